Source: an optimization exercise on an open RTL-to-GDS flow (aim: small area, a short achievable clock period and few clock cycles per item). Production flows keep margins and buffers that such runs may drop. The RTL was checked by simulation tests, not by an equivalence proof against the original design. The runs stand in the order in which they began. Some may have run side by side, so a run need not build on the results above it, and the first need not be the original design. Not every run is shown, and edits may drop behaviour that the tests do not exercise.

### flow/config.mk
export PLATFORM = sky130hd
export DESIGN_NAME = sha256_fp
export DESIGN_NICKNAME = sha256_fp
export VERILOG_FILES = /design/flow/design.v
export SDC_FILE = /design/flow/constraint.sdc
export NUM_CORES = 4
export LEC_CHECK = 0
export CAP_MARGIN = 20
export CORE_MARGIN = 2
export CORE_UTILIZATION = 40
export SLEW_MARGIN = 20
### flow/constraint.sdc
create_clock -name core_clock -period 12.0 [get_ports {clk}]
set_input_delay 2.4000 -clock core_clock [delete_from_list [all_inputs] [get_ports {clk}]]
set_output_delay 2.4000 -clock core_clock [all_outputs]
set_load 0.01 [all_outputs]
### flow/design.v
module sha256_fp (
    input  wire         clk,
    input  wire         rst,         
    input  wire         in_valid,
    input  wire [63:0]  in_data,
    output wire         in_ready,
    output reg          fp_valid,
    output reg  [255:0] fp
);
    localparam [1:0] S_LOAD = 2'd0,    
                     S_RUN  = 2'd1,    
                     S_ADD  = 2'd2;    
    reg [1:0]   state;
    reg [2:0]   beat;        
    reg [5:0]   chunk;       
    reg         pad;         
    reg [5:0]   rnd;
    reg [511:0] w;           
    reg [31:0]  a, b, c, d, e, f, g, h;
    reg [31:0]  h0, h1, h2, h3, h4, h5, h6, h7;
    assign in_ready = (state == S_LOAD) && !pad;
    wire accept = in_valid && in_ready;
    reg [31:0] kt;           
    always @(*) begin
        case (rnd)
            6'd0: kt = 32'h428a2f98; 6'd1: kt = 32'h71374491; 6'd2: kt = 32'hb5c0fbcf; 6'd3: kt = 32'he9b5dba5;
            6'd4: kt = 32'h3956c25b; 6'd5: kt = 32'h59f111f1; 6'd6: kt = 32'h923f82a4; 6'd7: kt = 32'hab1c5ed5;
            6'd8: kt = 32'hd807aa98; 6'd9: kt = 32'h12835b01; 6'd10: kt = 32'h243185be; 6'd11: kt = 32'h550c7dc3;
            6'd12: kt = 32'h72be5d74; 6'd13: kt = 32'h80deb1fe; 6'd14: kt = 32'h9bdc06a7; 6'd15: kt = 32'hc19bf174;
            6'd16: kt = 32'he49b69c1; 6'd17: kt = 32'hefbe4786; 6'd18: kt = 32'h0fc19dc6; 6'd19: kt = 32'h240ca1cc;
            6'd20: kt = 32'h2de92c6f; 6'd21: kt = 32'h4a7484aa; 6'd22: kt = 32'h5cb0a9dc; 6'd23: kt = 32'h76f988da;
            6'd24: kt = 32'h983e5152; 6'd25: kt = 32'ha831c66d; 6'd26: kt = 32'hb00327c8; 6'd27: kt = 32'hbf597fc7;
            6'd28: kt = 32'hc6e00bf3; 6'd29: kt = 32'hd5a79147; 6'd30: kt = 32'h06ca6351; 6'd31: kt = 32'h14292967;
            6'd32: kt = 32'h27b70a85; 6'd33: kt = 32'h2e1b2138; 6'd34: kt = 32'h4d2c6dfc; 6'd35: kt = 32'h53380d13;
            6'd36: kt = 32'h650a7354; 6'd37: kt = 32'h766a0abb; 6'd38: kt = 32'h81c2c92e; 6'd39: kt = 32'h92722c85;
            6'd40: kt = 32'ha2bfe8a1; 6'd41: kt = 32'ha81a664b; 6'd42: kt = 32'hc24b8b70; 6'd43: kt = 32'hc76c51a3;
            6'd44: kt = 32'hd192e819; 6'd45: kt = 32'hd6990624; 6'd46: kt = 32'hf40e3585; 6'd47: kt = 32'h106aa070;
            6'd48: kt = 32'h19a4c116; 6'd49: kt = 32'h1e376c08; 6'd50: kt = 32'h2748774c; 6'd51: kt = 32'h34b0bcb5;
            6'd52: kt = 32'h391c0cb3; 6'd53: kt = 32'h4ed8aa4a; 6'd54: kt = 32'h5b9cca4f; 6'd55: kt = 32'h682e6ff3;
            6'd56: kt = 32'h748f82ee; 6'd57: kt = 32'h78a5636f; 6'd58: kt = 32'h84c87814; 6'd59: kt = 32'h8cc70208;
            6'd60: kt = 32'h90befffa; 6'd61: kt = 32'ha4506ceb; 6'd62: kt = 32'hbef9a3f7; default: kt = 32'hc67178f2;
        endcase
    end
    localparam [255:0] H_INIT = {32'h6a09e667, 32'hbb67ae85, 32'h3c6ef372, 32'ha54ff53a,
                                 32'h510e527f, 32'h9b05688c, 32'h1f83d9ab, 32'h5be0cd19};
    localparam [511:0] PAD_CHUNK = {32'h80000000, 416'd0, 64'd32768};
    function [31:0] rotr;
        input [31:0] x;
        input integer n;
        rotr = (x >> n) | (x << (32 - n));
    endfunction
    wire [31:0] wt  = w[511:480];
    wire [31:0] s1  = rotr(e, 6) ^ rotr(e, 11) ^ rotr(e, 25);
    wire [31:0] ch  = (e & f) ^ (~e & g);
    wire [31:0] t1  = h + s1 + ch + kt + wt;
    wire [31:0] s0  = rotr(a, 2) ^ rotr(a, 13) ^ rotr(a, 22);
    wire [31:0] maj = (a & b) ^ (a & c) ^ (b & c);
    wire [31:0] t2  = s0 + maj;
    wire [31:0] w1  = w[479:448];        
    wire [31:0] w9  = w[223:192];        
    wire [31:0] w14 = w[63:32];          
    wire [31:0] sg0 = rotr(w1, 7) ^ rotr(w1, 18) ^ (w1 >> 3);
    wire [31:0] sg1 = rotr(w14, 17) ^ rotr(w14, 19) ^ (w14 >> 10);
    wire [31:0] w16 = wt + sg0 + w9 + sg1;
    wire [31:0] beat_w0 = {in_data[7:0],   in_data[15:8],  in_data[23:16], in_data[31:24]};
    wire [31:0] beat_w1 = {in_data[39:32], in_data[47:40], in_data[55:48], in_data[63:56]};
    function [255:0] digest_bytes;
        input [255:0] hv;        
        integer k;
        begin
            for (k = 0; k < 32; k = k + 1)
                digest_bytes[8*k +: 8] = hv[255-8*k -: 8];
        end
    endfunction
    wire [31:0] n0 = h0 + a, n1 = h1 + b, n2 = h2 + c, n3 = h3 + d;
    wire [31:0] n4 = h4 + e, n5 = h5 + f, n6 = h6 + g, n7 = h7 + h;
    always @(posedge clk) begin
        if (rst) begin
            state    <= S_LOAD;
            beat     <= 3'd0;
            chunk    <= 6'd0;
            pad      <= 1'b0;
            fp_valid <= 1'b0;
            {h0, h1, h2, h3, h4, h5, h6, h7} <= H_INIT;
        end else begin
            fp_valid <= 1'b0;
            case (state)
                S_LOAD: begin
                    if (pad) begin
                        w     <= PAD_CHUNK;
                        state <= S_RUN;
                        rnd   <= 6'd0;
                        {a, b, c, d, e, f, g, h} <= {h0, h1, h2, h3, h4, h5, h6, h7};
                    end else if (accept) begin
                        w    <= {w[447:0], beat_w0, beat_w1};
                        beat <= beat + 3'd1;
                        if (beat == 3'd7) begin
                            state <= S_RUN;
                            rnd   <= 6'd0;
                            {a, b, c, d, e, f, g, h} <= {h0, h1, h2, h3, h4, h5, h6, h7};
                        end
                    end
                end
                S_RUN: begin
                    {a, b, c, d, e, f, g, h} <= {t1 + t2, a, b, c, d + t1, e, f, g};
                    w   <= {w[479:0], w16};
                    rnd <= rnd + 6'd1;
                    if (rnd == 6'd63)
                        state <= S_ADD;
                end
                default: begin   
                    state <= S_LOAD;
                    if (pad) begin
                        fp_valid <= 1'b1;
                        fp       <= digest_bytes({n0, n1, n2, n3, n4, n5, n6, n7});
                        pad      <= 1'b0;
                        chunk    <= 6'd0;
                        {h0, h1, h2, h3, h4, h5, h6, h7} <= H_INIT;
                    end else begin
                        {h0, h1, h2, h3, h4, h5, h6, h7} <= {n0, n1, n2, n3, n4, n5, n6, n7};
                        chunk <= chunk + 6'd1;
                        if (chunk == 6'd63)
                            pad <= 1'b1;
                    end
                end
            endcase
        end
    end
endmodule
### flow/run.sh
#!/bin/bash
# synth_recipe.tcl (not shown) runs the flow's synth.tcl, then flattens the netlist and writes it again
# the make line also repeats each setting of config.mk as NAME=value (left out here)
make -C /OpenROAD-flow-scripts/flow DESIGN_CONFIG=/design/flow/config.mk WORK_HOME=/design/flow/orfs CLKGATE_MAP_FILE= SYNTH_SCRIPT=/design/flow/synth_recipe.tcl finish
==> flow_summary_export.csv, run 1 <==
group,metric,value,unit
sta,period_needed,7.80,ns
sta,fmax,128,MHz
synthesis,syn_area,80000,µm²
synthesis,synth-edff-count,1030,
sta,hold_viol_final,0,
critical_path,crit_type,"reg2reg",
clock_tree,ctsHoldBuffers,0,
route,wl_met1,119000,µm
die,row_count,164,
synthesis,netlist_instances,8102,
run_status,status,"finished clean",
grt,grt_pass1_wl,387000,µm
route,routed_wl,264000,µm
critical_path,worst_ep_arrival_time,8.36,ns
sta,period_share,65.0,%
final_layout,syn_to_final_growth,13.3,%
sta,finalMaxSlewViolations,0,
clock_tree,clockBufferDepth,3,
sta,slew_headroom,19.4,%
clock_tree,clock_sinks,1331,
clock_tree,cts_made_buffers,152,
grt,track_usage,25.3,%
sta,setup-tns-final,0,ns
clock_tree,tritoncts,"built",
die,die_h,451,µm
route,ant_nets,0,
synthesis,ys_ff_latch,1331,
final_layout,reg_top3,"w (512), fp (256)",
synthesis,synth_cell_types,103,
place,placed_area,85500,µm²
synthesis,yosys_warnings,1,
clock_tree,cts_resized,0,
critical_path,critPathMaxFanout,6,
route,drt-initial-drc-count,6440,
synthesis,ys_seq_area_share,46.2,%
clock_tree,htreeDepth,4,
die,start_util,40.2,%
clock_tree,cts_setup_buffers,0,
final_layout,largest_reg_flops,512,
final_layout,regMostFlops,"w",
grt,grt_max_degree,241,
power_and_ir_drop,peakVddDrop,0.143,mV
route,dr_wl_met3,16500,µm
final_layout,instances_no_fill,10963,
hold_path,worstHoldPathType,"reg2reg",
route,avgViaCountPerCell,5.57,
final_layout,nNetsFinal,8833,
power_and_ir_drop,p_leak,35.9,nW
synthesis,synthesis.nets,8756,
clock_tree,cts.reportedPaths.clkPinSlew,0.06,ns
clock_tree,cts_root_buf,"clkbuf_16",
power_and_ir_drop,finalPower,11.5,mW
grt,gr-total-overflow,0,
grt,antenna_found_initial,8,
sta,setup_viol,0,
run,cap_violations,0,
sta,rsz0062_at_grt,"no",
final_layout,fin_area,90600,µm²
synthesis,async_flop_share,0,%
critical_path,worstSetupEndpointType,"register",
final_layout,final_common_cell,"nand2_1",
place,routabilityCongestion,0.953,
final_layout,drive_above_1_share,4.54,%
sta,hold_ws,0.506,ns
sta,tightestPinTransition,1.21,ns
route,drtPass1Iterations,6,
die,die-area,204000,µm²
route,vias,61033,
critical_path,critical_path.max_stage_delay,0.65,ns
place,dp_hpwl,190000,µm
die,die_w,451,µm
synthesis,syn_avg_cell_area,9.88,µm²
critical_path,critPathRequiredTime,12.56,ns
clock_tree,clkLatencyLatePin,0.85,ns
route,dr_wl_met2,117000,µm
power_and_ir_drop,powerDensity,127,nW/µm²
sta,skew,0.0542,ns
route,drc,0,
place,numPortBuffers,324,
route,wire_per_inst,24.0,µm
route,top_layer,"met5",
die,ioPinCount,325,
die,core_region_area,199000,µm²
place,placed_cells,10681,
critical_path,critPathLaunchType,"register",
grt,grt_pass1_vias,58023,
critical_path,critical-path-slowest-cell,"edfxtp_1",
final_layout,layout_common_cells,"1,742 x nand2_1, 1,030 x edfxtp_1, 516 x inv_1, 490 x nand3b_1, 392 x ha_1",
synthesis,synthFlopType,"edfxtp_1",
## final timing paths
kind | from | end | slack (ns) | depth (start not counted)
setup / recovery | e[12]$_DFFE_PP_ | a[31]$_DFFE_PP_ | 4.20 | 28
hold / removal | beat[2]$_SDFFE_PP0P_ | beat[2]$_SDFFE_PP0P_ | 0.51 | 2
setup reg to reg | e[12]$_DFFE_PP_ | a[31]$_DFFE_PP_ | 4.20 | 28
hold reg to reg | beat[2]$_SDFFE_PP0P_ | beat[2]$_SDFFE_PP0P_ | 0.51 | 2
## report_power, final
part           switching, mW  internal (mW)
registers             0.0567           5.01
clock network           2.06           2.79
logic                   1.00          0.609
## cell usage after synthesis, types with 20 or more instances
cell      instances  share of area [%]
and3_1           25               0.20
nand3_1          90               0.56
o21ai_1          20               0.13
a21oi_1         359                2.2
edfxtp_1       1030                 39
a22o_1          117                1.3
o21a_1           61               0.57
nor2_1          264                1.2
a31oi_1          54               0.42
or3_1            24               0.19
and2_1           20               0.16
o22a_1          128                1.4
o21bai_1         46               0.43
o21ai_0         372                2.3
nand3b_1        490                4.6
nor3_1           72               0.45
a211oi_1         42               0.39
clkbuf_1        417                2.0
ha_1            392                6.1
xnor2_1         386                4.2
nand2b_1         41               0.32
dfxtp_1         301                7.5
xor2_1          201                2.2
buf_2            22               0.14
nor2b_1          41               0.32
fa_1            195                4.9
nand4_1          21               0.16
a21o_1          182                1.7
mux2i_1          30               0.38
inv_1           517                2.4
o31ai_1          52               0.49
o211ai_1         39               0.37
nand2_1        1743                8.2
## final cells by class
type                            count  area [µm²]
Fill cell                       18761      109000
Multi-Input combinational cell   5794       39400
Sequential cell                  1331       37000
Clock buffer                      191        4110
Timing Repair Buffer              382        3790
Tap cell                         2656        3320
Inverter                          518        1950
Clock inverter                     86        1060
Antenna cell                        5        12.5
## per-layer routing
layer | vias to the layer above | global-route usage [%]
met2 | 2123 | 38.7
met4 | 2 | 9.77
met5 | - | 0
met3 | 375 | 3.70
met1 | 29960 | 36.1
li1 | 28573 | -
## kinds of logic (layout without fill, tap and decap cells)
group,after synthesis,count (layout),synth area share [%]
XOR/XNOR,588,588,6.45
multiplexers,39,39,0.507
AO/OA/AOI/OAI,1673,1673,14.1
adder cells (fa/ha/maj),589,589,11.0
other,0,5,0
buffers and inverters,977,1177,4.66
AND/OR/NAND/NOR,2905,2905,17.1
flip-flops,1331,1331,46.2
## metrics by stage
step,utilization [%],setup slack (ns)
after floorplan,-,0.000218
after global placement,42.9,4.23
after detailed placement,42.9,4.28
after CTS,45.5,4.38
after global routing,45.5,3.78
final,45.5,4.20
## critical path, delay by kind of cell (launching register included)
family | cells | cell delay (ns)
fa+ha+maj | 5 | 2.13
flops | 1 | 0.65
buf+inv | 2 | 0.13
compound gates | 12 | 2.79
xor+xnor | 4 | 1.16
simple gates | 5 | 0.68
Testbench counts, summed over its fixed seeds: cycles 151,624, blocks 32.
==> run 2, diff against run 1 <==
==> flow/design.v (replaced) <==
module sha256_fp (
    input  wire         clk,
    input  wire         rst,         
    input  wire         in_valid,
    input  wire [63:0]  in_data,
    output wire         in_ready,
    output reg          fp_valid,
    output wire [255:0] fp
);
    reg [511:0] w;           
    reg [31:0]  a, b, c, d, e, f, g, h;
    reg [31:0]  h0, h1, h2, h3, h4, h5, h6, h7;
    reg [31:0]  kw;          
    reg [63:0]  hb;          
    reg         hbv;
    reg [5:0]   rnd;         
    reg         run;         
    reg         rpad;        
    reg [3:0]   nb;          
    reg [6:0]   lc;          
    localparam [255:0] H_INIT = {32'h6a09e667, 32'hbb67ae85, 32'h3c6ef372, 32'ha54ff53a,
                                 32'h510e527f, 32'h9b05688c, 32'h1f83d9ab, 32'h5be0cd19};
    wire [5:0] kidx = rnd + 6'd1;
    reg [31:0] kt;
    always @(*) begin
        case (kidx)
            6'd0: kt = 32'h428a2f98; 6'd1: kt = 32'h71374491; 6'd2: kt = 32'hb5c0fbcf; 6'd3: kt = 32'he9b5dba5;
            6'd4: kt = 32'h3956c25b; 6'd5: kt = 32'h59f111f1; 6'd6: kt = 32'h923f82a4; 6'd7: kt = 32'hab1c5ed5;
            6'd8: kt = 32'hd807aa98; 6'd9: kt = 32'h12835b01; 6'd10: kt = 32'h243185be; 6'd11: kt = 32'h550c7dc3;
            6'd12: kt = 32'h72be5d74; 6'd13: kt = 32'h80deb1fe; 6'd14: kt = 32'h9bdc06a7; 6'd15: kt = 32'hc19bf174;
            6'd16: kt = 32'he49b69c1; 6'd17: kt = 32'hefbe4786; 6'd18: kt = 32'h0fc19dc6; 6'd19: kt = 32'h240ca1cc;
            6'd20: kt = 32'h2de92c6f; 6'd21: kt = 32'h4a7484aa; 6'd22: kt = 32'h5cb0a9dc; 6'd23: kt = 32'h76f988da;
            6'd24: kt = 32'h983e5152; 6'd25: kt = 32'ha831c66d; 6'd26: kt = 32'hb00327c8; 6'd27: kt = 32'hbf597fc7;
            6'd28: kt = 32'hc6e00bf3; 6'd29: kt = 32'hd5a79147; 6'd30: kt = 32'h06ca6351; 6'd31: kt = 32'h14292967;
            6'd32: kt = 32'h27b70a85; 6'd33: kt = 32'h2e1b2138; 6'd34: kt = 32'h4d2c6dfc; 6'd35: kt = 32'h53380d13;
            6'd36: kt = 32'h650a7354; 6'd37: kt = 32'h766a0abb; 6'd38: kt = 32'h81c2c92e; 6'd39: kt = 32'h92722c85;
            6'd40: kt = 32'ha2bfe8a1; 6'd41: kt = 32'ha81a664b; 6'd42: kt = 32'hc24b8b70; 6'd43: kt = 32'hc76c51a3;
            6'd44: kt = 32'hd192e819; 6'd45: kt = 32'hd6990624; 6'd46: kt = 32'hf40e3585; 6'd47: kt = 32'h106aa070;
            6'd48: kt = 32'h19a4c116; 6'd49: kt = 32'h1e376c08; 6'd50: kt = 32'h2748774c; 6'd51: kt = 32'h34b0bcb5;
            6'd52: kt = 32'h391c0cb3; 6'd53: kt = 32'h4ed8aa4a; 6'd54: kt = 32'h5b9cca4f; 6'd55: kt = 32'h682e6ff3;
            6'd56: kt = 32'h748f82ee; 6'd57: kt = 32'h78a5636f; 6'd58: kt = 32'h84c87814; 6'd59: kt = 32'h8cc70208;
            6'd60: kt = 32'h90befffa; 6'd61: kt = 32'ha4506ceb; 6'd62: kt = 32'hbef9a3f7; default: kt = 32'hc67178f2;
        endcase
    end
    wire [3:0] ph   = rnd[3:0];
    wire       free = rnd[5:4] == 2'b11;             
    wire       l63  = rnd == 6'd63;
    wire       padl = lc[6];                         
    wire       slot = free && ph[0] && !nb[3] && (ph[3:1] == nb[2:0]);
    wire       ins  = slot && (padl || hbv);
    wire       drain = slot && !padl && hbv;
    wire       start = l63 && (nb[3] || (nb[2:0] == 3'd7 && ins)) && !(run && rpad);
    assign in_ready = !hbv;
    wire accept = in_valid && !hbv;
    wire [31:0] bw0 = padl ? {nb[2:0] == 3'd0, 31'd0} : hb[63:32];
    wire [31:0] bw1 = padl ? {16'd0, nb[2:0] == 3'd7, 15'd0} : hb[31:0];
    function [31:0] rotr;
        input [31:0] x;
        input integer n;
        rotr = (x >> n) | (x << (32 - n));
    endfunction
    wire [31:0] s1  = rotr(e, 6) ^ rotr(e, 11) ^ rotr(e, 25);
    wire [31:0] ch  = (e & f) ^ (~e & g);
    wire [31:0] s0  = rotr(a, 2) ^ rotr(a, 13) ^ rotr(a, 22);
    wire [31:0] maj = (a & b) ^ (a & c) ^ (b & c);
    wire [31:0] ff0 = l63 ? h0 : 32'd0;              
    wire [31:0] ff4 = l63 ? h4 : 32'd0;
    wire [31:0] a_n = h + kw + ff0 + s1 + ch + s0 + maj;
    wire [31:0] e_n = d + h + kw + ff4 + s1 + ch;
    wire [31:0] w0  = w[31:0];
    wire [31:0] w1  = w[63:32];
    wire [31:0] w9  = w[319:288];
    wire [31:0] w14 = w[479:448];
    wire [31:0] w15 = w[511:480];
    wire [31:0] sg0 = rotr(w1, 7) ^ rotr(w1, 18) ^ (w1 >> 3);
    wire [31:0] sg1 = rotr(w14, 17) ^ rotr(w14, 19) ^ (w14 >> 10);
    wire [31:0] w16 = w0 + sg0 + w9 + sg1;
    wire [31:0] hsa = (rnd[1:0] == 2'd1) ? h3 : (rnd[1:0] == 2'd2) ? h2 : h1;
    wire [31:0] hse = (rnd[1:0] == 2'd1) ? h7 : (rnd[1:0] == 2'd2) ? h6 : h5;
    wire [31:0] ffa = hsa + (run ? a : 32'd0);
    wire [31:0] ffe = hse + (run ? e : 32'd0);
    function [255:0] digest_bytes;
        input [255:0] hv;        
        integer k;
        begin
            for (k = 0; k < 32; k = k + 1)
                digest_bytes[8*k +: 8] = hv[255-8*k -: 8];
        end
    endfunction
    assign fp = digest_bytes({h0, h1, h2, h3, h4, h5, h6, h7});
    always @(posedge clk) begin
        w[447:0]   <= w[479:32];
        w[479:448] <= ins ? bw0 : w15;
        w[511:480] <= ins ? bw1 : (free ? w0 : w16);
        kw <= kt + w1;
        a <= (l63 && !run) ? h0 : a_n;
        b <= l63 ? ffa : a;
        c <= l63 ? h2  : b;
        d <= l63 ? h3  : c;
        e <= (l63 && !run) ? h4 : e_n;
        f <= l63 ? ffe : e;
        g <= l63 ? h6  : f;
        h <= l63 ? h7  : g;
        if (accept)
            hb <= {in_data[7:0],   in_data[15:8],  in_data[23:16], in_data[31:24],
                   in_data[39:32], in_data[47:40], in_data[55:48], in_data[63:56]};
        if (rst || fp_valid) begin
            {h0, h1, h2, h3, h4, h5, h6, h7} <= H_INIT;
        end else if (run) begin
            if (rnd == 6'd61) begin h3 <= ffa; h7 <= ffe; end
            if (rnd == 6'd62) begin h2 <= ffa; h6 <= ffe; end
            if (l63) begin
                h1 <= ffa; h5 <= ffe;
                h0 <= a_n; h4 <= e_n;
            end
        end
    end
    always @(posedge clk) begin
        if (rst) begin
            hbv      <= 1'b0;
            rnd      <= 6'd48;
            run      <= 1'b0;
            rpad     <= 1'b0;
            nb       <= 4'd0;
            lc       <= 7'd0;
            fp_valid <= 1'b0;
        end else begin
            if (accept)
                hbv <= 1'b1;
            else if (drain)
                hbv <= 1'b0;
            fp_valid <= l63 && run && rpad;
            if (l63) begin
                rnd <= start ? 6'd0 : 6'd48;
                run <= start;
            end else begin
                rnd <= rnd + 6'd1;
            end
            if (start) begin
                nb   <= 4'd0;
                rpad <= padl;
                lc   <= padl ? 7'd0 : lc + 7'd1;
            end else if (ins) begin
                nb <= nb + 4'd1;
            end
        end
    end
endmodule
==> flow_summary_export.csv, run 2 <==
group,metric,value,unit
place,placed_area,62100,µm²
place,routabilityCongestion,0.958,
final_layout,nNetsFinal,7074,
grt,track_usage,27.6,%
synthesis,synth_top_cell_area_share,37.7,%
sta,slew_headroom,25.6,%
critical_path,crit_type,"reg2reg",
final_layout,final_common_cell,"nand2_1",
sta,hold_ws,0.299,ns
critical_path,critical_path.max_stage_delay,0.83,ns
critical_path,critical-path-slowest-cell,"nor2_4",
synthesis,netlist_instances,6297,
route,avgViaCountPerCell,5.28,
synthesis,synth-simple-area-share,13.3,%
critical_path,worstSetupEndpointType,"register",
synthesis,synth_compound_area_share,14.2,%
critical_path,crit_family,"adder cells",
die,core_region_area,142000,µm²
clock_tree,cts.reportedPaths.clkPinSlew,0.07,ns
grt,grt_pass1_wl,297000,µm
route,wl_met1,84800,µm
sta,period_needed,7.48,ns
clock_tree,clock_sinks,1141,
sta,rsz0062_at_grt,"no",
die,die_w,382,µm
route,ant_nets,0,
route,top_layer,"met4",
clock_tree,tritoncts,"built",
die,die-area,146000,µm²
route,drc,0,
clock_tree,htreeDepth,3,
clock_tree,cts_root_buf,"clkbuf_16",
critical_path,critPathMaxFanout,48,
clock_tree,cts_resized,0,
sta,fmax,134,MHz
route,dr_wl_met3,14000,µm
final_layout,syn_to_final_growth,16.0,%
synthesis,ys_ff_latch,1141,
synthesis,syn_avg_cell_area,9.08,µm²
critical_path,critPathLaunchType,"register",
sta,period_share,62.3,%
place,dp_hpwl,156000,µm
run,cap_violations,0,
clock_tree,cts_setup_buffers,0,
sta,setup-tns-final,0,ns
sta,tightestPinTransition,1.11,ns
grt,gr-total-overflow,0,
synthesis,synthesis.nets,6916,
synthesis,syn_area,57200,µm²
critical_path,worst_ep_arrival_time,8.16,ns
synthesis,synthAdderAreaFrac,16.3,%
route,wire_per_inst,24.3,µm
route,dr_wl_met2,94900,µm
synthesis,ys_seq_area_share,41.1,%
critical_path,critPathRequiredTime,12.68,ns
synthesis,ys_top_cells_by_area,"dfxtp_1 38%, fa_1 11%, nand2_1 7.5%",
synthesis,synth_comb_area_leader,"adder cells",
critical_path,cp_num_buf_inv,6,
die,row_count,138,
sta,fin_ws,4.52,ns
clock_tree,clkLatencyLatePin,0.78,ns
die,die_h,382,µm
synthesis,synth.most_common_cell,"nand2_1",
final_layout,regMostFlops,"w",
grt,antenna_found_initial,4,
route,drt-initial-drc-count,3887,
place,pre_cts_ws,4.58,ns
synthesis,async_flop_share,0,%
synthesis,synth-edff-count,64,
place,numPortBuffers,324,
synthesis,synth_xor_area_share,7.14,%
final_layout,layout_common_cells,"1,133 x nand2_1, 1,076 x dfxtp_1, 574 x inv_1, 378 x o21ai_0, 351 x a21oi_1",
final_layout,largest_reg_flops,512,
run_status,status,"finished clean",
route,vias,44583,
synthesis,synth_area_leader_cell,"dfxtp_1",
clock_tree,clockBufferDepth,3,
final_layout,fin_area,66300,µm²
sta,skew,0.0705,ns
sta,setup_viol,0,
hold_path,worstHoldPathType,"reg2reg",
grt,grt_pass1_vias,43222,
final_layout,nFillCells,13581,
clock_tree,ctsHoldBuffers,0,
synthesis,synthTopCellsByCount,"1,136 x nand2_1, 1,077 x dfxtp_1, 574 x inv_1",
critical_path,ff2ff_setup_slack,4.52,ns
synthesis,synthFlopType,"dfxtp_1",
die,start_util,40.3,%
sta,finalMaxSlewViolations,0,
final_layout,drive_above_1_share,4.93,%
synthesis,synth_mux_area_share,1.88,%
clock_tree,cts_made_buffers,117,
sta,hold_viol_final,0,
die,ioPinCount,325,
synthesis,synth_cell_types,83,
final_layout,reg_top3,"w (512), hb (64)",
synthesis,yosys_warnings,1,
route,routed_wl,205000,µm
route,drtPass1Iterations,6,
grt,grt_max_degree,106,
run 2: cell families after synthesis:
family,count (synthesis)
adders and majority gates,556
muxes,106
buffers and inverters,923
and+or+nand+nor,1813
AOI/OAI and AO/OA,1292
xor gates and xnor gates,466
DFF,1141
run 2: layout make-up:
cell class / count / area, µm² / share of cell area (%)
Sequential cell: 1141 / 23500 / 35.4
Inverter: 576 / 2160 / 3.26
Clock buffer: 164 / 3500 / 5.28
Timing Repair Buffer: 386 / 3720 / 5.61
Multi-Input combinational cell: 4233 / 30400 / 45.8
Clock inverter: 51 / 673 / 1.02
Tap cell: 1890 / 2360 / 3.57
Antenna cell: 3 / 7.51 / 0.0113
run 2: metrics by stage:
step | utilization [%] | std cells
floorplan | - | 6297
global placement | 43.8 | 8226
detailed placement | 43.8 | 8226
CTS | 46.8 | 8441
global route | 46.8 | 8442
finish | 46.8 | 8444
run 2: path summary, 6_finish.rpt:
check                                      endpoint  cells after the start         startpoint
worst max-delay path            h4[20]$_SDFFE_PP0P_                     25  rnd[0]$_SDFF_PP0_
worst min-delay path                 w[140]$_DFF_P_                      0     w[172]$_DFF_P_
worst max register to register  h4[20]$_SDFFE_PP0P_                     25  rnd[0]$_SDFF_PP0_
worst min register to register       w[140]$_DFF_P_                      0     w[172]$_DFF_P_
run 2: worst reg2reg max path: stages (launching register included):
cell and delay [ns]:
dfxtp_1 0.31, buf_4 0.30, ha_1 0.21, buf_4 0.25
nand3_1 0.45, nor2_4 0.83, buf_4 0.70, and2_1 0.25
ha_1 0.25, fa_1 0.54, inv_1 0.05, fa_1 0.36
inv_1 0.07, ha_1 0.19, inv_1 0.07, fa_1 0.45
nor2b_1 0.12, o21ai_0 0.11, a21oi_1 0.31, o21ai_0 0.24
o41ai_1 0.68, o21ba_2 0.21, nor2_1 0.05, xnor2_1 0.21
nand2_1 0.07, a21oi_1 0.14
run 2: routing by layer:
layer  vias to the layer above  global-route usage [%]
li1                      21017                       -
met1                     21662                    35.6
met2                      1543                    45.1
met3                       361                    4.74
met4                         0                    13.2
met5                         -                       0
Testbench counts for the RTL of run 2, summed over its fixed seeds: cycles 133,760, blocks 32.
Power of run 2 is not shown: default switching activity piles up to over one toggle a cycle in this logic, so the estimate is an artifact.
==> run 3, diff against run 2 <==
--- a/flow/design.v
+++ b/flow/design.v
@@ -18,9 +18,11 @@
     reg         rpad;        
     reg [3:0]   nb;          
     reg [6:0]   lc;          
+    reg         f61, f62, f63, f63i;     
+    reg [5:0]   kidx;        
+    localparam FASTA = 1;         
     localparam [255:0] H_INIT = {32'h6a09e667, 32'hbb67ae85, 32'h3c6ef372, 32'ha54ff53a,
                                  32'h510e527f, 32'h9b05688c, 32'h1f83d9ab, 32'h5be0cd19};
-    wire [5:0] kidx = rnd + 6'd1;
     reg [31:0] kt;
     always @(*) begin
         case (kidx)
@@ -44,7 +46,7 @@
     end
     wire [3:0] ph   = rnd[3:0];
     wire       free = rnd[5:4] == 2'b11;             
-    wire       l63  = rnd == 6'd63;
+    wire       l63  = f63;
     wire       padl = lc[6];                         
     wire       slot = free && ph[0] && !nb[3] && (ph[3:1] == nb[2:0]);
     wire       ins  = slot && (padl || hbv);
@@ -63,10 +65,22 @@
     wire [31:0] ch  = (e & f) ^ (~e & g);
     wire [31:0] s0  = rotr(a, 2) ^ rotr(a, 13) ^ rotr(a, 22);
     wire [31:0] maj = (a & b) ^ (a & c) ^ (b & c);
-    wire [31:0] ff0 = l63 ? h0 : 32'd0;              
-    wire [31:0] ff4 = l63 ? h4 : 32'd0;
-    wire [31:0] a_n = h + kw + ff0 + s1 + ch + s0 + maj;
-    wire [31:0] e_n = d + h + kw + ff4 + s1 + ch;
+    wire [31:0] x1_s, x1_c, x2_s, x2_c, x3_s, x3_c, x4_s, x4_c;
+    csa u_x1 (h,    kw,   ch,   x1_s, x1_c);
+    csa u_x2 (s1,   s0,   maj,  x2_s, x2_c);
+    csa u_x3 (x1_s, x1_c, x2_s, x3_s, x3_c);
+    csa u_x4 (x3_s, x3_c, x2_c, x4_s, x4_c);
+    wire [31:0] a_n;
+    add32 #(.FAST(FASTA)) u_an (x4_s, x4_c, 1'b0, a_n);
+    wire [31:0] y1_s, y1_c, y2_s, y2_c, y3_s, y3_c;
+    csa u_y1 (d,    h,    kw,   y1_s, y1_c);
+    csa u_y2 (y1_s, y1_c, ch,   y2_s, y2_c);
+    csa u_y3 (y2_s, y2_c, s1,   y3_s, y3_c);
+    wire [31:0] e_n;
+    add32 #(.FAST(FASTA)) u_en (y3_s, y3_c, 1'b0, e_n);
+    wire [31:0] df_s, df_c, df;
+    csa u_df (c, h4, ~h0, df_s, df_c);
+    add32 u_df2 (df_s, df_c, 1'b1, df);
     wire [31:0] w0  = w[31:0];
     wire [31:0] w1  = w[63:32];
     wire [31:0] w9  = w[319:288];
@@ -74,11 +88,18 @@
     wire [31:0] w15 = w[511:480];
     wire [31:0] sg0 = rotr(w1, 7) ^ rotr(w1, 18) ^ (w1 >> 3);
     wire [31:0] sg1 = rotr(w14, 17) ^ rotr(w14, 19) ^ (w14 >> 10);
-    wire [31:0] w16 = w0 + sg0 + w9 + sg1;
-    wire [31:0] hsa = (rnd[1:0] == 2'd1) ? h3 : (rnd[1:0] == 2'd2) ? h2 : h1;
-    wire [31:0] hse = (rnd[1:0] == 2'd1) ? h7 : (rnd[1:0] == 2'd2) ? h6 : h5;
-    wire [31:0] ffa = hsa + (run ? a : 32'd0);
-    wire [31:0] ffe = hse + (run ? e : 32'd0);
+    wire [31:0] ws_s, ws_c, wt_s, wt_c, w16;
+    csa u_w1 (w0,   w9,   sg0,  ws_s, ws_c);
+    csa u_w2 (ws_s, ws_c, sg1,  wt_s, wt_c);
+    add32 u_w16 (wt_s, wt_c, 1'b0, w16);
+    wire [31:0] k_s, k_c, kw_n;
+    csa u_k (kt, w1, f62 ? h0 : 32'd0, k_s, k_c);
+    add32 u_kw (k_s, k_c, 1'b0, kw_n);
+    wire [31:0] hsa = f61 ? h3 : f62 ? h2 : h1;
+    wire [31:0] hse = f61 ? h7 : f62 ? h6 : h5;
+    wire [31:0] ffa, ffe;
+    add32 u_ffa (hsa, run ? a : 32'd0, 1'b0, ffa);
+    add32 u_ffe (hse, run ? e : 32'd0, 1'b0, ffe);
     function [255:0] digest_bytes;
         input [255:0] hv;        
         integer k;
@@ -92,24 +113,24 @@
         w[447:0]   <= w[479:32];
         w[479:448] <= ins ? bw0 : w15;
         w[511:480] <= ins ? bw1 : (free ? w0 : w16);
-        kw <= kt + w1;
-        a <= (l63 && !run) ? h0 : a_n;
-        b <= l63 ? ffa : a;
-        c <= l63 ? h2  : b;
-        d <= l63 ? h3  : c;
-        e <= (l63 && !run) ? h4 : e_n;
-        f <= l63 ? ffe : e;
-        g <= l63 ? h6  : f;
-        h <= l63 ? h7  : g;
+        kw <= kw_n;
+        a <= f63i ? h0 : a_n;
+        b <= f63 ? ffa : a;
+        c <= f63 ? h2  : b;
+        d <= f63 ? h3  : f62 ? df : c;
+        e <= f63i ? h4 : e_n;
+        f <= f63 ? ffe : e;
+        g <= f63 ? h6  : f;
+        h <= f63 ? h7  : g;
         if (accept)
             hb <= {in_data[7:0],   in_data[15:8],  in_data[23:16], in_data[31:24],
                    in_data[39:32], in_data[47:40], in_data[55:48], in_data[63:56]};
         if (rst || fp_valid) begin
             {h0, h1, h2, h3, h4, h5, h6, h7} <= H_INIT;
         end else if (run) begin
-            if (rnd == 6'd61) begin h3 <= ffa; h7 <= ffe; end
-            if (rnd == 6'd62) begin h2 <= ffa; h6 <= ffe; end
-            if (l63) begin
+            if (f61) begin h3 <= ffa; h7 <= ffe; end
+            if (f62) begin h2 <= ffa; h6 <= ffe; end
+            if (f63) begin
                 h1 <= ffa; h5 <= ffe;
                 h0 <= a_n; h4 <= e_n;
             end
@@ -119,6 +140,11 @@
         if (rst) begin
             hbv      <= 1'b0;
             rnd      <= 6'd48;
+            kidx     <= 6'd49;
+            f61      <= 1'b0;
+            f62      <= 1'b0;
+            f63      <= 1'b0;
+            f63i     <= 1'b0;
             run      <= 1'b0;
             rpad     <= 1'b0;
             nb       <= 4'd0;
@@ -131,11 +157,17 @@
                 hbv <= 1'b0;
             fp_valid <= l63 && run && rpad;
             if (l63) begin
-                rnd <= start ? 6'd0 : 6'd48;
-                run <= start;
+                rnd  <= start ? 6'd0 : 6'd48;
+                kidx <= start ? 6'd1 : 6'd49;
+                run  <= start;
             end else begin
-                rnd <= rnd + 6'd1;
+                rnd  <= rnd + 6'd1;
+                kidx <= kidx + 6'd1;
             end
+            f61  <= rnd == 6'd60;
+            f62  <= rnd == 6'd61;
+            f63  <= rnd == 6'd62;
+            f63i <= rnd == 6'd62 && !run;
             if (start) begin
                 nb   <= 4'd0;
                 rpad <= padl;
@@ -146,3 +178,39 @@
         end
     end
 endmodule
+module csa (
+    input  wire [31:0] x,
+    input  wire [31:0] y,
+    input  wire [31:0] z,
+    output wire [31:0] s,
+    output wire [31:0] c
+);
+    assign s = x ^ y ^ z;
+    wire [31:0] m = (x & y) | (x & z) | (y & z);
+    assign c = {m[30:0], 1'b0};
+endmodule
+module add32 #(parameter FAST = 0) (
+    input  wire [31:0] x,
+    input  wire [31:0] y,
+    input  wire        ci,
+    output wire [31:0] s
+);
+    generate if (FAST) begin : g_tool
+        assign s = x + y + {31'd0, ci};
+    end else begin : g_skl
+        wire [31:0] p0 = x ^ y;
+        reg  [31:0] G, P;
+        integer l, i;
+        always @(*) begin
+            G = (x & y) | {31'd0, p0[0] & ci};
+            P = p0;
+            for (l = 0; l < 5; l = l + 1)
+                for (i = 31; i >= 0; i = i - 1)
+                    if (i & (1 << l)) begin
+                        G[i] = G[i] | (P[i] & G[((i >> l) << l) - 1]);
+                        P[i] = P[i] & P[((i >> l) << l) - 1];
+                    end
+        end
+        assign s = p0 ^ {G[30:0], ci};
+    end endgenerate
+endmodule
==> flow_summary_export.csv, run 3 <==
group,metric,value,unit
critical_path,critPathRequiredTime,12.68,ns
sta,slew_headroom,23.5,%
hold_path,min_from,"w[352]$_DFF_P_",
clock_tree,cts.reportedPaths.clkPinSlew,0.07,ns
synthesis,synthesis.nets,6679,
clock_tree,cts_resized,0,
run,cap_violations,0,
sta,finalMaxSlewViolations,0,
grt,grt_max_degree,82,
grt,gr-total-overflow,0,
synthesis,synth_xor_area_share,6.42,%
route,wire_per_inst,24.5,µm
critical_path,r2r_cells,18,
final_layout,final_common_cell,"dfxtp_1",
critical_path,cp_num_buf_inv,4,
synthesis,async_flop_share,0,%
run_status,status,"finished clean",
clock_tree,clockBufferDepth,3,
critical_path,path_cells,"clkdlybuf4s50_1 -> buf_4 -> nor2_1 -> nand2b_2 -> inv_1 -> buf_4 -> nand2_1 -> a21oi_1 -> a211oi_1 -> o31ai_1 -> a21oi_1 -> a21oi_1",
synthesis,ys_ff_latch,1183,
grt,track_usage,26.7,%
place,placed_cells,7991,
synthesis,syn_area,58500,µm²
critical_path,r2r_start,"e[27]$_DFF_P_",
synthesis,syn_avg_cell_area,9.73,µm²
synthesis,synth_area_leader_cell,"dfxtp_1",
place,numPortBuffers,324,
grt,grt_pass1_wl,296000,µm
synthesis,synth_cell_types,80,
die,die_w,387,µm
grt,grt_busiest_layer,"met2",
die,ioPinCount,325,
hold_path,worstHoldPathType,"reg2reg",
synthesis,ys_seq_area_share,41.6,%
grt,met1_usage,37.2,%
clock_tree,clock_sinks,1183,
route,avgViaCountPerCell,5.34,
clock_tree,cts_root_buf,"clkbuf_16",
critical_path,worst-path-stages,12,
final_layout,instances_no_fill,8237,
critical_path,cp_common_cell,"a21oi_1",
sta,period_share,50.7,%
route,drc,0,
final_layout,syn_to_final_growth,16.5,%
synthesis,synth_comb_area_leader,"adder cells",
synthesis,synthAdderAreaFrac,17.4,%
synthesis,synth_mux_area_share,5.06,%
critical_path,worstSetupEndpointType,"register",
grt,grt_pass1_vias,42953,
critical_path,worst_ep_arrival_time,6.76,ns
critical_path,critical_path.max_stage_delay,0.89,ns
sta,rsz0062_at_grt,"no",
final_layout,layout_common_cells,"1,114 x dfxtp_1, 642 x nand2_1, 603 x inv_1, 378 x o21ai_0, 361 x fa_1",
critical_path,ff2ff_setup_slack,5.95,ns
synthesis,synthTopCellsByCount,"1,119 x dfxtp_1, 645 x nand2_1, 604 x inv_1",
synthesis,synthFlopType,"dfxtp_1",
synthesis,yosys_warnings,2,
route,drtPass1Iterations,5,
die,start_util,40.3,%
grt,grtUsageMet3,5.34,%
grt,grtUsageMet2,41.3,%
die,die-area,149000,µm²
place,dp_hpwl,154000,µm
clock_tree,cts_made_buffers,133,
die,core_region_area,145000,µm²
synthesis,synth.most_common_cell,"dfxtp_1",
critical_path,cp-endpoint,"u_k.x[7]$_DFF_P_",
sta,period_needed,6.08,ns
critical_path,cp-startpoint,"rst",
critical_path,critPathMaxFanout,39,
synthesis,ys_top_cells_by_area,"dfxtp_1 38%, fa_1 12%, ha_1 5.1%",
sta,hold_viol_final,0,
route,drt-initial-drc-count,4073,
clock_tree,ctsHoldBuffers,0,
final_layout,nNetsFinal,6874,
synthesis,synth_compound_area_share,13.0,%
critical_path,crit_family,"buffers and inverters",
final_layout,drive_above_1_share,7.34,%
clock_tree,tritoncts,"built",
die,die_h,387,µm
synthesis,synth-simple-area-share,10.5,%
critical_path,critPathLaunchType,"input pin",
clock_tree,htreeDepth,4,
synthesis,netlist_instances,6014,
sta,tightestPinTransition,1.14,ns
clock_tree,cts_setup_buffers,0,
sta,setup-tns-final,0,ns
critical_path,r2r-end,"a[28]$_DFF_P_",
route,vias,43946,
final_layout,fin_util,46.9,%
place,routabilityCongestion,0.966,
final_layout,regMostFlops,"w",
sta,hold_ws,0.317,ns
sta,setup_viol,0,
synthesis,synth-edff-count,64,
synthesis,synth_top_cell_area_share,38.3,%
sta,fmax,164,MHz
final_layout,largest_reg_flops,512,
route,routed_wl,202000,µm
sta,skew,0.0813,ns
clock_tree,clkLatencyLatePin,0.81,ns
die,row_count,140,
route,ant_nets,0,
critical_path,crit_type,"in2reg",
grt,antenna_found_initial,5,
critical_path,critical-path-slowest-cell,"inv_1",
final_layout,reg_top3,"w (512), hb (64)",
==> run 3: changes by cell type in the layout (fill, tap and decap cells not counted), sizes merged, moves of 23 or more <==
cell,delta
nand2,-492
mux2,+135
fa,+45
dfxtp,+42
a21oi,-36
inv,+33
xor2,-31
nor2,-28
clkbuf,+27
and2,+24
mux2i,+23
==> run 3: cell families after synthesis <==
family / count (synthesis)
simple gates: 1379
compound gates: 1222
flops: 1183
buf+inv: 931
fa+ha+maj: 600
xor+xnor: 429
mux: 270
==> run 3: worst min path at each step <==
stage / endpoint / depth (start not counted)
finish: w[320]$_DFF_P_ / 0
global route: w[74]$_DFF_P_ / 0
CTS: w[320]$_DFF_P_ / 0
detailed placement: w[165]$_DFF_P_ / 0
global placement: w[37]$_DFF_P_ / 0
floorplan: w[100]$_DFF_P_ / 0
==> run 3: routing by layer <==
| metal | wire, µm | vias to the layer above |
|---|---|---|
| met5 | 0 | - |
| met4 | 7200 | 0 |
| met3 | 15500 | 309 |
| met2 | 88900 | 1697 |
| met1 | 90500 | 21534 |
| li1 | - | 20406 |
==> run 3: area by class of cell <==
class	count	area [µm²]
antenna	2	5.00
clock buffer	191	3840
clock inverter	53	903
fill	13640	77200
inverter	609	2290
multi-input combinational	3900	30700
sequential	1183	24300
tap	1917	2400
timing repair buffer	382	3680
==> run 3: per-stage QoR <==
step / instance area, µm² / worst slack [ns]
global placement: 63500 / 5.16
floorplan: 58500 / 6.29
finish: 68200 / 5.92
CTS: 68200 / 6.01
detailed placement: 63500 / 5.23
global route: 68200 / 5.73
Testbench counts for the RTL of run 3, summed over its fixed seeds: cycles 133,760, blocks 32.
Power of run 3 is left out for the same reason.
==> run 4, diff against run 3 <==
==> flow/flow/run.sh (new file) <==
#!/bin/bash
set -euo pipefail
bash standard.sh SETUP_SLACK_MARGIN=7.5 finish > standard.log 2>&1
==> flow/standard.sh (new file) <==
#!/bin/bash
# synth_recipe.tcl (not shown) runs the flow's synth.tcl, then flattens the netlist and writes it again
# the make line also repeats each setting of config.mk as NAME=value (left out here)
make -C /OpenROAD-flow-scripts/flow DESIGN_CONFIG=/design/flow/config.mk WORK_HOME=/design/flow/orfs CLKGATE_MAP_FILE= SYNTH_SCRIPT=/design/flow/synth_recipe.tcl "${@:-finish}"
--- a/flow/config.mk
+++ b/flow/config.mk
@@ -7,5 +7,6 @@
 export LEC_CHECK = 0
 export CAP_MARGIN = 20
 export CORE_MARGIN = 2
-export CORE_UTILIZATION = 40
+export CORE_UTILIZATION = 60
+export PLACE_DENSITY = 0.7
 export SLEW_MARGIN = 20
removed: flow/run.sh
==> flow_summary_export.csv, run 4 <==
group,metric,value,unit
run_status,status,"finished clean",
grt,grtUsageMet2,62.1,%
sta,fmax,204,MHz
clock_tree,htreeDepth,3,
hold_path,whs_path_depth,0,
clock_tree,ctsHoldBuffers,0,
critical_path,crit_family,"compound AO/OA/AOI/OAI gates",
critical_path,critPathMaxFanout,5,
clock_tree,cts_root_buf,"clkbuf_16",
sta,tightestPinTransition,1.09,ns
route,routed_wl,197000,µm
clock_tree,cts.reportedPaths.clkPinSlew,0.06,ns
critical_path,worst_ep_arrival_time,5.50,ns
route,drtPass1Iterations,6,
critical_path,cp_num_buf_inv,3,
die,die_h,316,µm
sta,period_needed,4.90,ns
sta,period_share,40.8,%
sta,rsz0062_at_grt,"yes",
final_layout,diodes,0,
die,core_region_area,96700,µm²
route,vias,45863,
critical_path,worstSetupEndpointType,"register",
clock_tree,clkLatencyLatePin,0.75,ns
synthesis,synthFlopType,"dfxtp_1",
synthesis,synth.most_common_cell,"dfxtp_1",
synthesis,synth-edff-count,64,
sta,setup_viol,0,
final_layout,reg_top3,"w (512), hb (64)",
hold_path,worstHoldPathType,"reg2reg",
die,row_count,114,
synthesis,syn_area,58500,µm²
die,die_w,316,µm
final_layout,drive_above_1_share,13.8,%
synthesis,ys_seq_area_share,41.6,%
clock_tree,cts_made_buffers,117,
final_layout,regMostFlops,"w",
synthesis,synthesis.nets,6679,
grt,grt_pass1_wl,286000,µm
grt,gr-total-overflow,0,
synthesis,ys_top_cells_by_area,"dfxtp_1 38%, fa_1 12%, ha_1 5.1%",
critical_path,critPathLaunchType,"register",
synthesis,synthTopCellsByCount,"1,119 x dfxtp_1, 645 x nand2_1, 604 x inv_1",
die,start_util,60.5,%
sta,setup-tns-final,0,ns
synthesis,async_flop_share,0,%
synthesis,ys_ff_latch,1183,
sta,hold_viol_final,0,
grt,antenna_found_initial,2,
route,drc,0,
run,cap_violations,0,
critical_path,critical-path-slowest-cell,"fa_1",
grt,grtUsageMet3,7.03,%
place,dp_hpwl,141000,µm
critical_path,r2r_cells,18,
critical_path,critPathRequiredTime,12.61,ns
synthesis,yosys_warnings,2,
critical_path,cp_common_cell,"fa_1",
final_layout,layout_common_cells,"1,030 x dfxtp_1, 630 x nand2_1, 589 x inv_1, 357 x fa_1, 334 x o21ai_0",
synthesis,netlist_instances,6014,
grt,track_usage,38.7,%
critical_path,cp-startpoint,"e[27]$_DFF_P_",
clock_tree,tritoncts,"built",
sta,finalMaxSlewViolations,0,
sta,slew_headroom,27.2,%
synthesis,synth_top_cell_area_share,38.3,%
final_layout,final_common_cell,"dfxtp_1",
route,avgViaCountPerCell,5.97,
sta,skew,0.0522,ns
route,drt-initial-drc-count,4987,
synthesis,synth_cell_types,80,
die,die-area,100000,µm²
place,routabilityCongestion,0.984,
grt,grt_max_degree,80,
clock_tree,clockBufferDepth,3,
grt,met1_usage,49.8,%
final_layout,nNetsFinal,6980,
critical_path,r2r-end,"h0[19]$_SDFFE_PP1P_",
critical_path,ff2ff_setup_slack,7.10,ns
place,numPortBuffers,324,
final_layout,syn_to_final_growth,19.3,%
grt,grt_busiest_layer,"met2",
synthesis,syn_avg_cell_area,9.73,µm²
die,ioPinCount,325,
clock_tree,clock_sinks,1183,
route,wire_per_inst,25.7,µm
critical_path,path_cells,"xor2_4 -> xnor2_2 -> buf_6 -> fa_1 -> fa_1 -> inv_1 -> fa_1 -> ha_2 -> buf_4 -> a211o_1 -> a211oi_2 -> o21ai_2 -> a31o_4 -> a311o_1 -> a21o_1 -> a21oi_2 -> xor2_1 -> o21ai_1",
hold_path,min_from,"w[410]$_DFF_P_",
final_layout,nFillCells,6913,
critical_path,r2r_start,"e[27]$_DFF_P_",
grt,grt_pass1_vias,44850,
synthesis,synth_area_leader_cell,"dfxtp_1",
critical_path,crit_type,"reg2reg",
final_layout,largest_reg_flops,512,
route,ant_nets,0,
hold_path,worstHoldEndpoint,"w[378]$_DFF_P_",
critical_path,critical_path.max_stage_delay,0.51,ns
## run 4: cell counts after synthesis
Identical to the previous run, type by type.
## run 4: metrics by stage
stage	hold slack [ns]	area, µm²	std cells	setup WS (ns)	util [%]
after floorplan	0.310	58600	6014	7.47	-
after global placement	0.310	62600	7345	4.91	64.8
after detailed placement	0.312	62700	7345	5.01	64.8
after CTS	0.316	68300	7619	7.13	70.6
after global routing	0.315	69800	7688	7.01	72.2
final	0.307	69800	7688	7.10	72.2
## run 4: metal layers
metal  vias up  share of wire (%)
li1      20629                  -
met1     22351                 39
met2      2344                 46
met3       539                8.7
met4         0                6.3
met5         -                  0
## run 4: cells by family (layout without fill, tap and decap cells)
family | Yosys count | in the layout | synth area share (%)
AND/OR/NAND/NOR | 1379 | 1379 | 10.5
AO/OA/AOI/OAI | 1222 | 1222 | 13.0
flip-flops | 1183 | 1183 | 41.6
buffers and inverters | 931 | 1329 | 6.00
adder cells (fa/ha/maj) | 600 | 600 | 17.4
XOR/XNOR | 429 | 429 | 6.42
multiplexers | 270 | 270 | 5.06
## run 4: cell type report
type / instances / area (µm²) / area share (%)
clock buffer: 150 / 3220 / 4.62
clock inverter: 66 / 756 / 1.08
inverter: 609 / 2310 / 3.31
multi-input combinational: 3900 / 32400 / 46.5
sequential: 1183 / 24600 / 35.2
tap: 1276 / 1600 / 2.29
timing repair buffer: 503 / 4910 / 7.04
timing repair inverter: 1 / 5.00 / 0.00717
## run 4: worst register-to-register path, delay by kind of cell, from the launching register on
family / cells / cell delay (ns)
adders and majority gates: 4 / 1.61
buffers and inverters: 3 / 0.35
DFF: 1 / 0.45
AOI/OAI and AO/OA: 8 / 1.83
xor gates and xnor gates: 3 / 0.57
## run 4: worst max path at each step
stage,end,slack [ns],cells past startpoint
final,h0[19]$_SDFFE_PP1P_,7.10,18
after CTS,a[30]$_DFF_P_,7.13,18
after global placement,u_k.x[7]$_DFF_P_,4.91,13
after detailed placement,u_k.x[7]$_DFF_P_,5.01,13
after global routing,a[19]$_DFF_P_,7.01,18
after floorplan,h0[28]$_SDFFE_PP0P_,7.47,17
## run 4: timing repair
| action | CTS | global route |
|---|---|---|
| setup endpoints to repair | 279 | 137 |
| hold endpoints to repair | 0 | 0 |
| resized for setup | 317 | 208 |
| cloned | 1 | 2 |
| setup buffers | 57 | 67 |
| pin swaps | 84 | 112 |
Power of run 4 is left out for the same reason.
==> run 5, diff against run 4 <==
==> flow/design.v (replaced) <==
module sha256_fp (
    input  wire         clk,
    input  wire         rst,         
    input  wire         in_valid,
    input  wire [63:0]  in_data,
    output wire         in_ready,
    output reg          fp_valid,
    output wire [255:0] fp
);
    reg [511:0] w;           
    reg [31:0]  a, b, c, d, e, f, g, h;
    reg [31:0]  ha0, ha1, ha2, ha3;      
    reg [31:0]  he0, he1, he2, he3;      
    reg [31:0]  kw;          
    reg [63:0]  hb;          
    reg         hbv;
    reg [5:0]   rnd;         
    reg         run;         
    reg         rpad;        
    reg [3:0]   nb;          
    reg [6:0]   lc;          
    reg         f62, f63;    
    reg         f63i;        
    reg         upd;         
    localparam FASTA = 1;    
    localparam [31:0] I0 = 32'h6a09e667, I1 = 32'hbb67ae85, I2 = 32'h3c6ef372, I3 = 32'ha54ff53a,
                      I4 = 32'h510e527f, I5 = 32'h9b05688c, I6 = 32'h1f83d9ab, I7 = 32'h5be0cd19;
    reg [31:0] kt;
    always @(*) begin
        case (rnd)
            6'd0: kt = 32'h71374491; 6'd1: kt = 32'hb5c0fbcf; 6'd2: kt = 32'he9b5dba5; 6'd3: kt = 32'h3956c25b;
            6'd4: kt = 32'h59f111f1; 6'd5: kt = 32'h923f82a4; 6'd6: kt = 32'hab1c5ed5; 6'd7: kt = 32'hd807aa98;
            6'd8: kt = 32'h12835b01; 6'd9: kt = 32'h243185be; 6'd10: kt = 32'h550c7dc3; 6'd11: kt = 32'h72be5d74;
            6'd12: kt = 32'h80deb1fe; 6'd13: kt = 32'h9bdc06a7; 6'd14: kt = 32'hc19bf174; 6'd15: kt = 32'he49b69c1;
            6'd16: kt = 32'hefbe4786; 6'd17: kt = 32'h0fc19dc6; 6'd18: kt = 32'h240ca1cc; 6'd19: kt = 32'h2de92c6f;
            6'd20: kt = 32'h4a7484aa; 6'd21: kt = 32'h5cb0a9dc; 6'd22: kt = 32'h76f988da; 6'd23: kt = 32'h983e5152;
            6'd24: kt = 32'ha831c66d; 6'd25: kt = 32'hb00327c8; 6'd26: kt = 32'hbf597fc7; 6'd27: kt = 32'hc6e00bf3;
            6'd28: kt = 32'hd5a79147; 6'd29: kt = 32'h06ca6351; 6'd30: kt = 32'h14292967; 6'd31: kt = 32'h27b70a85;
            6'd32: kt = 32'h2e1b2138; 6'd33: kt = 32'h4d2c6dfc; 6'd34: kt = 32'h53380d13; 6'd35: kt = 32'h650a7354;
            6'd36: kt = 32'h766a0abb; 6'd37: kt = 32'h81c2c92e; 6'd38: kt = 32'h92722c85; 6'd39: kt = 32'ha2bfe8a1;
            6'd40: kt = 32'ha81a664b; 6'd41: kt = 32'hc24b8b70; 6'd42: kt = 32'hc76c51a3; 6'd43: kt = 32'hd192e819;
            6'd44: kt = 32'hd6990624; 6'd45: kt = 32'hf40e3585; 6'd46: kt = 32'h106aa070; 6'd47: kt = 32'h19a4c116;
            6'd48: kt = 32'h1e376c08; 6'd49: kt = 32'h2748774c; 6'd50: kt = 32'h34b0bcb5; 6'd51: kt = 32'h391c0cb3;
            6'd52: kt = 32'h4ed8aa4a; 6'd53: kt = 32'h5b9cca4f; 6'd54: kt = 32'h682e6ff3; 6'd55: kt = 32'h748f82ee;
            6'd56: kt = 32'h78a5636f; 6'd57: kt = 32'h84c87814; 6'd58: kt = 32'h8cc70208; 6'd59: kt = 32'h90befffa;
            6'd60: kt = 32'ha4506ceb; 6'd61: kt = 32'hbef9a3f7; 6'd62: kt = 32'hc67178f2; default: kt = 32'h428a2f98;
        endcase
    end
    wire [3:0] ph   = rnd[3:0];
    wire       free = rnd[5:4] == 2'b11;             
    wire       padl = lc[6];                         
    wire       slot = free && ph[0] && !nb[3] && (ph[3:1] == nb[2:0]);
    wire       ins  = slot && (padl || hbv);
    wire       drain = slot && !padl && hbv;
    wire       start = f63 && (nb[3] || (nb[2:0] == 3'd7 && ins)) && !(run && rpad);
    assign in_ready = !hbv;
    wire accept = in_valid && !hbv;
    wire ld63   = f63 && run && !rst;                
    wire [31:0] bw0 = padl ? {nb[2:0] == 3'd0, 31'd0} : hb[63:32];
    wire [31:0] bw1 = padl ? {16'd0, nb[2:0] == 3'd7, 15'd0} : hb[31:0];
    function [31:0] rotr;
        input [31:0] x;
        input integer n;
        rotr = (x >> n) | (x << (32 - n));
    endfunction
    wire [31:0] s1  = rotr(e, 6) ^ rotr(e, 11) ^ rotr(e, 25);
    wire [31:0] ch  = (e & f) ^ (~e & g);
    wire [31:0] s0  = rotr(a, 2) ^ rotr(a, 13) ^ rotr(a, 22);
    wire [31:0] maj = (a & b) ^ (a & c) ^ (b & c);
    wire [31:0] b_s, b_c, x1_s, x1_c, x2_s, x2_c, x3_s, x3_c, y1_s, y1_c, y2_s, y2_c;
    csa u_b  (h,    kw,   ch,   b_s,  b_c);
    csa u_x1 (s1,   s0,   maj,  x1_s, x1_c);
    csa u_x2 (x1_s, x1_c, b_s,  x2_s, x2_c);
    csa u_x3 (x2_s, x2_c, b_c,  x3_s, x3_c);
    csa u_y1 (b_s,  b_c,  d,    y1_s, y1_c);
    csa u_y2 (y1_s, y1_c, s1,   y2_s, y2_c);
    wire [31:0] a_n, e_n;
    add32 #(.FAST(FASTA)) u_an (x3_s, x3_c, 1'b0, a_n);
    add32 #(.FAST(FASTA)) u_en (y2_s, y2_c, 1'b0, e_n);
    wire [31:0] df_s, df_c, df;
    csa u_df (c, he2, ~ha2, df_s, df_c);
    add32 u_dfa (df_s, df_c, 1'b1, df);
    wire [31:0] w0  = w[31:0];
    wire [31:0] w1  = w[63:32];
    wire [31:0] w9  = w[319:288];
    wire [31:0] w14 = w[479:448];
    wire [31:0] w15 = w[511:480];
    wire [31:0] sg0 = rotr(w1, 7) ^ rotr(w1, 18) ^ (w1 >> 3);
    wire [31:0] sg1 = rotr(w14, 17) ^ rotr(w14, 19) ^ (w14 >> 10);
    wire [31:0] ws_s, ws_c, wt_s, wt_c, w16;
    csa u_w1 (w0,   w9,   sg0,  ws_s, ws_c);
    csa u_w2 (ws_s, ws_c, sg1,  wt_s, wt_c);
    add32 u_w16 (wt_s, wt_c, 1'b0, w16);
    wire [31:0] k_s, k_c, kw_n;
    csa u_k (kt, w1, f62 ? ha2 : 32'd0, k_s, k_c);
    add32 u_kw (k_s, k_c, 1'b0, kw_n);
    wire [31:0] ffa, ffe;
    add32 u_ffa (ha0, upd ? a : 32'd0, 1'b0, ffa);
    add32 u_ffe (he0, upd ? e : 32'd0, 1'b0, ffe);
    function [255:0] digest_bytes;
        input [255:0] hv;        
        integer k;
        begin
            for (k = 0; k < 32; k = k + 1)
                digest_bytes[8*k +: 8] = hv[255-8*k -: 8];
        end
    endfunction
    assign fp = digest_bytes({ha0, ha3, ha2, ha1, he0, he3, he2, he1});
    always @(posedge clk) begin
        w[447:0]   <= w[479:32];
        w[479:448] <= ins ? bw0 : w15;
        w[511:480] <= ins ? bw1 : (free ? w0 : w16);
        kw <= kw_n;
        a <= f63i ? ha1 : a_n;
        b <= f63 ? ffa : a;
        c <= f63 ? ha3 : b;
        d <= f63 ? ha2 : f62 ? df : c;
        e <= f63i ? he1 : e_n;
        f <= f63 ? ffe : e;
        g <= f63 ? he3 : f;
        h <= f63 ? he2 : g;
        if (accept)
            hb <= {in_data[7:0],   in_data[15:8],  in_data[23:16], in_data[31:24],
                   in_data[39:32], in_data[47:40], in_data[55:48], in_data[63:56]};
        if (ld63) begin
            ha0 <= a_n;
            he0 <= e_n;
        end else if (rst) begin
            ha0 <= I0;
            he0 <= I4;
        end else if (fp_valid) begin
            ha0 <= I3;
            he0 <= I7;
        end else begin
            ha0 <= ha1;
            he0 <= he1;
        end
        if (rst) begin
            {ha1, ha2, ha3} <= {I3, I2, I1};
            {he1, he2, he3} <= {I7, I6, I5};
        end else if (fp_valid) begin
            {ha1, ha2, ha3} <= {I2, I1, I0};
            {he1, he2, he3} <= {I6, I5, I4};
        end else begin
            ha1 <= ha2;
            ha2 <= ha3;
            ha3 <= ffa;
            he1 <= he2;
            he2 <= he3;
            he3 <= ffe;
        end
    end
    always @(posedge clk) begin
        if (rst) begin
            hbv      <= 1'b0;
            rnd      <= 6'd48;
            run      <= 1'b0;
            rpad     <= 1'b0;
            nb       <= 4'd0;
            lc       <= 7'd0;
            f62      <= 1'b0;
            f63      <= 1'b0;
            f63i     <= 1'b0;
            upd      <= 1'b0;
            fp_valid <= 1'b0;
        end else begin
            if (accept)
                hbv <= 1'b1;
            else if (drain)
                hbv <= 1'b0;
            fp_valid <= f63 && run && rpad;
            if (f63) begin
                rnd <= start ? 6'd0 : 6'd48;
                run <= start;
            end else begin
                rnd <= rnd + 6'd1;
            end
            f62  <= rnd == 6'd61;
            f63  <= rnd == 6'd62;
            f63i <= rnd == 6'd62 && !run;
            upd  <= run && (rnd == 6'd60 || rnd == 6'd61 || rnd == 6'd62);
            if (start) begin
                nb   <= 4'd0;
                rpad <= padl;
                lc   <= padl ? 7'd0 : lc + 7'd1;
            end else if (ins) begin
                nb <= nb + 4'd1;
            end
        end
    end
endmodule
module csa (
    input  wire [31:0] x,
    input  wire [31:0] y,
    input  wire [31:0] z,
    output wire [31:0] s,
    output wire [31:0] c
);
    assign s = x ^ y ^ z;
    wire [31:0] m = (x & y) | (x & z) | (y & z);
    assign c = {m[30:0], 1'b0};
endmodule
module add32 #(parameter FAST = 0) (
    input  wire [31:0] x,
    input  wire [31:0] y,
    input  wire        ci,
    output wire [31:0] s
);
    generate if (FAST) begin : g_tool
        assign s = x + y + {31'd0, ci};
    end else begin : g_skl
        wire [31:0] p0 = x ^ y;
        reg  [31:0] G, P;
        integer l, i;
        always @(*) begin
            G = (x & y) | {31'd0, p0[0] & ci};
            P = p0;
            for (l = 0; l < 5; l = l + 1)
                for (i = 31; i >= 0; i = i - 1)
                    if (i & (1 << l)) begin
                        G[i] = G[i] | (P[i] & G[((i >> l) << l) - 1]);
                        P[i] = P[i] & P[((i >> l) << l) - 1];
                    end
        end
        assign s = p0 ^ {G[30:0], ci};
    end endgenerate
endmodule
==> flow/flow/run.sh (replaced) <==
#!/bin/bash
# Layout flow: the standard ORFS flow (standard.sh) unchanged, except
#  - every port still gets its own buffer, but a buf_1 instead of the
#    default delay buffer.
set -euo pipefail
bash standard.sh SETUP_SLACK_MARGIN=7.5 "BUFFER_PORTS_ARGS=-buffer_cell sky130_fd_sc_hd__buf_1" finish > standard.log 2>&1
==> flow_summary_export.csv, run 5 <==
group,metric,value,unit
final_layout,largest_reg_flops,512,
final_layout,nNetsFinal,6242,
route,routed_wl,173000,µm
critical_path,critical_path.max_stage_delay,0.49,ns
sta,finalMaxSlewViolations,0,
critical_path,critPathLaunchType,"register",
critical_path,ff2ff_setup_slack,6.92,ns
grt,grt_pass1_vias,39207,
critical_path,crit_family,"adder cells",
critical_path,r2r_cells,21,
die,row_count,110,
sta,setup_viol,0,
hold_path,worstHoldPathType,"reg2reg",
clock_tree,tritoncts,"built",
critical_path,r2r-end,"ha0[25]$_DFF_P_",
final_layout,drive_above_1_share,16.0,%
route,wire_per_inst,25.1,µm
grt,track_usage,36.4,%
critical_path,critPathMaxFanout,6,
die,die_w,306,µm
grt,antenna_found_initial,5,
sta,fmax,197,MHz
die,die_h,306,µm
clock_tree,clkLatencyLatePin,0.75,ns
synthesis,synth_area_leader_cell,"dfxtp_1",
clock_tree,cts.reportedPaths.clkPinSlew,0.07,ns
critical_path,crit_type,"reg2reg",
synthesis,ys_seq_area_share,44.3,%
clock_tree,cts_root_buf,"clkbuf_16",
final_layout,diodes,0,
clock_tree,clockBufferDepth,3,
sta,tightestPinTransition,1.17,ns
synthesis,synth.most_common_cell,"dfxtp_1",
critical_path,worst_ep_arrival_time,5.64,ns
critical_path,critPathRequiredTime,12.56,ns
hold_path,worstHoldEndpoint,"w[152]$_DFF_P_",
synthesis,async_flop_share,0,%
sta,slew_headroom,22.1,%
route,avgViaCountPerCell,5.80,
final_layout,nFillCells,6679,
sta,skew,0.0637,ns
final_layout,reg_top3,"w (512), hb (64)",
synthesis,synth_top_cell_area_share,40.7,%
sta,period_needed,5.08,ns
critical_path,path_cells,"buf_4 -> xnor2_1 -> xor2_1 -> inv_1 -> fa_1 -> inv_1 -> fa_1 -> inv_1 -> fa_1 -> ha_1 -> a21o_1 -> a21oi_1 -> o21ai_0 -> a21oi_1 -> o21ai_2 -> a31oi_1 -> o21bai_1 -> a21oi_1 -> xor2_1 -> buf_4 -> mux2i_1",
synthesis,netlist_instances,5252,
synthesis,synth_cell_types,94,
grt,grt_pass1_wl,251000,µm
clock_tree,htreeDepth,3,
synthesis,ys_top_cells_by_area,"dfxtp_1 41%, fa_1 12%, ha_1 5.4%",
die,die-area,93600,µm²
place,dp_hpwl,126000,µm
final_layout,syn_to_final_growth,16.3,%
grt,gr-total-overflow,0,
run,cap_violations,0,
run_status,status,"finished clean",
critical_path,worstSetupEndpointType,"register",
hold_path,whs_path_depth,0,
synthesis,ys_ff_latch,1177,
route,vias,39909,
sta,period_share,42.4,%
hold_path,min_from,"w[184]$_DFF_P_",
die,start_util,60.7,%
final_layout,final_common_cell,"dfxtp_1",
final_layout,regMostFlops,"w",
die,core_region_area,90100,µm²
critical_path,r2r_start,"e[7]$_DFF_P_",
synthesis,synthTopCellsByCount,"1,113 x dfxtp_1, 544 x inv_1, 329 x fa_1",
synthesis,synthFlopType,"dfxtp_1",
grt,grt_max_degree,138,
sta,hold_viol_final,0,
critical_path,critical-path-slowest-cell,"fa_1",
clock_tree,clock_sinks,1177,
critical_path,cp_num_buf_inv,5,
place,routabilityCongestion,0.991,
synthesis,yosys_warnings,2,
final_layout,layout_common_cells,"1,035 x dfxtp_1, 529 x inv_1, 323 x buf_1, 320 x fa_1, 255 x nor2_1",
synthesis,synth-edff-count,64,
synthesis,synthesis.nets,5886,
sta,setup-tns-final,0,ns
route,ant_nets,0,
sta,rsz0062_at_grt,"yes",
clock_tree,cts_made_buffers,115,
synthesis,syn_area,54700,µm²
route,drc,0,
die,ioPinCount,325,
synthesis,syn_avg_cell_area,10.4,µm²
route,drtPass1Iterations,5,
route,drt-initial-drc-count,3609,
place,numPortBuffers,324,
-- run 5: worst max-delay path by stage --
stage	end	startpoint	depth (start not counted)
after floorplan	e[27]$_DFF_P_	e[16]$_DFF_P_	19
after global placement	u_k.x[8]$_DFF_P_	rst	12
after detailed placement	u_k.x[26]$_DFF_P_	rst	10
after CTS	ha0[31]$_DFF_P_	e[14]$_DFF_P_	19
after global routing	ha0[31]$_DFF_P_	e[5]$_DFF_P_	19
final	ha0[25]$_DFF_P_	e[7]$_DFF_P_	21
-- run 5: cell type report --
class                   instances  area [µm²]  area share [%]
well taps                    1176        1470            2.31
repair buffers                505        2750            4.33
flip-flops and latches       1177       24400            38.4
multi-input cells            3260       28900            45.4
clock buffers                 155        3200            5.03
inverters                     549        2070            3.26
clock inverters                59         795            1.25
-- run 5: cells by family after synthesis --
group,after synthesis,synth area share [%]
AO/OA/AOI/OAI,970,11.3
XOR/XNOR,444,7.11
adder cells (fa/ha/maj),596,18.0
buffers and inverters,815,5.78
flip-flops,1177,44.3
multiplexers,222,4.48
AND/OR/NAND/NOR,1028,9.03
-- run 5: worst reg2reg max path, stage by stage, from the launching register on --
cell and delay (ns):
dfxtp_4 0.39, buf_4 0.17, xnor2_1 0.17, xor2_1 0.27
inv_1 0.10, fa_1 0.49, inv_1 0.05, fa_1 0.48
inv_1 0.06, fa_1 0.45, ha_1 0.43, a21o_1 0.20
a21oi_1 0.23, o21ai_0 0.20, a21oi_1 0.25, o21ai_2 0.13
a31oi_1 0.20, o21bai_1 0.10, a21oi_1 0.16, xor2_1 0.18
buf_4 0.16, mux2i_1 0.06
-- run 5: per-stage QoR --
step | setup WS (ns) | instance area (µm²) | std cells | hold WS [ns] | utilization, %
floorplan | 7.36 | 54900 | 5252 | 0.310 | -
global placement | 6.02 | 56800 | 6525 | 0.309 | 63.0
detailed placement | 6.02 | 56800 | 6525 | 0.312 | 63.0
CTS | 6.99 | 62500 | 6831 | 0.309 | 69.3
global route | 6.80 | 63600 | 6881 | 0.318 | 70.6
finish | 6.92 | 63600 | 6881 | 0.312 | 70.6
-- run 5: timing repair --
item,CTS,global route
gates resized for setup,284,185
setup buffers,92,50
setup endpoints to repair,143,117
hold buffers,0,0
pin swaps,100,107
-- run 5: metal layers --
metal | GRT usage (%) | vias to the layer above | wire, µm
met5 | 0 | - | 0
met4 | 19.3 | 0 | 10700
met3 | 6.74 | 445 | 13800
met2 | 57.9 | 1791 | 78700
met1 | 47.3 | 19544 | 69300
li1 | - | 18129 | -
Testbench counts for the RTL of run 5, summed over its fixed seeds: cycles 133,760, blocks 32.
Power of run 5 is left out for the same reason.
==> run 6, diff against run 5 <==
--- a/flow/design.v
+++ b/flow/design.v
@@ -8,10 +8,10 @@
     output wire [255:0] fp
 );
     reg [511:0] w;           
-    reg [31:0]  a, b, c, d, e, f, g, h;
+    reg [31:0]  a, b, c, d, e, f, g;
+    reg [31:0]  hk;          
     reg [31:0]  ha0, ha1, ha2, ha3;      
     reg [31:0]  he0, he1, he2, he3;      
-    reg [31:0]  kw;          
     reg [63:0]  hb;          
     reg         hbv;
     reg [5:0]   rnd;         
@@ -22,7 +22,7 @@
     reg         f62, f63;    
     reg         f63i;        
     reg         upd;         
-    localparam FASTA = 1;    
+    localparam FASTA = 0;    
     localparam [31:0] I0 = 32'h6a09e667, I1 = 32'hbb67ae85, I2 = 32'h3c6ef372, I3 = 32'ha54ff53a,
                       I4 = 32'h510e527f, I5 = 32'h9b05688c, I6 = 32'h1f83d9ab, I7 = 32'h5be0cd19;
     reg [31:0] kt;
@@ -67,16 +67,14 @@
     wire [31:0] ch  = (e & f) ^ (~e & g);
     wire [31:0] s0  = rotr(a, 2) ^ rotr(a, 13) ^ rotr(a, 22);
     wire [31:0] maj = (a & b) ^ (a & c) ^ (b & c);
-    wire [31:0] b_s, b_c, x1_s, x1_c, x2_s, x2_c, x3_s, x3_c, y1_s, y1_c, y2_s, y2_c;
-    csa u_b  (h,    kw,   ch,   b_s,  b_c);
-    csa u_x1 (s1,   s0,   maj,  x1_s, x1_c);
-    csa u_x2 (x1_s, x1_c, b_s,  x2_s, x2_c);
-    csa u_x3 (x2_s, x2_c, b_c,  x3_s, x3_c);
-    csa u_y1 (b_s,  b_c,  d,    y1_s, y1_c);
-    csa u_y2 (y1_s, y1_c, s1,   y2_s, y2_c);
+    wire [31:0] t_s, t_c, x1_s, x1_c, x2_s, x2_c, y1_s, y1_c;
+    csa u_t  (hk,   ch,   s1,   t_s,  t_c);
+    csa u_x1 (t_s,  t_c,  s0,   x1_s, x1_c);
+    csa u_x2 (x1_s, x1_c, maj,  x2_s, x2_c);
+    csa u_y1 (t_s,  t_c,  d,    y1_s, y1_c);
     wire [31:0] a_n, e_n;
-    add32 #(.FAST(FASTA)) u_an (x3_s, x3_c, 1'b0, a_n);
-    add32 #(.FAST(FASTA)) u_en (y2_s, y2_c, 1'b0, e_n);
+    add32 #(.FAST(FASTA)) u_an (x2_s, x2_c, 1'b0, a_n);
+    add32 #(.FAST(FASTA)) u_en (y1_s, y1_c, 1'b0, e_n);
     wire [31:0] df_s, df_c, df;
     csa u_df (c, he2, ~ha2, df_s, df_c);
     add32 u_dfa (df_s, df_c, 1'b1, df);
@@ -91,9 +89,10 @@
     csa u_w1 (w0,   w9,   sg0,  ws_s, ws_c);
     csa u_w2 (ws_s, ws_c, sg1,  wt_s, wt_c);
     add32 u_w16 (wt_s, wt_c, 1'b0, w16);
-    wire [31:0] k_s, k_c, kw_n;
-    csa u_k (kt, w1, f62 ? ha2 : 32'd0, k_s, k_c);
-    add32 u_kw (k_s, k_c, 1'b0, kw_n);
+    wire [31:0] k_s, k_c, k2_s, k2_c, hk_n;
+    csa u_k  (kt,  w1,  f63 ? he2 : g,      k_s,  k_c);
+    csa u_k2 (k_s, k_c, f62 ? ha2 : 32'd0,  k2_s, k2_c);
+    add32 u_hk (k2_s, k2_c, 1'b0, hk_n);
     wire [31:0] ffa, ffe;
     add32 u_ffa (ha0, upd ? a : 32'd0, 1'b0, ffa);
     add32 u_ffe (he0, upd ? e : 32'd0, 1'b0, ffe);
@@ -110,7 +109,7 @@
         w[447:0]   <= w[479:32];
         w[479:448] <= ins ? bw0 : w15;
         w[511:480] <= ins ? bw1 : (free ? w0 : w16);
-        kw <= kw_n;
+        hk <= hk_n;
         a <= f63i ? ha1 : a_n;
         b <= f63 ? ffa : a;
         c <= f63 ? ha3 : b;
@@ -118,7 +117,6 @@
         e <= f63i ? he1 : e_n;
         f <= f63 ? ffe : e;
         g <= f63 ? he3 : f;
-        h <= f63 ? he2 : g;
         if (accept)
             hb <= {in_data[7:0],   in_data[15:8],  in_data[23:16], in_data[31:24],
                    in_data[39:32], in_data[47:40], in_data[55:48], in_data[63:56]};
@@ -206,8 +204,25 @@
     input  wire        ci,
     output wire [31:0] s
 );
-    generate if (FAST) begin : g_tool
+    generate if (FAST == 1) begin : g_tool
         assign s = x + y + {31'd0, ci};
+    end else if (FAST == 2) begin : g_ks
+        wire [31:0] p0 = x ^ y;
+        reg  [31:0] G, P, Gn, Pn;
+        integer l, i;
+        always @(*) begin
+            G = (x & y) | {31'd0, p0[0] & ci};
+            P = p0;
+            for (l = 0; l < 5; l = l + 1) begin
+                Gn = G; Pn = P;
+                for (i = 31; i >= (1 << l); i = i - 1) begin
+                    Gn[i] = G[i] | (P[i] & G[i - (1 << l)]);
+                    Pn[i] = P[i] & P[i - (1 << l)];
+                end
+                G = Gn; P = Pn;
+            end
+        end
+        assign s = p0 ^ {G[30:0], ci};
     end else begin : g_skl
         wire [31:0] p0 = x ^ y;
         reg  [31:0] G, P;
==> flow_summary_export.csv, run 6 <==
group,metric,value,unit
critical_path,worstSetupEndpointType,"register",
route,avgViaCountPerCell,5.75,
place,routabilityCongestion,0.965,
clock_tree,ctsHoldBuffers,0,
synthesis,netlist_instances,5067,
sta,setup_viol,0,
die,core_region_area,86900,µm²
synthesis,async_flop_share,0,%
die,die_h,300,µm
synthesis,ys_ff_latch,1145,
grt,antenna_found_initial,4,
sta,finalMaxSlewViolations,0,
sta,slew_headroom,27.9,%
synthesis,yosys_warnings,3,
final_layout,final_common_cell,"dfxtp_1",
place,numPortBuffers,324,
clock_tree,cts_root_buf,"clkbuf_16",
sta,setup-tns-final,0,ns
grt,grt_pass1_vias,37907,
clock_tree,htreeDepth,3,
run_status,status,"finished clean",
grt,gr-total-overflow,0,
sta,tightestPinTransition,1.08,ns
route,drtPass1Iterations,5,
synthesis,synthTopCellsByCount,"1,081 x dfxtp_1, 557 x inv_1, 308 x xnor2_1",
critical_path,crit_type,"reg2reg",
die,ioPinCount,325,
clock_tree,cts.reportedPaths.clkPinSlew,0.07,ns
route,wire_per_inst,25.2,µm
synthesis,synth_top_cell_area_share,41.0,%
synthesis,ys_top_cells_by_area,"dfxtp_1 41%, fa_1 12%, ha_1 5.7%",
synthesis,syn_avg_cell_area,10.4,µm²
final_layout,reg_top3,"w (512), hb (64)",
final_layout,regMostFlops,"w",
synthesis,synth_area_leader_cell,"dfxtp_1",
critical_path,critPathRequiredTime,12.58,ns
grt,grt_max_degree,74,
clock_tree,clock_sinks,1145,
place,dp_hpwl,120000,µm
clock_tree,clkLatencyLatePin,0.75,ns
clock_tree,tritoncts,"built",
final_layout,largest_reg_flops,512,
sta,fmax,204,MHz
final_layout,layout_common_cells,"1,025 x dfxtp_1, 554 x inv_1, 323 x buf_1, 290 x fa_1, 278 x xnor2_1",
synthesis,synth_cell_types,80,
sta,skew,0.0639,ns
sta,hold_viol_final,0,
route,drc,0,
final_layout,diodes,0,
synthesis,ys_seq_area_share,44.7,%
sta,period_share,40.9,%
synthesis,synthFlopType,"dfxtp_1",
route,ant_nets,0,
hold_path,worstHoldPathType,"reg2reg",
synthesis,syn_area,52700,µm²
final_layout,nNetsFinal,5983,
die,die-area,90300,µm²
final_layout,syn_to_final_growth,15.4,%
route,vias,38059,
final_layout,drive_above_1_share,13.3,%
synthesis,synth.most_common_cell,"dfxtp_1",
final_layout,fin_util,70.0,%
critical_path,critPathLaunchType,"register",
route,drt-initial-drc-count,3029,
synthesis,synthesis.nets,5680,
sta,rsz0062_at_grt,"yes",
grt,grt_pass1_wl,243000,µm
clock_tree,clockBufferDepth,3,
run,cap_violations,0,
route,routed_wl,167000,µm
critical_path,worst_ep_arrival_time,5.49,ns
die,start_util,60.7,%
die,die_w,300,µm
synthesis,synth-edff-count,64,
sta,period_needed,4.91,ns
grt,track_usage,36.7,%
die,row_count,108,
critical_path,critPathMaxFanout,5,
clock_tree,cts_made_buffers,111,
## run 6: what timing repair did
item / in CTS / in global routing
resized for setup: 234 / 125
cloned: 5 / 1
setup buffers: 40 / 29
setup endpoints to repair: 186 / 106
pin swaps: 63 / 77
hold endpoints to repair: 0 / 0
## run 6: through the flow
step | setup WS [ns] | hold slack (ns) | cells | instance area [µm²]
CTS | 7.15 | 0.308 | 6587 | 60100
global route | 6.98 | 0.313 | 6617 | 60900
floorplan | 7.38 | 0.310 | 5067 | 52800
finish | 7.09 | 0.312 | 6617 | 60900
global placement | 6.11 | 0.310 | 6337 | 54900
detailed placement | 6.11 | 0.312 | 6337 | 54900
## run 6: cells by family after synthesis
kind of cell,share of synthesized area [%]
AO/OA/AOI/OAI,11.7
multiplexers,4.79
adder cells (fa/ha/maj),17.5
AND/OR/NAND/NOR,8.25
buffers and inverters,5.88
flip-flops,44.7
XOR/XNOR,7.27
## run 6: worst paths after layout
path	from	endpoint	slack (ns)	cells after the start
worst min register to register	w[244]$_DFF_P_	w[212]$_DFF_P_	0.31	0
worst max register to register	e[17]$_DFF_P_	ha0[31]$_DFF_P_	7.09	16
worst max-delay path	e[17]$_DFF_P_	ha0[31]$_DFF_P_	7.09	16
worst min-delay path	w[244]$_DFF_P_	w[212]$_DFF_P_	0.31	0
## run 6: cell type report
class | count | area [µm²]
clock buffers | 152 | 3150
clock inverters | 53 | 697
fillers | 6481 | 26000
inverters | 562 | 2110
multi-input cells | 3101 | 27200
flip-flops and latches | 1145 | 23700
well taps | 1155 | 1450
repair buffers | 449 | 2490
## run 6: worst max-delay path, cell delays in order (launching register included)
cell	delay [ns]
dfxtp_4	0.42
mux2_2	0.39
fa_2	0.51
fa_1	0.50
inv_1	0.06
fa_1	0.49
inv_1	0.05
ha_2	0.37
nand4_1	0.19
or3_4	0.39
a211oi_4	0.44
o21ai_4	0.14
o211a_1	0.29
buf_6	0.14
o21ai_4	0.18
xnor2_2	0.14
o21ai_1	0.07
## run 6: layer usage
| layer | part of all wire (%) | vias to the layer above | global-route usage (%) |
|---|---|---|---|
| met4 | 6.7 | 0 | 21.2 |
| met1 | 40 | 18517 | 47.4 |
| met3 | 8.2 | 428 | 6.68 |
| met5 | 0 | - | 0 |
| met2 | 45 | 1752 | 58.3 |
| li1 | - | 17362 | - |
Testbench counts for the RTL of run 6, summed over its fixed seeds: cycles 133,760, blocks 32.
Power of run 6 is left out for the same reason.
==> run 7, diff against run 6 <==
--- a/flow/config.mk
+++ b/flow/config.mk
@@ -7,6 +7,6 @@
 export LEC_CHECK = 0
 export CAP_MARGIN = 20
 export CORE_MARGIN = 2
-export CORE_UTILIZATION = 60
-export PLACE_DENSITY = 0.7
+export CORE_UTILIZATION = 70
+export PLACE_DENSITY = 0.8
 export SLEW_MARGIN = 20
==> flow_summary_export.csv, run 7 <==
group,metric,value,unit
hold_path,whs_path_depth,0,
hold_path,worstHoldEndpoint,"w[208]$_DFF_P_",
synthesis,syn_avg_cell_area,10.4,µm²
grt,grt_pass1_wl,259000,µm
sta,fin_ws,6.92,ns
route,drt-initial-drc-count,5394,
final_layout,regMostFlops,"w",
clock_tree,tritoncts,"built",
sta,period_share,42.3,%
sta,tightestPinTransition,1.26,ns
sta,setup_viol,0,
clock_tree,clock_sinks,1145,
sta,rsz0062_at_grt,"yes",
critical_path,r2r-end,"ha0[28]$_DFF_P_",
synthesis,synth_cell_types,80,
route,avgViaCountPerCell,6.42,
synthesis,synth.most_common_cell,"dfxtp_1",
die,core_region_area,74600,µm²
route,routed_wl,186000,µm
final_layout,nNetsFinal,5995,
synthesis,synthFlopType,"dfxtp_1",
sta,hold_ws,0.297,ns
final_layout,register_area,23800,µm²
critical_path,crit_type,"reg2reg",
sta,hold_viol_final,0,
hold_path,min_from,"w[240]$_DFF_P_",
synthesis,synth-simple-area-share,8.25,%
route,ant_nets,0,
final_layout,drive_above_1_share,13.9,%
critical_path,r2r_cells,19,
die,row_count,100,
final_layout,layout_common_cells,"1,020 x dfxtp_1, 554 x inv_1, 323 x buf_1, 286 x fa_1, 273 x xnor2_1",
sta,skew,0.0484,ns
place,dp_hpwl,119000,µm
final_layout,nFillCells,3965,
route,drtPass1Iterations,8,
synthesis,netlist_instances,5067,
grt,gr-total-overflow,0,
place,numPortBuffers,324,
final_layout,instances_no_fill,6441,
clock_tree,htreeDepth,3,
critical_path,ff2ff_setup_slack,6.92,ns
grt,track_usage,45.5,%
synthesis,syn_area,52700,µm²
critical_path,critical_path.max_stage_delay,0.53,ns
final_layout,reg_top3,"w (512), hb (64)",
die,ioPinCount,325,
sta,period_needed,5.08,ns
synthesis,synth_mux_area_share,4.79,%
synthesis,synthesis.nets,5680,
clock_tree,ctsHoldBuffers,0,
route,wire_per_inst,28.9,µm
grt,grt_pass1_vias,40895,
clock_tree,clkLatencyLatePin,0.72,ns
critical_path,critPathLaunchType,"register",
die,die_w,278,µm
clock_tree,cts.reportedPaths.clkPinSlew,0.07,ns
synthesis,synthTopCellsByCount,"1,081 x dfxtp_1, 557 x inv_1, 308 x xnor2_1",
clock_tree,clockBufferDepth,3,
grt,antenna_found_initial,1,
route,drc,0,
synthesis,synth_compound_area_share,11.7,%
synthesis,yosys_warnings,3,
place,placed_cells,6146,
final_layout,largest_reg_flops,512,
synthesis,synth_area_leader_cell,"dfxtp_1",
place,routabilityCongestion,0.989,
final_layout,final_common_cell,"dfxtp_1",
clock_tree,cts_root_buf,"clkbuf_16",
die,die_h,278,µm
grt,grt_max_degree,80,
die,die-area,77600,µm²
final_layout,multi_input_area,27400,µm²
synthesis,ys_ff_latch,1145,
synthesis,synth_xor_area_share,7.27,%
run,cap_violations,0,
sta,slew_headroom,16.3,%
critical_path,path_cells,"xor2_1 -> xnor2_2 -> fa_2 -> fa_1 -> fa_1 -> inv_1 -> ha_1 -> a21o_1 -> a21oi_4 -> o21ai_4 -> a221oi_4 -> buf_6 -> a211oi_4 -> o21ai_4 -> buf_4 -> o21ai_1 -> a31oi_1 -> xor2_1 -> o21ai_1",
critical_path,critical-path-slowest-cell,"fa_1",
route,vias,41355,
synthesis,synth-edff-count,64,
sta,setup-tns-final,0,ns
hold_path,worstHoldPathType,"reg2reg",
run_status,status,"finished clean",
critical_path,r2r_start,"e[11]$_DFF_P_",
final_layout,syn_to_final_growth,15.5,%
synthesis,synth_top_cell_area_share,41.0,%
synthesis,async_flop_share,0,%
critical_path,worstSetupEndpointType,"register",
critical_path,critPathMaxFanout,6,
clock_tree,cts_made_buffers,109,
synthesis,synth_comb_area_leader,"adder cells",
critical_path,worst_ep_arrival_time,5.65,ns
critical_path,cp-startpoint,"e[11]$_DFF_P_",
place,pre_cts_ws,6.37,ns
synthesis,ys_top_cells_by_area,"dfxtp_1 41%, fa_1 12%, ha_1 5.7%",
synthesis,ys_seq_area_share,44.7,%
synthesis,synthAdderAreaFrac,17.5,%
sta,fmax,197,MHz
critical_path,critPathRequiredTime,12.58,ns
sta,finalMaxSlewViolations,0,
die,start_util,70.7,%
## run 7: kinds of logic after synthesis
family          count (synthesis)
flops                        1145
buf+inv                       821
simple gates                  916
xor+xnor                      438
fa+ha+maj                     556
mux                           226
compound gates                965
## run 7: cell type report
type / count / area share (%)
diodes: 2 / 0.00822
clock buffers: 146 / 5.11
clock inverters: 53 / 1.34
inverters: 562 / 3.48
multi-input cells: 3103 / 45.0
flip-flops and latches: 1145 / 39.0
well taps: 969 / 1.99
repair buffers: 461 / 4.06
## run 7: how the worst max path moves through the flow
| stage | slack [ns] | end | cells after the start |
|---|---|---|---|
| 2_1_floorplan | 7.38 | a[17]$_DFF_P_ | 17 |
| 3_3_place_gp | 6.44 | u_k.x[22]$_DFF_P_ | 12 |
| 3_5_place_dp | 6.37 | hk[31]$_DFF_P_ | 15 |
| 4_1_cts | 7.25 | a[17]$_DFF_P_ | 19 |
| 5_1_grt | 6.82 | ha0[28]$_DFF_P_ | 21 |
| 6_report | 6.92 | ha0[28]$_DFF_P_ | 19 |
## run 7: critical path: cells and delay by family (launching register included)
family | cells | cell delay (ns)
adders and majority gates | 4 | 1.72
AOI/OAI and AO/OA | 9 | 1.39
xor gates and xnor gates | 3 | 0.93
DFF | 1 | 0.48
buffers and inverters | 3 | 0.38
## run 7: routing by layer
layer | vias to the layer above | track usage [%] | wire length (µm)
li1 | 17374 | - | -
met5 | - | 0 | 0
met1 | 19799 | 55.0 | 63000
met4 | 0 | 35.1 | 19200
met3 | 1026 | 11.1 | 22300
met2 | 3156 | 70.3 | 81700
## run 7: stage by stage
stage               cell area [µm²]  utilization, %
floorplan                     52800               -
global placement              54600            73.3
detailed placement            54600            73.3
CTS                           59800            80.1
global route                  60900            81.7
finish                        60900            81.7
## run 7: repair_timing
action,in CTS,in global routing
cloned,4,1
pin swaps,66,68
resized for setup,222,143
setup buffers,39,50
hold endpoints to repair,0,0
endpoints found under the setup margin,173,115
Power of run 7 is left out for the same reason.
==> run 8, diff against run 7 <==
--- a/flow/design.v
+++ b/flow/design.v
@@ -123,20 +123,14 @@
         if (ld63) begin
             ha0 <= a_n;
             he0 <= e_n;
-        end else if (rst) begin
-            ha0 <= I0;
-            he0 <= I4;
-        end else if (fp_valid) begin
+        end else if (rst || fp_valid) begin
             ha0 <= I3;
             he0 <= I7;
         end else begin
             ha0 <= ha1;
             he0 <= he1;
         end
-        if (rst) begin
-            {ha1, ha2, ha3} <= {I3, I2, I1};
-            {he1, he2, he3} <= {I7, I6, I5};
-        end else if (fp_valid) begin
+        if (rst || fp_valid) begin
             {ha1, ha2, ha3} <= {I2, I1, I0};
             {he1, he2, he3} <= {I6, I5, I4};
         end else begin
@@ -151,7 +145,7 @@
     always @(posedge clk) begin
         if (rst) begin
             hbv      <= 1'b0;
-            rnd      <= 6'd48;
+            rnd      <= 6'd49;
             run      <= 1'b0;
             rpad     <= 1'b0;
             nb       <= 4'd0;
--- a/flow/config.mk
+++ b/flow/config.mk
@@ -7,6 +7,6 @@
 export LEC_CHECK = 0
 export CAP_MARGIN = 20
 export CORE_MARGIN = 2
-export CORE_UTILIZATION = 70
-export PLACE_DENSITY = 0.8
+export CORE_UTILIZATION = 60
+export PLACE_DENSITY = 0.7
 export SLEW_MARGIN = 20
==> flow_summary_export.csv, run 8 <==
group,metric,value,unit
route,drt-initial-drc-count,3605,
sta,hold_viol_final,0,
route,vias,38550,
final_layout,nFillCells,6198,
die,start_util,60.5,%
critical_path,critPathLaunchType,"register",
sta,rsz0062_at_grt,"yes",
route,wire_per_inst,27.5,µm
die,ioPinCount,325,
clock_tree,htreeDepth,3,
critical_path,cp_num_buf_inv,5,
final_layout,final_common_cell,"dfxtp_1",
sta,hold_ws,0.322,ns
clock_tree,clock_sinks,1145,
synthesis,syn_avg_cell_area,10.5,µm²
sta,tightestPinTransition,1.14,ns
synthesis,synthFlopType,"dfxtp_1",
synthesis,netlist_instances,4993,
final_layout,nNetsFinal,5989,
clock_tree,cts.reportedPaths.clkPinSlew,0.06,ns
final_layout,regMostFlops,"w",
synthesis,async_flop_share,0,%
final_layout,largest_reg_flops,512,
sta,fmax,201,MHz
synthesis,syn_area,52500,µm²
synthesis,synth_area_leader_cell,"dfxtp_1",
die,core_region_area,86800,µm²
synthesis,synth_top_cell_area_share,41.2,%
synthesis,ys_ff_latch,1145,
sta,setup-tns-final,0,ns
die,die_h,300,µm
grt,track_usage,39.8,%
sta,slew_headroom,24.1,%
final_layout,fin_area,62000,µm²
critical_path,path_cells,"buf_12 -> xnor2_4 -> xnor2_2 -> fa_2 -> fa_1 -> inv_1 -> fa_1 -> inv_2 -> ha_4 -> a21o_1 -> nand4_1 -> a211oi_2 -> o31a_1 -> a21boi_2 -> buf_4 -> inv_4 -> fa_2 -> mux2_2",
route,ant_nets,0,
synthesis,ys_seq_area_share,44.9,%
synthesis,synth_cell_types,86,
synthesis,synthesis.nets,5606,
hold_path,worstHoldPathType,"reg2reg",
die,row_count,108,
grt,gr-total-overflow,0,
route,routed_wl,183000,µm
sta,setup_viol,0,
synthesis,ys_top_cells_by_area,"dfxtp_1 41%, fa_1 12%, ha_1 5.7%",
synthesis,yosys_warnings,3,
synthesis,synthTopCellsByCount,"1,081 x dfxtp_1, 542 x inv_1, 313 x xnor2_1",
clock_tree,ctsHoldBuffers,0,
clock_tree,clockBufferDepth,3,
final_layout,layout_common_cells,"1,031 x dfxtp_1, 528 x inv_1, 323 x buf_1, 278 x fa_1, 256 x xnor2_1",
sta,skew,0.0530,ns
grt,grt_pass1_vias,37597,
critical_path,critical_path.max_stage_delay,0.54,ns
critical_path,critical-path-slowest-cell,"fa_2",
clock_tree,cts_made_buffers,112,
place,routabilityCongestion,0.972,
critical_path,critPathMaxFanout,3,
final_layout,drive_above_1_share,16.2,%
place,dp_hpwl,135000,µm
die,die_w,300,µm
critical_path,crit_type,"reg2reg",
clock_tree,clkLatencyLatePin,0.74,ns
synthesis,synth-edff-count,64,
final_layout,syn_to_final_growth,18.1,%
critical_path,critPathRequiredTime,12.62,ns
clock_tree,cts_root_buf,"clkbuf_16",
grt,antenna_found_initial,8,
die,die-area,89900,µm²
sta,period_needed,4.96,ns
critical_path,worstSetupEndpointType,"register",
sta,finalMaxSlewViolations,0,
final_layout,fin_util,71.5,%
run_status,status,"finished clean",
grt,grt_pass1_wl,257000,µm
final_layout,reg_top3,"w (512), hb (64)",
run,cap_violations,0,
critical_path,worst_ep_arrival_time,5.58,ns
sta,period_share,41.4,%
place,placed_area,54700,µm²
route,drc,0,
critical_path,crit_family,"adder cells",
route,avgViaCountPerCell,5.82,
route,drtPass1Iterations,5,
clock_tree,tritoncts,"built",
synthesis,synth.most_common_cell,"dfxtp_1",
place,numPortBuffers,324,
grt,grt_max_degree,85,
[run 8: cell types whose count changed after synthesis, moves of 19 or more]
cell      previous run  this run
nor2_1             240       174
and2_1             125       177
o21ai_0            273       227
o21ai_1              4        34
nand2b_1            19        46
nor3_1              65        92
o211ai_1            41        20
nand2_1            268       249
[run 8: worst reg2reg max path, cell delays in order, from the launching register on]
cell      delay [ns]
dfxtp_4         0.35
buf_12          0.13
xnor2_4         0.22
xnor2_2         0.16
fa_2            0.54
fa_1            0.53
inv_1           0.05
fa_1            0.51
inv_2           0.05
ha_4            0.25
a21o_1          0.16
nand4_1         0.15
a211oi_2        0.29
o31a_1          0.35
a21boi_2        0.12
buf_4           0.16
inv_4           0.07
fa_2            0.46
mux2_2          0.29
[run 8: area by class of cell]
type / instances / area [µm²] / area share [%]
Antenna cell: 1 / 2.50 / 0.00404
Timing Repair Buffer: 518 / 3220 / 5.19
Inverter: 548 / 2080 / 3.35
Clock buffer: 147 / 3160 / 5.09
Tap cell: 1155 / 1450 / 2.33
Multi-Input combinational cell: 3051 / 27700 / 44.6
Clock inverter: 63 / 726 / 1.17
Sequential cell: 1145 / 23700 / 38.3
[run 8: metal layers]
metal  vias up  track usage, %  wire length, µm
met5         -               0               13
met4         2            20.2            10700
met3       459            10.1            18800
met2      1849            61.2            81300
met1     18973            52.3            71700
li1      17267               -                -
[run 8: through the flow]
stage | std cells | setup slack (ns)
finish | 6628 | 7.04
global route | 6627 | 6.96
CTS | 6582 | 7.15
detailed placement | 6280 | 5.38
global placement | 6280 | 5.43
floorplan | 4993 | 7.50
[run 8: path summary, 6_finish.rpt]
check	from	end	slack, ns	cells past startpoint
worst min register to register	w[429]$_DFF_P_	w[397]$_DFF_P_	0.32	0
worst max-delay path	e[13]$_DFF_P_	a[16]$_DFF_P_	7.04	18
worst min-delay path	w[429]$_DFF_P_	w[397]$_DFF_P_	0.32	0
worst max register to register	e[13]$_DFF_P_	a[16]$_DFF_P_	7.04	18
[run 8: repair_timing]
item	CTS	global route
resized for setup	299	161
setup buffers	88	42
cloned	4	1
setup endpoints to repair	185	121
pin swaps	93	108
[run 8: logic make-up (layout without fill, tap and decap cells)]
family,after synthesis,count (layout),synth area share [%]
compound gates,865,865,10.6
xor+xnor,441,441,7.36
fa+ha+maj,556,556,17.6
buf+inv,797,1276,5.75
flops,1145,1145,44.9
mux,225,225,4.75
other cells,0,1,0
simple gates,964,964,9.15
Testbench counts for the RTL of run 8, summed over its fixed seeds: cycles 133,752, blocks 32.
Power of run 8 is left out for the same reason.
==> run 9, diff against run 8 <==
--- a/flow/design.v
+++ b/flow/design.v
@@ -67,11 +67,15 @@
     wire [31:0] ch  = (e & f) ^ (~e & g);
     wire [31:0] s0  = rotr(a, 2) ^ rotr(a, 13) ^ rotr(a, 22);
     wire [31:0] maj = (a & b) ^ (a & c) ^ (b & c);
+    wire [31:0] s1b  = rotr(e, 6) ^ (rotr(e, 11) ^ rotr(e, 25));
+    wire [31:0] s0b  = rotr(a, 2) ^ (rotr(a, 13) ^ rotr(a, 22));
+    wire [31:0] maj2 = (a & (b | c)) | (b & c);
     wire [31:0] t_s, t_c, x1_s, x1_c, x2_s, x2_c, y1_s, y1_c;
-    csa u_t  (hk,   ch,   s1,   t_s,  t_c);
-    csa u_x1 (t_s,  t_c,  s0,   x1_s, x1_c);
-    csa u_x2 (x1_s, x1_c, maj,  x2_s, x2_c);
-    csa u_y1 (t_s,  t_c,  d,    y1_s, y1_c);
+    csx u_t  (s1,   s1b,  hk,   ch,   t_s,  t_c);
+    wire [31:0] t_s2 = hk ^ (ch ^ s1b);
+    csx u_x1 (s0,   s0b,  t_s,  t_c,  x1_s, x1_c);
+    csx u_x2 (maj,  maj2, x1_s, x1_c, x2_s, x2_c);
+    csx u_y1 (t_s,  t_s2, t_c,  d,    y1_s, y1_c);
     wire [31:0] a_n, e_n;
     add32 #(.FAST(FASTA)) u_an (x2_s, x2_c, 1'b0, a_n);
     add32 #(.FAST(FASTA)) u_en (y1_s, y1_c, 1'b0, e_n);
@@ -234,3 +238,15 @@
         assign s = p0 ^ {G[30:0], ci};
     end endgenerate
 endmodule
+module csx (
+    input  wire [31:0] x,
+    input  wire [31:0] xc,
+    input  wire [31:0] y,
+    input  wire [31:0] z,
+    output wire [31:0] s,
+    output wire [31:0] c
+);
+    assign s = x ^ y ^ z;
+    wire [31:0] m = (xc & y) | (xc & z) | (y & z);
+    assign c = {m[30:0], 1'b0};
+endmodule
==> flow_summary_export.csv, run 9 <==
group,metric,value,unit
run_status,status,"finished clean",
synthesis,syn_area,53000,µm²
synthesis,yosys_warnings,3,
place,numPortBuffers,324,
run,cap_violations,0,
sta,skew,0.0501,ns
route,drt-initial-drc-count,3038,
die,die-area,90800,µm²
critical_path,worst-path-stages,17,
clock_tree,clockBufferDepth,3,
critical_path,cp_common_cell,"a21oi_1",
synthesis,synthTopCellsByCount,"1,081 x dfxtp_1, 393 x xnor2_1, 359 x inv_1",
sta,rsz0062_at_grt,"yes",
critical_path,worst_ep_arrival_time,5.27,ns
final_layout,reg_top3,"w (512), hb (64)",
critical_path,worstSetupEndpointType,"register",
synthesis,ys_ff_latch,1145,
grt,antenna_found_initial,2,
route,vias,38011,
final_layout,drive_above_1_share,14.7,%
critical_path,r2r-end,"ha0[29]$_DFF_P_",
die,core_region_area,88000,µm²
hold_path,worstHoldEndpoint,"w[397]$_DFF_P_",
clock_tree,htreeDepth,3,
clock_tree,tritoncts,"built",
final_layout,register_area,23700,µm²
place,dp_hpwl,121000,µm
die,row_count,109,
clock_tree,cts_root_buf,"clkbuf_16",
sta,tightestPinTransition,0.933,ns
critical_path,crit_type,"reg2reg",
synthesis,syn_avg_cell_area,10.5,µm²
critical_path,critPathLaunchType,"register",
critical_path,critical_path.max_stage_delay,0.56,ns
sta,period_share,39.2,%
die,die_h,301,µm
final_layout,final_common_cell,"dfxtp_1",
critical_path,critPathMaxFanout,4,
hold_path,min_from,"w[429]$_DFF_P_",
clock_tree,cts_made_buffers,113,
synthesis,ys_seq_area_share,44.4,%
synthesis,async_flop_share,0,%
critical_path,ff2ff_setup_slack,7.30,ns
grt,gr-total-overflow,0,
critical_path,critical-path-slowest-cell,"xnor2_1",
sta,fmax,213,MHz
route,routed_wl,165000,µm
route,wire_per_inst,24.8,µm
route,ant_nets,0,
clock_tree,clock_sinks,1145,
final_layout,nFillCells,6569,
grt,grt_max_degree,148,
clock_tree,ctsHoldBuffers,0,
final_layout,nNetsFinal,5951,
critical_path,crit_family,"XOR/XNOR gates",
final_layout,regMostFlops,"w",
synthesis,netlist_instances,5065,
grt,track_usage,35.7,%
sta,setup_viol,0,
critical_path,r2r_cells,17,
route,drc,0,
synthesis,synth-edff-count,64,
synthesis,ys_top_cells_by_area,"dfxtp_1 41%, fa_1 8.1%, xnor2_1 6.5%",
synthesis,synthFlopType,"dfxtp_1",
final_layout,layout_common_cells,"1,024 x dfxtp_1, 353 x inv_1, 351 x xnor2_1, 323 x buf_1, 252 x nand2_1",
final_layout,largest_reg_flops,512,
synthesis,synth_cell_types,81,
sta,period_needed,4.70,ns
route,drtPass1Iterations,5,
synthesis,synth.most_common_cell,"dfxtp_1",
grt,grt_pass1_vias,36872,
clock_tree,clkLatencyLatePin,0.74,ns
place,routabilityCongestion,0.947,
die,die_w,301,µm
sta,setup-tns-final,0,ns
grt,grt_pass1_wl,238000,µm
route,avgViaCountPerCell,5.70,
critical_path,cp_num_buf_inv,1,
critical_path,r2r_start,"e[13]$_DFF_P_",
final_layout,multi_input_area,28500,µm²
critical_path,critPathRequiredTime,12.57,ns
clock_tree,cts.reportedPaths.clkPinSlew,0.07,ns
die,start_util,60.3,%
synthesis,synthesis.nets,5614,
hold_path,worstHoldPathType,"reg2reg",
sta,hold_viol_final,0,
die,ioPinCount,325,
hold_path,whs_path_depth,0,
final_layout,syn_to_final_growth,16.1,%
synthesis,synth_area_leader_cell,"dfxtp_1",
critical_path,path_cells,"buf_4 -> xnor2_1 -> xnor2_1 -> xor3_1 -> ha_1 -> o21bai_1 -> maj3_1 -> ha_1 -> a21oi_1 -> o21ai_0 -> a21oi_1 -> o21ai_4 -> a21oi_4 -> nand2b_1 -> a21oi_2 -> xor2_1 -> a21oi_1",
sta,slew_headroom,37.5,%
synthesis,synth_top_cell_area_share,40.8,%
sta,finalMaxSlewViolations,0,
## run 9: changes by cell type after synthesis, sizes merged, moves of 29 or more
cell | before | now
inv | 546 | 361
a21o | 102 | 73
fa | 305 | 214
xnor2 | 313 | 393
xor2 | 128 | 206
maj3 | 10 | 78
nor2 | 175 | 242
## run 9: cell families after synthesis
family                     synth area share [%]
buffers and inverters                      4.38
adders and majority gates                  15.9
muxes                                      4.72
and+or+nand+nor                            9.67
xor gates and xnor gates                   10.8
AOI/OAI and AO/OA                          10.1
DFF                                        44.4
## run 9: layer usage
layer / track usage [%] / up-vias / share of wire (%) / wire length, µm
met5: 0 / - / 0 / 0
met4: 18.8 / 0 / 6.8 / 11200
met3: 6.11 / 439 / 7.6 / 12500
met2: 57.1 / 1504 / 45 / 74700
met1: 46.5 / 18433 / 40 / 66900
li1: - / 17635 / - / -
## run 9: final cells by class
cell class                      instances  share of cell area, %
Tap cell                             1165                   2.37
Inverter                              362                   2.22
Clock inverter                         63                   1.24
Timing Repair Buffer                  473                   4.17
Multi-Input combinational cell       3307                   46.3
Antenna cell                            3                 0.0122
Sequential cell                      1145                   38.5
Clock buffer                          148                   5.18
## run 9: worst max path at each step
stage / from / to
after CTS: e[14]$_DFF_P_ / ha0[31]$_DFF_P_
after floorplan: f63$_SDFF_PP0_ / hk[26]$_DFF_P_
final: e[13]$_DFF_P_ / ha0[29]$_DFF_P_
after detailed placement: rst / u_k.x[7]$_DFF_P_
after global routing: e[14]$_DFF_P_ / ha0[29]$_DFF_P_
after global placement: rst / u_k.x[17]$_DFF_P_
## run 9: what timing repair did
| item | in CTS | in global routing |
|---|---|---|
| pin swaps | 56 | 102 |
| resized for setup | 187 | 191 |
| endpoints found under the setup margin | 161 | 121 |
| setup buffers | 49 | 50 |
| gates cloned | 3 | 1 |
## run 9: through the flow
| stage | worst slack (ns) | cell area (µm²) | instances | util, % | hold WS (ns) |
|---|---|---|---|---|---|
| after floorplan | 7.51 | 53100 | 5065 | - | 0.310 |
| after CTS | 7.40 | 60300 | 6612 | 68.5 | 0.308 |
| after global routing | 7.15 | 61600 | 6663 | 70.0 | 0.324 |
| after detailed placement | 6.15 | 55200 | 6349 | 62.7 | 0.312 |
| final | 7.30 | 61600 | 6666 | 70.0 | 0.314 |
| after global placement | 6.17 | 55200 | 6349 | 62.7 | 0.310 |
Testbench counts for the RTL of run 9, summed over its fixed seeds: cycles 133,752, blocks 32.
Power of run 9 is left out for the same reason.
==> run 10, diff against run 9 <==
--- a/flow/design.v
+++ b/flow/design.v
@@ -25,27 +25,29 @@
     localparam FASTA = 0;    
     localparam [31:0] I0 = 32'h6a09e667, I1 = 32'hbb67ae85, I2 = 32'h3c6ef372, I3 = 32'ha54ff53a,
                       I4 = 32'h510e527f, I5 = 32'h9b05688c, I6 = 32'h1f83d9ab, I7 = 32'h5be0cd19;
-    reg [31:0] kt;
+    reg [31:0] kn, kt;
     always @(*) begin
         case (rnd)
-            6'd0: kt = 32'h71374491; 6'd1: kt = 32'hb5c0fbcf; 6'd2: kt = 32'he9b5dba5; 6'd3: kt = 32'h3956c25b;
-            6'd4: kt = 32'h59f111f1; 6'd5: kt = 32'h923f82a4; 6'd6: kt = 32'hab1c5ed5; 6'd7: kt = 32'hd807aa98;
-            6'd8: kt = 32'h12835b01; 6'd9: kt = 32'h243185be; 6'd10: kt = 32'h550c7dc3; 6'd11: kt = 32'h72be5d74;
-            6'd12: kt = 32'h80deb1fe; 6'd13: kt = 32'h9bdc06a7; 6'd14: kt = 32'hc19bf174; 6'd15: kt = 32'he49b69c1;
-            6'd16: kt = 32'hefbe4786; 6'd17: kt = 32'h0fc19dc6; 6'd18: kt = 32'h240ca1cc; 6'd19: kt = 32'h2de92c6f;
-            6'd20: kt = 32'h4a7484aa; 6'd21: kt = 32'h5cb0a9dc; 6'd22: kt = 32'h76f988da; 6'd23: kt = 32'h983e5152;
-            6'd24: kt = 32'ha831c66d; 6'd25: kt = 32'hb00327c8; 6'd26: kt = 32'hbf597fc7; 6'd27: kt = 32'hc6e00bf3;
-            6'd28: kt = 32'hd5a79147; 6'd29: kt = 32'h06ca6351; 6'd30: kt = 32'h14292967; 6'd31: kt = 32'h27b70a85;
-            6'd32: kt = 32'h2e1b2138; 6'd33: kt = 32'h4d2c6dfc; 6'd34: kt = 32'h53380d13; 6'd35: kt = 32'h650a7354;
-            6'd36: kt = 32'h766a0abb; 6'd37: kt = 32'h81c2c92e; 6'd38: kt = 32'h92722c85; 6'd39: kt = 32'ha2bfe8a1;
-            6'd40: kt = 32'ha81a664b; 6'd41: kt = 32'hc24b8b70; 6'd42: kt = 32'hc76c51a3; 6'd43: kt = 32'hd192e819;
-            6'd44: kt = 32'hd6990624; 6'd45: kt = 32'hf40e3585; 6'd46: kt = 32'h106aa070; 6'd47: kt = 32'h19a4c116;
-            6'd48: kt = 32'h1e376c08; 6'd49: kt = 32'h2748774c; 6'd50: kt = 32'h34b0bcb5; 6'd51: kt = 32'h391c0cb3;
-            6'd52: kt = 32'h4ed8aa4a; 6'd53: kt = 32'h5b9cca4f; 6'd54: kt = 32'h682e6ff3; 6'd55: kt = 32'h748f82ee;
-            6'd56: kt = 32'h78a5636f; 6'd57: kt = 32'h84c87814; 6'd58: kt = 32'h8cc70208; 6'd59: kt = 32'h90befffa;
-            6'd60: kt = 32'ha4506ceb; 6'd61: kt = 32'hbef9a3f7; 6'd62: kt = 32'hc67178f2; default: kt = 32'h428a2f98;
+            6'd0: kn = 32'hb5c0fbcf; 6'd1: kn = 32'he9b5dba5; 6'd2: kn = 32'h3956c25b; 6'd3: kn = 32'h59f111f1;
+            6'd4: kn = 32'h923f82a4; 6'd5: kn = 32'hab1c5ed5; 6'd6: kn = 32'hd807aa98; 6'd7: kn = 32'h12835b01;
+            6'd8: kn = 32'h243185be; 6'd9: kn = 32'h550c7dc3; 6'd10: kn = 32'h72be5d74; 6'd11: kn = 32'h80deb1fe;
+            6'd12: kn = 32'h9bdc06a7; 6'd13: kn = 32'hc19bf174; 6'd14: kn = 32'he49b69c1; 6'd15: kn = 32'hefbe4786;
+            6'd16: kn = 32'h0fc19dc6; 6'd17: kn = 32'h240ca1cc; 6'd18: kn = 32'h2de92c6f; 6'd19: kn = 32'h4a7484aa;
+            6'd20: kn = 32'h5cb0a9dc; 6'd21: kn = 32'h76f988da; 6'd22: kn = 32'h983e5152; 6'd23: kn = 32'ha831c66d;
+            6'd24: kn = 32'hb00327c8; 6'd25: kn = 32'hbf597fc7; 6'd26: kn = 32'hc6e00bf3; 6'd27: kn = 32'hd5a79147;
+            6'd28: kn = 32'h06ca6351; 6'd29: kn = 32'h14292967; 6'd30: kn = 32'h27b70a85; 6'd31: kn = 32'h2e1b2138;
+            6'd32: kn = 32'h4d2c6dfc; 6'd33: kn = 32'h53380d13; 6'd34: kn = 32'h650a7354; 6'd35: kn = 32'h766a0abb;
+            6'd36: kn = 32'h81c2c92e; 6'd37: kn = 32'h92722c85; 6'd38: kn = 32'ha2bfe8a1; 6'd39: kn = 32'ha81a664b;
+            6'd40: kn = 32'hc24b8b70; 6'd41: kn = 32'hc76c51a3; 6'd42: kn = 32'hd192e819; 6'd43: kn = 32'hd6990624;
+            6'd44: kn = 32'hf40e3585; 6'd45: kn = 32'h106aa070; 6'd46: kn = 32'h19a4c116; 6'd47: kn = 32'h1e376c08;
+            6'd48: kn = 32'h2748774c; 6'd49: kn = 32'h34b0bcb5; 6'd50: kn = 32'h391c0cb3; 6'd51: kn = 32'h4ed8aa4a;
+            6'd52: kn = 32'h5b9cca4f; 6'd53: kn = 32'h682e6ff3; 6'd54: kn = 32'h748f82ee; 6'd55: kn = 32'h78a5636f;
+            6'd56: kn = 32'h84c87814; 6'd57: kn = 32'h8cc70208; 6'd58: kn = 32'h90befffa; 6'd59: kn = 32'ha4506ceb;
+            6'd60: kn = 32'hbef9a3f7; 6'd61: kn = 32'hc67178f2; 6'd62: kn = 32'h428a2f98; default: kn = 32'h71374491;
         endcase
     end
+    always @(posedge clk)
+        kt <= kn;
     wire [3:0] ph   = rnd[3:0];
     wire       free = rnd[5:4] == 2'b11;             
     wire       padl = lc[6];                         
@@ -72,10 +74,9 @@
     wire [31:0] maj2 = (a & (b | c)) | (b & c);
     wire [31:0] t_s, t_c, x1_s, x1_c, x2_s, x2_c, y1_s, y1_c;
     csx u_t  (s1,   s1b,  hk,   ch,   t_s,  t_c);
-    wire [31:0] t_s2 = hk ^ (ch ^ s1b);
     csx u_x1 (s0,   s0b,  t_s,  t_c,  x1_s, x1_c);
     csx u_x2 (maj,  maj2, x1_s, x1_c, x2_s, x2_c);
-    csx u_y1 (t_s,  t_s2, t_c,  d,    y1_s, y1_c);
+    csa u_y1 (t_s,  t_c,  d,    y1_s, y1_c);
     wire [31:0] a_n, e_n;
     add32 #(.FAST(FASTA)) u_an (x2_s, x2_c, 1'b0, a_n);
     add32 #(.FAST(FASTA)) u_en (y1_s, y1_c, 1'b0, e_n);
==> flow_summary_export.csv, run 10 <==
group,metric,value,unit
synthesis,ys_seq_area_share,44.5,%
final_layout,fin_util,70.2,%
final_layout,drive_above_1_share,12.9,%
synthesis,synth_cell_types,79,
final_layout,syn_to_final_growth,15.5,%
clock_tree,cts_made_buffers,111,
synthesis,synth_xor_area_share,10.5,%
grt,grt_pass1_wl,234000,µm
run_status,status,"finished clean",
synthesis,synth_compound_area_share,10.5,%
synthesis,synthesis.nets,5678,
route,drt-initial-drc-count,2970,
grt,gr-total-overflow,0,
clock_tree,clockBufferDepth,3,
sta,rsz0062_at_grt,"yes",
sta,setup-tns-final,0,ns
synthesis,synth_area_leader_cell,"dfxtp_1",
die,die-area,90500,µm²
synthesis,ys_top_cells_by_area,"dfxtp_1 41%, fa_1 8.1%, xnor2_1 6.6%",
die,row_count,108,
sta,period_share,37.8,%
final_layout,final_common_cell,"dfxtp_1",
clock_tree,clock_sinks,1145,
clock_tree,clkLatencyLatePin,0.73,ns
clock_tree,cts_root_buf,"clkbuf_16",
synthesis,synth.most_common_cell,"dfxtp_1",
sta,hold_viol_final,0,
place,dp_hpwl,117000,µm
synthesis,synth-simple-area-share,9.51,%
critical_path,crit_type,"reg2reg",
final_layout,regMostFlops,"w",
synthesis,syn_avg_cell_area,10.3,µm²
critical_path,cp-startpoint,"e[12]$_DFF_P_",
synthesis,synth_mux_area_share,4.77,%
critical_path,worst_ep_arrival_time,5.08,ns
die,ioPinCount,325,
synthesis,async_flop_share,0,%
die,die_w,301,µm
critical_path,r2r_start,"e[12]$_DFF_P_",
critical_path,r2r_cells,21,
sta,slew_headroom,25.8,%
route,drc,0,
route,ant_nets,0,
route,avgViaCountPerCell,5.68,
place,placed_area,55000,µm²
synthesis,ys_ff_latch,1145,
clock_tree,htreeDepth,3,
hold_path,worstHoldPathType,"reg2reg",
grt,antenna_found_initial,4,
grt,grt_busiest_layer,"met2",
sta,skew,0.0434,ns
synthesis,synth_top_cell_area_share,40.9,%
route,wire_per_inst,23.9,µm
clock_tree,cts.reportedPaths.clkPinSlew,0.07,ns
final_layout,nNetsFinal,5982,
critical_path,critPathMaxFanout,6,
sta,period_needed,4.54,ns
grt,grt_pass1_vias,36777,
synthesis,syn_area,52900,µm²
hold_path,worstHoldEndpoint,"w[136]$_DFF_P_",
route,vias,38020,
critical_path,r2r-end,"ha0[31]$_DFF_P_",
die,core_region_area,87000,µm²
hold_path,min_from,"w[168]$_DFF_P_",
grt,track_usage,34.9,%
die,start_util,60.8,%
synthesis,synth-edff-count,64,
sta,tightestPinTransition,1.10,ns
route,routed_wl,160000,µm
critical_path,critPathRequiredTime,12.55,ns
synthesis,yosys_warnings,3,
clock_tree,ctsHoldBuffers,0,
final_layout,largest_reg_flops,512,
grt,grt_max_degree,87,
synthesis,synthTopCellsByCount,"1,081 x dfxtp_1, 403 x inv_1, 399 x xnor2_1",
critical_path,critPathLaunchType,"register",
grt,met1_usage,46.1,%
sta,fmax,220,MHz
final_layout,reg_top3,"w (512), hb (64)",
critical_path,ff2ff_setup_slack,7.46,ns
place,placed_cells,6402,
sta,finalMaxSlewViolations,0,
hold_path,whs_path_depth,0,
run,cap_violations,0,
final_layout,instances_no_fill,6688,
critical_path,worstSetupEndpointType,"register",
final_layout,fin_area,61100,µm²
clock_tree,tritoncts,"built",
place,routabilityCongestion,0.953,
place,numPortBuffers,324,
final_layout,layout_common_cells,"1,025 x dfxtp_1, 400 x inv_1, 343 x xnor2_1, 323 x buf_1, 288 x nand2_1",
sta,setup_viol,0,
synthesis,synthFlopType,"dfxtp_1",
grt,grtUsageMet3,5.66,%
synthesis,synthAdderAreaFrac,15.5,%
grt,grtUsageMet2,56.4,%
route,drtPass1Iterations,8,
synthesis,netlist_instances,5130,
synthesis,synth_comb_area_leader,"adder cells",
die,die_h,301,µm
-- run 10: cell types whose count changed in the layout (fill, tap and decap cells not counted), moves of 13 or more --
| cell | before | now |
|---|---|---|
| nand2_1 | 252 | 288 |
| buf_4 | 125 | 105 |
| maj3_1 | 76 | 54 |
| xor3_1 | 13 | 0 |
| nor3_1 | 99 | 81 |
| inv_1 | 353 | 400 |
| a211oi_1 | 31 | 18 |
| clkbuf_1 | 13 | 29 |
| a21oi_1 | 200 | 234 |
| fa_2 | 16 | 1 |
| xor2_1 | 189 | 211 |
| fa_1 | 198 | 213 |
-- run 10: cells by family after synthesis --
kind of cell,after synthesis
buffers and inverters,657
adders and majority gates,539
and+or+nand+nor,1032
xor gates and xnor gates,634
DFF,1145
muxes,227
AOI/OAI and AO/OA,896
-- run 10: worst max-delay path, stage by stage, from the launching register on --
cell and delay (ns):
dfxtp_4 0.45, xor2_2 0.21, xnor2_2 0.14, buf_4 0.20, maj3_2 0.33, inv_1 0.08
ha_1 0.20, nor2_1 0.20, o21ai_0 0.12, a21boi_1 0.19, ha_4 0.30, o21ai_2 0.05
o211ai_1 0.27, nand4_1 0.31, buf_4 0.24, a21oi_4 0.13, nor3_4 0.08, o31ai_4 0.28
a21o_1 0.20, a21oi_2 0.07, xnor2_1 0.21, a21oi_1 0.09
-- run 10: layout make-up --
class | instances | area, µm²
flip-flops and latches | 1145 | 23700
clock inverters | 50 | 676
diodes | 1 | 2.50
inverters | 405 | 1520
well taps | 1155 | 1450
fillers | 6577 | 25900
repair buffers | 442 | 2320
multi-input cells | 3329 | 28200
clock buffers | 161 | 3190
-- run 10: what timing repair did --
item,in CTS,in global routing
endpoints found under the setup margin,126,78
gates cloned,4,1
gates resized for setup,169,144
setup buffers,29,40
pin swaps,32,70
endpoints found under the hold margin,0,0
-- run 10: through the flow --
stage / hold slack, ns / setup WS [ns]
floorplan: 0.310 / 7.53
global placement: 0.310 / 5.96
detailed placement: 0.312 / 5.93
CTS: 0.308 / 7.48
global route: 0.314 / 7.25
finish: 0.305 / 7.46
-- run 10: layer usage --
layer	vias to the layer above	part of all wire (%)
met4	2	5.2
met3	364	7.5
met2	1586	46
met5	-	0.0081
li1	17691	-
met1	18377	41
-- run 10: worst max path at each step --
stage / end / cells past startpoint
floorplan: hk[28]$_DFF_P_ / 16
global placement: hk[28]$_DFF_P_ / 16
detailed placement: hk[31]$_DFF_P_ / 16
CTS: ha0[31]$_DFF_P_ / 19
global route: a[31]$_DFF_P_ / 21
finish: ha0[31]$_DFF_P_ / 21
Testbench counts for the RTL of run 10, summed over its fixed seeds: cycles 133,752, blocks 32.
Power of run 10 is left out for the same reason.
==> run 11, diff against run 10 <==
--- a/flow/config.mk
+++ b/flow/config.mk
@@ -8,5 +8,7 @@
 export CAP_MARGIN = 20
 export CORE_MARGIN = 2
 export CORE_UTILIZATION = 60
+export CTS_CLUSTER_DIAMETER = 100
+export CTS_CLUSTER_SIZE = 20
 export PLACE_DENSITY = 0.7
 export SLEW_MARGIN = 20
==> flow_summary_export.csv, run 11 <==
group,metric,value,unit
sta,hold_viol_final,0,
synthesis,synth-edff-count,64,
final_layout,syn_to_final_growth,11.8,%
grt,track_usage,34.3,%
final_layout,reg_top3,"w (512), hb (64)",
synthesis,synthesis.nets,5678,
final_layout,register_area,23700,µm²
run_status,status,"finished clean",
critical_path,cp_num_buf_inv,3,
critical_path,worst-path-stages,18,
die,row_count,108,
route,avgViaCountPerCell,5.72,
route,drc,0,
final_layout,fin_area,59100,µm²
final_layout,layout_common_cells,"1,025 x dfxtp_1, 398 x inv_1, 342 x xnor2_1, 323 x buf_1, 289 x nand2_1",
die,core_region_area,87000,µm²
synthesis,synthTopCellsByCount,"1,081 x dfxtp_1, 403 x inv_1, 399 x xnor2_1",
grt,antenna_found_initial,6,
synthesis,synth.most_common_cell,"dfxtp_1",
synthesis,synth_area_leader_cell,"dfxtp_1",
synthesis,syn_area,52900,µm²
synthesis,ys_seq_area_share,44.5,%
critical_path,ff2ff_setup_slack,7.56,ns
final_layout,final_common_cell,"dfxtp_1",
route,wire_per_inst,23.9,µm
critical_path,cp-endpoint,"he0[30]$_DFF_P_",
critical_path,cp-startpoint,"e[12]$_DFF_P_",
clock_tree,ctsHoldBuffers,0,
place,numPortBuffers,324,
critical_path,r2r_cells,18,
route,drt-initial-drc-count,3157,
place,placed_area,55000,µm²
sta,finalMaxSlewViolations,0,
sta,slew_headroom,24.1,%
die,die_w,301,µm
synthesis,async_flop_share,0,%
critical_path,critical-path-slowest-cell,"dfxtp_4",
final_layout,nNetsFinal,5940,
critical_path,r2r_start,"e[12]$_DFF_P_",
sta,skew,0.0375,ns
critical_path,critical_path.max_stage_delay,0.42,ns
clock_tree,cts.reportedPaths.clkPinSlew,0.10,ns
sta,period_share,37.0,%
clock_tree,clock_sinks,1145,
hold_path,worstHoldPathType,"reg2reg",
critical_path,critPathMaxFanout,6,
clock_tree,clockBufferDepth,3,
route,routed_wl,157000,µm
critical_path,worstSetupEndpointType,"register",
clock_tree,cts_made_buffers,67,
sta,setup_viol,0,
sta,period_needed,4.44,ns
clock_tree,htreeDepth,3,
grt,grt_max_degree,87,
place,dp_hpwl,117000,µm
route,vias,37553,
sta,setup-tns-final,0,ns
critical_path,crit_type,"reg2reg",
synthesis,ys_top_cells_by_area,"dfxtp_1 41%, fa_1 8.1%, xnor2_1 6.6%",
die,die_h,301,µm
synthesis,yosys_warnings,3,
die,ioPinCount,325,
final_layout,nFillCells,6817,
final_layout,drive_above_1_share,11.1,%
sta,tightestPinTransition,1.12,ns
synthesis,synthFlopType,"dfxtp_1",
grt,grt_pass1_vias,36087,
final_layout,multi_input_area,28100,µm²
synthesis,syn_avg_cell_area,10.3,µm²
sta,fmax,225,MHz
route,ant_nets,0,
final_layout,regMostFlops,"w",
sta,hold_ws,0.316,ns
die,start_util,60.8,%
clock_tree,clkLatencyLatePin,0.69,ns
final_layout,largest_reg_flops,512,
critical_path,crit_family,"compound AO/OA/AOI/OAI gates",
synthesis,ys_ff_latch,1145,
route,drtPass1Iterations,6,
run,cap_violations,0,
synthesis,synth_cell_types,79,
grt,grt_pass1_wl,230000,µm
critical_path,r2r-end,"he0[30]$_DFF_P_",
critical_path,critPathLaunchType,"register",
synthesis,netlist_instances,5130,
clock_tree,cts_root_buf,"clkbuf_16",
synthesis,synth_top_cell_area_share,40.9,%
critical_path,path_cells,"xor2_2 -> xnor2_2 -> xnor2_2 -> buf_4 -> buf_4 -> fa_1 -> inv_1 -> ha_1 -> a21oi_1 -> o211ai_1 -> nand3_2 -> a211oi_4 -> o21ai_2 -> a21boi_2 -> a41o_1 -> a31oi_1 -> xor2_1 -> a21oi_1",
sta,rsz0062_at_grt,"yes",
clock_tree,tritoncts,"built",
grt,gr-total-overflow,0,
critical_path,worst_ep_arrival_time,4.96,ns
critical_path,critPathRequiredTime,12.52,ns
place,routabilityCongestion,0.953,
die,die-area,90500,µm²
[run 11: logic make-up after synthesis]
logic type,synth area share [%]
AOI/OAI and AO/OA,10.5
muxes,4.77
xor gates and xnor gates,10.5
adders and majority gates,15.5
buffers and inverters,4.66
and+or+nand+nor,9.51
DFF,44.5
[run 11: worst reg2reg max path, stage by stage (launching register included)]
cell and delay [ns]:
dfxtp_4 0.42, xor2_2 0.18, xnor2_2 0.37, xnor2_2 0.21, buf_4 0.18, buf_4 0.12, fa_1 0.42, inv_1 0.08
ha_1 0.19, a21oi_1 0.11, o211ai_1 0.34, nand3_2 0.20, a211oi_4 0.36, o21ai_2 0.13, a21boi_2 0.21, a41o_1 0.31
a31oi_1 0.13, xor2_1 0.23, a21oi_1 0.10
[run 11: worst min-delay path by stage]
| stage | from | slack (ns) | end | cells after the start |
|---|---|---|---|---|
| 6_report | w[372]$_DFF_P_ | 0.32 | w[340]$_DFF_P_ | 0 |
| 2_1_floorplan | w[132]$_DFF_P_ | 0.31 | w[100]$_DFF_P_ | 0 |
| 3_3_place_gp | w[185]$_DFF_P_ | 0.31 | w[153]$_DFF_P_ | 0 |
| 5_1_grt | w[334]$_DFF_P_ | 0.32 | w[302]$_DFF_P_ | 0 |
| 4_1_cts | w[323]$_DFF_P_ | 0.32 | w[291]$_DFF_P_ | 0 |
| 3_5_place_dp | w[134]$_DFF_P_ | 0.31 | w[102]$_DFF_P_ | 0 |
[run 11: routing by layer]
metal,vias to the layer above,wire length [µm],global-route usage [%]
met5,-,0,0
met4,0,7510,15.5
met3,321,12200,5.22
met2,1512,72800,55.6
met1,18222,64600,45.5
li1,17498,-,-
[run 11: repair_timing]
action | CTS | global route
pin swaps | 15 | 66
setup buffers | 21 | 51
cloned | 4 | 0
gates resized for setup | 156 | 146
endpoints found under the hold margin | 0 | 0
endpoints found under the setup margin | 126 | 86
[run 11: cell type report]
| cell class | count | area share (%) |
|---|---|---|
| multi-input combinational | 3328 | 47.6 |
| sequential | 1145 | 40.1 |
| timing repair buffer | 445 | 3.99 |
| clock buffer | 79 | 2.91 |
| inverter | 405 | 2.57 |
| tap | 1155 | 2.44 |
| clock inverter | 9 | 0.368 |
| antenna | 1 | 0.00423 |
[run 11: per-stage QoR]
stage / util, % / std cells / setup slack, ns
6_report: 67.9 / 6567 / 7.56
5_1_grt: 67.9 / 6566 / 7.42
4_1_cts: 66.6 / 6515 / 7.46
3_5_place_dp: 63.3 / 6402 / 5.93
3_3_place_gp: 63.2 / 6401 / 5.96
2_1_floorplan: - / 5130 / 7.53
Power of run 11 is left out for the same reason.
==> run 12, diff against run 11 <==
==> flow/flow/run.sh (replaced) <==
#!/bin/bash
# Layout flow: the standard ORFS flow (standard.sh) unchanged, except
#  - every port still gets its own buffer, but a buf_1 instead of the
#    default delay buffer.
set -euo pipefail
bash standard.sh SETUP_SLACK_MARGIN=8.0 "BUFFER_PORTS_ARGS=-buffer_cell sky130_fd_sc_hd__buf_1" finish > standard.log 2>&1
==> flow_summary_export.csv, run 12 <==
group,metric,value,unit
run_status,status,"finished clean",
final_layout,reg_top3,"w (512), hb (64)",
sta,tightestPinTransition,1.01,ns
route,wire_per_inst,24.7,µm
place,routabilityCongestion,0.947,
route,avgViaCountPerCell,5.76,
place,dp_hpwl,118000,µm
grt,track_usage,35.4,%
critical_path,critPathLaunchType,"register",
route,drtPass1Iterations,9,
final_layout,fin_util,71.7,%
final_layout,syn_to_final_growth,18.0,%
place,numPortBuffers,324,
synthesis,ys_top_cells_by_area,"dfxtp_1 41%, fa_1 8.1%, xnor2_1 6.6%",
grt,gr-total-overflow,0,
synthesis,ys_ff_latch,1145,
clock_tree,cts_root_buf,"clkbuf_16",
sta,period_needed,4.35,ns
synthesis,syn_area,52900,µm²
sta,finalMaxSlewViolations,0,
clock_tree,htreeDepth,3,
final_layout,regMostFlops,"w",
route,ant_nets,0,
final_layout,nFillCells,6416,
run,cap_violations,0,
die,start_util,60.8,%
sta,hold_ws,0.304,ns
clock_tree,tritoncts,"built",
clock_tree,cts.reportedPaths.clkPinSlew,0.09,ns
hold_path,worstHoldPathType,"reg2reg",
critical_path,crit_type,"reg2reg",
synthesis,synth_area_leader_cell,"dfxtp_1",
grt,antenna_found_initial,7,
sta,skew,0.0486,ns
die,die_w,301,µm
clock_tree,clockBufferDepth,3,
synthesis,synth_cell_types,79,
sta,hold_viol_final,0,
synthesis,synthTopCellsByCount,"1,081 x dfxtp_1, 403 x inv_1, 399 x xnor2_1",
synthesis,synthesis.nets,5678,
synthesis,synth_xor_area_share,10.5,%
synthesis,synth_top_cell_area_share,40.9,%
sta,setup-tns-final,0,ns
die,ioPinCount,325,
grt,grt_max_degree,91,
synthesis,synth.most_common_cell,"dfxtp_1",
synthesis,syn_avg_cell_area,10.3,µm²
clock_tree,cts_made_buffers,67,
final_layout,largest_reg_flops,512,
synthesis,synth-edff-count,64,
synthesis,synth_comb_area_leader,"adder cells",
critical_path,critPathRequiredTime,12.56,ns
synthesis,synth_mux_area_share,4.77,%
place,placed_area,55100,µm²
synthesis,yosys_warnings,3,
sta,slew_headroom,31.8,%
die,core_region_area,87000,µm²
synthesis,synthAdderAreaFrac,15.5,%
sta,period_share,36.2,%
die,die-area,90500,µm²
critical_path,worst_ep_arrival_time,4.91,ns
sta,fmax,230,MHz
sta,setup_viol,0,
route,drc,0,
die,row_count,108,
final_layout,final_common_cell,"dfxtp_1",
grt,grt_pass1_wl,237000,µm
clock_tree,clock_sinks,1145,
route,drt-initial-drc-count,3697,
synthesis,synthFlopType,"dfxtp_1",
synthesis,async_flop_share,0,%
critical_path,worstSetupEndpointType,"register",
route,vias,38754,
final_layout,nNetsFinal,6099,
grt,grt_pass1_vias,37070,
synthesis,synth-simple-area-share,9.51,%
die,die_h,301,µm
route,routed_wl,166000,µm
synthesis,synth_compound_area_share,10.5,%
final_layout,layout_common_cells,"1,004 x dfxtp_1, 392 x inv_1, 323 x buf_1, 300 x xnor2_1, 285 x nand2_1",
final_layout,drive_above_1_share,18.3,%
clock_tree,clkLatencyLatePin,0.70,ns
sta,rsz0062_at_grt,"yes",
final_layout,fin_area,62400,µm²
synthesis,netlist_instances,5130,
synthesis,ys_seq_area_share,44.5,%
critical_path,critPathMaxFanout,4,
[run 12: cell counts after synthesis]
Identical to the previous run, type by type.
[run 12: per-layer routing]
metal  wire [µm]  vias up  track usage [%]
li1            -    17802                -
met1       66900    18878             47.0
met2       77500     1711             58.1
met3       12200      361             4.47
met4        9450        2             15.8
met5          19        -                0
[run 12: kinds of logic after synthesis]
| kind of cell | count (synthesis) |
|---|---|
| buffers and inverters | 657 |
| multiplexers | 227 |
| AO/OA/AOI/OAI | 896 |
| adder cells (fa/ha/maj) | 539 |
| flip-flops | 1145 |
| XOR/XNOR | 634 |
| AND/OR/NAND/NOR | 1032 |
[run 12: area by class of cell]
type / instances / area [µm²] / share of cell area, %
multi-input combinational: 3328 / 30000 / 48.1
sequential: 1145 / 23800 / 38.1
tap: 1155 / 1450 / 2.32
clock inverter: 8 / 180 / 0.289
inverter: 405 / 1520 / 2.44
antenna: 1 / 2.50 / 0.00401
clock buffer: 83 / 1760 / 2.81
timing repair buffer: 604 / 3710 / 5.94
[run 12: final timing paths]
| check | start | endpoint | slack, ns | cells past startpoint |
|---|---|---|---|---|
| setup / recovery | e[20]$_DFF_P_ | ha0[31]$_DFF_P_ | 7.65 | 21 |
| hold reg to reg | w[73]$_DFF_P_ | w[41]$_DFF_P_ | 0.30 | 0 |
| setup reg to reg | e[20]$_DFF_P_ | ha0[31]$_DFF_P_ | 7.65 | 21 |
| hold / removal | w[73]$_DFF_P_ | w[41]$_DFF_P_ | 0.30 | 0 |
[run 12: metrics by stage]
step	worst slack [ns]	instances
after floorplan	8.00	5130
after global placement	6.57	6401
after detailed placement	6.57	6401
after CTS	7.76	6636
after global routing	7.48	6728
final	7.65	6729
[run 12: critical path, cell delays in order (launching register included)]
cell	delay (ns)
dfxtp_4	0.42
xor2_4	0.20
xnor2_2	0.25
buf_4	0.19
xnor2_4	0.12
xor2_2	0.24
buf_6	0.16
xor2_4	0.08
xnor2_2	0.27
xnor2_2	0.15
xnor2_1	0.09
ha_1	0.36
a21oi_1	0.17
o21a_2	0.24
buf_6	0.13
a21oi_4	0.05
nor3_4	0.32
o31ai_4	0.13
a21o_1	0.22
a21oi_2	0.19
xnor2_2	0.15
a21oi_2	0.07
[run 12: what timing repair did]
item,CTS,global route
pin swaps,158,193
setup buffers,142,88
gates resized for setup,406,299
cloned,2,3
endpoints found under the hold margin,0,0
setup endpoints to repair,225,139
hold buffers,0,0
Power of run 12 is left out for the same reason.
==> run 13, diff against run 12 <==
--- a/flow/design.v
+++ b/flow/design.v
@@ -25,29 +25,17 @@
     localparam FASTA = 0;    
     localparam [31:0] I0 = 32'h6a09e667, I1 = 32'hbb67ae85, I2 = 32'h3c6ef372, I3 = 32'ha54ff53a,
                       I4 = 32'h510e527f, I5 = 32'h9b05688c, I6 = 32'h1f83d9ab, I7 = 32'h5be0cd19;
-    reg [31:0] kn, kt;
-    always @(*) begin
-        case (rnd)
-            6'd0: kn = 32'hb5c0fbcf; 6'd1: kn = 32'he9b5dba5; 6'd2: kn = 32'h3956c25b; 6'd3: kn = 32'h59f111f1;
-            6'd4: kn = 32'h923f82a4; 6'd5: kn = 32'hab1c5ed5; 6'd6: kn = 32'hd807aa98; 6'd7: kn = 32'h12835b01;
-            6'd8: kn = 32'h243185be; 6'd9: kn = 32'h550c7dc3; 6'd10: kn = 32'h72be5d74; 6'd11: kn = 32'h80deb1fe;
-            6'd12: kn = 32'h9bdc06a7; 6'd13: kn = 32'hc19bf174; 6'd14: kn = 32'he49b69c1; 6'd15: kn = 32'hefbe4786;
-            6'd16: kn = 32'h0fc19dc6; 6'd17: kn = 32'h240ca1cc; 6'd18: kn = 32'h2de92c6f; 6'd19: kn = 32'h4a7484aa;
-            6'd20: kn = 32'h5cb0a9dc; 6'd21: kn = 32'h76f988da; 6'd22: kn = 32'h983e5152; 6'd23: kn = 32'ha831c66d;
-            6'd24: kn = 32'hb00327c8; 6'd25: kn = 32'hbf597fc7; 6'd26: kn = 32'hc6e00bf3; 6'd27: kn = 32'hd5a79147;
-            6'd28: kn = 32'h06ca6351; 6'd29: kn = 32'h14292967; 6'd30: kn = 32'h27b70a85; 6'd31: kn = 32'h2e1b2138;
-            6'd32: kn = 32'h4d2c6dfc; 6'd33: kn = 32'h53380d13; 6'd34: kn = 32'h650a7354; 6'd35: kn = 32'h766a0abb;
-            6'd36: kn = 32'h81c2c92e; 6'd37: kn = 32'h92722c85; 6'd38: kn = 32'ha2bfe8a1; 6'd39: kn = 32'ha81a664b;
-            6'd40: kn = 32'hc24b8b70; 6'd41: kn = 32'hc76c51a3; 6'd42: kn = 32'hd192e819; 6'd43: kn = 32'hd6990624;
-            6'd44: kn = 32'hf40e3585; 6'd45: kn = 32'h106aa070; 6'd46: kn = 32'h19a4c116; 6'd47: kn = 32'h1e376c08;
-            6'd48: kn = 32'h2748774c; 6'd49: kn = 32'h34b0bcb5; 6'd50: kn = 32'h391c0cb3; 6'd51: kn = 32'h4ed8aa4a;
-            6'd52: kn = 32'h5b9cca4f; 6'd53: kn = 32'h682e6ff3; 6'd54: kn = 32'h748f82ee; 6'd55: kn = 32'h78a5636f;
-            6'd56: kn = 32'h84c87814; 6'd57: kn = 32'h8cc70208; 6'd58: kn = 32'h90befffa; 6'd59: kn = 32'ha4506ceb;
-            6'd60: kn = 32'hbef9a3f7; 6'd61: kn = 32'hc67178f2; 6'd62: kn = 32'h428a2f98; default: kn = 32'h71374491;
-        endcase
-    end
-    always @(posedge clk)
-        kt <= kn;
+    localparam [2047:0] KTAB = {
+        32'h428a2f98, 32'hc67178f2, 32'hbef9a3f7, 32'ha4506ceb, 32'h90befffa, 32'h8cc70208, 32'h84c87814, 32'h78a5636f,
+        32'h748f82ee, 32'h682e6ff3, 32'h5b9cca4f, 32'h4ed8aa4a, 32'h391c0cb3, 32'h34b0bcb5, 32'h2748774c, 32'h1e376c08,
+        32'h19a4c116, 32'h106aa070, 32'hf40e3585, 32'hd6990624, 32'hd192e819, 32'hc76c51a3, 32'hc24b8b70, 32'ha81a664b,
+        32'ha2bfe8a1, 32'h92722c85, 32'h81c2c92e, 32'h766a0abb, 32'h650a7354, 32'h53380d13, 32'h4d2c6dfc, 32'h2e1b2138,
+        32'h27b70a85, 32'h14292967, 32'h06ca6351, 32'hd5a79147, 32'hc6e00bf3, 32'hbf597fc7, 32'hb00327c8, 32'ha831c66d,
+        32'h983e5152, 32'h76f988da, 32'h5cb0a9dc, 32'h4a7484aa, 32'h2de92c6f, 32'h240ca1cc, 32'h0fc19dc6, 32'hefbe4786,
+        32'he49b69c1, 32'hc19bf174, 32'h9bdc06a7, 32'h80deb1fe, 32'h72be5d74, 32'h550c7dc3, 32'h243185be, 32'h12835b01,
+        32'hd807aa98, 32'hab1c5ed5, 32'h923f82a4, 32'h59f111f1, 32'h3956c25b, 32'he9b5dba5, 32'hb5c0fbcf, 32'h71374491
+    };
+    wire [31:0] kt = KTAB[32 * rnd +: 32];
     wire [3:0] ph   = rnd[3:0];
     wire       free = rnd[5:4] == 2'b11;             
     wire       padl = lc[6];                         
@@ -95,8 +83,8 @@
     csa u_w2 (ws_s, ws_c, sg1,  wt_s, wt_c);
     add32 u_w16 (wt_s, wt_c, 1'b0, w16);
     wire [31:0] k_s, k_c, k2_s, k2_c, hk_n;
-    csa u_k  (kt,  w1,  f63 ? he2 : g,      k_s,  k_c);
-    csa u_k2 (k_s, k_c, f62 ? ha2 : 32'd0,  k2_s, k2_c);
+    csa u_k  (w1,  f63 ? he2 : g, f62 ? ha2 : 32'd0, k_s, k_c);
+    csa u_k2 (k_s, k_c, kt, k2_s, k2_c);
     add32 u_hk (k2_s, k2_c, 1'b0, hk_n);
     wire [31:0] ffa, ffe;
     add32 u_ffa (ha0, upd ? a : 32'd0, 1'b0, ffa);
@@ -113,7 +101,7 @@
     always @(posedge clk) begin
         w[447:0]   <= w[479:32];
         w[479:448] <= ins ? bw0 : w15;
-        w[511:480] <= ins ? bw1 : (free ? w0 : w16);
+        w[511:480] <= !free ? w16 : ins ? bw1 : w0;      
         hk <= hk_n;
         a <= f63i ? ha1 : a_n;
         b <= f63 ? ffa : a;
==> flow_summary_export.csv, run 13 <==
group,metric,value,unit
final_layout,drive_above_1_share,18.9,%
route,vias,38744,
grt,grt_pass1_wl,241000,µm
critical_path,crit_type,"reg2reg",
synthesis,ys_seq_area_share,43.7,%
synthesis,netlist_instances,5157,
synthesis,syn_area,52400,µm²
critical_path,critPathLaunchType,"register",
synthesis,synth-edff-count,64,
clock_tree,cts.reportedPaths.clkPinSlew,0.09,ns
critical_path,r2r_cells,24,
synthesis,yosys_warnings,3,
clock_tree,htreeDepth,3,
route,routed_wl,167000,µm
die,die-area,89700,µm²
synthesis,syn_avg_cell_area,10.2,µm²
hold_path,whs_path_depth,0,
run,cap_violations,0,
synthesis,synthTopCellsByCount,"1,049 x dfxtp_1, 511 x inv_1, 395 x xnor2_1",
place,placed_area,54900,µm²
final_layout,final_common_cell,"dfxtp_1",
synthesis,async_flop_share,0,%
place,dp_hpwl,122000,µm
critical_path,worstSetupEndpointType,"register",
grt,gr-total-overflow,0,
place,numPortBuffers,324,
sta,finalMaxSlewViolations,0,
synthesis,synthFlopType,"dfxtp_1",
sta,setup_viol,0,
synthesis,ys_ff_latch,1113,
final_layout,multi_input_area,29600,µm²
synthesis,synth.most_common_cell,"dfxtp_1",
sta,setup-tns-final,0,ns
critical_path,cp_num_buf_inv,6,
final_layout,reg_top3,"w (512), hb (64)",
synthesis,synthesis.nets,5706,
run_status,status,"finished clean",
synthesis,synth_top_cell_area_share,40.1,%
synthesis,synth_cell_types,74,
critical_path,critPathMaxFanout,5,
critical_path,critical-path-slowest-cell,"dfxtp_4",
hold_path,worstHoldPathType,"reg2reg",
grt,grt_max_degree,71,
clock_tree,clockBufferDepth,3,
route,avgViaCountPerCell,5.71,
final_layout,largest_reg_flops,512,
route,drc,0,
grt,antenna_found_initial,3,
grt,track_usage,36.4,%
sta,hold_ws,0.307,ns
die,die_w,300,µm
clock_tree,clock_sinks,1113,
die,row_count,108,
final_layout,fin_area,62200,µm²
sta,period_needed,4.51,ns
sta,period_share,37.6,%
critical_path,critical_path.max_stage_delay,0.44,ns
critical_path,path_cells,"xor2_4 -> xnor2_2 -> buf_6 -> o21a_1 -> a21oi_4 -> inv_2 -> buf_4 -> buf_4 -> buf_4 -> a21oi_2 -> or2_4 -> maj3_2 -> ha_4 -> nand4_1 -> nor2_2 -> a21oi_4 -> a211oi_4 -> o21ai_4 -> buf_6 -> o31ai_4 -> a21oi_2 -> o21bai_2 -> xnor2_2 -> a21oi_1",
sta,hold_viol_final,0,
critical_path,critPathRequiredTime,12.52,ns
final_layout,layout_common_cells,"972 x dfxtp_1, 488 x inv_1, 323 x buf_1, 314 x xnor2_1, 263 x nand2_1",
place,pre_cts_ws,6.36,ns
place,routabilityCongestion,0.980,
final_layout,regMostFlops,"w",
critical_path,ff2ff_setup_slack,7.49,ns
sta,fin_ws,7.49,ns
die,core_region_area,86600,µm²
critical_path,worst_ep_arrival_time,5.04,ns
sta,rsz0062_at_grt,"yes",
synthesis,ys_top_cells_by_area,"dfxtp_1 40%, fa_1 8.2%, xnor2_1 6.6%",
clock_tree,ctsHoldBuffers,0,
route,drt-initial-drc-count,3036,
sta,tightestPinTransition,0.985,ns
final_layout,nFillCells,6341,
sta,fmax,222,MHz
die,die_h,300,µm
final_layout,register_area,23100,µm²
die,ioPinCount,325,
final_layout,diodes,0,
critical_path,cp_common_cell,"buf_4",
route,wire_per_inst,24.7,µm
route,drtPass1Iterations,7,
critical_path,crit_family,"compound AO/OA/AOI/OAI gates",
synthesis,synth_area_leader_cell,"dfxtp_1",
grt,grt_pass1_vias,37692,
clock_tree,cts_root_buf,"clkbuf_16",
clock_tree,tritoncts,"built",
clock_tree,cts_made_buffers,66,
final_layout,syn_to_final_growth,18.7,%
clock_tree,clkLatencyLatePin,0.68,ns
sta,slew_headroom,33.9,%
sta,skew,0.0357,ns
die,start_util,60.5,%
route,ant_nets,0,
final_layout,nNetsFinal,6155,
critical_path,worst-path-stages,24,
run 13: cell types whose count changed after synthesis, sizes merged, moves of 8 or more:
cell / before / now
a31oi: 35 / 27
dfxtp: 1081 / 1049
and3: 15 / 5
buf: 30 / 38
nand2: 291 / 282
o21ai: 274 / 231
clkbuf: 222 / 211
nor2b: 26 / 41
inv: 403 / 512
a22oi: 16 / 4
nor2: 219 / 234
a221oi: 7 / 32
run 13: cell type report:
cell class | instances | area share (%)
multi-input cells | 3283 | 47.5
flip-flops and latches | 1113 | 37.2
repair buffers | 630 | 6.66
inverters | 512 | 3.17
clock buffers | 79 | 2.75
well taps | 1155 | 2.32
clock inverters | 9 | 0.366
run 13: through the flow:
step / util, % / std cells
detailed placement: 63.4 / 6434
finish: 71.8 / 6781
CTS: 70.0 / 6710
global placement: 63.4 / 6434
floorplan: - / 5157
global route: 71.8 / 6781
run 13: cell families (layout without fill, tap and decap cells):
group,count (synthesis),count (layout),share of synthesized area (%)
xor gates and xnor gates,628,628,10.5
AOI/OAI and AO/OA,847,847,10.1
muxes,228,228,4.85
buffers and inverters,761,1230,5.46
and+or+nand+nor,1041,1041,9.66
DFF,1113,1113,43.7
adders and majority gates,539,539,15.7
run 13: worst paths after layout:
| check | start | endpoint |
|---|---|---|
| worst max-delay path | e[11]$_DFF_P_ | ha0[31]$_DFF_P_ |
| worst min-delay path | w[93]$_DFF_P_ | w[61]$_DFF_P_ |
| worst min register to register | w[93]$_DFF_P_ | w[61]$_DFF_P_ |
| worst max register to register | e[11]$_DFF_P_ | ha0[31]$_DFF_P_ |
run 13: repair_timing:
item / in CTS / in global routing
resized for setup: 513 / 217
endpoints found under the setup margin: 207 / 150
pin swaps: 171 / 178
setup buffers: 182 / 71
cloned: 6 / 0
run 13: per-layer routing:
layer	part of all wire (%)	track usage (%)
met5	0	0
met4	7.1	20.8
met3	7.5	6.41
met2	46	59.8
met1	39	45.5
Testbench counts for the RTL of run 13, summed over its fixed seeds: cycles 133,752, blocks 32.
Power of run 13 is left out for the same reason.
==> run 14, diff against run 13 <==
==> flow/flow/run.sh (replaced) <==
#!/bin/bash
# Layout flow: the standard ORFS flow (standard.sh) unchanged, except
#  - every port still gets its own buffer, but a buf_1 instead of the
#    default delay buffer.
set -euo pipefail
bash standard.sh SETUP_SLACK_MARGIN=7.5 "BUFFER_PORTS_ARGS=-buffer_cell sky130_fd_sc_hd__buf_1" finish > standard.log 2>&1
==> flow_summary_export.csv, run 14 <==
group,metric,value,unit
final_layout,syn_to_final_growth,14.2,%
critical_path,critPathLaunchType,"register",
clock_tree,tritoncts,"built",
die,die_w,300,µm
final_layout,nFillCells,6678,
place,placed_area,54600,µm²
grt,grt_max_degree,116,
grt,antenna_found_initial,3,
final_layout,diodes,0,
place,dp_hpwl,118000,µm
sta,finalMaxSlewViolations,0,
die,ioPinCount,325,
critical_path,r2r_start,"rnd[5]$_SDFF_PP1_",
sta,period_needed,4.74,ns
hold_path,worstHoldEndpoint,"w[306]$_DFF_P_",
sta,setup_viol,0,
grt,grt_pass1_wl,235000,µm
final_layout,drive_above_1_share,14.0,%
critical_path,worst_ep_arrival_time,5.33,ns
clock_tree,clkLatencyLatePin,0.67,ns
route,vias,37709,
clock_tree,ctsHoldBuffers,0,
clock_tree,htreeDepth,3,
sta,rsz0062_at_grt,"yes",
critical_path,critical_path.max_stage_delay,0.67,ns
synthesis,synth_cell_types,74,
route,drtPass1Iterations,5,
critical_path,worstSetupEndpointType,"register",
route,ant_nets,0,
clock_tree,cts_made_buffers,66,
synthesis,synth_top_cell_area_share,40.1,%
route,top_layer,"met4",
place,numPortBuffers,324,
grt,grt_pass1_vias,36815,
die,row_count,108,
sta,skew,0.0290,ns
sta,period_share,39.5,%
final_layout,layout_common_cells,"982 x dfxtp_1, 497 x inv_1, 335 x xnor2_1, 323 x buf_1, 267 x nand2_1",
sta,slew_headroom,28.5,%
synthesis,ys_seq_area_share,43.7,%
critical_path,critical-path-slowest-cell,"clkinvlp_2",
synthesis,yosys_warnings,3,
critical_path,critPathRequiredTime,12.59,ns
synthesis,synth-edff-count,64,
synthesis,synthTopCellsByCount,"1,049 x dfxtp_1, 511 x inv_1, 395 x xnor2_1",
sta,hold_viol_final,0,
route,drt-initial-drc-count,3208,
die,start_util,60.5,%
synthesis,ys_ff_latch,1113,
hold_path,min_from,"w[338]$_DFF_P_",
clock_tree,clockBufferDepth,3,
route,drc,0,
route,dr_wl_met2,73900,µm
die,core_region_area,86600,µm²
hold_path,whs_path_depth,0,
run_status,status,"finished clean",
grt,gr-total-overflow,0,
final_layout,fin_area,59800,µm²
synthesis,synth_area_leader_cell,"dfxtp_1",
hold_path,worstHoldPathType,"reg2reg",
final_layout,regMostFlops,"w",
clock_tree,cts.reportedPaths.clkPinSlew,0.08,ns
synthesis,syn_area,52400,µm²
synthesis,synthesis.nets,5706,
critical_path,r2r_cells,18,
critical_path,cp_common_cell,"a21oi_1",
critical_path,critPathMaxFanout,32,
sta,setup-tns-final,0,ns
route,dr_wl_met3,10100,µm
critical_path,crit_type,"reg2reg",
critical_path,ff2ff_setup_slack,7.26,ns
synthesis,synthFlopType,"dfxtp_1",
route,wl_met1,66400,µm
synthesis,synth.most_common_cell,"dfxtp_1",
clock_tree,clock_sinks,1113,
sta,fmax,211,MHz
route,routed_wl,160000,µm
place,routabilityCongestion,0.946,
run,cap_violations,0,
final_layout,nNetsFinal,6022,
critical_path,r2r-end,"hk[26]$_DFF_P_",
route,avgViaCountPerCell,5.67,
synthesis,async_flop_share,0,%
clock_tree,cts_root_buf,"clkbuf_16",
final_layout,final_common_cell,"dfxtp_1",
synthesis,ys_top_cells_by_area,"dfxtp_1 40%, fa_1 8.2%, xnor2_1 6.6%",
synthesis,netlist_instances,5157,
route,wire_per_inst,24.1,µm
sta,tightestPinTransition,1.06,ns
critical_path,path_cells,"buf_4 -> clkinvlp_2 -> a311o_1 -> o21ai_0 -> a21oi_1 -> fa_1 -> inv_1 -> ha_1 -> a21o_1 -> a21oi_1 -> nor2b_1 -> a211o_1 -> nor2b_4 -> a21oi_2 -> nor2b_2 -> o21a_1 -> nor2_1 -> xnor2_1",
final_layout,largest_reg_flops,512,
final_layout,reg_top3,"w (512), hb (64)",
die,die-area,89700,µm²
synthesis,syn_avg_cell_area,10.2,µm²
grt,track_usage,35.3,%
die,die_h,300,µm
-- run 14: logic make-up after synthesis --
group           count (synthesis)  synth area share [%]
compound gates                847                  10.1
xor+xnor                      628                  10.5
fa+ha+maj                     539                  15.7
buf+inv                       761                  5.46
flops                        1113                  43.7
mux                           228                  4.85
simple gates                 1041                  9.66
-- run 14: critical path: cells and delay by family (launching register included) --
kind	cells	cell delay, ns
AND/OR/NAND/NOR	4	0.43
flip-flops	1	0.32
AO/OA/AOI/OAI	8	1.80
buffers and inverters	3	1.08
adder cells (fa/ha/maj)	2	0.89
XOR/XNOR	1	0.12
-- run 14: stage by stage --
| step | hold slack, ns | util [%] | instances | worst slack (ns) |
|---|---|---|---|---|
| 2_1_floorplan | 0.310 | - | 5157 | 7.50 |
| 6_report | 0.319 | 69.1 | 6652 | 7.26 |
| 3_3_place_gp | 0.310 | 63.0 | 6428 | 6.27 |
| 4_1_cts | 0.312 | 67.4 | 6593 | 7.37 |
| 3_5_place_dp | 0.312 | 63.0 | 6428 | 6.17 |
| 5_1_grt | 0.325 | 69.1 | 6652 | 7.20 |
-- run 14: final cells by class --
class	instances	area [µm²]	area share, %
clock buffer	85	1790	2.99
clock inverter	7	141	0.236
inverter	512	1960	3.27
multi-input combinational	3283	28500	47.6
sequential	1113	23100	38.6
tap	1155	1450	2.42
timing repair buffer	496	2910	4.87
timing repair inverter	1	5.00	0.00836
-- run 14: how the worst max path moves through the flow --
stage / end / start / slack, ns
2_1_floorplan: hk[31]$_DFF_P_ / rnd[2]$_SDFF_PP0_ / 7.50
3_3_place_gp: hk[31]$_DFF_P_ / rnd[0]$_SDFF_PP1_ / 6.27
3_5_place_dp: hk[31]$_DFF_P_ / rnd[0]$_SDFF_PP1_ / 6.17
4_1_cts: hk[31]$_DFF_P_ / rnd[0]$_SDFF_PP1_ / 7.37
5_1_grt: hk[31]$_DFF_P_ / rnd[0]$_SDFF_PP1_ / 7.20
6_report: hk[26]$_DFF_P_ / rnd[5]$_SDFF_PP1_ / 7.26
-- run 14: what timing repair did --
action	CTS	global route
resized for setup	281	202
setup buffers	68	58
hold endpoints to repair	0	0
pin swaps	49	84
gates cloned	5	1
endpoints found under the setup margin	132	84
-- run 14: per-layer routing --
layer	vias to the layer above	GRT usage, %
met5	-	0
met4	0	18.6
met3	375	4.12
met2	1523	57.0
met1	18276	46.7
li1	17535	-
Power of run 14 is left out for the same reason.
==> run 15, diff against run 14 <==
--- a/flow/design.v
+++ b/flow/design.v
@@ -25,17 +25,29 @@
     localparam FASTA = 0;    
     localparam [31:0] I0 = 32'h6a09e667, I1 = 32'hbb67ae85, I2 = 32'h3c6ef372, I3 = 32'ha54ff53a,
                       I4 = 32'h510e527f, I5 = 32'h9b05688c, I6 = 32'h1f83d9ab, I7 = 32'h5be0cd19;
-    localparam [2047:0] KTAB = {
-        32'h428a2f98, 32'hc67178f2, 32'hbef9a3f7, 32'ha4506ceb, 32'h90befffa, 32'h8cc70208, 32'h84c87814, 32'h78a5636f,
-        32'h748f82ee, 32'h682e6ff3, 32'h5b9cca4f, 32'h4ed8aa4a, 32'h391c0cb3, 32'h34b0bcb5, 32'h2748774c, 32'h1e376c08,
-        32'h19a4c116, 32'h106aa070, 32'hf40e3585, 32'hd6990624, 32'hd192e819, 32'hc76c51a3, 32'hc24b8b70, 32'ha81a664b,
-        32'ha2bfe8a1, 32'h92722c85, 32'h81c2c92e, 32'h766a0abb, 32'h650a7354, 32'h53380d13, 32'h4d2c6dfc, 32'h2e1b2138,
-        32'h27b70a85, 32'h14292967, 32'h06ca6351, 32'hd5a79147, 32'hc6e00bf3, 32'hbf597fc7, 32'hb00327c8, 32'ha831c66d,
-        32'h983e5152, 32'h76f988da, 32'h5cb0a9dc, 32'h4a7484aa, 32'h2de92c6f, 32'h240ca1cc, 32'h0fc19dc6, 32'hefbe4786,
-        32'he49b69c1, 32'hc19bf174, 32'h9bdc06a7, 32'h80deb1fe, 32'h72be5d74, 32'h550c7dc3, 32'h243185be, 32'h12835b01,
-        32'hd807aa98, 32'hab1c5ed5, 32'h923f82a4, 32'h59f111f1, 32'h3956c25b, 32'he9b5dba5, 32'hb5c0fbcf, 32'h71374491
-    };
-    wire [31:0] kt = KTAB[32 * rnd +: 32];
+    reg [31:0] kn, kt;
+    always @(*) begin
+        case (rnd)
+            6'd0: kn = 32'hb5c0fbcf; 6'd1: kn = 32'he9b5dba5; 6'd2: kn = 32'h3956c25b; 6'd3: kn = 32'h59f111f1;
+            6'd4: kn = 32'h923f82a4; 6'd5: kn = 32'hab1c5ed5; 6'd6: kn = 32'hd807aa98; 6'd7: kn = 32'h12835b01;
+            6'd8: kn = 32'h243185be; 6'd9: kn = 32'h550c7dc3; 6'd10: kn = 32'h72be5d74; 6'd11: kn = 32'h80deb1fe;
+            6'd12: kn = 32'h9bdc06a7; 6'd13: kn = 32'hc19bf174; 6'd14: kn = 32'he49b69c1; 6'd15: kn = 32'hefbe4786;
+            6'd16: kn = 32'h0fc19dc6; 6'd17: kn = 32'h240ca1cc; 6'd18: kn = 32'h2de92c6f; 6'd19: kn = 32'h4a7484aa;
+            6'd20: kn = 32'h5cb0a9dc; 6'd21: kn = 32'h76f988da; 6'd22: kn = 32'h983e5152; 6'd23: kn = 32'ha831c66d;
+            6'd24: kn = 32'hb00327c8; 6'd25: kn = 32'hbf597fc7; 6'd26: kn = 32'hc6e00bf3; 6'd27: kn = 32'hd5a79147;
+            6'd28: kn = 32'h06ca6351; 6'd29: kn = 32'h14292967; 6'd30: kn = 32'h27b70a85; 6'd31: kn = 32'h2e1b2138;
+            6'd32: kn = 32'h4d2c6dfc; 6'd33: kn = 32'h53380d13; 6'd34: kn = 32'h650a7354; 6'd35: kn = 32'h766a0abb;
+            6'd36: kn = 32'h81c2c92e; 6'd37: kn = 32'h92722c85; 6'd38: kn = 32'ha2bfe8a1; 6'd39: kn = 32'ha81a664b;
+            6'd40: kn = 32'hc24b8b70; 6'd41: kn = 32'hc76c51a3; 6'd42: kn = 32'hd192e819; 6'd43: kn = 32'hd6990624;
+            6'd44: kn = 32'hf40e3585; 6'd45: kn = 32'h106aa070; 6'd46: kn = 32'h19a4c116; 6'd47: kn = 32'h1e376c08;
+            6'd48: kn = 32'h2748774c; 6'd49: kn = 32'h34b0bcb5; 6'd50: kn = 32'h391c0cb3; 6'd51: kn = 32'h4ed8aa4a;
+            6'd52: kn = 32'h5b9cca4f; 6'd53: kn = 32'h682e6ff3; 6'd54: kn = 32'h748f82ee; 6'd55: kn = 32'h78a5636f;
+            6'd56: kn = 32'h84c87814; 6'd57: kn = 32'h8cc70208; 6'd58: kn = 32'h90befffa; 6'd59: kn = 32'ha4506ceb;
+            6'd60: kn = 32'hbef9a3f7; 6'd61: kn = 32'hc67178f2; 6'd62: kn = 32'h428a2f98; default: kn = 32'h71374491;
+        endcase
+    end
+    always @(posedge clk)
+        kt <= kn;
     wire [3:0] ph   = rnd[3:0];
     wire       free = rnd[5:4] == 2'b11;             
     wire       padl = lc[6];                         
@@ -83,8 +95,8 @@
     csa u_w2 (ws_s, ws_c, sg1,  wt_s, wt_c);
     add32 u_w16 (wt_s, wt_c, 1'b0, w16);
     wire [31:0] k_s, k_c, k2_s, k2_c, hk_n;
-    csa u_k  (w1,  f63 ? he2 : g, f62 ? ha2 : 32'd0, k_s, k_c);
-    csa u_k2 (k_s, k_c, kt, k2_s, k2_c);
+    csa u_k  (kt,  w1,  f63 ? he2 : g,      k_s,  k_c);
+    csa u_k2 (k_s, k_c, f62 ? ha2 : 32'd0,  k2_s, k2_c);
     add32 u_hk (k2_s, k2_c, 1'b0, hk_n);
     wire [31:0] ffa, ffe;
     add32 u_ffa (ha0, upd ? a : 32'd0, 1'b0, ffa);
==> flow_summary_export.csv, run 15 <==
group,metric,value,unit
run_status,status,"finished clean",
place,routabilityCongestion,0.990,
final_layout,multi_input_area,28100,µm²
die,die_w,301,µm
synthesis,yosys_warnings,3,
synthesis,synthesis.nets,5693,
synthesis,ys_top_cells_by_area,"dfxtp_1 41%, fa_1 8.1%, xnor2_1 6.6%",
grt,grt_pass1_wl,232000,µm
critical_path,cp-startpoint,"e[10]$_DFF_P_",
synthesis,ys_seq_area_share,44.4,%
hold_path,worstHoldPathType,"reg2reg",
synthesis,synth_area_leader_cell,"dfxtp_1",
final_layout,final_common_cell,"dfxtp_1",
final_layout,layout_common_cells,"1,028 x dfxtp_1, 403 x inv_1, 352 x xnor2_1, 323 x buf_1, 320 x nand2_1",
critical_path,ff2ff_setup_slack,7.58,ns
grt,grt_pass1_vias,36655,
route,drc,0,
sta,tightestPinTransition,1.08,ns
clock_tree,cts.reportedPaths.clkPinSlew,0.09,ns
clock_tree,clockBufferDepth,3,
route,avgViaCountPerCell,5.74,
place,numPortBuffers,324,
final_layout,largest_reg_flops,512,
die,ioPinCount,325,
final_layout,nFillCells,7036,
clock_tree,htreeDepth,3,
final_layout,fin_area,58900,µm²
sta,setup-tns-final,0,ns
place,dp_hpwl,121000,µm
final_layout,regMostFlops,"w",
final_layout,register_area,23700,µm²
synthesis,synth_cell_types,82,
route,vias,37708,
sta,setup_viol,0,
clock_tree,cts_made_buffers,68,
die,row_count,109,
critical_path,worst_ep_arrival_time,4.94,ns
clock_tree,cts_root_buf,"clkbuf_16",
final_layout,syn_to_final_growth,11.0,%
synthesis,syn_area,53000,µm²
synthesis,synthTopCellsByCount,"1,081 x dfxtp_1, 405 x inv_1, 398 x xnor2_1",
sta,fmax,226,MHz
sta,finalMaxSlewViolations,0,
clock_tree,clock_sinks,1145,
final_layout,nNetsFinal,5932,
die,core_region_area,88000,µm²
critical_path,crit_type,"reg2reg",
synthesis,ys_ff_latch,1145,
final_layout,drive_above_1_share,11.0,%
die,die-area,90800,µm²
clock_tree,tritoncts,"built",
synthesis,synth-edff-count,64,
die,start_util,60.3,%
sta,skew,0.0280,ns
route,drtPass1Iterations,6,
critical_path,critPathMaxFanout,4,
final_layout,reg_top3,"w (512), hb (64)",
synthesis,netlist_instances,5145,
place,placed_area,55100,µm²
route,routed_wl,159000,µm
synthesis,synth_top_cell_area_share,40.8,%
clock_tree,clkLatencyLatePin,0.67,ns
sta,period_share,36.8,%
route,drt-initial-drc-count,3026,
grt,track_usage,34.6,%
clock_tree,ctsHoldBuffers,0,
critical_path,critPathLaunchType,"register",
die,die_h,301,µm
sta,rsz0062_at_grt,"yes",
sta,slew_headroom,27.5,%
grt,gr-total-overflow,0,
synthesis,syn_avg_cell_area,10.3,µm²
synthesis,async_flop_share,0,%
route,ant_nets,0,
critical_path,critPathRequiredTime,12.52,ns
hold_path,min_from,"w[408]$_DFF_P_",
sta,hold_viol_final,0,
synthesis,synth.most_common_cell,"dfxtp_1",
critical_path,r2r_start,"e[10]$_DFF_P_",
critical_path,worstSetupEndpointType,"register",
sta,period_needed,4.42,ns
route,wire_per_inst,24.3,µm
grt,antenna_found_initial,7,
run,cap_violations,0,
grt,grt_max_degree,79,
synthesis,synthFlopType,"dfxtp_1",
## run 15: cell types whose count changed after synthesis, moves of 14 or more
| cell | previous run | this run |
|---|---|---|
| inv_1 | 511 | 405 |
| nand2_1 | 282 | 322 |
| nor2_1 | 234 | 200 |
| dfxtp_1 | 1049 | 1081 |
| a21o_1 | 78 | 50 |
| o21ai_0 | 228 | 248 |
| o21ai_1 | 3 | 23 |
| nor2b_1 | 41 | 23 |
| clkbuf_1 | 210 | 224 |
## run 15: cell type report
type	count	area share, %
tap	1165	2.48
inverter	409	2.61
antenna	2	0.00850
multi-input combinational	3337	47.7
clock buffer	80	3.00
timing repair buffer	423	3.55
sequential	1145	40.3
clock inverter	11	0.346
## run 15: critical path, cell delays in order (launching register included)
cell      delay (ns)
dfxtp_4         0.37
mux2_4          0.32
xnor2_2         0.15
xnor2_2         0.24
inv_1           0.11
ha_1            0.20
or2_2           0.32
maj3_2          0.33
ha_4            0.29
and4_4          0.25
nand3_2         0.09
nand3b_1        0.18
buf_6           0.16
a211oi_4        0.29
o21ai_2         0.14
or3_4           0.36
nand3_1         0.08
o211ai_1        0.11
xnor2_1         0.21
a21oi_1         0.09
## run 15: kinds of logic after synthesis
logic type | Yosys count | share of synthesized area (%)
mux | 236 | 5.04
buf+inv | 663 | 4.72
flops | 1145 | 44.4
simple gates | 1062 | 9.83
compound gates | 882 | 10.3
xor+xnor | 618 | 10.2
fa+ha+maj | 539 | 15.5
## run 15: final timing paths
kind                          end  depth (start not counted)
setup reg to reg  ha0[31]$_DFF_P_                         19
hold / removal     w[376]$_DFF_P_                          0
setup / recovery  ha0[31]$_DFF_P_                         19
hold reg to reg    w[376]$_DFF_P_                          0
## run 15: metal layers
layer | routed length, µm | up-vias | share of wire (%) | track usage (%)
met5 | 11 | - | 0.0069 | 0
met4 | 9150 | 2 | 5.7 | 16.7
met3 | 12200 | 349 | 7.7 | 6.15
met2 | 73100 | 1554 | 46 | 55.4
met1 | 65000 | 18271 | 41 | 45.3
li1 | - | 17532 | - | -
## run 15: what timing repair did
action                     in CTS  in global routing
resized for setup             139                147
setup endpoints to repair     101                 61
setup buffers                  18                 36
pin swaps                      19                 55
gates cloned                    0                  2
## run 15: through the flow
step           cells  hold slack [ns]  setup slack [ns]  utilization, %
2_1_floorplan   5145            0.310              7.53               -
3_3_place_gp    6422            0.310              6.70            62.7
3_5_place_dp    6423            0.312              6.57            62.7
4_1_cts         6532            0.318              7.49            65.7
5_1_grt         6572            0.330              7.33            66.9
6_report        6572            0.318              7.58            66.9
Testbench counts for the RTL of run 15, summed over its fixed seeds: cycles 133,752, blocks 32.
Power of run 15 is left out for the same reason.
==> run 16, diff against run 15 <==
==> flow/flow/run.sh (replaced) <==
#!/bin/bash
# Layout flow: the standard ORFS flow (standard.sh) unchanged, except
#  - every port still gets its own buffer, but a buf_1 instead of the
#    default delay buffer.
set -euo pipefail
bash standard.sh SETUP_SLACK_MARGIN=8.0 "BUFFER_PORTS_ARGS=-buffer_cell sky130_fd_sc_hd__buf_1" finish > standard.log 2>&1
--- a/flow/config.mk
+++ b/flow/config.mk
@@ -12,3 +12,4 @@
 export CTS_CLUSTER_SIZE = 20
 export PLACE_DENSITY = 0.7
 export SLEW_MARGIN = 20
+export TNS_END_PERCENT = 10
==> flow_summary_export.csv, run 16 <==
group,metric,value,unit
run_status,status,"finished clean",
grt,track_usage,35.5,%
critical_path,worst-path-stages,21,
synthesis,ys_seq_area_share,44.4,%
sta,setup-tns-final,0,ns
clock_tree,clockBufferDepth,3,
place,routabilityCongestion,0.990,
synthesis,syn_avg_cell_area,10.3,µm²
critical_path,r2r_start,"e[24]$_DFF_P_",
route,drtPass1Iterations,6,
sta,period_share,36.4,%
clock_tree,clkLatencyLatePin,0.68,ns
synthesis,syn_area,53000,µm²
die,ioPinCount,325,
final_layout,nNetsFinal,6008,
final_layout,largest_reg_flops,512,
synthesis,synth.most_common_cell,"dfxtp_1",
grt,grtUsageMet2,56.3,%
critical_path,critPathRequiredTime,12.52,ns
clock_tree,cts_made_buffers,68,
die,die_h,301,µm
synthesis,synthTopCellsByCount,"1,081 x dfxtp_1, 405 x inv_1, 398 x xnor2_1",
critical_path,path_cells,"xor2_4 -> xnor2_2 -> xnor2_1 -> xor2_1 -> buf_4 -> buf_6 -> xnor2_4 -> xnor2_2 -> maj3_2 -> ha_4 -> and4_4 -> nand3_2 -> nand3b_1 -> buf_6 -> a211oi_4 -> o21ai_2 -> or3_4 -> nand3_2 -> o211ai_1 -> xnor2_1 -> a21oi_1",
sta,hold_viol_final,0,
critical_path,critical-path-slowest-cell,"dfxtp_4",
grt,grt_max_degree,79,
sta,skew,0.0284,ns
critical_path,worst_ep_arrival_time,4.89,ns
die,die-area,90800,µm²
critical_path,cp_num_buf_inv,3,
synthesis,yosys_warnings,3,
synthesis,synth_top_cell_area_share,40.8,%
sta,period_needed,4.37,ns
critical_path,cp-endpoint,"ha0[31]$_DFF_P_",
critical_path,cp-startpoint,"e[24]$_DFF_P_",
final_layout,nFillCells,6765,
critical_path,crit_type,"reg2reg",
grt,grtUsageMet3,6.46,%
route,ant_nets,0,
synthesis,netlist_instances,5145,
final_layout,final_common_cell,"dfxtp_1",
synthesis,ys_top_cells_by_area,"dfxtp_1 41%, fa_1 8.1%, xnor2_1 6.6%",
sta,tightestPinTransition,0.986,ns
route,avgViaCountPerCell,5.77,
critical_path,critPathMaxFanout,4,
final_layout,layout_common_cells,"1,015 x dfxtp_1, 394 x inv_1, 333 x xnor2_1, 323 x buf_1, 320 x nand2_1",
final_layout,regMostFlops,"w",
die,start_util,60.3,%
synthesis,synthFlopType,"dfxtp_1",
final_layout,syn_to_final_growth,14.1,%
clock_tree,cts.reportedPaths.clkPinSlew,0.09,ns
place,numPortBuffers,324,
grt,gr-total-overflow,0,
critical_path,ff2ff_setup_slack,7.63,ns
grt,grt_pass1_vias,37581,
grt,antenna_found_initial,8,
critical_path,worstSetupEndpointType,"register",
route,drc,0,
place,dp_hpwl,121000,µm
route,routed_wl,164000,µm
critical_path,critPathLaunchType,"register",
critical_path,crit_family,"XOR/XNOR gates",
clock_tree,htreeDepth,3,
sta,finalMaxSlewViolations,0,
clock_tree,clock_sinks,1145,
route,drt-initial-drc-count,3215,
synthesis,synth-edff-count,64,
grt,grt_busiest_layer,"met2",
final_layout,drive_above_1_share,14.3,%
hold_path,worstHoldPathType,"reg2reg",
route,wire_per_inst,24.6,µm
synthesis,ys_ff_latch,1145,
sta,rsz0062_at_grt,"yes",
final_layout,reg_top3,"w (512), hb (64)",
synthesis,synth_area_leader_cell,"dfxtp_1",
clock_tree,tritoncts,"built",
grt,met1_usage,45.8,%
die,core_region_area,88000,µm²
sta,fmax,229,MHz
synthesis,synth_cell_types,82,
synthesis,synthesis.nets,5693,
synthesis,async_flop_share,0,%
critical_path,critical_path.max_stage_delay,0.40,ns
sta,setup_viol,0,
die,row_count,109,
run,cap_violations,0,
sta,slew_headroom,33.5,%
clock_tree,cts_root_buf,"clkbuf_16",
route,vias,38387,
critical_path,r2r-end,"ha0[31]$_DFF_P_",
grt,grt_pass1_wl,238000,µm
die,die_w,301,µm
critical_path,r2r_cells,21,
## run 16: cell count changes in the layout (fill, tap and decap cells not counted), sizes merged
cell	delta
buf	+74
bufbuf	+4
clkbuf	-2
diode	+1
## run 16: what timing repair did
| item | 4_1_cts | 5_1_grt |
|---|---|---|
| pin swaps | 103 | 78 |
| hold buffers | 0 | 0 |
| gates resized for setup | 341 | 133 |
| gates cloned | 4 | 0 |
| endpoints found under the setup margin | 165 | 167 |
| endpoints found under the hold margin | 0 | 0 |
| setup buffers | 94 | 34 |
## run 16: layout make-up
class | count | area (µm²) | area share, %
Antenna cell | 3 | 7.51 | 0.0124
Clock buffer | 80 | 1770 | 2.92
Clock inverter | 11 | 204 | 0.337
Inverter | 409 | 1540 | 2.54
Multi-Input combinational cell | 3337 | 29000 | 47.9
Sequential cell | 1145 | 23700 | 39.3
Tap cell | 1165 | 1460 | 2.41
Timing Repair Buffer | 499 | 2810 | 4.64
## run 16: metrics by stage
step	std cells	instance area, µm²	hold WS, ns	utilization (%)	setup WS [ns]
after floorplan	5145	53000	0.310	-	7.53
after global placement	6422	55100	0.310	62.7	6.70
after detailed placement	6423	55100	0.312	62.7	6.57
after CTS	6612	59500	0.318	67.6	7.72
after global routing	6648	60500	0.330	68.8	7.48
final	6649	60500	0.318	68.8	7.63
## run 16: cells by family (layout without fill, tap and decap cells)
logic type,Yosys count,in the layout,share of synthesized area (%)
xor gates and xnor gates,618,618,10.2
adders and majority gates,539,539,15.5
muxes,236,236,5.04
other,0,3,0
AOI/OAI and AO/OA,882,882,10.3
buffers and inverters,663,999,4.72
and+or+nand+nor,1062,1062,9.83
DFF,1145,1145,44.4
## run 16: worst register-to-register path: cells and delay by family (launching register included)
family,cells,cell delay [ns]
and+or+nand+nor,5,0.93
buffers and inverters,3,0.45
AOI/OAI and AO/OA,4,0.57
DFF,1,0.40
xor gates and xnor gates,7,1.24
adders and majority gates,2,0.64
## run 16: worst min-delay path by stage
stage                   startpoint              to  cells past startpoint
finish               w[92]$_DFF_P_   w[60]$_DFF_P_                      0
global route         w[92]$_DFF_P_   w[60]$_DFF_P_                      0
CTS                  w[92]$_DFF_P_   w[60]$_DFF_P_                      0
detailed placement  w[163]$_DFF_P_  w[131]$_DFF_P_                      0
global placement    w[199]$_DFF_P_  w[167]$_DFF_P_                      0
floorplan           w[132]$_DFF_P_  w[100]$_DFF_P_                      0
## run 16: per-layer routing
layer,vias to the layer above,share of wire (%)
li1,17670,-
met1,18716,40
met2,1577,45
met3,422,7.7
met4,2,6.5
met5,-,0.0067
Power of run 16 is left out for the same reason.
==> run 17, diff against run 16 <==
--- a/flow/design.v
+++ b/flow/design.v
@@ -95,8 +95,8 @@
     csa u_w2 (ws_s, ws_c, sg1,  wt_s, wt_c);
     add32 u_w16 (wt_s, wt_c, 1'b0, w16);
     wire [31:0] k_s, k_c, k2_s, k2_c, hk_n;
-    csa u_k  (kt,  w1,  f63 ? he2 : g,      k_s,  k_c);
-    csa u_k2 (k_s, k_c, f62 ? ha2 : 32'd0,  k2_s, k2_c);
+    csa u_k  (kt,  w1,  f62 ? ha2 : 32'd0,  k_s,  k_c);
+    csa u_k2 (k_s, k_c, f63 ? he2 : g,      k2_s, k2_c);
     add32 u_hk (k2_s, k2_c, 1'b0, hk_n);
     wire [31:0] ffa, ffe;
     add32 u_ffa (ha0, upd ? a : 32'd0, 1'b0, ffa);
==> flow/flow/run.sh (replaced) <==
#!/bin/bash
# Layout flow: the standard ORFS flow (standard.sh) unchanged, except
#  - every port still gets its own buffer, but a buf_1 instead of the
#    default delay buffer.
set -euo pipefail
bash standard.sh SETUP_SLACK_MARGIN=7.5 "BUFFER_PORTS_ARGS=-buffer_cell sky130_fd_sc_hd__buf_1" finish > standard.log 2>&1
--- a/flow/config.mk
+++ b/flow/config.mk
@@ -12,4 +12,3 @@
 export CTS_CLUSTER_SIZE = 20
 export PLACE_DENSITY = 0.7
 export SLEW_MARGIN = 20
-export TNS_END_PERCENT = 10
==> flow_summary_export.csv, run 17 <==
group,metric,value,unit
run_status,status,"finished clean",
clock_tree,clockBufferDepth,3,
synthesis,syn_avg_cell_area,10.2,µm²
route,drt-initial-drc-count,3271,
clock_tree,cts.reportedPaths.clkPinSlew,0.09,ns
final_layout,regMostFlops,"w",
route,ant_nets,0,
clock_tree,htreeDepth,3,
critical_path,worstSetupEndpointType,"register",
critical_path,critPathRequiredTime,12.52,ns
critical_path,ff2ff_setup_slack,7.53,ns
sta,slew_headroom,32.7,%
critical_path,critical_path.max_stage_delay,0.49,ns
final_layout,drive_above_1_share,10.3,%
die,core_region_area,88000,µm²
route,vias,37967,
critical_path,crit_type,"reg2reg",
clock_tree,clock_sinks,1145,
critical_path,worst_ep_arrival_time,5.00,ns
synthesis,ys_ff_latch,1145,
final_layout,largest_reg_flops,512,
synthesis,synth_area_leader_cell,"dfxtp_1",
sta,setup-tns-final,0,ns
route,routed_wl,157000,µm
sta,period_needed,4.47,ns
sta,setup_viol,0,
place,dp_hpwl,118000,µm
critical_path,critPathMaxFanout,5,
final_layout,layout_common_cells,"1,022 x dfxtp_1, 409 x inv_1, 335 x xnor2_1, 323 x buf_1, 294 x nand2_1",
synthesis,synth_cell_types,73,
sta,rsz0062_at_grt,"yes",
place,numPortBuffers,324,
critical_path,critPathLaunchType,"register",
grt,grtUsageMet3,5.17,%
die,die_h,301,µm
clock_tree,tritoncts,"built",
route,drc,0,
sta,tightestPinTransition,1.01,ns
route,wire_per_inst,23.8,µm
route,drtPass1Iterations,8,
final_layout,nFillCells,7010,
grt,track_usage,34.1,%
final_layout,reg_top3,"w (512), hb (64)",
grt,grt_busiest_layer,"met2",
clock_tree,cts_root_buf,"clkbuf_16",
grt,gr-total-overflow,0,
critical_path,cp_common_cell,"xnor2_2",
synthesis,synthesis.nets,5729,
synthesis,async_flop_share,0,%
sta,period_share,37.3,%
grt,met1_usage,45.6,%
final_layout,final_common_cell,"dfxtp_1",
synthesis,synth.most_common_cell,"dfxtp_1",
synthesis,ys_seq_area_share,44.4,%
clock_tree,cts_made_buffers,67,
route,avgViaCountPerCell,5.74,
synthesis,synthTopCellsByCount,"1,081 x dfxtp_1, 414 x inv_1, 387 x xnor2_1",
synthesis,synth_top_cell_area_share,40.8,%
die,row_count,109,
synthesis,synth-edff-count,64,
grt,grt_max_degree,84,
die,ioPinCount,325,
grt,grt_pass1_vias,36332,
clock_tree,clkLatencyLatePin,0.68,ns
critical_path,critical-path-slowest-cell,"fa_1",
place,routabilityCongestion,0.966,
synthesis,syn_area,53100,µm²
die,die-area,90800,µm²
grt,antenna_found_initial,1,
hold_path,worstHoldPathType,"reg2reg",
grt,grtUsageMet2,54.1,%
final_layout,syn_to_final_growth,10.9,%
critical_path,path_cells,"mux2i_4 -> xnor2_2 -> xnor2_2 -> buf_6 -> buf_4 -> fa_1 -> inv_2 -> ha_4 -> a21o_1 -> a21o_1 -> a211oi_2 -> o31ai_1 -> buf_4 -> o211a_4 -> o31a_1 -> a311o_1 -> a21oi_2 -> xnor2_2 -> o21ai_1",
run,cap_violations,0,
synthesis,synthFlopType,"dfxtp_1",
synthesis,yosys_warnings,3,
sta,hold_viol_final,0,
sta,skew,0.0499,ns
synthesis,netlist_instances,5181,
sta,fmax,223,MHz
sta,finalMaxSlewViolations,0,
die,start_util,60.3,%
synthesis,ys_top_cells_by_area,"dfxtp_1 41%, fa_1 8.1%, xnor2_1 6.4%",
die,die_w,301,µm
final_layout,nNetsFinal,5970,
grt,grt_pass1_wl,229000,µm
run 17: changes by cell type in the layout (fill, tap and decap cells not counted), sizes merged, moves of 8 or more:
cell,change
buf,-67
nor2,+47
a21o,+40
nand2,-27
o21ai,-27
nand3,+23
a21oi,-17
a31oi,+15
mux2i,-11
o21a,+11
xnor2,-11
and2,-9
a211oi,-8
run 17: cell families (layout without fill, tap and decap cells):
group           count (synthesis)  after routing  synth area share, %
fa+ha+maj                     539            539                 15.5
flops                        1145           1145                 44.4
xor+xnor                      601            601                 9.92
simple gates                 1099           1099                 10.1
compound gates                908            908                 10.7
mux                           216            216                 4.60
other cells                     0              1                    0
buf+inv                       673            935                 4.76
run 17: worst paths after layout:
kind	start	endpoint	depth (start not counted)
worst max-delay path	e[2]$_DFF_P_	he0[31]$_DFF_P_	19
worst min-delay path	w[432]$_DFF_P_	w[400]$_DFF_P_	0
worst max register to register	e[2]$_DFF_P_	he0[31]$_DFF_P_	19
worst min register to register	w[432]$_DFF_P_	w[400]$_DFF_P_	0
run 17: per-layer routing:
metal | share of wire [%] | routed length [µm]
met1 | 42 | 65200
met2 | 45 | 70900
met3 | 7.5 | 11800
met4 | 5.9 | 9240
met5 | 0 | 0
run 17: timing repair:
action	in CTS	in global routing
setup endpoints to repair	100	82
hold buffers	0	0
resized for setup	106	157
pin swaps	11	64
setup buffers	14	53
cloned	1	1
run 17: area by class of cell:
class	count	area (µm²)	area share, %
well taps	1165	1460	2.48
flip-flops and latches	1145	23700	40.3
clock inverters	9	206	0.351
inverters	415	1560	2.65
multi-input cells	3363	28000	47.6
clock buffers	81	1730	2.94
diodes	1	2.50	0.00425
repair buffers	430	2140	3.64
run 17: stage by stage:
stage          std cells  hold slack [ns]  worst slack (ns)  utilization [%]  instance area, µm²
2_1_floorplan       5181            0.310              7.70                -               53100
3_3_place_gp        6449            0.309              6.75             62.7               55100
3_5_place_dp        6449            0.312              6.69             62.7               55100
4_1_cts             6554            0.299              7.50             65.5               57600
5_1_grt             6608            0.316              7.41             66.9               58900
6_report            6609            0.299              7.53             66.9               58900
run 17: critical path: cells and delay by family (launching register included):
family                   cells  cell delay, ns
adder cells (fa/ha/maj)      2            0.70
buffers and inverters        4            0.51
flip-flops                   1            0.43
AO/OA/AOI/OAI                9            1.99
XOR/XNOR                     3            0.44
multiplexers                 1            0.28
Testbench counts for the RTL of run 17, summed over its fixed seeds: cycles 133,752, blocks 32.
Power of run 17 is left out for the same reason.
==> run 18, diff against run 17 <==
--- a/flow/config.mk
+++ b/flow/config.mk
@@ -8,7 +8,7 @@
 export CAP_MARGIN = 20
 export CORE_MARGIN = 2
 export CORE_UTILIZATION = 60
-export CTS_CLUSTER_DIAMETER = 100
-export CTS_CLUSTER_SIZE = 20
+export CTS_CLUSTER_DIAMETER = 120
+export CTS_CLUSTER_SIZE = 25
 export PLACE_DENSITY = 0.7
 export SLEW_MARGIN = 20
==> flow_summary_export.csv, run 18 <==
group,metric,value,unit
final_layout,syn_to_final_growth,9.57,%
final_layout,regMostFlops,"w",
route,avgViaCountPerCell,5.71,
synthesis,netlist_instances,5181,
critical_path,critPathLaunchType,"register",
sta,period_share,37.8,%
route,dr_wl_met2,70800,µm
grt,grt_max_degree,84,
critical_path,worst_ep_arrival_time,5.11,ns
final_layout,nNetsFinal,5948,
grt,gr-total-overflow,0,
clock_tree,cts_made_buffers,52,
clock_tree,clkLatencyLatePin,0.70,ns
clock_tree,tritoncts,"built",
route,vias,37570,
run,cap_violations,0,
critical_path,cp_common_cell,"a21o_1",
clock_tree,ctsHoldBuffers,0,
grt,track_usage,33.9,%
critical_path,critPathMaxFanout,6,
die,die_h,301,µm
die,die_w,301,µm
sta,setup-tns-final,0,ns
final_layout,reg_top3,"w (512), hb (64)",
route,top_layer,"met5",
synthesis,ys_ff_latch,1145,
sta,hold_viol_final,0,
synthesis,synth.most_common_cell,"dfxtp_1",
critical_path,worstSetupEndpointType,"register",
grt,antenna_found_initial,2,
sta,slew_headroom,30.9,%
sta,finalMaxSlewViolations,0,
final_layout,final_common_cell,"dfxtp_1",
clock_tree,clockBufferDepth,3,
synthesis,synthTopCellsByCount,"1,081 x dfxtp_1, 414 x inv_1, 387 x xnor2_1",
critical_path,critPathRequiredTime,12.57,ns
sta,tightestPinTransition,1.03,ns
final_layout,layout_common_cells,"1,021 x dfxtp_1, 410 x inv_1, 341 x xnor2_1, 323 x buf_1, 294 x nand2_1",
critical_path,critical_path.max_stage_delay,0.44,ns
synthesis,synth-edff-count,64,
synthesis,async_flop_share,0,%
synthesis,synthesis.nets,5729,
synthesis,synth_area_leader_cell,"dfxtp_1",
sta,period_needed,4.54,ns
route,wire_per_inst,23.7,µm
synthesis,ys_seq_area_share,44.4,%
clock_tree,clock_sinks,1145,
sta,setup_viol,0,
clock_tree,cts.reportedPaths.clkPinSlew,0.11,ns
synthesis,ys_top_cells_by_area,"dfxtp_1 41%, fa_1 8.1%, xnor2_1 6.4%",
route,drc,0,
sta,skew,0.0399,ns
run_status,status,"finished clean",
sta,fmax,220,MHz
route,drt-initial-drc-count,3135,
hold_path,worstHoldPathType,"reg2reg",
die,start_util,60.3,%
route,ant_nets,0,
sta,hold_ws,0.302,ns
final_layout,largest_reg_flops,512,
route,wl_met1,65400,µm
die,die-area,90800,µm²
die,ioPinCount,325,
critical_path,crit_type,"reg2reg",
route,dr_wl_met3,11200,µm
critical_path,path_cells,"xor2_2 -> xnor2_2 -> xnor2_1 -> xor2_1 -> buf_4 -> inv_1 -> fa_1 -> ha_1 -> a21o_1 -> a21o_1 -> a21o_1 -> a41o_1 -> o211a_4 -> o31a_1 -> a311o_1 -> a21oi_2 -> xnor2_2 -> o21ai_1",
synthesis,synth_top_cell_area_share,40.8,%
place,dp_hpwl,118000,µm
final_layout,drive_above_1_share,9.64,%
synthesis,synthFlopType,"dfxtp_1",
sta,rsz0062_at_grt,"yes",
critical_path,critical-path-slowest-cell,"fa_1",
clock_tree,htreeDepth,2,
place,numPortBuffers,324,
route,routed_wl,156000,µm
route,drtPass1Iterations,6,
synthesis,yosys_warnings,3,
clock_tree,cts_root_buf,"clkbuf_16",
die,core_region_area,88000,µm²
synthesis,syn_area,53100,µm²
grt,grt_pass1_wl,228000,µm
die,row_count,109,
grt,grt_pass1_vias,36029,
synthesis,synth_cell_types,73,
place,routabilityCongestion,0.966,
synthesis,syn_avg_cell_area,10.2,µm²
run 18: cell counts after synthesis:
No cell type changed its count.
run 18: per-stage QoR:
stage	utilization (%)	setup WS, ns	instance area, µm²	instances
after floorplan	-	7.70	53100	5181
after global placement	62.7	6.75	55100	6449
after detailed placement	62.7	6.69	55100	6449
after CTS	64.9	7.49	57100	6529
after global routing	66.1	7.31	58100	6578
final	66.1	7.46	58100	6579
run 18: layout make-up:
type | count | area (µm²)
Timing Repair Buffer | 423 | 2100
Tap cell | 1165 | 1460
Sequential cell | 1145 | 23700
Fill cell | 7138 | 29800
Multi-Input combinational cell | 3363 | 27900
Antenna cell | 1 | 2.50
Clock buffer | 62 | 1340
Inverter | 415 | 1560
Clock inverter | 5 | 106
run 18: critical path: cells and delay by family (launching register included):
kind	cells	cell delay, ns
AO/OA/AOI/OAI	9	2.09
XOR/XNOR	5	0.87
adder cells (fa/ha/maj)	2	0.79
flip-flops	1	0.42
buffers and inverters	2	0.22
run 18: metal layers:
metal,vias up,track usage [%]
met5,-,0
met4,2,15.4
met3,340,4.97
met2,1486,54.3
met1,18096,45.4
li1,17646,-
run 18: timing repair:
item | CTS | global route
gates resized for setup | 110 | 127
cloned | 1 | 1
endpoints found under the setup margin | 100 | 77
pin swaps | 10 | 45
setup buffers | 12 | 48
run 18: path summary, 6_finish.rpt:
path / from / endpoint / slack (ns) / cells after the start
worst max-delay path: e[24]$_DFF_P_ / e[31]$_DFF_P_ / 7.46 / 18
worst min-delay path: w[170]$_DFF_P_ / w[138]$_DFF_P_ / 0.30 / 0
worst max register to register: e[24]$_DFF_P_ / e[31]$_DFF_P_ / 7.46 / 18
worst min register to register: w[170]$_DFF_P_ / w[138]$_DFF_P_ / 0.30 / 0
run 18: kinds of logic after synthesis:
family          Yosys count  synth area share [%]
buf+inv                 673                  4.76
simple gates           1099                  10.1
xor+xnor                601                  9.92
mux                     216                  4.60
flops                  1145                  44.4
compound gates          908                  10.7
fa+ha+maj               539                  15.5
Power of run 18 is left out for the same reason.

port drivers added, routing unchanged:
In the flow no input, the clock included, has a driving cell. The finished layouts below were timed again as built, in two steps. Step 1 assumes that a clkbuf_16 drives the clock port and a buf_2 every other input. Step 2 adds t to the input delays and takes it off the output delays; t is the mean of the earliest and latest rising clock arrival at the registers after step 1. Input paths then give back, and output paths get back, about the clock's delay inside the block. Slacks: ideal ports / drivers / drivers and shift; pairs: ideal ports / drivers.
| run | t (ns) | setup WS [ns] | worst register clock-pin slew, ns |
|---|---|---|---|
| run 1 | 0.908 | 4.201 / 4.201 / 4.140 | 0.07 / 0.07 |
| run 2 | 0.828 | 4.521 / 4.521 / 4.521 | 0.07 / 0.07 |
| run 3 | 0.850 | 5.919 / 5.950 / 5.123 | 0.07 / 0.07 |
| run 4 | 0.796 | 7.101 / 7.101 / 6.835 | 0.07 / 0.07 |
| run 5 | 0.790 | 6.917 / 6.917 / 6.828 | 0.07 / 0.07 |
| run 6 | 0.785 | 7.090 / 7.090 / 6.781 | 0.07 / 0.07 |
| run 7 | 0.773 | 6.924 / 6.924 / 6.671 | 0.08 / 0.08 |
| run 8 | 0.788 | 7.037 / 7.037 / 6.794 | 0.07 / 0.07 |
| run 9 | 0.784 | 7.298 / 7.298 / 6.810 | 0.07 / 0.07 |
| run 10 | 0.784 | 7.464 / 7.464 / 6.953 | 0.07 / 0.07 |
| run 11 | 0.738 | 7.555 / 7.555 / 7.056 | 0.10 / 0.10 |
| run 12 | 0.748 | 7.651 / 7.651 / 7.344 | 0.09 / 0.09 |
| run 13 | 0.730 | 7.487 / 7.487 / 7.464 | 0.10 / 0.10 |
| run 14 | 0.723 | 7.264 / 7.264 / 7.264 | 0.10 / 0.10 |
| run 15 | 0.726 | 7.581 / 7.581 / 7.293 | 0.09 / 0.09 |
| run 16 | 0.732 | 7.635 / 7.635 / 7.332 | 0.10 / 0.10 |
| run 17 | 0.722 | 7.525 / 7.525 / 7.216 | 0.10 / 0.10 |
| run 18 | 0.746 | 7.461 / 7.461 / 7.280 | 0.12 / 0.12 |
After both steps every run listed still meets setup and hold. The setup slack of run 3, which loses most, moves by +0.031 ns with the drivers and by -0.796 ns with both steps.
